This is an optimization exercise on Yosys and OpenROAD, whose aim is small area, not a production implementation.
At most, simulation tests tie the RTL to the original design; equivalence was not proved.
Order is by start time. A run may have started before the one above it ended, and the first run may already hold edits.
The series may have gaps, and a smaller design here may also do less where the tests do not look.
No functional check of the RTL was part of runs 5 to 8 and 11 to 13.

==> design/flow/constraint.sdc <==
create_clock -name core_clock -period 10.0 [get_ports {clk}]
set_input_delay 2.0000 -clock core_clock [delete_from_list [all_inputs] [get_ports {clk}]]
set_output_delay 2.0000 -clock core_clock [all_outputs]
set_load 0.01 [all_outputs]
==> design/flow/config.mk <==
export PLATFORM = sky130hd
export DESIGN_NAME = uplink_rx
export DESIGN_NICKNAME = uplink_rx
export VERILOG_FILES = /design/flow/design.v
export SDC_FILE = /design/flow/constraint.sdc
export NUM_CORES = 4
export LEC_CHECK = 0
export CAP_MARGIN = 20
export CORE_MARGIN = 2
export CORE_UTILIZATION = 40
export PLACE_DENSITY = 0.6
export SLEW_MARGIN = 20
==> design/flow/design.v <==
module uplink_rx (
    input  wire        clk,
    input  wire        rst,           
    input  wire        port_kind,     
    input  wire        sof,           
    input  wire        bit_valid,     
    input  wire        bit_data,
    input  wire [15:0] ov_thr,        
    input  wire [15:0] uv_thr,        
    output reg         frame_done,    
    output reg  [1:0]  frame_err,     
    output reg  [3:0]  ftype,
    output reg  [7:0]  seq,
    output reg  [7:0]  len,
    output reg  [31:0] status,
    output reg         val_valid,     
    output reg  [4:0]  val_idx,
    output reg  [15:0] val_data,
    output reg         val_ov,
    output reg         val_uv,
    output reg         val_sus
);
    localparam [1:0] ERR_OK = 2'd0, ERR_HEADER = 2'd1, ERR_CRC = 2'd2;
    localparam [3:0] FT_CELLS = 4'h8, FT_STRING = 4'h9, FT_TEMPS = 4'hA,
                     FT_READ_RESP = 4'hB, FT_WRITE_ACK = 4'hC,
                     FT_STATUS = 4'hD, FT_NACK = 4'hF;
    localparam [31:0] CRC_POLY = 32'h04C1_1DB7;
    localparam [1:0] S_IDLE = 2'd0, S_HDR = 2'd1, S_BODY = 2'd2, S_CHECK = 2'd3;
    reg [1:0]  state;
    reg [8:0]  bit_cnt;         
    reg [31:0] hdr_sr;
    reg [31:0] crc;             
    reg [15:0] hw_sr;           
    reg [4:0]  hw_cnt;          
    reg [15:0] pbuf [0:23];     
    reg [31:0] status_sr;
    reg [31:0] crc_rx;          
    reg [8:0]  pay_bits;        
    reg [4:0]  n_vals;          
    reg        rel_active;
    reg [4:0]  rel_idx;
    reg [4:0]  rel_n;
    wire [31:0] hdr_word = {hdr_sr[30:0], bit_data};
    wire [3:0]  h_ftype  = hdr_word[31:28];
    wire [7:0]  h_len    = hdr_word[19:12];
    reg hdr_ok;
    always @(*) begin
        case (h_ftype)
            FT_CELLS:     hdr_ok = (port_kind == 1'b0) && (h_len == 8'd48);
            FT_STRING:    hdr_ok = (port_kind == 1'b1) && (h_len == 8'd16);
            FT_TEMPS:     hdr_ok = (port_kind == 1'b0) && (h_len == 8'd36);
            FT_READ_RESP: hdr_ok = (h_len == 8'd4) || (h_len == 8'd8) ||
                                   (h_len == 8'd12) || (h_len == 8'd16);
            FT_WRITE_ACK: hdr_ok = (h_len == 8'd0);
            FT_STATUS:    hdr_ok = (h_len == 8'd0);
            FT_NACK:      hdr_ok = (h_len == 8'd4);
            default:      hdr_ok = 1'b0;
        endcase
        if (hdr_word[11:0] != 12'd0)
            hdr_ok = 1'b0;
    end
    wire [31:0] crc_next = {crc[30:0], 1'b0} ^ ((crc[31] ^ bit_data) ? CRC_POLY : 32'd0);
    always @(posedge clk) begin
        if (rst) begin
            state      <= S_IDLE;
            bit_cnt    <= 9'd0;
            hdr_sr     <= 32'd0;
            crc        <= 32'hFFFF_FFFF;
            hw_sr      <= 16'd0;
            hw_cnt     <= 5'd0;
            status_sr  <= 32'd0;
            crc_rx     <= 32'd0;
            pay_bits   <= 9'd0;
            n_vals     <= 5'd0;
            rel_active <= 1'b0;
            rel_idx    <= 5'd0;
            rel_n      <= 5'd0;
            frame_done <= 1'b0;
            frame_err  <= ERR_OK;
            ftype      <= 4'd0;
            seq        <= 8'd0;
            len        <= 8'd0;
            status     <= 32'd0;
            val_valid  <= 1'b0;
            val_idx    <= 5'd0;
            val_data   <= 16'd0;
            val_ov     <= 1'b0;
            val_uv     <= 1'b0;
            val_sus    <= 1'b0;
        end else begin
            frame_done <= 1'b0;
            if (sof) begin
                state   <= S_HDR;
                bit_cnt <= 9'd0;
                crc     <= 32'hFFFF_FFFF;
                hw_cnt  <= 5'd0;
            end else begin
                case (state)
                    S_IDLE: ;
                    S_HDR: if (bit_valid) begin
                        hdr_sr  <= hdr_word;
                        crc     <= crc_next;
                        bit_cnt <= bit_cnt + 9'd1;
                        if (bit_cnt == 9'd31) begin
                            bit_cnt <= 9'd0;
                            if (hdr_ok) begin
                                state    <= S_BODY;
                                pay_bits <= {h_len, 3'b000};
                                n_vals   <= h_len[5:1];
                            end else begin
                                state      <= S_IDLE;
                                frame_done <= 1'b1;
                                frame_err  <= ERR_HEADER;
                            end
                        end
                    end
                    S_BODY: if (bit_valid) begin
                        bit_cnt <= bit_cnt + 9'd1;
                        if (bit_cnt < pay_bits) begin
                            crc   <= crc_next;
                            hw_sr <= {hw_sr[14:0], bit_data};
                            if (bit_cnt[3:0] == 4'd15) begin
                                pbuf[hw_cnt] <= {hw_sr[14:0], bit_data};
                                hw_cnt       <= hw_cnt + 5'd1;
                            end
                        end else if (bit_cnt < pay_bits + 9'd32) begin
                            crc       <= crc_next;
                            status_sr <= {status_sr[30:0], bit_data};
                        end else begin
                            crc_rx <= {crc_rx[30:0], bit_data};
                            if (bit_cnt == pay_bits + 9'd63)
                                state <= S_CHECK;
                        end
                    end
                    S_CHECK: begin
                        state      <= S_IDLE;
                        frame_done <= 1'b1;
                        if (crc_rx == ~crc) begin
                            frame_err  <= ERR_OK;
                            ftype      <= hdr_sr[31:28];
                            seq        <= hdr_sr[27:20];
                            len        <= hdr_sr[19:12];
                            status     <= status_sr;
                            if (n_vals != 5'd0) begin
                                rel_active <= 1'b1;
                                rel_idx    <= 5'd0;
                                rel_n      <= n_vals;
                            end
                        end else begin
                            frame_err <= ERR_CRC;
                        end
                    end
                endcase
            end
            val_valid <= 1'b0;
            if (rel_active) begin
                val_valid <= 1'b1;
                val_idx   <= rel_idx;
                val_data  <= pbuf[rel_idx];
                if (ftype == FT_CELLS) begin
                    val_ov  <= pbuf[rel_idx] > ov_thr;
                    val_uv  <= pbuf[rel_idx] < uv_thr;
                    val_sus <= (pbuf[rel_idx] > 16'd50000) || status[25];
                end else begin
                    val_ov  <= 1'b0;
                    val_uv  <= 1'b0;
                    val_sus <= 1'b0;
                end
                rel_idx <= rel_idx + 5'd1;
                if (rel_idx == rel_n - 5'd1)
                    rel_active <= 1'b0;
            end
        end
    end
endmodule
==> design/flow/run.sh <==
#!/bin/bash
# synth_recipe.tcl (not shown) runs the flow's synth.tcl, then flattens the netlist and writes it again
# the make line also repeats each setting of config.mk as NAME=value (left out here)
make -C /OpenROAD-flow-scripts/flow DESIGN_CONFIG=/design/flow/config.mk WORK_HOME=/design/flow/orfs CLKGATE_MAP_FILE= SYNTH_SCRIPT=/design/flow/synth_recipe.tcl finish
==> parameters.txt, run 1 <==
Parameter                              Value

Setup path
  Category of the worst setup path capture point    flop
  Required @ worst endpoint    10.48 ns
  Nature of the critical path startpoint    flop
  Worst Path Arrival    5.00 ns
  Largest fanout on the critical path    33
  CP Class    flop to flop

Route
  Vias/cell    5.337
  Total wirelength of the detailed-routed design    64.34 mm
  Wire length per cell after detailed routing    22.02 um
  Via count    15594
  Initial detailed-routing violation count    1316
  ANT nets after route    0
  Number of detailed-route iterations in the first pass    5
  Drc violations    0

Logic synthesis
  Share of async-settable or async-resettable flops after synthesis    0
  Post-Syn Area    26180 um^2
  Mean cell area of the mapped netlist    13.89 um^2
  Cell types occupying the most area after synthesis    edfxtp_1 (44%), dfxtp_1 (20%), mux2i_1 (7.6%)
  Area leader, netlist    edfxtp_1
  Sequential area share after synthesis    0.6400
  Number of warnings reported in the yosys synthesis log    1
  FF+latch count, synth    645
  Flip-flop cell with the highest count after synthesis    edfxtp_1
  Number of synthesized flops with an enable pin    384
  Share of Yosys cell area claimed by the top area cell type    0.4405
  Synthesized instance count    1885
  Distinct cell type count after synthesis    66

GRT
  All-layer global routing usage    0.1910
  Global-route wire length before repair    96.92 mm
  Antenna violations before repair    1
  Largest net degree at the start of global routing    80
  Overflow after GRT    0
  Via count of the first global-routing pass    15519

Floorplan
  Area enclosed by the die boundary    67510 um^2
  Starting density of the core    0.4054
  Chip height    259.8 um
  Floorplan core area    64580 um^2
  I/O pin count    118
  Count of standard-cell rows    93
  Die X-Extent    259.8 um

Clocking
  TritonCTS clock tree    done
  Cells resized by post-CTS repair    0
  CTS Buf Count    69
  Number of buffers on the longest clock path    3
  Clock Latency Late Sink    0.61 ns
  Post-CTS setup buffer count    0
  Cts-stage hold buffer count    0
  Number of sinks handled by clock tree synthesis    645
  Clock slew at reported path FFs    0.06 ns
  Number of levels in the clock H-tree    3
  Library cell used as clock root buffer    clkbuf_16

STA
  Min Tclk post-route    4.516 ns
  Fin. Hold Viols    0
  Fraction of the cycle the final worst path needs    0.4516
  Max Slew Vio Count    0
  Final setup violating endpoints    0
  Worst clock skew on the final layout    0.02983 ns
  Maximum operating frequency    221.4 MHz
  Worst-margin pin slew    1.094 ns
  RSZ-0062 raised after global routing    false
  Setup TNS    0 ns
  Max-slew headroom at the worst pin    0.2700

Flow run
  Maxcap violations    0

Finish
  Most frequent cells in the layout    edfxtp_1 (384), nor2_1 (267), dfxtp_1 (250), mux2i_1 (200), clkdlybuf4s50_1 (116)
  Share of layout cells above drive strength 1    0.1311
  Relative area change from synthesis to final layout    16.88%
  Most frequent standard cell in the layout excluding fill and tap cells    edfxtp_1
  Diodes inserted    0
  Count of filler cells inserted in the layout    5676
  Number of nets at the end of the flow    2102

Run status
  Run status  timing/DRC/antenna clean

Place
  DP HPWL    41.31 mm
  RePlAce Congestion    0.7919
  Buffers added on ports    117

Min path
  HP Class    flop to flop
==> through the flow <==
stage / area (um^2) / cells / worst slack [ns] / hold slack (ns) / utilization
after global placement: 28300 / 2797 / 5.163 / 0.4464 / 0.4381
after floorplan: 26180 / 1885 / 5.987 / 0.4360 / -
after detailed placement: 28300 / 2797 / 5.081 / 0.4633 / 0.4382
after global routing: 30600 / 2922 / 5.240 / 0.4803 / 0.4738
after CTS: 30590 / 2922 / 5.365 / 0.4715 / 0.4737
final: 30600 / 2922 / 5.484 / 0.4686 / 0.4738
==> final cells by class <==
class | count | area (um^2) | area share
tap | 855 | 1070 | 0.03496
inverter | 51 | 191.4 | 0.006256
multi-input combinational | 1089 | 8798 | 0.2875
clock inverter | 27 | 270.3 | 0.008832
sequential | 645 | 16770 | 0.5482
clock buffer | 98 | 2022 | 0.06608
timing repair buffer | 157 | 1473 | 0.04813
==> synth_stat cells (4+ instances only) <==
cell type,number
mux4_1,10
nor2b_1,12
clkbuf_1,62
inv_1,50
a221oi_1,4
a21oi_1,61
dfxtp_1,261
a21o_1,7
nor3_1,23
a211oi_1,11
mux2_2,8
nand4_1,16
buf_4,11
nor2_1,276
a22oi_1,6
o22ai_1,10
buf_1,8
nand3_1,24
o21a_1,6
o211ai_1,5
xnor2_1,65
nand3b_1,7
o21ai_0,8
nand2b_1,6
or2_2,5
xor2_1,9
a2111oi_0,5
edfxtp_1,384
nor4_1,12
mux4_2,84
a32oi_1,4
buf_2,16
nand2_1,104
nor3b_1,6
mux2i_1,200
ha_1,51
==> final timing paths <==
path                            cells after the start  slack (ns)       start    endpoint
worst min-delay path                                2        0.47  hdr_sr[11]  hdr_sr[12]
worst max-delay path                               13        5.48        flop      val_ov
worst min register to register                      2        0.47  hdr_sr[11]  hdr_sr[12]
worst max register to register                     13        5.48        flop      val_ov
==> flip-flops by register name (all words and copies together), names as in the netlist, 4 cells and up, named ones only <==
register and cells:
crc 32, len 8, seq 8, crc_rx 32, status 32, val_data 16, hw_cnt 5, rel_idx 5
hw_sr 15, status_sr 32, pbuf 384, val_idx 5, hdr_sr 32, bit_cnt 9, rel_n 5, ftype 4
n_vals 4
==> layer usage <==
layer	share of wire	wire length (um)	track usage
met5	0	0	0
met2	0.47	30350	0.3039
met3	0.055	3538	0.03363
met4	0.026	1650	0.05875
met1	0.45	28810	0.2672
==> logic make-up after synthesis <==
kind of cell	synth area share
flip-flops	0.6400
AO/OA/AOI/OAI	0.03780
AND/OR/NAND/NOR	0.08531
adder cells (fa/ha/maj)	0.02437
buffers and inverters	0.02552
multiplexers	0.1622
XOR/XNOR	0.02476
==> worst max-delay path: stages (launching register included) <==
cell and delay [ns]:
dfxtp_4 0.78, buf_4 0.55, mux4_1 0.68, mux2_2 0.29, nand2_1 0.10, or3b_2 0.52
ha_1 0.31, nor2b_1 0.13, o21a_1 0.16, o21a_1 0.17, o211ai_1 0.15, a21oi_1 0.08
nand4b_1 0.19, a22o_1 0.22
Power of run 1 is not shown: the default activity estimate is doubtful for this run.
==> inputs of run 2 (changes only) <==
==> design/flow/design.v (replaced) <==
module uplink_rx (
    input  wire        clk,
    input  wire        rst,           
    input  wire        port_kind,     
    input  wire        sof,           
    input  wire        bit_valid,     
    input  wire        bit_data,
    input  wire [15:0] ov_thr,        
    input  wire [15:0] uv_thr,        
    output reg         frame_done,    
    output wire [1:0]  frame_err,     
    output wire [3:0]  ftype,
    output wire [7:0]  seq,
    output wire [7:0]  len,
    output wire [31:0] status,
    output wire        val_valid,     
    output wire [4:0]  val_idx,
    output wire [15:0] val_data,
    output wire        val_ov,
    output wire        val_uv,
    output wire        val_sus
);
    localparam [31:0] CRC_POLY = 32'h04C1_1DB7;
    localparam [2:0] S_IDLE = 3'd0, S_HDR = 3'd1, S_PAY = 3'd2, S_STAT = 3'd3,
                     S_CRC = 3'd4, S_DEAD = 3'd5;
    reg [2:0]  st;
    reg [8:0]  cnt;         
    reg [4:0]  ph;          
    reg        stg;         
    reg [31:0] crc;
    reg [31:0] stat_sr;
    reg [3:0]  ft_sr;
    reg [7:0]  seq_sr;
    reg [3:0]  w_sr;        
    reg        zbad;        
    reg        rel_pend, rel_act;
    wire [8:0] nxt = cnt + 9'd1;
    wire [4:0] b   = nxt[4:0];
    wire in_hdr  = (st == S_HDR);
    wire in_pay  = (st == S_PAY);
    wire in_stat = (st == S_STAT);
    wire in_crc  = (st == S_CRC);
    reg pair_ok;
    always @(*) begin
        case (ft_sr)
            4'h8: pair_ok = !port_kind && (w_sr == 4'd12);
            4'h9: pair_ok =  port_kind && (w_sr == 4'd4);
            4'hA: pair_ok = !port_kind && (w_sr == 4'd9);
            4'hB: pair_ok = (w_sr >= 4'd1) && (w_sr <= 4'd4);
            4'hC: pair_ok = (w_sr == 4'd0);
            4'hD: pair_ok = (w_sr == 4'd0);
            4'hF: pair_ok = (w_sr == 4'd1);
            default: pair_ok = 1'b0;
        endcase
    end
    wire hdr_ok = pair_ok && !zbad && !bit_data;
    wire hdr_end  = in_hdr && (b == 5'd31);
    wire pay_end  = in_pay && (nxt[8:5] == w_sr) && (b == 5'd0);
    wire stat_end = in_stat && (b == 5'd0);
    wire crc_end  = in_crc && (b == 5'd31);
    wire crc_ok = &crc;
    wire dead   = (st == S_DEAD);
    always @(posedge clk) begin
        if (rst) begin
            st         <= S_IDLE;
            frame_done <= 1'b0;
            rel_pend   <= 1'b0;
            rel_act    <= 1'b0;
        end else begin
            frame_done <= 1'b0;
            if (sof) begin
                st <= S_HDR;
            end else if (bit_valid) begin
                if (hdr_end) begin
                    st <= hdr_ok ? S_PAY : S_DEAD;
                    frame_done <= !hdr_ok;
                end
                if (pay_end)  st <= S_STAT;
                if (stat_end) st <= S_CRC;
                if (crc_end) begin
                    st <= S_IDLE;
                    frame_done <= 1'b1;
                end
            end
            if (frame_done && !dead && crc_ok && (w_sr != 4'd0))
                rel_pend <= 1'b1;
            else if (ph == 5'd23)
                rel_pend <= 1'b0;
            if (rel_pend && ph == 5'd23)
                rel_act <= 1'b1;
            else if (ph == {w_sr, 1'b1} - 5'd2)
                rel_act <= 1'b0;
        end
    end
    always @(posedge clk) begin
        ph <= (rst || ph == 5'd23) ? 5'd0 : ph + 5'd1;
        if (sof)
            cnt <= 9'd479;
        else if (bit_valid)
            cnt <= nxt;
        if (bit_valid) begin
            stg <= bit_data;
            crc <= {crc[30:0], bit_data ^ in_hdr} ^ ((crc[31] && !in_hdr) ? CRC_POLY : 32'd0);
        end
        if (bit_valid && in_hdr) begin
            if (b <= 5'd11) {ft_sr, seq_sr} <= {ft_sr[2:0], seq_sr, bit_data};
            if (b >= 5'd14 && b <= 5'd17) w_sr <= {w_sr[2:0], bit_data};
        end
        if (sof)
            zbad <= 1'b0;
        else if (bit_valid && in_hdr && (b == 5'd12 || b == 5'd13 || b >= 5'd18) && bit_data)
            zbad <= 1'b1;
        if (bit_valid && (in_pay || (in_stat && !stat_end)))
            stat_sr <= {stat_sr[30:0], bit_data};
    end
    wire [4:0] wi = cnt[8:4];
    wire       wslot = in_pay && (ph[2:0] == wi[2:0]) && (wi[4:3] != 2'd3);
    wire [1:0] dq = ph[4:3] - wi[4:3];
    wire [1:0] q  = (dq == 2'd3) ? 2'd2 : (ph[4:3] == 2'd0 && wi[4:3] == 2'd2) ? 2'd1 : dq;
    wire we0 = wslot && (q == 2'd0);
    wire we1 = wslot && (q == 2'd1);
    wire we2 = wslot && (q == 2'd2);
    genvar l;
    generate
        for (l = 0; l < 16; l = l + 1) begin : lane
            reg [23:0] r;
            wire sel = (cnt[3:0] == l);
            always @(posedge clk) begin
                r <= {r[22:16], (we2 && sel) ? stg : r[15],
                      r[14:8],  (we1 && sel) ? stg : r[7],
                      r[6:0],   (we0 && sel) ? stg : r[23]};
            end
            assign val_data[15 - l] = r[23];
        end
    endgenerate
    assign val_valid = rel_act;
    assign val_idx   = ph;
    wire cells = w_sr[3] & w_sr[2];
    assign val_ov  = cells && (val_data > ov_thr);
    assign val_uv  = cells && (val_data < uv_thr);
    assign val_sus = cells && ((val_data > 16'd50000) || stat_sr[25]);
    assign frame_err = {!dead && !crc_ok, dead};
    assign ftype  = ft_sr;
    assign seq    = seq_sr;
    assign len    = {2'b00, w_sr, 2'b00};
    assign status = stat_sr;
endmodule
==> run 2 against run 1 <==
Compared with the run above: maximum frequency shrank 30%; setup slack worse by 1.9 ns; non-clock buffer count decreased by 40; first-iteration DRC count decreased by 71%; synthesized cell count is 47% lower; critical path type is now input port to output pin; largest cell class unchanged.
==> parameters.txt, run 2 <==
Parameter                              Value

Place
  Cell area reported after detailed placement    15460 um^2 (was 28300 um^2)
  Inst Count DP    1524 (was 2797)
  DP HPWL    16.13 mm (was 41.31 mm)
  Buffers added on ports    113 (was 117)
  RePlAce Congestion    0.7431 (was 0.7919)

Clocking
  Clock slew at reported path FFs    0.06 ns (about the same)
  Clock Latency Late Sink    0.55 ns (was 0.61 ns)
  Number of buffers on the longest clock path    3 (unchanged)
  Number of sinks handled by clock tree synthesis    486 (was 645)
  CTS Buf Count    46 (was 69)
  Library cell used as clock root buffer    clkbuf_16 (unchanged)
  TritonCTS clock tree    done (unchanged)
  Cts-stage hold buffer count    0 (unchanged)
  Number of levels in the clock H-tree    2 (was 3)
  Cells resized by post-CTS repair    0 (unchanged)
  Post-CTS setup buffer count    0 (unchanged)

Finish
  Share of layout cells above drive strength 1    0.1207 (was 0.1311)
  Diodes inserted    0 (unchanged)
  Number of nets at the end of the flow    1195 (was 2102)
  Biggest register    lane.r (was pbuf)
  Most frequent cells in the layout    dfxtp_1 (405), clkdlybuf4s50_1 (112), edfxtp_1 (81), nor2_1 (53), mux2_2 (48) (was edfxtp_1 (384), nor2_1 (267), dfxtp_1 (250), mux2i_1 (200), clkdlybuf4s50_1 (116))
  Registers with the most flip-flops    lane.r (384), crc (32), stat_sr (32)
  Number of standard cells in the layout, taps in and fillers out    1607 (was 2922)
  Fin area    17020 um^2 (was 30600 um^2)
  Relative area change from synthesis to final layout    20.99% (was 16.88%)
  Largest register FFs    384 (unchanged)
  Most frequent standard cell in the layout excluding fill and tap cells    dfxtp_1 (was edfxtp_1)

Floorplan
  Chip height    191.5 um (was 259.8 um)
  Die X-Extent    191.5 um (was 259.8 um)
  Area enclosed by the die boundary    36680 um^2 (was 67510 um^2)
  I/O pin count    118 (unchanged)
  Floorplan core area    34630 um^2 (was 64580 um^2)
  Starting density of the core    0.4062 (was 0.4054)
  Count of standard-cell rows    68 (was 93)

Route
  Total wirelength of the detailed-routed design    25.38 mm (was 64.34 mm)
  ANT nets after route    0 (unchanged)
  Drc violations    0 (unchanged)
  Number of detailed-route iterations in the first pass    4 (was 5)
  Initial detailed-routing violation count    384 (was 1316)
  Wire length per cell after detailed routing    15.79 um (was 22.02 um)
  Via count    7483 (was 15594)
  Vias/cell    4.657 (was 5.337)

Logic synthesis
  Sequential area share after synthesis    0.7493 (was 0.6400)
  Number of warnings reported in the yosys synthesis log    1 (unchanged)
  Post-Syn Area    14070 um^2 (was 26180 um^2)
  Flip-flop cell with the highest count after synthesis    dfxtp_1 (was edfxtp_1)
  Distinct cell type count after synthesis    61 (was 66)
  Most frequent cell after synthesis    dfxtp_1 (was edfxtp_1)
  FF+latch count, synth    486 (was 645)
  Synthesized instance count    1007 (was 1885)
  Area leader, netlist    dfxtp_1 (was edfxtp_1)
  Share of Yosys cell area claimed by the top area cell type    0.5764 (was 0.4405)
  Number of synthesized flops with an enable pin    81 (was 384)
  Share of async-settable or async-resettable flops after synthesis    0 (unchanged)
  Top cell types by occurrence after synthesis    dfxtp_1 (405), edfxtp_1 (81), nor2_1 (53), mux2_2 (48), nand2_1 (46) (was edfxtp_1 (384), nor2_1 (276), dfxtp_1 (261), mux2i_1 (200), nand2_1 (104))
  Cell types occupying the most area after synthesis    dfxtp_1 (58%), edfxtp_1 (17%), mux2_2 (3.8%) (was edfxtp_1 (44%), dfxtp_1 (20%), mux2i_1 (7.6%))
  Mean cell area of the mapped netlist    13.97 um^2 (was 13.89 um^2)

Setup path
  Nature of the critical path startpoint    input port (was flop)
  Top cell by count, worst path    clkdlybuf4s50_1 (was o21a_1)
  Depth of the worst register-to-register path    7 (was 13)
  Chain of cells forming the critical path    clkdlybuf4s50_1 > inv_1 > ha_1 > nand4_1 > or4_1 > nand3_1 > or3_1 > o22ai_1 > clkdlybuf4s50_1 (was buf_4 > mux4_1 > mux2_2 > nand2_1 > or3b_2 > ha_1 > nor2b_1 > o21a_1 > o21a_1 > o211ai_1 > a21oi_1 > nand4b_1 > a22o_1)
  FF-to-FF setup slack    6.86 ns (was 5.48 ns)
  Max incr delay on CP    0.57 ns (was 0.78 ns)
  Worst Path Arrival    4.41 ns (was 5.00 ns)
  Required @ worst endpoint    8.00 ns (was 10.48 ns)
  Category of the worst setup path capture point    output pin (was flop)
  Max stage delay cell, worst path    or4_1 (was dfxtp_4)
  Reg2Reg Capture Point    st[1] (was val_ov)
  RR Startpoint    cnt[0]
  CP Class    input port to output pin (was flop to flop)
  Largest fanout on the critical path    3 (was 33)

Run status
  Run status  timing/DRC/antenna clean (unchanged)

STA
  Setup TNS    0 ns (unchanged)
  Worst-margin pin slew    1.057 ns (was 1.094 ns)
  Min Tclk post-route    6.409 ns (was 4.516 ns)
  Maximum operating frequency    156.0 MHz (was 221.4 MHz)
  Final worst hold slack    0.3150 ns (was 0.4686 ns)
  Max-slew headroom at the worst pin    0.2955 (was 0.2700)
  Max Slew Vio Count    0 (unchanged)
  RSZ-0062 raised after global routing    false (unchanged)
  Worst clock skew on the final layout    0.01833 ns (was 0.02983 ns)
  Final setup violating endpoints    0 (unchanged)
  Fin. Hold Viols    0 (unchanged)
  Fraction of the cycle the final worst path needs    0.6409 (was 0.4516)

GRT
  Largest net degree at the start of global routing    56 (was 80)
  Antenna violations before repair    0 (was 1)
  Overflow after GRT    0 (unchanged)
  Via count of the first global-routing pass    7236 (was 15519)
  All-layer global routing usage    0.1397 (was 0.1910)
  Global-route wire length before repair    39.57 mm (was 96.92 mm)

Min path
  Worst hold path startpoint    lane[1].r[11] (was hdr_sr[11])
  HP Class    flop to flop (unchanged)
  Hold Crit Depth    0 (was 2)
  Hold-critical path endpoint    lane[1].r[12] (was hdr_sr[12])

Flow run
  Maxcap violations    0 (unchanged)
run 2: changes by cell type after synthesis, moves of 46 or more:
| cell | previous run | this run |
|---|---|---|
| clkbuf_1 | 62 | 16 |
| dfxtp_1 | 261 | 405 |
| edfxtp_1 | 384 | 81 |
| mux2i_1 | 200 | 0 |
| mux4_2 | 84 | 0 |
| nand2_1 | 104 | 46 |
| nor2_1 | 276 | 53 |
run 2: logic make-up after synthesis:
family                   Yosys count  synth area share
flip-flops                       486            0.7493
AND/OR/NAND/NOR                  204           0.07312
buffers and inverters             97           0.03620
AO/OA/AOI/OAI                     96           0.04528
multiplexers                      48           0.03843
adder cells (fa/ha/maj)           40           0.03558
XOR/XNOR                          35           0.02179
other                              1         0.0002666
run 2: final cells by class:
class / instances / area, um^2
Multi-Input combinational cell: 427 / 3044
Tap cell: 455 / 569.3
Inverter: 39 / 146.4
Timing Repair Buffer: 117 / 1156
Clock buffer: 64 / 1359
Sequential cell: 486 / 10540
Clock inverter: 19 / 203.9
Fill cell: 2985 / 17610
run 2: how the worst max path moves through the flow:
stage | cells past startpoint | endpoint | slack (ns) | start
after CTS | 10 | val_ov | 3.54 | ov_thr[2]
after global routing | 10 | val_ov | 3.47 | ov_thr[2]
after global placement | 10 | val_ov | 3.55 | ov_thr[2]
final | 9 | val_ov | 3.59 | ov_thr[15]
after detailed placement | 10 | val_ov | 3.54 | ov_thr[2]
after floorplan | 7 | val_ov | 4.80 | ov_thr[15]
run 2: stage by stage:
stage | worst slack, ns | utilization
CTS | 3.536 | 0.4915
finish | 3.591 | 0.4915
floorplan | 4.804 | -
global route | 3.465 | 0.4915
global placement | 3.553 | 0.4463
detailed placement | 3.542 | 0.4463
run 2: per-layer routing:
layer | wire length, um | GRT usage
met1 | 12550 | 0.1971
met2 | 10880 | 0.2098
met3 | 1395 | 0.03268
met4 | 557 | 0.04882
met5 | 0 | 0
run 2: critical path, delay by kind of cell:
family / cells / cell delay, ns
compound gates: 1 / 0.08
fa+ha+maj: 1 / 0.30
buf+inv: 3 / 1.00
simple gates: 4 / 1.01
Power of run 2 is not shown: the default activity estimate is doubtful for this run.
==> inputs of run 3 (changes only) <==
==> design/flow/config.mk (replaced) <==
export PLATFORM = sky130hd
export DESIGN_NAME = uplink_rx
export DESIGN_NICKNAME = uplink_rx
export VERILOG_FILES = /design/flow/design.v
export SDC_FILE = /design/flow/constraint.sdc
export NUM_CORES = 4
export LEC_CHECK = 0
export ABC_AREA = 1
export CAP_MARGIN = 20
export CORE_MARGIN = 2
export CORE_UTILIZATION = 70
export CTS_BUF_LIST = sky130_fd_sc_hd__clkbuf_8 sky130_fd_sc_hd__clkbuf_16
export CTS_CLUSTER_DIAMETER = 60
export CTS_CLUSTER_SIZE = 30
export PLACE_DENSITY = 0.85
export SLEW_MARGIN = 20
==> run 3 against run 2 <==
Compared with the run above: area after synthesis decreased by 2.0%; via count increased by 0.57%; flip-flop and latch count unchanged; utilization increased by 32 points; routed wire length decreased by 7.0%; sequential share of layout area increased by 5.0 points; critical path depth increased by 1; setup slack improved by 0.18 ns; highest routed layer unchanged; largest cell class unchanged; worst hold slack improved by 0.0049 ns.
==> parameters.txt, run 3 <==
Parameter                              Value

Route
  Vias/cell    5.144 (was 4.657)
  Initial detailed-routing violation count    519 (was 384)
  Via count    7526 (was 7483)
  ANT nets after route    0 (unchanged)
  Number of detailed-route iterations in the first pass    5 (was 4)
  Total wirelength of the detailed-routed design    23.62 mm (was 25.38 mm)
  Drc violations    0 (unchanged)
  Wire length per cell after detailed routing    16.14 um (was 15.79 um)

Logic synthesis
  Simple logic cell fraction of the synthesized area    0.09535 (was 0.07312)
  Synthesized instance count    1080 (was 1007)
  Most frequent cell after synthesis    dfxtp_1 (unchanged)
  Mean cell area of the mapped netlist    12.77 um^2 (was 13.97 um^2)
  Top cell types by occurrence after synthesis    dfxtp_1 (405), nand2_1 (172), inv_1 (84), edfxtp_1 (81), nor2_1 (53) (was dfxtp_1 (405), edfxtp_1 (81), nor2_1 (53), mux2_2 (48), nand2_1 (46))
  Largest family of logic cells by synthesized area    simple AND/OR/NAND/NOR gates (unchanged)
  Post-Syn Area    13790 um^2 (was 14070 um^2)
  Share of the synthesized area in compound gates (AO/OA/AOI/OAI)    0.04736 (was 0.04528)
  Post-synthesis share of cell area spent on full adders, half adders and majority gates    0.03629 (was 0.03558)
  Share of async-settable or async-resettable flops after synthesis    0 (unchanged)
  Number of warnings reported in the yosys synthesis log    1 (unchanged)
  Post-synthesis mux area share    0 (was 0.03843)
  Distinct cell type count after synthesis    45 (was 61)
  Flip-flop cell with the highest count after synthesis    dfxtp_1 (unchanged)
  Share of Yosys cell area claimed by the top area cell type    0.5879 (was 0.5764)
  Number of synthesized flops with an enable pin    81 (unchanged)
  Xor/xnor cell area share of the yosys netlist    0.01588 (was 0.02179)
  Sequential area share after synthesis    0.7643 (was 0.7493)
  Cell types occupying the most area after synthesis    dfxtp_1 (59%), edfxtp_1 (18%), nand2_1 (4.7%) (was dfxtp_1 (58%), edfxtp_1 (17%), mux2_2 (3.8%))
  Area leader, netlist    dfxtp_1 (unchanged)
  FF+latch count, synth    486 (unchanged)

Clocking
  TritonCTS clock tree    done (unchanged)
  CTS Buf Count    22 (was 46)
  Cells resized by post-CTS repair    0 (unchanged)
  Post-CTS setup buffer count    0 (unchanged)
  Number of levels in the clock H-tree    1 (was 2)
  Clock Latency Late Sink    0.53 ns (was 0.55 ns)
  Clock slew at reported path FFs    0.10 ns (was 0.06 ns)
  Number of buffers on the longest clock path    3 (unchanged)
  Number of sinks handled by clock tree synthesis    486 (unchanged)
  Library cell used as clock root buffer    clkbuf_16 (unchanged)
  Cts-stage hold buffer count    0 (unchanged)

Floorplan
  I/O pin count    118 (unchanged)
  Floorplan core area    19400 um^2 (was 34630 um^2)
  Die X-Extent    144.4 um (was 191.5 um)
  Starting density of the core    0.7109 (was 0.4062)
  Count of standard-cell rows    51 (was 68)
  Chip height    144.4 um (was 191.5 um)
  Area enclosed by the die boundary    20840 um^2 (was 36680 um^2)

Setup path
  Largest fanout on the critical path    2 (was 3)
  CP Class    input port to output pin (unchanged)
  Category of the worst setup path capture point    output pin (unchanged)
  Nature of the critical path startpoint    input port (unchanged)
  Worst Path Arrival    4.23 ns (was 4.41 ns)
  Required @ worst endpoint    8.00 ns (about the same)

GRT
  Largest net degree at the start of global routing    49 (was 56)
  Overflow after GRT    0 (unchanged)
  Antenna violations before repair    0 (unchanged)
  Via count of the first global-routing pass    7332 (was 7236)
  Global-route wire length before repair    36.47 mm (was 39.57 mm)
  All-layer global routing usage    0.2258 (was 0.1397)

Place
  Buffers added on ports    113 (unchanged)
  Setup slack after placement    3.776 ns (was 3.542 ns)
  RePlAce Congestion    0.8746 (was 0.7431)
  DP HPWL    15.41 mm (was 16.13 mm)

Run status
  Run status  timing/DRC/antenna clean (unchanged)

Finish
  Count of filler cells inserted in the layout    1059 (was 2985)
  Largest register FFs    384 (unchanged)
  Most frequent cells in the layout    dfxtp_1 (405), nand2_1 (172), clkdlybuf4s50_1 (112), inv_1 (85), edfxtp_1 (81) (was dfxtp_1 (405), clkdlybuf4s50_1 (112), edfxtp_1 (81), nor2_1 (53), mux2_2 (48))
  Number of nets at the end of the flow    1266 (was 1195)
  Diodes inserted    0 (unchanged)
  Relative area change from synthesis to final layout    14.16% (was 20.99%)
  Most frequent standard cell in the layout excluding fill and tap cells    dfxtp_1 (unchanged)
  Fraction of the core area covered by cells at the end of the flow    0.8116 (was 0.4915)
  Registers with the most flip-flops    lane.r (384), crc (32), stat_sr (32) (unchanged)
  Biggest register    lane.r (unchanged)
  Share of layout cells above drive strength 1    0.04925 (was 0.1207)

STA
  Max Slew Vio Count    0 (unchanged)
  Worst-margin pin slew    1.059 ns (was 1.057 ns)
  Fin. Hold Viols    0 (unchanged)
  Min Tclk post-route    6.226 ns (was 6.409 ns)
  Maximum operating frequency    160.6 MHz (was 156.0 MHz)
  Worst-case setup margin in the final layout    3.774 ns (was 3.591 ns)
  Final setup violating endpoints    0 (unchanged)
  RSZ-0062 raised after global routing    false (unchanged)
  Fraction of the cycle the final worst path needs    0.6226 (was 0.6409)
  Max-slew headroom at the worst pin    0.2890 (was 0.2955)
  Final worst hold slack    0.3200 ns (was 0.3150 ns)
  Setup TNS    0 ns (unchanged)
  Worst clock skew on the final layout    0.01911 ns (was 0.01833 ns)

Flow run
  Maxcap violations    0 (unchanged)

Min path
  HP Class    flop to flop (unchanged)
run 3: changes by cell type after synthesis, sizes merged, moves of 5 or more:
cell	delta
clkbuf	-7
and3	-8
xnor2	-9
nor2b	-11
nand3b	-6
mux2	-48
nand2	+131
a21o	-8
buf	-16
inv	+45
a21oi	+7
and4	-5
o21ai	+40
run 3: kinds of logic (layout without fill, tap and decap cells):
| logic type | after synthesis | count (layout) |
|---|---|---|
| AO/OA/AOI/OAI | 116 | 116 |
| XOR/XNOR | 23 | 23 |
| flip-flops | 486 | 486 |
| adder cells (fa/ha/maj) | 40 | 40 |
| AND/OR/NAND/NOR | 295 | 295 |
| buffers and inverters | 119 | 234 |
| other | 1 | 4 |
run 3: layout make-up:
type,count,area (um^2),share of cell area
Sequential cell,486,10540,0.6695
Timing Repair Buffer,116,1149,0.07296
Multi-Input combinational cell,478,2715,0.1725
Tap cell,265,331.6,0.02106
Clock inverter,10,103.9,0.006596
Inverter,84,315.3,0.02003
Clock buffer,24,589.3,0.03743
run 3: stage by stage:
step / std cells / instance area, um^2
after detailed placement: 1429 / 15050
after global routing: 1463 / 15740
after CTS: 1463 / 15740
after global placement: 1429 / 15050
final: 1463 / 15740
after floorplan: 1083 / 13800
run 3: worst paths after layout:
kind,start,endpoint,slack (ns),depth (start not counted)
setup / recovery,ov_thr[11],val_ov,3.77,10
hold / removal,lane[12].r[17],lane[12].r[18],0.32,0
setup reg to reg,ph[3],lane[10].r[16],7.29,8
hold reg to reg,lane[12].r[17],lane[12].r[18],0.32,0
run 3: critical path, stage by stage:
cell and delay, ns:
clkdlybuf4s50_1 0.46, inv_1 0.04, ha_1 0.29, nand2_1 0.07, or2_2 0.29, a21oi_1 0.13
nor3_1 0.06, a31o_2 0.22, a21oi_1 0.11, clkdlybuf4s50_1 0.55
run 3: metal layers:
metal  global-route usage  vias to the layer above  wire length [um]
li1                     -                     3721                 -
met1               0.3061                     3571             10440
met2               0.3879                      201             11450
met3              0.03576                       33              1326
met4              0.05314                        0               391
met5                    0                        -                 0
Power of run 3 is not shown: the default activity estimate is doubtful for this run.
==> inputs of run 4 (changes only) <==
==> design/flow/flow/run.sh (new file) <==
#!/bin/bash
# Standard ORFS layout, with the smallest buffer on the ports and no CTS dummy loads.
set -euo pipefail
export BUFFER_PORTS_ARGS="-buffer_cell sky130_fd_sc_hd__buf_1"
export CTS_ARGS="-sink_clustering_enable -repair_clock_nets -dont_use_dummy_load -sink_clustering_size 30 -sink_clustering_max_diameter 60 -buf_list {sky130_fd_sc_hd__clkbuf_8 sky130_fd_sc_hd__clkbuf_16}"
bash standard.sh > standard.log 2>&1
==> design/flow/standard.sh (new file) <==
#!/bin/bash
# synth_recipe.tcl (not shown) runs the flow's synth.tcl, then flattens the netlist and writes it again
# the make line also repeats each setting of config.mk as NAME=value (left out here)
make -C /OpenROAD-flow-scripts/flow DESIGN_CONFIG=/design/flow/config.mk WORK_HOME=/design/flow/orfs CLKGATE_MAP_FILE= SYNTH_SCRIPT=/design/flow/synth_recipe.tcl "${@:-finish}"
removed: design/flow/run.sh
==> run 4 against run 3 <==
Compared with the run above: setup slack improved by 0.77 ns; maximum frequency rose by 14%; utilization fell by 4.2 points; design area fell by 5.1%.
==> parameters.txt, run 4 <==
Parameter                              Value

Run status
  Run status  timing/DRC/antenna clean (unchanged)

Route
  Total wirelength of the detailed-routed design    23.44 mm (was 23.62 mm)
  Number of detailed-route iterations in the first pass    5 (unchanged)
  Drc violations    0 (unchanged)
  Vias/cell    5.232 (was 5.144)
  Initial detailed-routing violation count    493 (was 519)
  Wire length per cell after detailed routing    16.13 um (was 16.14 um)
  ANT nets after route    0 (unchanged)
  Via count    7602 (was 7526)

STA
  Max-slew headroom at the worst pin    0.2942 (was 0.2890)
  RSZ-0062 raised after global routing    false (unchanged)
  Min Tclk post-route    5.455 ns (was 6.226 ns)
  Fraction of the cycle the final worst path needs    0.5455 (was 0.6226)
  Fin. Hold Viols    0 (unchanged)
  Setup TNS    0 ns (unchanged)
  Final setup violating endpoints    0 (unchanged)
  Max Slew Vio Count    0 (unchanged)
  Maximum operating frequency    183.3 MHz (was 160.6 MHz)
  Worst clock skew on the final layout    0.04448 ns (was 0.01911 ns)
  Worst-margin pin slew    1.051 ns (was 1.059 ns)

Finish
  Biggest register    lane.r (unchanged)
  Most frequent standard cell in the layout excluding fill and tap cells    dfxtp_1 (unchanged)
  Number of standard cells in the layout, taps in and fillers out    1453 (was 1463)
  Number of nets at the end of the flow    1268 (was 1266)
  Diodes inserted    0 (unchanged)
  Largest register FFs    384 (unchanged)
  Most frequent cells in the layout    dfxtp_1 (405), nand2_1 (172), buf_1 (112), inv_1 (84), edfxtp_1 (81) (was dfxtp_1 (405), nand2_1 (172), clkdlybuf4s50_1 (112), inv_1 (85), edfxtp_1 (81))
  Registers with the most flip-flops    lane.r (384), crc (32), stat_sr (32) (unchanged)
  Count of filler cells inserted in the layout    1149 (was 1059)
  Relative area change from synthesis to final layout    8.284% (was 14.16%)
  Share of layout cells above drive strength 1    0.04209 (was 0.04925)

Clocking
  Cts-stage hold buffer count    0 (unchanged)
  Number of levels in the clock H-tree    1 (unchanged)
  Library cell used as clock root buffer    clkbuf_16 (unchanged)
  Cells resized by post-CTS repair    0 (unchanged)
  Number of buffers on the longest clock path    3 (unchanged)
  Clock Latency Late Sink    0.54 ns (was 0.53 ns)
  CTS Buf Count    23 (was 22)
  TritonCTS clock tree    done (unchanged)
  Number of sinks handled by clock tree synthesis    486 (unchanged)
  Clock slew at reported path FFs    0.09 ns (was 0.10 ns)
  Post-CTS setup buffer count    0 (unchanged)

Setup path
  CP Class    input port to output pin (unchanged)
  Max stage delay cell, worst path    ha_1 (was clkdlybuf4s50_1)
  Top cell by count, worst path    a21oi_1
  Nature of the critical path startpoint    input port (unchanged)
  Chain of cells forming the critical path    buf_1 > inv_1 > ha_1 > a21oi_1 > or2_2 > a21oi_1 > nor3_1 > a31o_2 > a21oi_1 > buf_1 (was clkdlybuf4s50_1 > inv_1 > ha_1 > nand2_1 > or2_2 > a21oi_1 > nor3_1 > a31o_2 > a21oi_1 > clkdlybuf4s50_1)
  Worst Path Arrival    3.45 ns (was 4.23 ns)
  Buffering stage count on the worst path with inverters included    3 (unchanged)
  Category of the worst setup path capture point    output pin (unchanged)
  Kind of cell adding the most delay to the critical path    compound AO/OA/AOI/OAI gates (was buffers and inverters)
  Max incr delay on CP    0.30 ns (was 0.55 ns)
  Largest fanout on the critical path    2 (unchanged)
  Required @ worst endpoint    8.00 ns (about the same)

GRT
  Largest net degree at the start of global routing    49 (unchanged)
  Antenna violations before repair    0 (unchanged)
  GR Layer Usage met3    0.03377 (was 0.03576)
  M2 GR Usage    0.3849 (was 0.3879)
  Overflow after GRT    0 (unchanged)
  Global-route wire length before repair    36.12 mm (was 36.47 mm)
  All-layer global routing usage    0.2256 (was 0.2258)
  Via count of the first global-routing pass    7446 (was 7332)
  M1 GR Usage    0.3015 (was 0.3061)
  Busiest metal layer after global routing    met2 (unchanged)

Floorplan
  Count of standard-cell rows    51 (unchanged)
  Starting density of the core    0.7109 (unchanged)
  Area enclosed by the die boundary    20840 um^2 (unchanged)
  Die X-Extent    144.4 um (unchanged)
  I/O pin count    118 (unchanged)
  Floorplan core area    19400 um^2 (unchanged)
  Chip height    144.4 um (unchanged)

Flow run
  Maxcap violations    0 (unchanged)

Logic synthesis
  Area leader, netlist    dfxtp_1 (unchanged)
  Sequential area share after synthesis    0.7643 (unchanged)
  Number of warnings reported in the yosys synthesis log    1 (unchanged)
  Share of Yosys cell area claimed by the top area cell type    0.5879 (unchanged)
  Cell types occupying the most area after synthesis    dfxtp_1 (59%), edfxtp_1 (18%), nand2_1 (4.7%) (unchanged)
  Share of async-settable or async-resettable flops after synthesis    0 (unchanged)
  FF+latch count, synth    486 (unchanged)
  Number of synthesized flops with an enable pin    81 (unchanged)
  Post-Syn Area    13790 um^2 (unchanged)
  Top cell types by occurrence after synthesis    dfxtp_1 (405), nand2_1 (172), inv_1 (84), edfxtp_1 (81), nor2_1 (53) (unchanged)
  Mean cell area of the mapped netlist    12.77 um^2 (unchanged)
  Most frequent cell after synthesis    dfxtp_1 (unchanged)
  Distinct cell type count after synthesis    45 (unchanged)
  Synthesized instance count    1080 (unchanged)
  Flip-flop cell with the highest count after synthesis    dfxtp_1 (unchanged)

Place
  RePlAce Congestion    0.8435 (was 0.8746)
  DP HPWL    15.66 mm (was 15.41 mm)
  Buffers added on ports    113 (unchanged)
  Inst Count DP    1430 (was 1429)

Min path
  HP Class    flop to flop (unchanged)
-- run 4: cell counts after synthesis --
Identical to the previous run, type by type.
-- run 4: cell type report --
type                       count  area [um^2]  share of cell area
sequential                   486        10540              0.7058
multi-input combinational    478         2715              0.1818
clock buffer                  23        575.6             0.03854
timing repair buffer         117        455.4             0.03050
tap                          265        331.6             0.02220
inverter                      84        315.3             0.02111
-- run 4: routing by layer --
layer | vias to the layer above | routed length, um
met5 | - | 0
met4 | 0 | 469
met3 | 35 | 1227
met2 | 247 | 11360
met1 | 3606 | 10380
li1 | 3714 | -
-- run 4: worst reg2reg max path, delay by kind of cell, from the launching register on --
kind            cells  cell delay (ns)
simple gates        5             1.53
flops               1             0.45
fa+ha+maj           1             0.38
buf+inv             1             0.13
compound gates      1             0.11
-- run 4: final timing paths --
path                  startpoint        endpoint  slack, ns  cells past startpoint
setup reg to reg           ph[3]  lane[10].r[16]       7.29                      8
hold / removal    lane[11].r[14]  lane[11].r[15]       0.29                      0
hold reg to reg   lane[11].r[14]  lane[11].r[15]       0.29                      0
setup / recovery       ov_thr[9]          val_ov       4.55                     10
-- run 4: through the flow --
stage               setup WS [ns]  hold WS (ns)    util  cell area (um^2)
detailed placement          4.562        0.3121  0.7401             14360
global route                4.334        0.2857  0.7698             14930
CTS                         4.556        0.2901  0.7698             14930
global placement            4.602        0.3097  0.7401             14360
floorplan                   4.281        0.3096       -             13800
finish                      4.545        0.2906  0.7698             14930
-- run 4: logic make-up (layout without fill, tap and decap cells) --
group,Yosys count,count (layout),share of synthesized area
AND/OR/NAND/NOR,295,295,0.09536
buffers and inverters,119,224,0.04055
flip-flops,486,486,0.7643
AO/OA/AOI/OAI,116,116,0.04736
adder cells (fa/ha/maj),40,40,0.03629
other,1,4,0.0002719
XOR/XNOR,23,23,0.01588
Power of run 4 is not shown: the default activity estimate is doubtful for this run.
==> inputs of run 5 (changes only) <==
--- a/design/flow/design.v
+++ b/design/flow/design.v
@@ -26,7 +26,7 @@
     reg [2:0]  st;
     reg [8:0]  cnt;         
     reg [4:0]  ph;          
-    reg        stg;         
+    reg [3:0]  stg;         
     reg [31:0] crc;
     reg [31:0] stat_sr;
     reg [3:0]  ft_sr;
@@ -99,7 +99,7 @@
         else if (bit_valid)
             cnt <= nxt;
         if (bit_valid) begin
-            stg <= bit_data;
+            stg[nxt[1:0]] <= bit_data;
             crc <= {crc[30:0], bit_data ^ in_hdr} ^ ((crc[31] && !in_hdr) ? CRC_POLY : 32'd0);
         end
         if (bit_valid && in_hdr) begin
@@ -113,32 +113,40 @@
         if (bit_valid && (in_pay || (in_stat && !stat_end)))
             stat_sr <= {stat_sr[30:0], bit_data};
     end
-    wire [4:0] wi = cnt[8:4];
-    wire       wslot = in_pay && (ph[2:0] == wi[2:0]) && (wi[4:3] != 2'd3);
-    wire [1:0] dq = ph[4:3] - wi[4:3];
-    wire [1:0] q  = (dq == 2'd3) ? 2'd2 : (ph[4:3] == 2'd0 && wi[4:3] == 2'd2) ? 2'd1 : dq;
-    wire we0 = wslot && (q == 2'd0);
-    wire we1 = wslot && (q == 2'd1);
-    wire we2 = wslot && (q == 2'd2);
+    wire       wen = in_pay || in_stat || in_crc;
+    wire [3:0] wj  = cnt[3:0];
+    wire [4:0] wi  = cnt[8:4];
+    wire [4:0] ph1 = ph + 5'd1;
+    wire       eq0 = (ph == wi);           
+    wire       eq1 = (ph1 == wi);          
     genvar l;
     generate
         for (l = 0; l < 16; l = l + 1) begin : lane
             reg [23:0] r;
-            wire sel = (cnt[3:0] == l);
-            always @(posedge clk) begin
-                r <= {r[22:16], (we2 && sel) ? stg : r[15],
-                      r[14:8],  (we1 && sel) ? stg : r[7],
-                      r[6:0],   (we0 && sel) ? stg : r[23]};
-            end
+            wire cur  = (wj >= l) && (wj <= l + 3);
+            wire prev = (l >= 13) && (wj <= l - 13);
+            wire we   = wen && ((cur && eq0) || (prev && eq1));
+            always @(posedge clk)
+                r <= {r[22:0], we ? stg[l % 4] : r[23]};
             assign val_data[15 - l] = r[23];
         end
     endgenerate
     assign val_valid = rel_act;
     assign val_idx   = ph;
+    function automatic gt16(input [15:0] a, input [15:0] b);
+        integer k;
+        reg c;
+        begin
+            c = 1'b0;
+            for (k = 0; k < 16; k = k + 1)
+                c = (a[k] & ~b[k]) | ((a[k] | ~b[k]) & c);
+            gt16 = c;
+        end
+    endfunction
     wire cells = w_sr[3] & w_sr[2];
-    assign val_ov  = cells && (val_data > ov_thr);
-    assign val_uv  = cells && (val_data < uv_thr);
-    assign val_sus = cells && ((val_data > 16'd50000) || stat_sr[25]);
+    assign val_ov  = cells && gt16(val_data, ov_thr);
+    assign val_uv  = cells && gt16(uv_thr, val_data);
+    assign val_sus = cells && (gt16(val_data, 16'd50000) || stat_sr[25]);
     assign frame_err = {!dead && !crc_ok, dead};
     assign ftype  = ft_sr;
     assign seq    = seq_sr;
==> design/flow/flow/run.sh (replaced) <==
#!/bin/bash
# Standard ORFS layout, with the smallest buffer on the ports and no CTS dummy loads.
set -euo pipefail
export BUFFER_PORTS_ARGS="-buffer_cell sky130_fd_sc_hd__buf_1"
export CTS_ARGS="-sink_clustering_enable -repair_clock_nets -dont_use_dummy_load -sink_clustering_size 40 -sink_clustering_max_diameter 45 -buf_list {sky130_fd_sc_hd__clkbuf_16}"
bash standard.sh > standard.log 2>&1
==> design/flow/config.mk (replaced) <==
export PLATFORM = sky130hd
export DESIGN_NAME = uplink_rx
export DESIGN_NICKNAME = uplink_rx
export VERILOG_FILES = /design/flow/design.v
export SDC_FILE = /design/flow/constraint.sdc
export NUM_CORES = 4
export LEC_CHECK = 0
export ABC_AREA = 1
export CAP_MARGIN = 20
export CORE_MARGIN = 2
export CORE_UTILIZATION = 85
export PLACE_DENSITY = 0.92
export SLEW_MARGIN = 20
==> run 5 against run 4 <==
Compared with the run above: the run now fails in clock tree synthesis (4_1_cts); area after synthesis is 3.2% lower; synthesized cell count fell by 6.9%.
==> parameters.txt, run 5 <==
Parameter                              Value

Place
  RePlAce Congestion    0.8751 (was 0.8435)
  Cell area reported after detailed placement    13870 um^2 (was 14360 um^2)
  Setup slack after placement    4.260 ns (was 4.562 ns)
  Inst Count DP    1307 (was 1430)
  Buffers added on ports    113 (unchanged)
  DP HPWL    20.70 mm (was 15.66 mm)

Run status
  First error line in the log    [ERROR DPL-0033] detailed placement checks failed during check placement.
  Run status    stopped before the end (was timing/DRC/antenna clean)
  Last stage the flow got to    clock tree synthesis (4_1_cts)

Floorplan
  Count of standard-cell rows    45 (was 51)
  Starting density of the core    0.8748 (was 0.7109)
  I/O pin count    118 (unchanged)
  Die X-Extent    129.3 um (was 144.4 um)
  Chip height    129.3 um (was 144.4 um)

Logic synthesis
  Cell types occupying the most area after synthesis    dfxtp_1 (61%), edfxtp_1 (19%), nand2_1 (3.8%) (was dfxtp_1 (59%), edfxtp_1 (18%), nand2_1 (4.7%))
  Share of async-settable or async-resettable flops after synthesis    0 (unchanged)
  Sequential area share after synthesis    0.7964 (was 0.7643)
  Flip-flop cell with the highest count after synthesis    dfxtp_1 (unchanged)
  Synthesized instance count    1006 (was 1080)
  Share of Yosys cell area claimed by the top area cell type    0.6074 (was 0.5879)
  Top cell types by occurrence after synthesis    dfxtp_1 (405), nand2_1 (134), inv_1 (105), edfxtp_1 (84), o21ai_0 (42) (was dfxtp_1 (405), nand2_1 (172), inv_1 (84), edfxtp_1 (81), nor2_1 (53))
  FF+latch count, synth    489 (was 486)
  Post-Syn Area    13350 um^2 (was 13790 um^2)
  Number of synthesized flops with an enable pin    84 (was 81)
  Mean cell area of the mapped netlist    13.27 um^2 (was 12.77 um^2)
  Most frequent cell after synthesis    dfxtp_1 (unchanged)
  Area leader, netlist    dfxtp_1 (unchanged)
  Number of warnings reported in the yosys synthesis log    1 (unchanged)
  Distinct cell type count after synthesis    52 (was 45)

Clocking
  Cts-stage hold buffer count    0 (unchanged)
  Library cell used as clock root buffer    clkbuf_16 (unchanged)
  Cells resized by post-CTS repair    0 (unchanged)
  Number of buffers on the longest clock path    3 (unchanged)
  Post-CTS setup buffer count    0 (unchanged)
  CTS Buf Count    34 (was 23)
  Number of sinks handled by clock tree synthesis    489 (was 486)
  Number of levels in the clock H-tree    2 (was 1)
==> run 5: kinds of logic after synthesis <==
family | count (synthesis) | synth area share
flip-flops | 489 | 0.7964
AND/OR/NAND/NOR | 230 | 0.07883
buffers and inverters | 140 | 0.04734
AO/OA/AOI/OAI | 102 | 0.04509
XOR/XNOR | 32 | 0.02100
adder cells (fa/ha/maj) | 11 | 0.01031
other | 1 | 0.0002809
multiplexers | 1 | 0.0007499
==> run 5: how the worst max path moves through the flow <==
stage                 endpoint  cells past startpoint
floorplan           stat_sr[0]                      3
global placement        val_ov                     21
detailed placement      val_ov                     21
==> run 5: per-stage QoR <==
stage / util / hold slack (ns)
3_3_place_gp: 0.9091 / 0.3097
3_5_place_dp: 0.9091 / 0.3121
2_1_floorplan: - / 0.3096
==> inputs of run 6 (changes only) <==
==> design/flow/flow/run.sh (replaced) <==
#!/bin/bash
# Standard ORFS layout, with the smallest buffer on the ports and no CTS dummy loads.
set -euo pipefail
export BUFFER_PORTS_ARGS="-buffer_cell sky130_fd_sc_hd__buf_1"
export CTS_ARGS="-sink_clustering_enable -repair_clock_nets -dont_use_dummy_load -sink_clustering_size 18 -sink_clustering_max_diameter 40 -buf_list {sky130_fd_sc_hd__clkbuf_8}"
bash standard.sh > standard.log 2>&1
--- a/design/flow/config.mk
+++ b/design/flow/config.mk
@@ -8,6 +8,6 @@
 export ABC_AREA = 1
 export CAP_MARGIN = 20
 export CORE_MARGIN = 2
-export CORE_UTILIZATION = 85
-export PLACE_DENSITY = 0.92
+export CORE_UTILIZATION = 80
+export PLACE_DENSITY = 0.9
 export SLEW_MARGIN = 20
==> run 6 against run 5 <==
Compared with the run above: the run now finishes clean; synthesized cell count unchanged; area after synthesis unchanged.
==> parameters.txt, run 6 <==
Parameter                              Value

Floorplan
  Area enclosed by the die boundary    17730 um^2
  Chip height    133.2 um (was 129.3 um)
  Starting density of the core    0.8106 (was 0.8748)
  Count of standard-cell rows    47 (was 45)
  Die X-Extent    133.2 um (was 129.3 um)
  I/O pin count    118 (unchanged)
  Floorplan core area    16470 um^2

Finish
  Diodes inserted    0
  Number of standard cells in the layout, taps in and fillers out    1355
  Most frequent standard cell in the layout excluding fill and tap cells    dfxtp_1
  Registers with the most flip-flops    lane.r (384), crc (32), stat_sr (32)
  Most frequent cells in the layout    dfxtp_1 (405), nand2_1 (134), buf_1 (112), inv_1 (105), edfxtp_1 (84)
  Count of filler cells inserted in the layout    685
  Fraction of the core area covered by cells at the end of the flow    0.8757
  Largest register FFs    384
  Biggest register    lane.r
  Relative area change from synthesis to final layout    8.024%
  Number of nets at the end of the flow    1186
  Share of layout cells above drive strength 1    0.05991

Route
  Total wirelength of the detailed-routed design    25.26 mm
  Drc violations    0
  Initial detailed-routing violation count    580
  ANT nets after route    0
  Number of detailed-route iterations in the first pass    5
  Wire length per cell after detailed routing    18.64 um
  Vias/cell    5.463
  Via count    7403

STA
  Worst-case setup margin in the final layout    4.150 ns
  Fin. Hold Viols    0
  Final setup violating endpoints    0
  Worst-margin pin slew    0.9605 ns
  Max Slew Vio Count    0
  Max-slew headroom at the worst pin    0.3506
  Maximum operating frequency    171.0 MHz
  Min Tclk post-route    5.850 ns
  Worst clock skew on the final layout    0.05542 ns
  Fraction of the cycle the final worst path needs    0.5850
  Setup TNS    0 ns
  RSZ-0062 raised after global routing    false

Setup path
  CP Class    input port to output pin
  Required @ worst endpoint    8.00 ns
  Nature of the critical path startpoint    input port
  Worst Path Arrival    3.85 ns
  Category of the worst setup path capture point    output pin
  Largest fanout on the critical path    2

Logic synthesis
  Share of Yosys cell area claimed by the top area cell type    0.6074 (unchanged)
  Most frequent cell after synthesis    dfxtp_1 (unchanged)
  Area leader, netlist    dfxtp_1 (unchanged)
  Sequential area share after synthesis    0.7964 (unchanged)
  Number of synthesized flops with an enable pin    84 (unchanged)
  Number of warnings reported in the yosys synthesis log    1 (unchanged)
  Flip-flop cell with the highest count after synthesis    dfxtp_1 (unchanged)
  Post-Syn Area    13350 um^2 (unchanged)
  Cell types occupying the most area after synthesis    dfxtp_1 (61%), edfxtp_1 (19%), nand2_1 (3.8%) (unchanged)
  Top cell types by occurrence after synthesis    dfxtp_1 (405), nand2_1 (134), inv_1 (105), edfxtp_1 (84), o21ai_0 (42) (unchanged)
  Share of async-settable or async-resettable flops after synthesis    0 (unchanged)
  FF+latch count, synth    489 (unchanged)
  Distinct cell type count after synthesis    52 (unchanged)
  Synthesized instance count    1006 (unchanged)
  Mean cell area of the mapped netlist    13.27 um^2 (unchanged)

Clocking
  Number of levels in the clock H-tree    2 (unchanged)
  TritonCTS clock tree    done
  Clock Latency Late Sink    0.55 ns
  Cts-stage hold buffer count    0 (unchanged)
  Number of buffers on the longest clock path    3 (unchanged)
  CTS Buf Count    39 (was 34)
  Cells resized by post-CTS repair    0 (unchanged)
  Clock slew at reported path FFs    0.09 ns
  Library cell used as clock root buffer    clkbuf_8 (was clkbuf_16)
  Post-CTS setup buffer count    0 (unchanged)
  Number of sinks handled by clock tree synthesis    489 (unchanged)

Place
  Buffers added on ports    113 (unchanged)
  Setup slack after placement    4.452 ns (was 4.260 ns)
  Inst Count DP    1316 (was 1307)
  RePlAce Congestion    0.8910 (was 0.8751)
  DP HPWL    16.00 mm (was 20.70 mm)

GRT
  All-layer global routing usage    0.2941
  Antenna violations before repair    0
  Overflow after GRT    0
  Via count of the first global-routing pass    7500
  Global-route wire length before repair    39.83 mm
  Largest net degree at the start of global routing    43

Min path
  HP Class    flop to flop

Flow run
  Maxcap violations    0

Run status
  Run status  timing/DRC/antenna clean (was stopped before the end)
[run 6: cell counts after synthesis]
No cell type changed its count.
[run 6: layout make-up]
type                            instances  area, um^2  area share
Tap cell                              220       275.3     0.01909
Timing Repair Buffer                  116       447.9     0.03107
Multi-Input combinational cell        380        2110      0.1463
Inverter                              111       419.2     0.02907
Sequential cell                       489       10630      0.7372
Clock buffer                           39       536.8     0.03723
[run 6: stage by stage]
step	cell area, um^2	hold slack [ns]
2_1_floorplan	13360	0.3096
3_3_place_gp	13880	0.3097
3_5_place_dp	13880	0.3121
4_1_cts	14420	0.2817
5_1_grt	14420	0.2809
6_report	14420	0.2811
[run 6: metal layers]
layer / vias up / part of all wire / track usage
met3: 84 / 0.070 / 0.06735
met4: 0 / 0.039 / 0.1229
met5: - / 0 / 0
met1: 3485 / 0.40 / 0.3641
met2: 363 / 0.49 / 0.5049
li1: 3471 / - / -
[run 6: path summary, 6_finish.rpt]
kind | start | end | slack [ns] | cells past startpoint
worst max register to register | cnt[0] | w_sr[2] | 7.08 | 11
worst min register to register | lane[10].r[6] | lane[10].r[7] | 0.28 | 0
worst min-delay path | lane[10].r[6] | lane[10].r[7] | 0.28 | 0
worst max-delay path | ov_thr[1] | val_ov | 4.15 | 21
[run 6: cells by family (layout without fill, tap and decap cells)]
family	after synthesis	count (layout)	share of synthesized area
DFF	489	489	0.7964
adders and majority gates	11	11	0.01031
other	1	4	0.0002809
AOI/OAI and AO/OA	102	102	0.04509
buffers and inverters	140	266	0.04734
and+or+nand+nor	230	230	0.07883
muxes	1	1	0.0007499
xor gates and xnor gates	32	32	0.02100
[run 6: critical path, cell delays in order]
cell and delay [ns]:
buf_1 0.09, inv_1 0.07, nand2_1 0.07, o21ai_0 0.14
nand2_1 0.10, nand2_1 0.07, nand2_1 0.05, nand2_1 0.07
nand2_1 0.09, nand2_1 0.08, nand2_1 0.06, nand2_1 0.06
nand2_1 0.05, nand2_1 0.08, nand2_1 0.07, nand2_1 0.08
nand2_1 0.07, nand2_1 0.07, nand2_1 0.07, a21oi_1 0.22
buf_1 0.19
Power of run 6 is not shown: the default activity estimate is doubtful for this run.
==> inputs of run 7 (changes only) <==
==> design/flow/flow/run.sh (replaced) <==
#!/bin/bash
# The standard ORFS layout with three changes:
#  - synthesis: the same script (synth_recipe.tcl), but ABC maps with an
#    area-oriented script (flow/area.abc); registers are mapped before ABC
#    and are unchanged;
#  - the port buffers are sky130_fd_sc_hd__buf_1;
#  - CTS clusters sinks under clkbuf_8 buffers, without dummy loads.
set -euo pipefail
W=$PWD
{ head -n 1 synth_recipe.tcl; cat flow/abc_override.tcl; tail -n +2 synth_recipe.tcl; } > flow_synth.tcl
sed "s#SYNTH_SCRIPT=[^ ]*#SYNTH_SCRIPT=$W/flow_synth.tcl#" standard.sh > flow_standard.sh
grep -q "SYNTH_SCRIPT=$W/flow_synth.tcl" flow_standard.sh
export AREA_ABC_SCRIPT=$W/flow/area.abc
export BUFFER_PORTS_ARGS="-buffer_cell sky130_fd_sc_hd__buf_1"
export CTS_ARGS="-sink_clustering_enable -repair_clock_nets -dont_use_dummy_load -sink_clustering_size 18 -sink_clustering_max_diameter 40 -buf_list {sky130_fd_sc_hd__clkbuf_8}"
bash flow_standard.sh > standard.log 2>&1
==> design/flow/flow/abc_override.tcl (new file) <==
# Run ABC with an area-oriented script (flow/area.abc) in place of ORFS's.
proc abc {args} {
  set i [lsearch -exact $args -script]
  if {$i >= 0} { lset args [expr {$i + 1}] $::env(AREA_ABC_SCRIPT) }
  yosys abc {*}$args
}
==> design/flow/flow/area.abc (new file) <==
strash; dc2; dch -f; map -a; mfs2; strash; dch -f; map -a; topo; dnsize -c
==> run 7 against run 6 <==
Compared with the run above: critical endpoint is now val_uv; still clean; worst hold slack better by 0.019 ns; global-route usage is 1.9 points higher; clock skew is 0.017 ns higher; largest cell class unchanged.
==> parameters.txt, run 7 <==
Parameter                              Value

Route
  Wire length per cell after detailed routing    21.00 um (was 18.64 um)
  Total wirelength of the detailed-routed design    25.98 mm (was 25.26 mm)
  Vias/cell    5.752 (was 5.463)
  Via count    7115 (was 7403)
  Initial detailed-routing violation count    601 (was 580)
  Drc violations    0 (unchanged)
  ANT nets after route    0 (unchanged)
  Number of detailed-route iterations in the first pass    5 (unchanged)

Setup path
  RR Startpoint    cnt[2] (was cnt[0])
  Max stage delay cell, worst path    o21ai_0 (was a21oi_1)
  Depth of the worst register-to-register path    15 (was 11)
  Top cell by count, worst path    o21ai_0 (was nand2_1)
  Required @ worst endpoint    8.00 ns (about the same)
  CP Class    input port to output pin (unchanged)
  Max incr delay on CP    0.35 ns (was 0.22 ns)
  Worst Path Arrival    4.42 ns (was 3.85 ns)
  Kind of cell adding the most delay to the critical path    compound AO/OA/AOI/OAI gates (was simple AND/OR/NAND/NOR gates)
  Origin of the worst setup path    uv_thr[2] (was ov_thr[1])
  Chain of cells forming the critical path    buf_1 > o22ai_1 > o21ai_0 > o21a_1 > a221oi_1 > o21ai_0 > a221oi_1 > o21ai_0 > o221ai_1 > a21oi_1 > o22ai_1 > a211oi_1 > buf_1 (was buf_1 > inv_1 > nand2_1 > o21ai_0 > nand2_1 > nand2_1 > nand2_1 > nand2_1 > nand2_1 > nand2_1 > nand2_1 > nand2_1 > nand2_1 > nand2_1 > nand2_1 > nand2_1 > nand2_1 > nand2_1 > nand2_1 > a21oi_1 > buf_1)
  Depth of the critical timing path with buffers and inverters included    13 (was 21)
  Category of the worst setup path capture point    output pin (unchanged)
  Nature of the critical path startpoint    input port (unchanged)
  Largest fanout on the critical path    2 (unchanged)
  Buffering stage count on the worst path with inverters included    2 (was 3)

STA
  Fin. Hold Viols    0 (unchanged)
  Setup TNS    0 ns (unchanged)
  Final setup violating endpoints    0 (unchanged)
  Max-slew headroom at the worst pin    0.2938 (was 0.3506)
  RSZ-0062 raised after global routing    false (unchanged)
  Worst-margin pin slew    1.059 ns (was 0.9605 ns)
  Fraction of the cycle the final worst path needs    0.6421 (was 0.5850)
  Maximum operating frequency    155.7 MHz (was 171.0 MHz)
  Min Tclk post-route    6.421 ns (was 5.850 ns)
  Worst clock skew on the final layout    0.07228 ns (was 0.05542 ns)
  Max Slew Vio Count    0 (unchanged)

Logic synthesis
  Top cell types by occurrence after synthesis    dfxtp_1 (405), edfxtp_1 (84), clkinv_1 (64), nor2_1 (53), nand2_1 (42) (was dfxtp_1 (405), nand2_1 (134), inv_1 (105), edfxtp_1 (84), o21ai_0 (42))
  FF+latch count, synth    489 (unchanged)
  Most frequent cell after synthesis    dfxtp_1 (unchanged)
  Synthesized instance count    886 (was 1006)
  Sequential area share after synthesis    0.8280 (was 0.7964)
  Number of warnings reported in the yosys synthesis log    1 (unchanged)
  Area leader, netlist    dfxtp_1 (unchanged)
  Flip-flop cell with the highest count after synthesis    dfxtp_1 (unchanged)
  Cell types occupying the most area after synthesis    dfxtp_1 (63%), edfxtp_1 (20%), clkinv_1 (1.9%) (was dfxtp_1 (61%), edfxtp_1 (19%), nand2_1 (3.8%))
  Number of synthesized flops with an enable pin    84 (unchanged)
  Mean cell area of the mapped netlist    14.49 um^2 (was 13.27 um^2)
  Share of async-settable or async-resettable flops after synthesis    0 (unchanged)
  Share of Yosys cell area claimed by the top area cell type    0.6315 (was 0.6074)
  Distinct cell type count after synthesis    33 (was 52)
  Post-Syn Area    12840 um^2 (was 13350 um^2)

Finish
  Relative area change from synthesis to final layout    8.508% (was 8.024%)
  Number of nets at the end of the flow    1072 (was 1186)
  Most frequent cells in the layout    dfxtp_1 (405), buf_1 (112), edfxtp_1 (84), clkinv_1 (64), nor2_1 (53) (was dfxtp_1 (405), nand2_1 (134), buf_1 (112), inv_1 (105), edfxtp_1 (84))
  Largest register FFs    384 (unchanged)
  Most frequent standard cell in the layout excluding fill and tap cells    dfxtp_1 (unchanged)
  Share of layout cells above drive strength 1    0.04212 (was 0.05991)
  Diodes inserted    0 (unchanged)
  Registers with the most flip-flops    lane.r (384), crc (32), stat_sr (32) (unchanged)
  Fraction of the core area covered by cells at the end of the flow    0.8834 (was 0.8757)
  Count of filler cells inserted in the layout    590 (was 685)
  Biggest register    lane.r (unchanged)

Clocking
  Cells resized by post-CTS repair    0 (unchanged)
  Library cell used as clock root buffer    clkbuf_8 (unchanged)
  CTS Buf Count    38 (was 39)
  Number of sinks handled by clock tree synthesis    489 (unchanged)
  Cts-stage hold buffer count    0 (unchanged)
  Clock slew at reported path FFs    0.11 ns (was 0.09 ns)
  Number of levels in the clock H-tree    2 (unchanged)
  Post-CTS setup buffer count    0 (unchanged)
  Number of buffers on the longest clock path    3 (unchanged)
  TritonCTS clock tree    done (unchanged)
  Clock Latency Late Sink    0.57 ns (was 0.55 ns)

Floorplan
  Chip height    130.7 um (was 133.2 um)
  I/O pin count    118 (unchanged)
  Floorplan core area    15770 um^2 (was 16470 um^2)
  Starting density of the core    0.8141 (was 0.8106)
  Area enclosed by the die boundary    17080 um^2 (was 17730 um^2)
  Count of standard-cell rows    46 (was 47)
  Die X-Extent    130.7 um (was 133.2 um)

GRT
  Overflow after GRT    0 (unchanged)
  Largest net degree at the start of global routing    48 (was 43)
  Via count of the first global-routing pass    7279 (was 7500)
  All-layer global routing usage    0.3136 (was 0.2941)
  Global-route wire length before repair    39.16 mm (was 39.83 mm)
  Antenna violations before repair    0 (unchanged)

Place
  DP HPWL    15.87 mm (was 16.00 mm)
  Buffers added on ports    113 (unchanged)
  RePlAce Congestion    0.8606 (was 0.8910)

Run status
  Run status  timing/DRC/antenna clean (unchanged)

Min path
  Worst hold path startpoint    lane[1].r[4] (was lane[10].r[6])
  Hold Crit Depth    0 (unchanged)
  HP Class    flop to flop (unchanged)

Flow run
  Maxcap violations    0 (unchanged)
run 7: changes by cell type after synthesis, moves of 8 or more:
cell,delta
inv_1,-105
a31oi_1,+10
clkinv_1,+63
o21ai_0,-15
nor2_1,+29
a21oi_1,+14
xor2_1,-8
xnor2_1,+9
nand2_1,-92
run 7: worst register-to-register path, stage by stage, from the launching register on:
cell,delay [ns]
dfxtp_1,0.67
clkinv_1,0.42
nor2_1,0.28
clkinv_1,0.11
nor2_1,0.14
clkinv_1,0.13
nor2_1,0.21
nor2_1,0.14
nor3_1,0.27
o2111ai_1,0.15
or4_1,0.59
nand2_1,0.09
nand2_1,0.12
clkinv_1,0.15
a21oi_1,0.07
nor3_1,0.16
run 7: per-layer routing:
metal	global-route usage	wire length, um	vias to the layer above
met4	0.1333	1074	0
met3	0.08917	2309	115
met5	0	0	-
met1	0.3807	10170	3321
li1	-	-	3214
met2	0.5322	12420	465
run 7: worst paths after layout:
path / to / slack, ns
worst max register to register: st[1] / 6.18
worst min-delay path: lane[1].r[5] / 0.30
worst max-delay path: val_uv / 3.58
worst min register to register: lane[1].r[5] / 0.30
run 7: per-stage QoR:
step / cells / hold slack (ns) / setup WS, ns / area [um^2]
finish: 1237 / 0.3004 / 3.579 / 13930
global route: 1237 / 0.2923 / 3.548 / 13930
CTS: 1237 / 0.2902 / 3.719 / 13930
detailed placement: 1199 / 0.3121 / 3.885 / 13410
global placement: 1199 / 0.3095 / 4.262 / 13410
floorplan: 889 / 0.3096 / 4.603 / 12850
run 7: final cells by class:
type | instances | area (um^2) | area share
well taps | 216 | 270.3 | 0.01940
flip-flops and latches | 489 | 10630 | 0.7631
clock buffers | 38 | 523.0 | 0.03754
multi-input cells | 315 | 1827 | 0.1311
repair buffers | 115 | 440.4 | 0.03161
inverters | 64 | 240.2 | 0.01724
run 7: cell families after synthesis:
group | count (synthesis) | synth area share
AND/OR/NAND/NOR | 139 | 0.04668
buffers and inverters | 85 | 0.03099
flip-flops | 489 | 0.8280
other | 1 | 0.0002921
XOR/XNOR | 33 | 0.02251
AO/OA/AOI/OAI | 128 | 0.06081
adder cells (fa/ha/maj) | 11 | 0.01072
Power of run 7 is not shown: the default activity estimate is doubtful for this run.
==> inputs of run 8 (changes only) <==
==> design/flow/flow/area.abc (replaced) <==
strash; ifraig; scorr; dc2; strash; &get -n; &dch -f; &nf -R 1000; &put; topo; dnsize -c
==> run 8 against run 7 <==
Compared with the run above: still clean on timing, DRC and antenna; worst hold slack got worse by 0.0096 ns; synthesized cell count fell by 3.4%; non-clock buffer count fell by 2; largest cell class unchanged; highest routed layer unchanged.
==> parameters.txt, run 8 <==
Parameter                              Value

GRT
  Largest net degree at the start of global routing    53 (was 48)
  Via count of the first global-routing pass    7174 (was 7279)
  Overflow after GRT    0 (unchanged)
  Global-route wire length before repair    39.90 mm (was 39.16 mm)
  All-layer global routing usage    0.3231 (was 0.3136)
  Antenna violations before repair    1 (was 0)

Setup path
  Worst Path Arrival    5.98 ns (was 4.42 ns)
  Required @ worst endpoint    8.00 ns (about the same)
  Worst setup endpoint    val_uv (unchanged)
  FF-to-FF setup slack    6.35 ns (was 6.18 ns)
  Max stage delay cell, worst path    maj3_1 (was o21ai_0)
  Reg2Reg Capture Point    st[0] (was st[1])
  Origin of the worst setup path    uv_thr[0] (was uv_thr[2])
  Depth of the worst register-to-register path    11 (was 15)
  Kind of cell adding the most delay to the critical path    adder cells (was compound AO/OA/AOI/OAI gates)
  Category of the worst setup path capture point    output pin (unchanged)
  CP Class    input port to output pin (unchanged)
  Nature of the critical path startpoint    input port (unchanged)
  Chain of cells forming the critical path    buf_1 > nor2b_1 > maj3_1 > maj3_1 > maj3_1 > maj3_1 > o21ai_0 > o2bb2ai_1 > a21o_1 > a2bb2oi_1 > maj3_1 > o21ai_0 > nand2_1 > a22o_1 > o221a_1 > a221oi_1 > nor3_1 > buf_1 (was buf_1 > o22ai_1 > o21ai_0 > o21a_1 > a221oi_1 > o21ai_0 > a221oi_1 > o21ai_0 > o221ai_1 > a21oi_1 > o22ai_1 > a211oi_1 > buf_1)
  Largest fanout on the critical path    1 (was 2)
  Top cell by count, worst path    maj3_1 (was o21ai_0)
  Buffering stage count on the worst path with inverters included    2 (unchanged)
  RR Startpoint    cnt[2] (unchanged)
  Max incr delay on CP    0.46 ns (was 0.35 ns)
  Depth of the critical timing path with buffers and inverters included    18 (was 13)

Clocking
  Post-CTS setup buffer count    0 (unchanged)
  Cells resized by post-CTS repair    0 (unchanged)
  Clock slew at reported path FFs    0.11 ns (about the same)
  Number of buffers on the longest clock path    3 (unchanged)
  Cts-stage hold buffer count    0 (unchanged)
  CTS Buf Count    39 (was 38)
  TritonCTS clock tree    done (unchanged)
  Number of sinks handled by clock tree synthesis    489 (unchanged)
  Library cell used as clock root buffer    clkbuf_8 (unchanged)
  Number of levels in the clock H-tree    2 (unchanged)
  Clock Latency Late Sink    0.56 ns (was 0.57 ns)

Route
  Vias/cell    5.862 (was 5.752)
  ANT nets after route    0 (unchanged)
  Top sig layer    met4 (unchanged)
  Total wirelength of the detailed-routed design    26.95 mm (was 25.98 mm)
  Drc violations    0 (unchanged)
  Number of detailed-route iterations in the first pass    6 (was 5)
  Via count    7076 (was 7115)
  Met1 Routed Length    10.27 mm (was 10.17 mm)
  Routed length on met3    2.401 mm (was 2.309 mm)
  Initial detailed-routing violation count    555 (was 601)
  Wire length per cell after detailed routing    22.33 um (was 21.00 um)
  Wire length on met2    13.00 mm (was 12.42 mm)

STA
  RSZ-0062 raised after global routing    false (unchanged)
  Worst-margin pin slew    1.026 ns (was 1.059 ns)
  Final setup violating endpoints    0 (unchanged)
  Setup TNS    0 ns (unchanged)
  Max-slew headroom at the worst pin    0.3160 (was 0.2938)
  Min Tclk post-route    7.982 ns (was 6.421 ns)
  Maximum operating frequency    125.3 MHz (was 155.7 MHz)
  Fin. Hold Viols    0 (unchanged)
  Max Slew Vio Count    0 (unchanged)
  Fraction of the cycle the final worst path needs    0.7982 (was 0.6421)
  Worst clock skew on the final layout    0.05573 ns (was 0.07228 ns)

Logic synthesis
  Cell types occupying the most area after synthesis    dfxtp_1 (63%), edfxtp_1 (20%), xnor2_1 (2.0%) (was dfxtp_1 (63%), edfxtp_1 (20%), clkinv_1 (1.9%))
  Top cell types by occurrence after synthesis    dfxtp_1 (405), edfxtp_1 (84), clkinv_1 (36), a21oi_1 (35), nor2_1 (34) (was dfxtp_1 (405), edfxtp_1 (84), clkinv_1 (64), nor2_1 (53), nand2_1 (42))
  FF+latch count, synth    489 (unchanged)
  Most frequent cell after synthesis    dfxtp_1 (unchanged)
  Number of synthesized flops with an enable pin    84 (unchanged)
  Mean cell area of the mapped netlist    15.07 um^2 (was 14.49 um^2)
  Share of Yosys cell area claimed by the top area cell type    0.6285 (was 0.6315)
  Post-Syn Area    12900 um^2 (was 12840 um^2)
  Share of async-settable or async-resettable flops after synthesis    0 (unchanged)
  Flip-flop cell with the highest count after synthesis    dfxtp_1 (unchanged)
  Distinct cell type count after synthesis    50 (was 33)
  Sequential area share after synthesis    0.8241 (was 0.8280)
  Area leader, netlist    dfxtp_1 (unchanged)
  Synthesized instance count    856 (was 886)
  Number of warnings reported in the yosys synthesis log    1 (unchanged)

Place
  DP HPWL    16.55 mm (was 15.87 mm)
  Buffers added on ports    113 (unchanged)
  Inst Count DP    1167 (was 1199)
  RePlAce Congestion    0.8518 (was 0.8606)

Finish
  Most frequent standard cell in the layout excluding fill and tap cells    dfxtp_1 (unchanged)
  Relative area change from synthesis to final layout    8.468% (was 8.508%)
  Most frequent cells in the layout    dfxtp_1 (405), buf_1 (112), edfxtp_1 (84), clkbuf_8 (39), clkinv_1 (36) (was dfxtp_1 (405), buf_1 (112), edfxtp_1 (84), clkinv_1 (64), nor2_1 (53))
  Share of layout cells above drive strength 1    0.04242 (was 0.04212)
  Registers with the most flip-flops    lane.r (384), crc (32), stat_sr (32) (unchanged)
  Number of standard cells in the layout, taps in and fillers out    1207 (was 1237)
  Largest register FFs    384 (unchanged)
  Biggest register    lane.r (unchanged)
  Number of nets at the end of the flow    1041 (was 1072)

Floorplan
  Floorplan core area    15830 um^2 (was 15770 um^2)
  Chip height    131.0 um (was 130.7 um)
  Starting density of the core    0.8150 (was 0.8141)
  Area enclosed by the die boundary    17160 um^2 (was 17080 um^2)
  Count of standard-cell rows    46 (unchanged)
  I/O pin count    118 (unchanged)
  Die X-Extent    131.0 um (was 130.7 um)

Min path
  HP Class    flop to flop (unchanged)
  Hold Crit Depth    0 (unchanged)

Flow run
  Maxcap violations    0 (unchanged)

Run status
  Run status  timing/DRC/antenna clean (unchanged)
## run 8: cell types whose count changed in the layout (fill, tap and decap cells not counted), sizes merged, moves of 4 or more
cell and change:
clkinv -28, maj3 +10, nand2 -12, nand2b +6
nor2 -19, nor3 +4, o22ai -14, xnor2 +8
xor2 -4
## run 8: metal layers
layer / track usage / up-vias
li1: - / 3156
met1: 0.3836 / 3328
met5: 0 / -
met2: 0.5364 / 466
met3: 0.1026 / 126
met4: 0.1608 / 0
## run 8: cell type report
| type | instances | area (um^2) |
|---|---|---|
| Timing Repair Buffer | 113 | 425.4 |
| Clock buffer | 39 | 536.8 |
| Inverter | 36 | 135.1 |
| Multi-Input combinational cell | 313 | 1992 |
| Tap cell | 216 | 270.3 |
| Fill cell | 592 | 1836 |
| Antenna cell | 1 | 2.502 |
| Sequential cell | 489 | 10630 |
## run 8: how the worst min path moves through the flow
| stage | start | to | slack (ns) |
|---|---|---|---|
| global route | lane[4].r[2] | lane[4].r[3] | 0.30 |
| floorplan | lane[0].r[9] | lane[0].r[10] | 0.31 |
| detailed placement | lane[0].r[22] | lane[0].r[23] | 0.31 |
| global placement | lane[4].r[17] | lane[4].r[18] | 0.31 |
| finish | lane[12].r[7] | lane[12].r[8] | 0.29 |
| CTS | lane[12].r[7] | lane[12].r[8] | 0.30 |
## run 8: cells by family after synthesis
group	share of synthesized area
multiplexers	0.004171
AND/OR/NAND/NOR	0.04908
flip-flops	0.8241
XOR/XNOR	0.02512
buffers and inverters	0.02270
adder cells (fa/ha/maj)	0.01843
other	0.0002907
AO/OA/AOI/OAI	0.05616
## run 8: metrics by stage
step / utilization / hold WS, ns / setup slack (ns) / area [um^2]
floorplan: - / 0.3096 / 3.064 / 12910
global placement: 0.8498 / 0.3098 / 2.773 / 13450
detailed placement: 0.8498 / 0.3121 / 2.462 / 13450
CTS: 0.8837 / 0.2959 / 2.260 / 13990
global route: 0.8839 / 0.2959 / 1.877 / 13990
finish: 0.8840 / 0.2908 / 2.018 / 13990
Power of run 8 is not shown: the default activity estimate is doubtful for this run.
==> inputs of run 9 (changes only) <==
--- a/design/flow/design.v
+++ b/design/flow/design.v
@@ -21,8 +21,8 @@
     output wire        val_sus
 );
     localparam [31:0] CRC_POLY = 32'h04C1_1DB7;
-    localparam [2:0] S_IDLE = 3'd0, S_HDR = 3'd1, S_PAY = 3'd2, S_STAT = 3'd3,
-                     S_CRC = 3'd4, S_DEAD = 3'd5;
+    localparam [2:0] S_IDLE = 3'b000, S_DEAD = 3'b001, S_HDR = 3'b010,
+                     S_PAY = 3'b100, S_STAT = 3'b101, S_CRC = 3'b110;
     reg [2:0]  st;
     reg [8:0]  cnt;         
     reg [4:0]  ph;          
@@ -113,7 +113,7 @@
         if (bit_valid && (in_pay || (in_stat && !stat_end)))
             stat_sr <= {stat_sr[30:0], bit_data};
     end
-    wire       wen = in_pay || in_stat || in_crc;
+    wire       wen = st[2];
     wire [3:0] wj  = cnt[3:0];
     wire [4:0] wi  = cnt[8:4];
     wire [4:0] ph1 = ph + 5'd1;
@@ -127,8 +127,8 @@
             wire prev = (l >= 13) && (wj <= l - 13);
             wire we   = wen && ((cur && eq0) || (prev && eq1));
             always @(posedge clk)
-                r <= {r[22:0], we ? stg[l % 4] : r[23]};
-            assign val_data[15 - l] = r[23];
+                r <= {r[22:0], we ? ~stg[l % 4] : r[23]};
+            assign val_data[15 - l] = ~r[23];
         end
     endgenerate
     assign val_valid = rel_act;
==> design/flow/flow/area.abc (replaced) <==
strash; dc2; dch -f; map -a; mfs2; strash; dch -f; map -a; topo; dnsize -c
==> run 9 against run 8 <==
Compared with the run above: synthesized cell count up 2.1%; routed wire length down 6.6%; clock skew about the same; via count about the same.
==> parameters.txt, run 9 <==
Parameter                              Value

Clocking
  Cells resized by post-CTS repair    0 (unchanged)
  Clock slew at reported path FFs    0.10 ns (was 0.11 ns)
  Post-CTS setup buffer count    0 (unchanged)
  Cts-stage hold buffer count    0 (unchanged)
  CTS Buf Count    37 (was 39)
  TritonCTS clock tree    done (unchanged)
  Number of levels in the clock H-tree    2 (unchanged)
  Number of sinks handled by clock tree synthesis    489 (unchanged)
  Library cell used as clock root buffer    clkbuf_8 (unchanged)
  Number of buffers on the longest clock path    3 (unchanged)
  Clock Latency Late Sink    0.55 ns (was 0.56 ns)

Setup path
  FF-to-FF setup slack    6.32 ns (was 6.35 ns)
  Required @ worst endpoint    8.00 ns (about the same)
  Nature of the critical path startpoint    input port (unchanged)
  Depth of the worst register-to-register path    14 (was 11)
  RR Startpoint    cnt[1] (was cnt[2])
  CP Class    input port to output pin (unchanged)
  Reg2Reg Capture Point    st[0] (unchanged)
  Category of the worst setup path capture point    output pin (unchanged)
  Largest fanout on the critical path    2 (was 1)
  Worst Path Arrival    4.25 ns (was 5.98 ns)

Route
  Drc violations    0 (unchanged)
  Total wirelength of the detailed-routed design    25.16 mm (was 26.95 mm)
  Vias/cell    5.701 (was 5.862)
  ANT nets after route    0 (unchanged)
  Initial detailed-routing violation count    654 (was 555)
  Number of detailed-route iterations in the first pass    6 (unchanged)
  Wire length per cell after detailed routing    20.29 um (was 22.33 um)
  Via count    7069 (was 7076)

Finish
  Most frequent cells in the layout    dfxtp_1 (405), buf_1 (112), edfxtp_1 (84), clkinv_1 (65), nor2_1 (59) (was dfxtp_1 (405), buf_1 (112), edfxtp_1 (84), clkbuf_8 (39), clkinv_1 (36))
  Diodes inserted    0 (was 1)
  Area of all sequential standard cells    10630 um^2 (unchanged)
  Registers with the most flip-flops    lane.r (384), crc (32), stat_sr (32) (unchanged)
  Share of layout cells above drive strength 1    0.04395 (was 0.04242)
  Area of the multi-input gates    1852 um^2 (was 1992 um^2)
  Number of nets at the end of the flow    1075 (was 1041)
  Largest register FFs    384 (unchanged)
  Biggest register    lane.r (unchanged)
  Relative area change from synthesis to final layout    9.502% (was 8.468%)
  Most frequent standard cell in the layout excluding fill and tap cells    dfxtp_1 (unchanged)
  Count of filler cells inserted in the layout    602 (was 592)

STA
  Fin. Hold Viols    0 (unchanged)
  Fraction of the cycle the final worst path needs    0.6247 (was 0.7982)
  Setup TNS    0 ns (unchanged)
  Worst clock skew on the final layout    0.05542 ns (was 0.05573 ns)
  Min Tclk post-route    6.247 ns (was 7.982 ns)
  RSZ-0062 raised after global routing    false (unchanged)
  Max-slew headroom at the worst pin    0.3175 (was 0.3160)
  Final setup violating endpoints    0 (unchanged)
  Worst-margin pin slew    1.024 ns (was 1.026 ns)
  Max Slew Vio Count    0 (unchanged)
  Maximum operating frequency    160.1 MHz (was 125.3 MHz)

Min path
  Hold-critical path endpoint    lane[12].r[23] (was lane[12].r[8])
  HP Class    flop to flop (unchanged)
  Hold Crit Depth    0 (unchanged)
  Worst hold path startpoint    lane[12].r[22] (was lane[12].r[7])

Logic synthesis
  Number of synthesized flops with an enable pin    84 (unchanged)
  Share of async-settable or async-resettable flops after synthesis    0 (unchanged)
  Sequential area share after synthesis    0.8348 (was 0.8241)
  Area leader, netlist    dfxtp_1 (unchanged)
  Distinct cell type count after synthesis    33 (was 50)
  Flip-flop cell with the highest count after synthesis    dfxtp_1 (unchanged)
  Most frequent cell after synthesis    dfxtp_1 (unchanged)
  Number of warnings reported in the yosys synthesis log    1 (unchanged)
  Post-Syn Area    12730 um^2 (was 12900 um^2)
  Synthesized instance count    874 (was 856)
  Cell types occupying the most area after synthesis    dfxtp_1 (64%), edfxtp_1 (20%), clkinv_1 (1.9%) (was dfxtp_1 (63%), edfxtp_1 (20%), xnor2_1 (2.0%))
  Share of Yosys cell area claimed by the top area cell type    0.6367 (was 0.6285)
  FF+latch count, synth    489 (unchanged)
  Mean cell area of the mapped netlist    14.57 um^2 (was 15.07 um^2)
  Top cell types by occurrence after synthesis    dfxtp_1 (405), edfxtp_1 (84), clkinv_1 (65), nor2_1 (59), nand2_1 (47) (was dfxtp_1 (405), edfxtp_1 (84), clkinv_1 (36), a21oi_1 (35), nor2_1 (34))

Run status
  Run status  timing/DRC/antenna clean (unchanged)

Place
  DP HPWL    15.41 mm (was 16.55 mm)
  RePlAce Congestion    0.8327 (was 0.8518)
  Buffers added on ports    113 (unchanged)

Floorplan
  Floorplan core area    15710 um^2 (was 15830 um^2)
  I/O pin count    118 (unchanged)
  Area enclosed by the die boundary    16940 um^2 (was 17160 um^2)
  Die X-Extent    130.2 um (was 131.0 um)
  Chip height    130.2 um (was 131.0 um)
  Count of standard-cell rows    46 (unchanged)
  Starting density of the core    0.8104 (was 0.8150)

GRT
  Global-route wire length before repair    38.44 mm (was 39.90 mm)
  Largest net degree at the start of global routing    48 (was 53)
  Overflow after GRT    0 (unchanged)
  Antenna violations before repair    0 (was 1)
  Via count of the first global-routing pass    7197 (was 7174)
  All-layer global routing usage    0.3056 (was 0.3231)

Flow run
  Maxcap violations    0 (unchanged)
-- run 9: changes by cell type in the layout (fill, tap and decap cells not counted), moves of 6 or more --
cell,before,now
clkinv_1,36,65
maj3_1,10,0
nand2_1,30,47
nand2b_1,6,0
nand3_1,10,19
nor2_1,33,59
nor3_1,19,8
o22ai_1,6,13
xnor2_1,29,19
xor2_1,8,16
-- run 9: critical path, stage by stage --
cell,delay (ns)
buf_1,0.13
o22ai_1,0.12
a21oi_1,0.20
a221oi_1,0.09
o21ai_0,0.23
a221oi_1,0.11
o21ai_0,0.22
o221ai_1,0.16
nand2_1,0.12
o21ai_0,0.09
a211o_1,0.28
a211oi_1,0.28
buf_1,0.22
-- run 9: worst max path at each step --
stage,startpoint,endpoint,slack [ns],cells after the start
after floorplan,uv_thr[1],val_uv,4.55,11
after global placement,uv_thr[1],val_uv,4.12,13
after detailed placement,ov_thr[1],val_ov,3.91,15
after CTS,uv_thr[1],val_uv,3.83,13
after global routing,uv_thr[1],val_uv,3.60,13
final,uv_thr[3],val_uv,3.75,13
-- run 9: cell families after synthesis --
family / after synthesis / synth area share
flops: 489 / 0.8348
simple gates: 152 / 0.05139
other cells: 1 / 0.0002945
xor+xnor: 35 / 0.02407
compound gates: 116 / 0.05650
buf+inv: 70 / 0.02211
fa+ha+maj: 11 / 0.01081
-- run 9: area by class of cell --
cell class,count,share of cell area
Sequential cell,489,0.7624
Multi-Input combinational cell,318,0.1328
Clock buffer,37,0.03652
Timing Repair Buffer,115,0.03141
Tap cell,216,0.01938
Inverter,65,0.01750
-- run 9: metrics by stage --
stage	instances	instance area, um^2	util	setup slack, ns	hold slack (ns)
detailed placement	1203	13430	0.8550	3.907	0.3121
floorplan	877	12740	-	4.555	0.3096
global placement	1202	13430	0.8547	4.117	0.3100
finish	1240	13940	0.8874	3.753	0.2991
global route	1240	13940	0.8874	3.597	0.3025
CTS	1240	13940	0.8874	3.833	0.2988
-- run 9: metal layers --
metal / share of wire / routed length, um / vias up / global-route usage
li1: - / - / 3214 / -
met1: 0.40 / 9964 / 3364 / 0.3773
met2: 0.48 / 12040 / 390 / 0.5115
met3: 0.081 / 2033 / 101 / 0.08241
met4: 0.045 / 1124 / 0 / 0.1366
met5: 0 / 0 / - / 0
Power of run 9 is not shown: the default activity estimate is doubtful for this run.
==> inputs of run 10 (changes only) <==
==> design/flow/flow/run.sh (replaced) <==
#!/bin/bash
# The standard ORFS layout with three changes:
#  - synthesis: the same script (synth_recipe.tcl), but ABC maps with an
#    area-oriented script (flow/area.abc); registers are mapped before ABC
#    and are unchanged;
#  - the port buffers are sky130_fd_sc_hd__buf_1;
#  - CTS clusters sinks under clkbuf_16 buffers, without dummy loads.
set -euo pipefail
W=$PWD
{ head -n 1 synth_recipe.tcl; cat flow/abc_override.tcl; tail -n +2 synth_recipe.tcl; } > flow_synth.tcl
sed "s#SYNTH_SCRIPT=[^ ]*#SYNTH_SCRIPT=$W/flow_synth.tcl#" standard.sh > flow_standard.sh
grep -q "SYNTH_SCRIPT=$W/flow_synth.tcl" flow_standard.sh
export AREA_ABC_SCRIPT=$W/flow/area.abc
export BUFFER_PORTS_ARGS="-buffer_cell sky130_fd_sc_hd__buf_1"
export CTS_ARGS="-sink_clustering_enable -repair_clock_nets -dont_use_dummy_load -sink_clustering_size 36 -sink_clustering_max_diameter 50 -buf_list {sky130_fd_sc_hd__clkbuf_16}"
bash flow_standard.sh > standard.log 2>&1
==> run 10 against run 9 <==
Compared with the run above: still clean; maximum frequency down 2.5%; global-route usage up 2.7 points; area after synthesis unchanged; clock skew down 0.0076 ns; highest routed layer unchanged.
==> parameters.txt, run 10 <==
Parameter                              Value

Route
  Drc violations    0 (unchanged)
  Via count    7254 (was 7069)
  Vias/cell    5.907 (was 5.701)
  Number of detailed-route iterations in the first pass    5 (was 6)
  ANT nets after route    0 (unchanged)
  Wire length per cell after detailed routing    22.81 um (was 20.29 um)
  Total wirelength of the detailed-routed design    28.01 mm (was 25.16 mm)
  Initial detailed-routing violation count    676 (was 654)

Floorplan
  Die X-Extent    130.2 um (unchanged)
  Chip height    130.2 um (unchanged)
  Starting density of the core    0.8104 (unchanged)
  Count of standard-cell rows    46 (unchanged)
  I/O pin count    118 (unchanged)
  Floorplan core area    15710 um^2 (unchanged)
  Area enclosed by the die boundary    16940 um^2 (unchanged)

GRT
  Global-route wire length before repair    41.30 mm (was 38.44 mm)
  All-layer global routing usage    0.3325 (was 0.3056)
  Antenna violations before repair    0 (unchanged)
  Largest net degree at the start of global routing    48 (unchanged)
  Overflow after GRT    0 (unchanged)
  Via count of the first global-routing pass    7272 (was 7197)

Clocking
  TritonCTS clock tree    done (unchanged)
  Cells resized by post-CTS repair    0 (unchanged)
  Number of sinks handled by clock tree synthesis    489 (unchanged)
  Clock slew at reported path FFs    0.12 ns (was 0.10 ns)
  CTS Buf Count    25 (was 37)
  Cts-stage hold buffer count    0 (unchanged)
  Post-CTS setup buffer count    0 (unchanged)
  Library cell used as clock root buffer    clkbuf_16 (was clkbuf_8)
  Number of buffers on the longest clock path    3 (unchanged)
  Number of levels in the clock H-tree    1 (was 2)
  Clock Latency Late Sink    0.55 ns (about the same)

Place
  RePlAce Congestion    0.8327 (unchanged)
  DP HPWL    15.41 mm (unchanged)
  Buffers added on ports    113 (unchanged)

STA
  Max Slew Vio Count    0 (unchanged)
  Fraction of the cycle the final worst path needs    0.6405 (was 0.6247)
  Worst clock skew on the final layout    0.04785 ns (was 0.05542 ns)
  Final setup violating endpoints    0 (unchanged)
  Final worst hold slack    0.2891 ns (was 0.2991 ns)
  Setup TNS    0 ns (unchanged)
  Max-slew headroom at the worst pin    0.2437 (was 0.3175)
  Fin. Hold Viols    0 (unchanged)
  Maximum operating frequency    156.1 MHz (was 160.1 MHz)
  Worst-margin pin slew    1.134 ns (was 1.024 ns)
  Min Tclk post-route    6.405 ns (was 6.247 ns)
  RSZ-0062 raised after global routing    false (unchanged)

Logic synthesis
  Area leader, netlist    dfxtp_1 (unchanged)
  Number of synthesized flops with an enable pin    84 (unchanged)
  Share of Yosys cell area claimed by the top area cell type    0.6367 (unchanged)
  Post-Syn Area    12730 um^2 (unchanged)
  Synthesized instance count    874 (unchanged)
  Number of warnings reported in the yosys synthesis log    1 (unchanged)
  Sequential area share after synthesis    0.8348 (unchanged)
  Cell types occupying the most area after synthesis    dfxtp_1 (64%), edfxtp_1 (20%), clkinv_1 (1.9%) (unchanged)
  Distinct cell type count after synthesis    33 (unchanged)
  Most frequent cell after synthesis    dfxtp_1 (unchanged)
  Mean cell area of the mapped netlist    14.57 um^2 (unchanged)
  Share of async-settable or async-resettable flops after synthesis    0 (unchanged)
  Top cell types by occurrence after synthesis    dfxtp_1 (405), edfxtp_1 (84), clkinv_1 (65), nor2_1 (59), nand2_1 (47) (unchanged)
  FF+latch count, synth    489 (unchanged)
  Flip-flop cell with the highest count after synthesis    dfxtp_1 (unchanged)

Setup path
  Max incr delay on CP    0.27 ns (was 0.28 ns)
  FF-to-FF setup slack    6.33 ns (was 6.32 ns)
  Chain of cells forming the critical path    buf_1 > a22oi_1 > a21oi_1 > o221ai_1 > a21oi_1 > o22ai_1 > a21oi_1 > o22ai_1 > nand2_1 > o221ai_1 > nand3_1 > o221ai_1 > a21oi_1 > a211oi_1 > buf_1 (was buf_1 > o22ai_1 > a21oi_1 > a221oi_1 > o21ai_0 > a221oi_1 > o21ai_0 > o221ai_1 > nand2_1 > o21ai_0 > a211o_1 > a211oi_1 > buf_1)
  Required @ worst endpoint    8.00 ns (about the same)
  Worst Path Arrival    4.41 ns (was 4.25 ns)
  Category of the worst setup path capture point    output pin (unchanged)
  Top cell by count, worst path    a21oi_1 (was o21ai_0)
  Max stage delay cell, worst path    a21oi_1 (was a211o_1)
  CP Class    input port to output pin (unchanged)
  Largest fanout on the critical path    2 (unchanged)
  Nature of the critical path startpoint    input port (unchanged)

Finish
  Biggest register    lane.r (unchanged)
  Largest register FFs    384 (unchanged)
  Count of filler cells inserted in the layout    557 (was 602)
  Relative area change from synthesis to final layout    10.42% (was 9.502%)
  Most frequent cells in the layout    dfxtp_1 (405), buf_1 (112), edfxtp_1 (84), clkinv_1 (65), nor2_1 (59) (unchanged)
  Share of layout cells above drive strength 1    0.03261 (was 0.04395)
  Most frequent standard cell in the layout excluding fill and tap cells    dfxtp_1 (unchanged)
  Registers with the most flip-flops    lane.r (384), crc (32), stat_sr (32) (unchanged)
  Number of nets at the end of the flow    1063 (was 1075)
  Diodes inserted    0 (unchanged)
  Fraction of the core area covered by cells at the end of the flow    0.8948 (was 0.8874)

Run status
  Run status  timing/DRC/antenna clean (unchanged)

Flow run
  Maxcap violations    0 (unchanged)

Min path
  HP Class    flop to flop (unchanged)
## run 10: final timing paths
path	start	end	depth (start not counted)
max	ov_thr[2]	val_ov	15
min	lane[6].r[17]	lane[6].r[18]	0
max reg2reg	cnt[0]	st[1]	15
min reg2reg	lane[6].r[17]	lane[6].r[18]	0
## run 10: cell type report
type	instances	area, um^2	area share
sequential	489	10630	0.7561
timing repair buffer	115	437.9	0.03115
clock buffer	25	625.6	0.04450
tap	216	270.3	0.01922
inverter	65	244.0	0.01735
multi-input combinational	318	1852	0.1317
## run 10: cell families (layout without fill, tap and decap cells)
family	after synthesis	after routing	synth area share
AOI/OAI and AO/OA	116	116	0.05650
other	1	4	0.0002945
and+or+nand+nor	152	152	0.05139
buffers and inverters	70	205	0.02211
adders and majority gates	11	11	0.01081
xor gates and xnor gates	35	35	0.02407
DFF	489	489	0.8348
## run 10: critical path, delay by kind of cell
family | cells | cell delay [ns]
buffers and inverters | 2 | 0.35
AND/OR/NAND/NOR | 2 | 0.25
AO/OA/AOI/OAI | 11 | 1.83
## run 10: through the flow
stage / instance area (um^2) / std cells / worst slack (ns)
final: 14060 / 1228 / 3.595
after global routing: 14060 / 1228 / 3.520
after CTS: 14060 / 1228 / 3.682
after detailed placement: 13430 / 1203 / 3.907
after global placement: 13430 / 1202 / 4.117
after floorplan: 12740 / 877 / 4.555
## run 10: metal layers
layer | up-vias | GRT usage | part of all wire
li1 | 3187 | - | -
met1 | 3460 | 0.3949 | 0.37
met2 | 489 | 0.5781 | 0.49
met3 | 118 | 0.08077 | 0.088
met4 | 0 | 0.1524 | 0.053
met5 | - | 0 | 0
Power of run 10 is not shown: the default activity estimate is doubtful for this run.
==> inputs of run 11 (changes only) <==
--- a/design/flow/design.v
+++ b/design/flow/design.v
@@ -26,10 +26,9 @@
     reg [2:0]  st;
     reg [8:0]  cnt;         
     reg [4:0]  ph;          
-    reg [3:0]  stg;         
     reg [31:0] crc;
     reg [31:0] stat_sr;
-    reg [3:0]  ft_sr;
+    reg [2:0]  ft_sr;       
     reg [7:0]  seq_sr;
     reg [3:0]  w_sr;        
     reg        zbad;        
@@ -42,7 +41,7 @@
     wire in_crc  = (st == S_CRC);
     reg pair_ok;
     always @(*) begin
-        case (ft_sr)
+        case ({1'b1, ft_sr})
             4'h8: pair_ok = !port_kind && (w_sr == 4'd12);
             4'h9: pair_ok =  port_kind && (w_sr == 4'd4);
             4'hA: pair_ok = !port_kind && (w_sr == 4'd9);
@@ -99,16 +98,15 @@
         else if (bit_valid)
             cnt <= nxt;
         if (bit_valid) begin
-            stg[nxt[1:0]] <= bit_data;
             crc <= {crc[30:0], bit_data ^ in_hdr} ^ ((crc[31] && !in_hdr) ? CRC_POLY : 32'd0);
         end
         if (bit_valid && in_hdr) begin
-            if (b <= 5'd11) {ft_sr, seq_sr} <= {ft_sr[2:0], seq_sr, bit_data};
+            if (b <= 5'd11) {ft_sr, seq_sr} <= {ft_sr[1:0], seq_sr, bit_data};
             if (b >= 5'd14 && b <= 5'd17) w_sr <= {w_sr[2:0], bit_data};
         end
         if (sof)
             zbad <= 1'b0;
-        else if (bit_valid && in_hdr && (b == 5'd12 || b == 5'd13 || b >= 5'd18) && bit_data)
+        else if (bit_valid && in_hdr && (b == 5'd0 ? !bit_data : (b == 5'd12 || b == 5'd13 || b >= 5'd18) && bit_data))
             zbad <= 1'b1;
         if (bit_valid && (in_pay || (in_stat && !stat_end)))
             stat_sr <= {stat_sr[30:0], bit_data};
@@ -123,11 +121,12 @@
     generate
         for (l = 0; l < 16; l = l + 1) begin : lane
             reg [23:0] r;
+            wire [1:0] d = wj[1:0] - l;    
             wire cur  = (wj >= l) && (wj <= l + 3);
             wire prev = (l >= 13) && (wj <= l - 13);
             wire we   = wen && ((cur && eq0) || (prev && eq1));
             always @(posedge clk)
-                r <= {r[22:0], we ? ~stg[l % 4] : r[23]};
+                r <= {r[22:0], we ? ~stat_sr[d] : r[23]};
             assign val_data[15 - l] = ~r[23];
         end
     endgenerate
@@ -148,7 +147,7 @@
     assign val_uv  = cells && gt16(uv_thr, val_data);
     assign val_sus = cells && (gt16(val_data, 16'd50000) || stat_sr[25]);
     assign frame_err = {!dead && !crc_ok, dead};
-    assign ftype  = ft_sr;
+    assign ftype  = {1'b1, ft_sr};
     assign seq    = seq_sr;
     assign len    = {2'b00, w_sr, 2'b00};
     assign status = stat_sr;
==> design/flow/flow/run.sh (replaced) <==
#!/bin/bash
# The standard ORFS layout with three changes:
#  - synthesis: the same script (synth_recipe.tcl), but ABC maps with an
#    area-oriented script (flow/area.abc); registers are mapped before ABC
#    and are unchanged;
#  - the port buffers are sky130_fd_sc_hd__buf_1;
#  - CTS clusters sinks under clkbuf_8 buffers, without dummy loads.
set -euo pipefail
W=$PWD
{ head -n 1 synth_recipe.tcl; cat flow/abc_override.tcl; tail -n +2 synth_recipe.tcl; } > flow_synth.tcl
sed "s#SYNTH_SCRIPT=[^ ]*#SYNTH_SCRIPT=$W/flow_synth.tcl#" standard.sh > flow_standard.sh
grep -q "SYNTH_SCRIPT=$W/flow_synth.tcl" flow_standard.sh
export AREA_ABC_SCRIPT=$W/flow/area.abc
export BUFFER_PORTS_ARGS="-buffer_cell sky130_fd_sc_hd__buf_1"
export CTS_ARGS="-sink_clustering_enable -repair_clock_nets -dont_use_dummy_load -sink_clustering_size 18 -sink_clustering_max_diameter 40 -buf_list {sky130_fd_sc_hd__clkbuf_8}"
bash flow_standard.sh > standard.log 2>&1
==> run 11 against run 10 <==
Compared with the run above: global-route usage is 1.3 points higher; setup slack better by 0.11 ns; utilization is 0.57 points higher; die area is 1.1% lower; non-clock buffer count is 1 lower; design area is 1.9% lower.
==> parameters.txt, run 11 <==
Parameter                              Value

Run status
  Run status  timing/DRC/antenna clean (unchanged)

Logic synthesis
  Area leader, netlist    dfxtp_1 (unchanged)
  Number of synthesized flops with an enable pin    79 (was 84)
  Most frequent cell after synthesis    dfxtp_1 (unchanged)
  Top cell types by occurrence after synthesis    dfxtp_1 (405), edfxtp_1 (79), clkinv_1 (63), nor2_1 (60), nand2_1 (48) (was dfxtp_1 (405), edfxtp_1 (84), clkinv_1 (65), nor2_1 (59), nand2_1 (47))
  Cell types occupying the most area after synthesis    dfxtp_1 (64%), edfxtp_1 (19%), clkinv_1 (1.9%) (was dfxtp_1 (64%), edfxtp_1 (20%), clkinv_1 (1.9%))
  Share of async-settable or async-resettable flops after synthesis    0 (unchanged)
  Sequential area share after synthesis    0.8322 (was 0.8348)
  FF+latch count, synth    484 (was 489)
  Number of warnings reported in the yosys synthesis log    1 (unchanged)
  Share of Yosys cell area claimed by the top area cell type    0.6438 (was 0.6367)
  Mean cell area of the mapped netlist    14.38 um^2 (was 14.57 um^2)
  Post-Syn Area    12590 um^2 (was 12730 um^2)
  Synthesized instance count    876 (was 874)
  Distinct cell type count after synthesis    35 (was 33)
  Flip-flop cell with the highest count after synthesis    dfxtp_1 (unchanged)

Setup path
  Worst Path Arrival    4.30 ns (was 4.41 ns)
  Nature of the critical path startpoint    input port (unchanged)
  Largest fanout on the critical path    1 (was 2)
  Reg2Reg Capture Point    stat_sr[12] (was st[1])
  Depth of the worst register-to-register path    11 (was 15)
  CP Class    input port to output pin (unchanged)
  Max incr delay on CP    0.31 ns (was 0.27 ns)
  Max stage delay cell, worst path    o21ai_0 (was a21oi_1)
  RR Startpoint    cnt[0] (unchanged)
  FF-to-FF setup slack    5.92 ns (was 6.33 ns)
  Required @ worst endpoint    8.00 ns (about the same)
  Category of the worst setup path capture point    output pin (unchanged)
  Chain of cells forming the critical path    buf_1 > o211ai_1 > a21oi_1 > a221oi_1 > o21a_1 > a2bb2oi_1 > o21ai_0 > o221ai_1 > a21oi_1 > o221ai_1 > a211oi_1 > buf_1 (was buf_1 > a22oi_1 > a21oi_1 > o221ai_1 > a21oi_1 > o22ai_1 > a21oi_1 > o22ai_1 > nand2_1 > o221ai_1 > nand3_1 > o221ai_1 > a21oi_1 > a211oi_1 > buf_1)

Finish
  Largest register FFs    384 (unchanged)
  Count of filler cells inserted in the layout    516 (was 557)
  Most frequent cells in the layout    dfxtp_1 (405), buf_1 (111), edfxtp_1 (79), clkinv_1 (63), nor2_1 (60) (was dfxtp_1 (405), buf_1 (112), edfxtp_1 (84), clkinv_1 (65), nor2_1 (59))
  Most frequent standard cell in the layout excluding fill and tap cells    dfxtp_1 (unchanged)
  Biggest register    lane.r (unchanged)
  Diodes inserted    0 (unchanged)
  Registers with the most flip-flops    lane.r (384), crc (32), stat_sr (32) (unchanged)
  Share of layout cells above drive strength 1    0.04102 (was 0.03261)
  Number of nets at the end of the flow    1075 (was 1063)
  Relative area change from synthesis to final layout    9.508% (was 10.42%)

Clocking
  Number of levels in the clock H-tree    2 (was 1)
  Cells resized by post-CTS repair    0 (unchanged)
  Cts-stage hold buffer count    0 (unchanged)
  TritonCTS clock tree    done (unchanged)
  Library cell used as clock root buffer    clkbuf_8 (was clkbuf_16)
  Post-CTS setup buffer count    0 (unchanged)
  Number of sinks handled by clock tree synthesis    484 (was 489)
  Number of buffers on the longest clock path    3 (unchanged)
  CTS Buf Count    37 (was 25)
  Clock slew at reported path FFs    0.11 ns (was 0.12 ns)
  Clock Latency Late Sink    0.55 ns (about the same)

STA
  Fin. Hold Viols    0 (unchanged)
  Setup TNS    0 ns (unchanged)
  Maximum operating frequency    158.8 MHz (was 156.1 MHz)
  Final setup violating endpoints    0 (unchanged)
  Max Slew Vio Count    0 (unchanged)
  RSZ-0062 raised after global routing    false (unchanged)
  Max-slew headroom at the worst pin    0.3268 (was 0.2437)
  Fraction of the cycle the final worst path needs    0.6297 (was 0.6405)
  Worst clock skew on the final layout    0.04106 ns (was 0.04785 ns)
  Min Tclk post-route    6.297 ns (was 6.405 ns)
  Worst-margin pin slew    1.001 ns (was 1.134 ns)

Route
  Number of detailed-route iterations in the first pass    5 (unchanged)
  Drc violations    0 (unchanged)
  Wire length per cell after detailed routing    23.02 um (was 22.81 um)
  ANT nets after route    0 (unchanged)
  Vias/cell    6.028 (was 5.907)
  Initial detailed-routing violation count    724 (was 676)
  Via count    7444 (was 7254)
  Total wirelength of the detailed-routed design    28.43 mm (was 28.01 mm)

GRT
  Antenna violations before repair    0 (unchanged)
  Overflow after GRT    0 (unchanged)
  Largest net degree at the start of global routing    46 (was 48)
  Via count of the first global-routing pass    7692 (was 7272)
  Global-route wire length before repair    42.57 mm (was 41.30 mm)
  All-layer global routing usage    0.3458 (was 0.3325)

Place
  DP HPWL    17.04 mm (was 15.41 mm)
  RePlAce Congestion    0.8889 (was 0.8327)
  Buffers added on ports    112 (was 113)

Min path
  Hold Crit Depth    0 (unchanged)
  HP Class    flop to flop (unchanged)
  Hold-critical path endpoint    lane[13].r[8] (was lane[6].r[18])
  Worst hold path startpoint    lane[13].r[7] (was lane[6].r[17])

Floorplan
  Floorplan core area    15310 um^2 (was 15710 um^2)
  Starting density of the core    0.8223 (was 0.8104)
  Chip height    129.5 um (was 130.2 um)
  I/O pin count    118 (unchanged)
  Die X-Extent    129.5 um (was 130.2 um)
  Area enclosed by the die boundary    16760 um^2 (was 16940 um^2)
  Count of standard-cell rows    45 (was 46)

Flow run
  Maxcap violations    0 (unchanged)
==> run 11: cell types whose count changed after synthesis, sizes merged, moves of 3 or more <==
cell | before | now
xnor2 | 19 | 22
o2111ai | 3 | 0
edfxtp | 84 | 79
a21oi | 33 | 40
o22ai | 13 | 20
xor2 | 16 | 9
nor3 | 8 | 12
==> run 11: layout make-up <==
class | instances | area, um^2 | area share
tap | 211 | 264.0 | 0.01914
clock buffer | 37 | 509.2 | 0.03693
sequential | 484 | 10480 | 0.7599
inverter | 63 | 236.5 | 0.01715
multi-input combinational | 326 | 1864 | 0.1352
timing repair buffer | 114 | 436.7 | 0.03166
==> run 11: per-layer routing <==
layer	vias to the layer above	track usage	share of wire
met4	0	0.2226	0.074
met1	3517	0.4033	0.35
met5	-	0	0
li1	3213	-	-
met3	178	0.07143	0.080
met2	536	0.5873	0.49
==> run 11: cell families after synthesis <==
kind of cell,synth area share
simple gates,0.05385
flops,0.8322
other cells,0.0005963
xor+xnor,0.02156
mux,0.0007949
buf+inv,0.02235
compound gates,0.05773
fa+ha+maj,0.01093
==> run 11: per-stage QoR <==
stage / setup slack (ns) / instance area [um^2] / hold slack [ns] / std cells / utilization
2_1_floorplan: 4.130 / 12600 / 0.3096 / 879 / -
3_3_place_gp: 4.285 / 13270 / 0.3101 / 1198 / 0.8667
3_5_place_dp: 4.070 / 13270 / 0.3121 / 1198 / 0.8667
4_1_cts: 3.839 / 13780 / 0.2955 / 1235 / 0.8999
5_1_grt: 3.628 / 13790 / 0.2957 / 1235 / 0.9005
6_report: 3.703 / 13790 / 0.2947 / 1235 / 0.9005
==> run 11: how the worst max path moves through the flow <==
stage / slack [ns] / from / end
CTS: 3.84 / uv_thr[1] / val_uv
finish: 3.70 / uv_thr[0] / val_uv
floorplan: 4.13 / bit_valid / stat_sr[0]
detailed placement: 4.07 / ov_thr[1] / val_ov
global placement: 4.29 / uv_thr[1] / val_uv
global route: 3.63 / uv_thr[0] / val_uv
==> run 11: critical path, delay by kind of cell <==
kind	cells	cell delay [ns]
buffers and inverters	2	0.33
AO/OA/AOI/OAI	10	1.98
Power of run 11 is not shown: the default activity estimate is doubtful for this run.
==> inputs of run 12 (changes only) <==
==> design/flow/flow/area.abc (replaced) <==
strash; dc2; dch -f; map -a; mfs2; strash; dch -f; map -a; mfs2; strash; dch -f; map -a; topo; dnsize -c
==> run 12 against run 11 <==
Compared with the run above: the run now fails in detailed placement (3_5_place_dp); area after synthesis about the same; synthesized cell count up 0.23%.
==> parameters.txt, run 12 <==
Parameter                              Value

Run status
  Run status    stopped before the end (was timing/DRC/antenna clean)
  Last stage the flow got to    detailed placement (3_5_place_dp)
  First error line in the log    [ERROR DPL-0033] detailed placement checks failed during check placement.

Logic synthesis
  Mean cell area of the mapped netlist    14.35 um^2 (was 14.38 um^2)
  Area leader, netlist    dfxtp_1 (unchanged)
  Share of Yosys cell area claimed by the top area cell type    0.6434 (was 0.6438)
  Top cell types by occurrence after synthesis    dfxtp_1 (405), edfxtp_1 (79), clkinv_1 (71), nor2_1 (55), nand2_1 (43) (was dfxtp_1 (405), edfxtp_1 (79), clkinv_1 (63), nor2_1 (60), nand2_1 (48))
  Cell types occupying the most area after synthesis    dfxtp_1 (64%), edfxtp_1 (19%), clkinv_1 (2.1%) (was dfxtp_1 (64%), edfxtp_1 (19%), clkinv_1 (1.9%))
  FF+latch count, synth    484 (unchanged)
  Number of synthesized flops with an enable pin    79 (unchanged)
  Synthesized instance count    878 (was 876)
  Post-Syn Area    12600 um^2 (was 12590 um^2)
  Sequential area share after synthesis    0.8317 (was 0.8322)
  Share of async-settable or async-resettable flops after synthesis    0 (unchanged)
  Flip-flop cell with the highest count after synthesis    dfxtp_1 (unchanged)
  Number of warnings reported in the yosys synthesis log    1 (unchanged)
  Most frequent cell after synthesis    dfxtp_1 (unchanged)
  Distinct cell type count after synthesis    34 (was 35)

Floorplan
  I/O pin count    118 (unchanged)
  Chip height    129.5 um (about the same)
  Count of standard-cell rows    45 (unchanged)
  Die X-Extent    129.5 um (about the same)
  Starting density of the core    0.8228 (was 0.8223)

Place
  Buffers added on ports    112 (unchanged)
  RePlAce Congestion    0.8888 (was 0.8889)
  DP HPWL    17.28 mm (was 17.04 mm)
[run 12: cell count changes after synthesis, sizes merged, moves of 2 or more]
cell,previous run,this run
nor2,60,55
xnor2,22,15
nand2,48,43
nand4,10,8
or2,0,2
a221oi,1,3
o22ai,20,17
xor2,9,13
o41ai,2,0
o21ai,25,36
nand3,18,15
clkinv,63,71
a211oi,4,2
[run 12: cell families after synthesis]
logic type,count (synthesis),share of synthesized area
buffers and inverters,77,0.02472
AND/OR/NAND/NOR,141,0.04796
XOR/XNOR,28,0.01946
AO/OA/AOI/OAI,135,0.06464
adder cells (fa/ha/maj),11,0.01092
flip-flops,484,0.8317
other,2,0.0005960
[run 12: per-stage QoR]
stage / worst slack (ns) / hold WS [ns]
floorplan: 4.161 / 0.3096
global placement: 4.225 / 0.3101
[run 12: worst max-delay path by stage]
stage | start | endpoint | depth (start not counted)
after global placement | uv_thr[1] | val_uv | 12
after floorplan | bit_valid | stat_sr[0] | 2
==> inputs of run 13 (changes only) <==
--- a/design/flow/flow/run.sh
+++ b/design/flow/flow/run.sh
@@ -12,5 +12,5 @@
 grep -q "SYNTH_SCRIPT=$W/flow_synth.tcl" flow_standard.sh
 export AREA_ABC_SCRIPT=$W/flow/area.abc
 export BUFFER_PORTS_ARGS="-buffer_cell sky130_fd_sc_hd__buf_1"
-export CTS_ARGS="-sink_clustering_enable -repair_clock_nets -dont_use_dummy_load -sink_clustering_size 18 -sink_clustering_max_diameter 40 -buf_list {sky130_fd_sc_hd__clkbuf_8}"
+export CTS_ARGS="-sink_clustering_enable -repair_clock_nets -dont_use_dummy_load -sink_clustering_size 16 -sink_clustering_max_diameter 60 -buf_list {sky130_fd_sc_hd__clkbuf_8}"
 bash flow_standard.sh > standard.log 2>&1
==> design/flow/flow/area.abc (replaced) <==
strash; dc2; dch -f; map -a; mfs2; strash; dch -f; map -a; topo; dnsize -c
==> run 13 against run 12 <==
Compared with the run above: the run now finishes clean; synthesized cell count decreased by 0.23%; area after synthesis about the same.
==> parameters.txt, run 13 <==
Parameter                              Value

Route
  Total wirelength of the detailed-routed design    28.98 mm
  Vias/cell    6.126
  Drc violations    0
  Initial detailed-routing violation count    923
  Via count    7560
  ANT nets after route    0
  Wire length per cell after detailed routing    23.48 um
  Number of detailed-route iterations in the first pass    6

Flow run
  Maxcap violations    0

Logic synthesis
  Area leader, netlist    dfxtp_1 (unchanged)
  Top cell types by occurrence after synthesis    dfxtp_1 (405), edfxtp_1 (79), clkinv_1 (63), nor2_1 (60), nand2_1 (48) (was dfxtp_1 (405), edfxtp_1 (79), clkinv_1 (71), nor2_1 (55), nand2_1 (43))
  Most frequent cell after synthesis    dfxtp_1 (unchanged)
  Cell types occupying the most area after synthesis    dfxtp_1 (64%), edfxtp_1 (19%), clkinv_1 (1.9%) (was dfxtp_1 (64%), edfxtp_1 (19%), clkinv_1 (2.1%))
  FF+latch count, synth    484 (unchanged)
  Distinct cell type count after synthesis    35 (was 34)
  Share of async-settable or async-resettable flops after synthesis    0 (unchanged)
  Synthesized instance count    876 (was 878)
  Post-Syn Area    12590 um^2 (was 12600 um^2)
  Flip-flop cell with the highest count after synthesis    dfxtp_1 (unchanged)
  Number of warnings reported in the yosys synthesis log    1 (unchanged)
  Sequential area share after synthesis    0.8322 (was 0.8317)
  Number of synthesized flops with an enable pin    79 (unchanged)
  Share of Yosys cell area claimed by the top area cell type    0.6438 (was 0.6434)
  Mean cell area of the mapped netlist    14.38 um^2 (was 14.35 um^2)

STA
  RSZ-0062 raised after global routing    false
  Fraction of the cycle the final worst path needs    0.6289
  Final setup violating endpoints    0
  Worst clock skew on the final layout    0.05512 ns
  Worst-margin pin slew    0.9621 ns
  Max-slew headroom at the worst pin    0.3532
  Fin. Hold Viols    0
  Setup TNS    0 ns
  Maximum operating frequency    159.0 MHz
  Max Slew Vio Count    0
  Min Tclk post-route    6.289 ns

Min path
  Hold Crit Depth    0
  Hold-critical path endpoint    lane[3].r[15]
  Worst hold path startpoint    lane[3].r[14]
  HP Class    flop to flop

Setup path
  Category of the worst setup path capture point    output pin
  Depth of the worst register-to-register path    11
  Max stage delay cell, worst path    a211oi_1
  Required @ worst endpoint    8.00 ns
  Nature of the critical path startpoint    input port
  Buffering stage count on the worst path with inverters included    2
  Max incr delay on CP    0.29 ns
  Kind of cell adding the most delay to the critical path    compound AO/OA/AOI/OAI gates
  Chain of cells forming the critical path    buf_1 > a22oi_1 > a21oi_1 > a221oi_1 > o21a_1 > a2bb2oi_1 > o21ai_0 > o221ai_1 > a21oi_1 > o221ai_1 > a211oi_1 > buf_1
  FF-to-FF setup slack    5.75 ns
  Reg2Reg Capture Point    stat_sr[25]
  RR Startpoint    cnt[0]
  Largest fanout on the critical path    2
  CP Class    input port to output pin
  Worst Path Arrival    4.29 ns

Clocking
  CTS Buf Count    36
  Number of sinks handled by clock tree synthesis    484
  Number of levels in the clock H-tree    2
  Clock slew at reported path FFs    0.09 ns
  Cts-stage hold buffer count    0
  Cells resized by post-CTS repair    0
  Library cell used as clock root buffer    clkbuf_8
  Clock Latency Late Sink    0.55 ns
  Post-CTS setup buffer count    0
  Number of buffers on the longest clock path    3
  TritonCTS clock tree    done

Floorplan
  I/O pin count    118 (unchanged)
  Floorplan core area    15310 um^2
  Die X-Extent    129.5 um (about the same)
  Chip height    129.5 um (about the same)
  Area enclosed by the die boundary    16760 um^2
  Count of standard-cell rows    45 (unchanged)
  Starting density of the core    0.8223 (was 0.8228)

Place
  RePlAce Congestion    0.8889 (was 0.8888)
  Buffers added on ports    112 (unchanged)
  DP HPWL    17.04 mm (was 17.28 mm)

GRT
  Via count of the first global-routing pass    7738
  All-layer global routing usage    0.3505
  Global-route wire length before repair    43.41 mm
  Antenna violations before repair    0
  Largest net degree at the start of global routing    46
  Overflow after GRT    0

Finish
  Area of all sequential standard cells    10480 um^2
  Relative area change from synthesis to final layout    9.399%
  Area of the multi-input gates    1864 um^2
  Most frequent standard cell in the layout excluding fill and tap cells    dfxtp_1
  Most frequent cells in the layout    dfxtp_1 (405), buf_1 (111), edfxtp_1 (79), clkinv_1 (63), nor2_1 (60)
  Largest register FFs    384
  Count of filler cells inserted in the layout    532
  Share of layout cells above drive strength 1    0.04008
  Number of nets at the end of the flow    1074
  Registers with the most flip-flops    lane.r (384), crc (32), stat_sr (32)
  Diodes inserted    0
  Biggest register    lane.r

Run status
  Run status  timing/DRC/antenna clean (was stopped before the end)
run 13: worst reg2reg max path, stage by stage (launching register included):
cell and delay (ns):
dfxtp_1 0.68, clkinv_1 0.44, nor2_1 0.44, nand2_1 0.19
clkinv_1 0.13, nor2_1 0.06, nor2_1 0.26, nor2_1 0.12
nand3_1 0.20, nor2_1 0.15, nor4_2 0.74, buf_4 0.47
run 13: final cells by class:
class / instances / area share
sequential: 484 / 0.7607
timing repair buffer: 114 / 0.03170
inverter: 63 / 0.01716
multi-input combinational: 326 / 0.1353
clock buffer: 36 / 0.03596
tap: 211 / 0.01916
run 13: per-stage QoR:
stage               hold slack [ns]  area [um^2]  std cells  utilization  setup WS, ns
floorplan                    0.3096        12600        879            -         4.130
global placement             0.3101        13270       1198       0.8667         4.285
detailed placement           0.3121        13270       1198       0.8667         4.070
CTS                          0.3198        13770       1234       0.8990         3.846
global route                 0.3274        13780       1234       0.8996         3.595
finish                       0.3173        13780       1234       0.8996         3.711
run 13: cells by family after synthesis:
logic type      Yosys count  synth area share
simple gates            157           0.05385
buf+inv                  69           0.02235
mux                       1         0.0007949
xor+xnor                 31           0.02156
flops                   484            0.8322
other cells               2         0.0005963
fa+ha+maj                11           0.01093
compound gates          121           0.05773
run 13: metal layers:
layer | vias up | wire [um] | track usage
li1 | 3204 | - | -
met1 | 3546 | 10260 | 0.4141
met2 | 611 | 14430 | 0.6043
met3 | 199 | 2349 | 0.07019
met4 | 0 | 1936 | 0.1992
met5 | - | 0 | 0
run 13: how the worst max path moves through the flow:
stage	start	to	slack (ns)	depth (start not counted)
final	uv_thr[1]	val_uv	3.71	12
after CTS	uv_thr[1]	val_uv	3.85	12
after detailed placement	ov_thr[1]	val_ov	4.07	13
after global placement	uv_thr[1]	val_uv	4.29	12
after floorplan	bit_valid	stat_sr[0]	4.13	2
after global routing	uv_thr[1]	val_uv	3.60	12
Power of run 13 is not shown: the default activity estimate is doubtful for this run.
==> inputs of run 14 (changes only) <==
==> design/flow/design.v (replaced) <==
module uplink_rx (
    input  wire        clk,
    input  wire        rst,           
    input  wire        port_kind,     
    input  wire        sof,           
    input  wire        bit_valid,     
    input  wire        bit_data,
    input  wire [15:0] ov_thr,        
    input  wire [15:0] uv_thr,        
    output reg         frame_done,    
    output wire [1:0]  frame_err,     
    output wire [3:0]  ftype,
    output wire [7:0]  seq,
    output wire [7:0]  len,
    output wire [31:0] status,
    output wire        val_valid,     
    output wire [4:0]  val_idx,
    output wire [15:0] val_data,
    output wire        val_ov,
    output wire        val_uv,
    output wire        val_sus
);
    localparam [31:0] CRC_POLY = 32'h04C1_1DB7;
    localparam [2:0] S_IDLE = 3'b000, S_DEAD = 3'b001, S_HDR = 3'b010,
                     S_PAY = 3'b100, S_STAT = 3'b101, S_CRC = 3'b110;
    reg [2:0]  st;
    reg [8:0]  cnt;         
    reg [4:0]  ph;          
    reg [31:0] crc;
    reg [31:0] sr;          
    reg [2:0]  ft_r;        
    reg [7:0]  seq_r;
    reg [3:0]  w_r;         
    reg        st25;        
    reg        rel_pend, rel_act;
    wire [4:0] ph1 = ph + 5'd1;
    wire [4:0] b   = cnt[4:0];
    wire in_hdr  = (st == S_HDR);
    wire in_pay  = (st == S_PAY);
    wire in_stat = (st == S_STAT);
    wire in_crc  = (st == S_CRC);
    wire [2:0] h_ft  = sr[29:27];
    wire [3:0] h_w   = sr[16:13];
    reg pair_ok;
    always @(*) begin
        case (h_ft)
            3'h0: pair_ok = !port_kind && (h_w == 4'd12);
            3'h1: pair_ok =  port_kind && (h_w == 4'd4);
            3'h2: pair_ok = !port_kind && (h_w == 4'd9);
            3'h3: pair_ok = (h_w >= 4'd1) && (h_w <= 4'd4);
            3'h4: pair_ok = (h_w == 4'd0);
            3'h5: pair_ok = (h_w == 4'd0);
            3'h7: pair_ok = (h_w == 4'd1);
            default: pair_ok = 1'b0;
        endcase
    end
    wire hdr_ok = pair_ok && sr[30] && (sr[18:17] == 2'd0) &&
                  (sr[12:0] == 13'd0) && !bit_data;
    wire hdr_end  = in_hdr && (b == 5'd31);
    wire pay_end  = in_pay && (cnt[8:5] == w_r) && (b == 5'd0);
    wire stat_end = in_stat && (b == 5'd0);
    wire crc_end  = in_crc && (b == 5'd31);
    wire crc_ok = &crc;
    wire dead   = (st == S_DEAD);
    always @(posedge clk) begin
        if (rst) begin
            st         <= S_IDLE;
            frame_done <= 1'b0;
            rel_pend   <= 1'b0;
            rel_act    <= 1'b0;
        end else begin
            frame_done <= 1'b0;
            if (sof) begin
                st <= S_HDR;
            end else if (bit_valid) begin
                if (hdr_end) begin
                    st <= hdr_ok ? S_PAY : S_DEAD;
                    frame_done <= !hdr_ok;
                end
                if (pay_end)  st <= S_STAT;
                if (stat_end) st <= S_CRC;
                if (crc_end) begin
                    st <= S_IDLE;
                    frame_done <= 1'b1;
                end
            end
            if (frame_done && !dead && crc_ok && (w_r != 4'd0))
                rel_pend <= 1'b1;
            else if (ph == 5'd23)
                rel_pend <= 1'b0;
            if (rel_pend && ph == 5'd23)
                rel_act <= 1'b1;
            else if (ph1 == {w_r, 1'b0})
                rel_act <= 1'b0;
        end
    end
    always @(posedge clk) begin
        ph <= (rst || ph == 5'd23) ? 5'd0 : ph1;
        if (sof)
            cnt <= 9'd480;
        else if (bit_valid)
            cnt <= cnt + 9'd1;
        if (bit_valid)
            crc <= {crc[30:0], bit_data ^ in_hdr} ^ ((crc[31] && !in_hdr) ? CRC_POLY : 32'd0);
        if (bit_valid && (in_hdr || in_pay || (in_stat && !stat_end)))
            sr <= {sr[30:0], bit_data};
        if (bit_valid && hdr_end) begin
            ft_r  <= h_ft;
            seq_r <= sr[26:19];
            w_r   <= h_w;
        end
        if (bit_valid && crc_end)
            st25 <= sr[25];
    end
    wire       wen = st[2];
    wire [3:0] wj  = cnt[3:0];
    wire [4:0] wi  = cnt[8:4];
    wire       eq0 = (ph == wi);           
    wire       eq1 = (ph1 == wi);          
    genvar l;
    generate
        for (l = 0; l < 16; l = l + 1) begin : lane
            reg [23:0] r;
            wire [1:0] d = wj[1:0] - 2'd1 - l;    
            wire cur  = (wj > l) && (wj <= l + 4);
            wire prev = (l >= 12) && (wj <= l - 12);
            wire we   = wen && ((cur && eq0) || (prev && eq1));
            always @(posedge clk)
                r <= {r[22:0], we ? ~sr[d] : r[23]};
            assign val_data[15 - l] = ~r[23];
        end
    endgenerate
    assign val_valid = rel_act;
    assign val_idx   = ph;
    function automatic gt16(input [15:0] a, input [15:0] b);
        integer k;
        reg c;
        begin
            c = 1'b0;
            for (k = 0; k < 16; k = k + 1)
                c = (a[k] & ~b[k]) | ((a[k] | ~b[k]) & c);
            gt16 = c;
        end
    endfunction
    wire cells = w_r[3] & w_r[2];
    assign val_ov  = cells && gt16(val_data, ov_thr);
    assign val_uv  = cells && gt16(uv_thr, val_data);
    assign val_sus = cells && (gt16(val_data, 16'd50000) || st25);
    assign frame_err = {!dead && !crc_ok, dead};
    assign ftype  = {1'b1, ft_r};
    assign seq    = seq_r;
    assign len    = {2'b00, w_r, 2'b00};
    assign status = sr;
endmodule
--- a/design/flow/flow/run.sh
+++ b/design/flow/flow/run.sh
@@ -12,5 +12,5 @@
 grep -q "SYNTH_SCRIPT=$W/flow_synth.tcl" flow_standard.sh
 export AREA_ABC_SCRIPT=$W/flow/area.abc
 export BUFFER_PORTS_ARGS="-buffer_cell sky130_fd_sc_hd__buf_1"
-export CTS_ARGS="-sink_clustering_enable -repair_clock_nets -dont_use_dummy_load -sink_clustering_size 16 -sink_clustering_max_diameter 60 -buf_list {sky130_fd_sc_hd__clkbuf_8}"
+export CTS_ARGS="-sink_clustering_enable -repair_clock_nets -dont_use_dummy_load -sink_clustering_size 20 -sink_clustering_max_diameter 45 -buf_list {sky130_fd_sc_hd__clkbuf_8}"
 bash flow_standard.sh > standard.log 2>&1
==> run 14 against run 13 <==
Compared with the run above: clock skew down 0.012 ns; area after synthesis down 0.92%; non-clock buffer count up 1; die area down 0.89%; still clean on timing, DRC and antenna; critical endpoint unchanged; largest cell class unchanged.
==> parameters.txt, run 14 <==
Parameter                              Value

Setup path
  Nature of the critical path startpoint    input port (unchanged)
  Largest fanout on the critical path    2 (unchanged)
  CP Class    input port to output pin (unchanged)
  Origin of the worst setup path    uv_thr[1] (unchanged)
  FF-to-FF setup slack    6.98 ns (was 5.75 ns)
  Required @ worst endpoint    8.00 ns (about the same)
  Reg2Reg Capture Point    lane[12].r[0] (was stat_sr[25])
  Depth of the worst register-to-register path    10 (was 11)
  Category of the worst setup path capture point    output pin (unchanged)
  RR Startpoint    ph[3] (was cnt[0])
  Worst Path Arrival    4.54 ns (was 4.29 ns)

STA
  Final setup violating endpoints    0 (unchanged)
  Fraction of the cycle the final worst path needs    0.6542 (was 0.6289)
  Maximum operating frequency    152.9 MHz (was 159.0 MHz)
  Max-slew headroom at the worst pin    0.3916 (was 0.3532)
  Min Tclk post-route    6.542 ns (was 6.289 ns)
  Fin. Hold Viols    0 (unchanged)
  RSZ-0062 raised after global routing    false (unchanged)
  Worst-case setup margin in the final layout    3.458 ns (was 3.711 ns)
  Worst clock skew on the final layout    0.04308 ns (was 0.05512 ns)
  Worst-margin pin slew    0.9126 ns (was 0.9621 ns)
  Max Slew Vio Count    0 (unchanged)
  Setup TNS    0 ns (unchanged)

Logic synthesis
  Cell types occupying the most area after synthesis    dfxtp_1 (65%), edfxtp_1 (19%), clkinv_1 (2.0%) (was dfxtp_1 (64%), edfxtp_1 (19%), clkinv_1 (1.9%))
  Share of the synthesized area in compound gates (AO/OA/AOI/OAI)    0.05967 (was 0.05772)
  Post-synthesis share of cell area spent on full adders, half adders and majority gates    0.005014 (was 0.01093)
  Synthesized instance count    866 (was 876)
  Number of warnings reported in the yosys synthesis log    1 (unchanged)
  Number of synthesized flops with an enable pin    80 (was 79)
  Share of Yosys cell area claimed by the top area cell type    0.6482 (was 0.6438)
  Sequential area share after synthesis    0.8408 (was 0.8322)
  Simple logic cell fraction of the synthesized area    0.05265 (was 0.05385)
  Most frequent cell after synthesis    dfxtp_1 (unchanged)
  Top cell types by occurrence after synthesis    dfxtp_1 (404), edfxtp_1 (80), clkinv_1 (67), nor2_1 (63) (was dfxtp_1 (405), edfxtp_1 (79), clkinv_1 (63), nor2_1 (60), nand2_1 (48))
  Share of async-settable or async-resettable flops after synthesis    0 (unchanged)
  FF+latch count, synth    484 (unchanged)
  Largest family of logic cells by synthesized area    compound AO/OA/AOI/OAI gates (unchanged)
  Xor/xnor cell area share of the yosys netlist    0.01755 (was 0.02156)
  Mean cell area of the mapped netlist    14.41 um^2 (was 14.38 um^2)
  Area leader, netlist    dfxtp_1 (unchanged)
  Post-Syn Area    12480 um^2 (was 12590 um^2)
  Flip-flop cell with the highest count after synthesis    dfxtp_1 (unchanged)
  Post-synthesis mux area share    0 (was 0.0007948)
  Distinct cell type count after synthesis    33 (was 35)

Clocking
  Library cell used as clock root buffer    clkbuf_8 (unchanged)
  CTS Buf Count    35 (was 36)
  Clock Latency Late Sink    0.56 ns (was 0.55 ns)
  Cells resized by post-CTS repair    0 (unchanged)
  Number of sinks handled by clock tree synthesis    484 (unchanged)
  Number of levels in the clock H-tree    2 (unchanged)
  TritonCTS clock tree    done (unchanged)
  Number of buffers on the longest clock path    3 (unchanged)
  Cts-stage hold buffer count    0 (unchanged)
  Post-CTS setup buffer count    0 (unchanged)
  Clock slew at reported path FFs    0.10 ns (was 0.09 ns)

Min path
  Hold-critical path endpoint    lane[0].r[4] (was lane[3].r[15])
  Hold Crit Depth    0 (unchanged)
  HP Class    flop to flop (unchanged)
  Worst hold path startpoint    lane[0].r[3] (was lane[3].r[14])

GRT
  Antenna violations before repair    0 (unchanged)
  Largest net degree at the start of global routing    38 (was 46)
  Via count of the first global-routing pass    7262 (was 7738)
  Overflow after GRT    0 (unchanged)
  Global-route wire length before repair    39.19 mm (was 43.41 mm)
  All-layer global routing usage    0.3206 (was 0.3505)

Floorplan
  Chip height    128.9 um (was 129.5 um)
  I/O pin count    118 (unchanged)
  Die X-Extent    128.9 um (was 129.5 um)
  Count of standard-cell rows    45 (unchanged)
  Floorplan core area    15200 um^2 (was 15310 um^2)
  Area enclosed by the die boundary    16610 um^2 (was 16760 um^2)
  Starting density of the core    0.8207 (was 0.8223)

Route
  Total wirelength of the detailed-routed design    25.69 mm (was 28.98 mm)
  Wire length per cell after detailed routing    21.39 um (was 23.48 um)
  Via count    7137 (was 7560)
  ANT nets after route    0 (unchanged)
  Drc violations    0 (unchanged)
  Number of detailed-route iterations in the first pass    6 (unchanged)
  Initial detailed-routing violation count    884 (was 923)
  Vias/cell    5.943 (was 6.126)

Finish
  Fraction of the core area covered by cells at the end of the flow    0.8951 (was 0.8996)
  Biggest register    lane.r (unchanged)
  Relative area change from synthesis to final layout    9.066% (was 9.399%)
  Largest register FFs    384 (unchanged)
  Fin area    13610 um^2 (was 13780 um^2)
  Diodes inserted    0 (unchanged)
  Most frequent standard cell in the layout excluding fill and tap cells    dfxtp_1 (unchanged)
  Count of filler cells inserted in the layout    566 (was 532)
  Share of layout cells above drive strength 1    0.04146 (was 0.04008)
  Registers with the most flip-flops    lane.r (384), crc (32), sr (32) (was lane.r (384), crc (32), stat_sr (32))
  Most frequent cells in the layout    dfxtp_1 (404), buf_1 (111), edfxtp_1 (80), clkinv_1 (67), nor2_1 (63) (was dfxtp_1 (405), buf_1 (111), edfxtp_1 (79), clkinv_1 (63), nor2_1 (60))
  Number of nets at the end of the flow    1058 (was 1074)

Flow run
  Maxcap violations    0 (unchanged)

Place
  Buffers added on ports    112 (unchanged)
  Setup slack after placement    3.519 ns (was 4.070 ns)
  RePlAce Congestion    0.8176 (was 0.8889)
  Cell area reported after detailed placement    13130 um^2 (was 13270 um^2)
  DP HPWL    16.51 mm (was 17.04 mm)

Run status
  Run status  timing/DRC/antenna clean (unchanged)
==> run 14: routing by layer <==
metal | vias up | track usage | part of all wire | wire (um)
met5 | - | 0 | 0 | 0
met4 | 0 | 0.1835 | 0.053 | 1349
met3 | 129 | 0.08524 | 0.087 | 2242
met2 | 476 | 0.5431 | 0.49 | 12680
met1 | 3358 | 0.3722 | 0.37 | 9417
li1 | 3174 | - | - | -
==> run 14: critical path, cell delays in order <==
cell,delay (ns)
buf_1,0.14
o21ai_0,0.11
o21ai_0,0.20
a221oi_1,0.11
o21ai_0,0.19
o21ai_0,0.11
a21oi_1,0.15
a21oi_1,0.08
nor2_1,0.15
a21oi_1,0.05
o21ai_0,0.19
o221a_2,0.21
a221oi_1,0.04
o21ai_0,0.23
o221ai_1,0.18
a21oi_1,0.21
buf_1,0.19
==> run 14: final cells by class <==
| class | count | area (um^2) | area share |
|---|---|---|---|
| inverters | 67 | 251.5 | 0.01848 |
| flip-flops and latches | 484 | 10490 | 0.7709 |
| multi-input cells | 312 | 1705 | 0.1253 |
| well taps | 188 | 235.2 | 0.01729 |
| clock buffers | 35 | 481.7 | 0.03540 |
| repair buffers | 115 | 444.2 | 0.03264 |
==> run 14: kinds of logic (layout without fill, tap and decap cells) <==
logic type      count (synthesis)  after routing
compound gates                126            126
xor+xnor                       25             25
flops                         484            484
buf+inv                        73            217
simple gates                  151            151
other cells                     2              5
fa+ha+maj                       5              5
==> run 14: per-stage QoR <==
stage | hold WS [ns] | std cells
after detailed placement | 0.3121 | 1166
after CTS | 0.2993 | 1201
after global routing | 0.2959 | 1201
after floorplan | 0.3096 | 869
final | 0.2994 | 1201
after global placement | 0.3096 | 1166
==> run 14: how the worst max path moves through the flow <==
stage | endpoint | cells after the start
detailed placement | val_uv | 17
global route | val_uv | 17
floorplan | val_uv | 15
finish | val_uv | 17
CTS | val_uv | 17
global placement | val_ov | 14
Power of run 14 is not shown: the default activity estimate is doubtful for this run.
==> inputs of run 15 (changes only) <==
--- a/design/flow/flow/run.sh
+++ b/design/flow/flow/run.sh
@@ -12,5 +12,5 @@
 grep -q "SYNTH_SCRIPT=$W/flow_synth.tcl" flow_standard.sh
 export AREA_ABC_SCRIPT=$W/flow/area.abc
 export BUFFER_PORTS_ARGS="-buffer_cell sky130_fd_sc_hd__buf_1"
-export CTS_ARGS="-sink_clustering_enable -repair_clock_nets -dont_use_dummy_load -sink_clustering_size 20 -sink_clustering_max_diameter 45 -buf_list {sky130_fd_sc_hd__clkbuf_8}"
+export CTS_ARGS="-sink_clustering_enable -repair_clock_nets -dont_use_dummy_load -sink_clustering_size 18 -sink_clustering_max_diameter 40 -buf_list {sky130_fd_sc_hd__clkbuf_8}"
 bash flow_standard.sh > standard.log 2>&1
==> run 15 against run 14 <==
Compared with the run above: still clean; utilization up 0.27 points; critical path depth did not move; global-route usage up 0.35 points; final cell count up 0.25%; maximum frequency about the same; setup slack worse by 0.0038 ns.
==> parameters.txt, run 15 <==
Parameter                              Value

Run status
  Run status  timing/DRC/antenna clean (unchanged)

Logic synthesis
  Flip-flop cell with the highest count after synthesis    dfxtp_1 (unchanged)
  FF+latch count, synth    484 (unchanged)
  Share of async-settable or async-resettable flops after synthesis    0 (unchanged)
  Synthesized instance count    866 (unchanged)
  Sequential area share after synthesis    0.8408 (unchanged)
  Distinct cell type count after synthesis    33 (unchanged)
  Top cell types by occurrence after synthesis    dfxtp_1 (404), edfxtp_1 (80), clkinv_1 (67), nor2_1 (63) (unchanged)
  Most frequent cell after synthesis    dfxtp_1 (unchanged)
  Post-Syn Area    12480 um^2 (unchanged)
  Area leader, netlist    dfxtp_1 (unchanged)
  Number of synthesized flops with an enable pin    80 (unchanged)
  Cell types occupying the most area after synthesis    dfxtp_1 (65%), edfxtp_1 (19%), clkinv_1 (2.0%) (unchanged)
  Share of Yosys cell area claimed by the top area cell type    0.6482 (unchanged)
  Number of warnings reported in the yosys synthesis log    1 (unchanged)
  Mean cell area of the mapped netlist    14.41 um^2 (unchanged)

GRT
  Global-route wire length before repair    39.88 mm (was 39.19 mm)
  Antenna violations before repair    0 (unchanged)
  Via count of the first global-routing pass    7345 (was 7262)
  All-layer global routing usage    0.3242 (was 0.3206)
  Overflow after GRT    0 (unchanged)
  Largest net degree at the start of global routing    38 (unchanged)

Finish
  Share of layout cells above drive strength 1    0.04429 (was 0.04146)
  Number of nets at the end of the flow    1061 (was 1058)
  Biggest register    lane.r (unchanged)
  Most frequent standard cell in the layout excluding fill and tap cells    dfxtp_1 (unchanged)
  Most frequent cells in the layout    dfxtp_1 (404), buf_1 (111), edfxtp_1 (80), clkinv_1 (67), nor2_1 (63) (unchanged)
  Registers with the most flip-flops    lane.r (384), crc (32), sr (32) (unchanged)
  Number of standard cells in the layout, taps in and fillers out    1204 (was 1201)
  Fraction of the core area covered by cells at the end of the flow    0.8979 (was 0.8951)
  Diodes inserted    0 (unchanged)
  Largest register FFs    384 (unchanged)
  Relative area change from synthesis to final layout    9.396% (was 9.066%)

Min path
  Worst hold path startpoint    lane[7].r[19] (was lane[0].r[3])
  HP Class    flop to flop (unchanged)
  Hold Crit Depth    0 (unchanged)

Route
  Total wirelength of the detailed-routed design    26.03 mm (was 25.69 mm)
  Initial detailed-routing violation count    669 (was 884)
  Number of detailed-route iterations in the first pass    8 (was 6)
  ANT nets after route    0 (unchanged)
  Drc violations    0 (unchanged)
  Via count    7153 (was 7137)
  Vias/cell    5.941 (was 5.943)
  Wire length per cell after detailed routing    21.62 um (was 21.39 um)

STA
  Setup TNS    0 ns (unchanged)
  Worst clock skew on the final layout    0.04216 ns (was 0.04308 ns)
  Final setup violating endpoints    0 (unchanged)
  Min Tclk post-route    6.546 ns (was 6.542 ns)
  Max Slew Vio Count    0 (unchanged)
  Worst-margin pin slew    0.9487 ns (was 0.9126 ns)
  Max-slew headroom at the worst pin    0.3675 (was 0.3916)
  Fraction of the cycle the final worst path needs    0.6546 (was 0.6542)
  RSZ-0062 raised after global routing    false (unchanged)
  Fin. Hold Viols    0 (unchanged)
  Maximum operating frequency    152.8 MHz (was 152.9 MHz)

Floorplan
  Count of standard-cell rows    45 (unchanged)
  Area enclosed by the die boundary    16610 um^2 (unchanged)
  I/O pin count    118 (unchanged)
  Chip height    128.9 um (unchanged)
  Floorplan core area    15200 um^2 (unchanged)
  Starting density of the core    0.8207 (unchanged)
  Die X-Extent    128.9 um (unchanged)

Place
  RePlAce Congestion    0.8176 (unchanged)
  Buffers added on ports    112 (unchanged)
  DP HPWL    16.51 mm (unchanged)
  Inst Count DP    1166 (unchanged)

Clocking
  Post-CTS setup buffer count    0 (unchanged)
  Number of levels in the clock H-tree    2 (unchanged)
  Clock Latency Late Sink    0.56 ns (about the same)
  TritonCTS clock tree    done (unchanged)
  Clock slew at reported path FFs    0.10 ns (about the same)
  Cts-stage hold buffer count    0 (unchanged)
  Number of buffers on the longest clock path    3 (unchanged)
  Cells resized by post-CTS repair    0 (unchanged)
  Number of sinks handled by clock tree synthesis    484 (unchanged)
  CTS Buf Count    38 (was 35)
  Library cell used as clock root buffer    clkbuf_8 (unchanged)

Setup path
  CP Class    input port to output pin (unchanged)
  RR Startpoint    cnt[0] (was ph[3])
  Worst Path Arrival    4.55 ns (was 4.54 ns)
  Category of the worst setup path capture point    output pin (unchanged)
  Depth of the worst register-to-register path    12 (was 10)
  Largest fanout on the critical path    2 (unchanged)
  Origin of the worst setup path    uv_thr[1] (unchanged)
  Required @ worst endpoint    8.00 ns (about the same)
  Nature of the critical path startpoint    input port (unchanged)

Flow run
  Maxcap violations    0 (unchanged)
## run 15: cell counts after synthesis
No cell type changed its count.
## run 15: worst max-delay path: stages
cell	delay [ns]
buf_1	0.13
o21ai_0	0.11
o21ai_0	0.19
a221oi_1	0.12
o21ai_0	0.19
o21ai_0	0.11
a21oi_1	0.15
a21oi_1	0.06
nor2_1	0.12
a21oi_1	0.05
o21ai_0	0.20
o221a_2	0.22
a221oi_1	0.04
o21ai_0	0.24
o221ai_1	0.18
a21oi_1	0.23
buf_1	0.20
## run 15: layout make-up
class | instances | area, um^2
Tap cell | 188 | 235.2
Fill cell | 543 | 1553
Inverter | 67 | 251.5
Clock buffer | 38 | 523.0
Multi-Input combinational cell | 312 | 1705
Sequential cell | 484 | 10490
Timing Repair Buffer | 115 | 444.2
## run 15: metrics by stage
step	cell area, um^2	setup slack (ns)	hold WS (ns)
final	13650	3.454	0.2989
after global routing	13650	3.199	0.2831
after CTS	13650	3.473	0.2946
after detailed placement	13130	3.519	0.3121
after global placement	13130	3.947	0.3096
after floorplan	12490	4.410	0.3096
## run 15: path summary, 6_finish.rpt
| check | slack (ns) | endpoint |
|---|---|---|
| setup reg to reg | 7.05 | st[2] |
| hold / removal | 0.30 | lane[7].r[20] |
| setup / recovery | 3.45 | val_uv |
| hold reg to reg | 0.30 | lane[7].r[20] |
## run 15: cells by family after synthesis
family,share of synthesized area
AOI/OAI and AO/OA,0.05967
xor gates and xnor gates,0.01755
adders and majority gates,0.005014
buffers and inverters,0.02377
DFF,0.8408
other,0.0006019
and+or+nand+nor,0.05265
## run 15: per-layer routing
metal / up-vias / part of all wire / GRT usage / wire length [um]
met4: 0 / 0.042 / 0.1387 / 1102
met1: 3421 / 0.37 / 0.3825 / 9694
li1: 3178 / - / - / -
met2: 440 / 0.50 / 0.5599 / 12970
met5: - / 0 / 0 / 0
met3: 114 / 0.087 / 0.09356 / 2257
Power of run 15 is not shown: the default activity estimate is doubtful for this run.
==> inputs of run 16 (changes only) <==
--- a/design/flow/flow/run.sh
+++ b/design/flow/flow/run.sh
@@ -12,5 +12,5 @@
 grep -q "SYNTH_SCRIPT=$W/flow_synth.tcl" flow_standard.sh
 export AREA_ABC_SCRIPT=$W/flow/area.abc
 export BUFFER_PORTS_ARGS="-buffer_cell sky130_fd_sc_hd__buf_1"
-export CTS_ARGS="-sink_clustering_enable -repair_clock_nets -dont_use_dummy_load -sink_clustering_size 18 -sink_clustering_max_diameter 40 -buf_list {sky130_fd_sc_hd__clkbuf_8}"
+export CTS_ARGS="-sink_clustering_enable -repair_clock_nets -dont_use_dummy_load -buf_list {sky130_fd_sc_hd__clkbuf_8}"
 bash flow_standard.sh > standard.log 2>&1
==> run 16 against run 15 <==
Compared with the run above: routed wire length grew 23%; synthesized cell count is the same; area after synthesis is the same; critical path depth is the same; final cell count grew 2.4%; sequential share of layout area shrank 2.2 points.
==> parameters.txt, run 16 <==
Parameter                              Value

Run status
  Run status  timing/DRC/antenna clean (unchanged)

Finish
  Area of all sequential standard cells    10490 um^2 (unchanged)
  Relative area change from synthesis to final layout    12.60% (was 9.396%)
  Share of layout cells above drive strength 1    0.07081 (was 0.04429)
  Largest register FFs    384 (unchanged)
  Most frequent cells in the layout    dfxtp_1 (404), buf_1 (111), edfxtp_1 (80), clkinv_1 (67), clkbuf_8 (67) (was dfxtp_1 (404), buf_1 (111), edfxtp_1 (80), clkinv_1 (67), nor2_1 (63))
  Count of filler cells inserted in the layout    391 (was 543)
  Diodes inserted    0 (unchanged)
  Number of nets at the end of the flow    1090 (was 1061)
  Area of the multi-input gates    1705 um^2 (unchanged)
  Most frequent standard cell in the layout excluding fill and tap cells    dfxtp_1 (unchanged)
  Registers with the most flip-flops    lane.r (384), crc (32), sr (32) (unchanged)
  Biggest register    lane.r (unchanged)

Floorplan
  Chip height    128.9 um (unchanged)
  I/O pin count    118 (unchanged)
  Area enclosed by the die boundary    16610 um^2 (unchanged)
  Floorplan core area    15200 um^2 (unchanged)
  Starting density of the core    0.8207 (unchanged)
  Count of standard-cell rows    45 (unchanged)
  Die X-Extent    128.9 um (unchanged)

STA
  Maximum operating frequency    142.6 MHz (was 152.8 MHz)
  RSZ-0062 raised after global routing    false (unchanged)
  Final setup violating endpoints    0 (unchanged)
  Fin. Hold Viols    0 (unchanged)
  Max-slew headroom at the worst pin    0.3896 (was 0.3675)
  Max Slew Vio Count    0 (unchanged)
  Min Tclk post-route    7.012 ns (was 6.546 ns)
  Worst-margin pin slew    0.9156 ns (was 0.9487 ns)
  Fraction of the cycle the final worst path needs    0.7012 (was 0.6546)
  Setup TNS    0 ns (unchanged)
  Worst clock skew on the final layout    0.05415 ns (was 0.04216 ns)

Logic synthesis
  Post-Syn Area    12480 um^2 (unchanged)
  Area leader, netlist    dfxtp_1 (unchanged)
  FF+latch count, synth    484 (unchanged)
  Distinct cell type count after synthesis    33 (unchanged)
  Flip-flop cell with the highest count after synthesis    dfxtp_1 (unchanged)
  Top cell types by occurrence after synthesis    dfxtp_1 (404), edfxtp_1 (80), clkinv_1 (67), nor2_1 (63) (unchanged)
  Most frequent cell after synthesis    dfxtp_1 (unchanged)
  Simple logic cell fraction of the synthesized area    0.05265 (unchanged)
  Post-synthesis mux area share    0 (unchanged)
  Share of Yosys cell area claimed by the top area cell type    0.6482 (unchanged)
  Mean cell area of the mapped netlist    14.41 um^2 (unchanged)
  Post-synthesis share of cell area spent on full adders, half adders and majority gates    0.005014 (unchanged)
  Share of async-settable or async-resettable flops after synthesis    0 (unchanged)
  Share of the synthesized area in compound gates (AO/OA/AOI/OAI)    0.05967 (unchanged)
  Number of warnings reported in the yosys synthesis log    1 (unchanged)
  Sequential area share after synthesis    0.8408 (unchanged)
  Xor/xnor cell area share of the yosys netlist    0.01755 (unchanged)
  Synthesized instance count    866 (unchanged)
  Cell types occupying the most area after synthesis    dfxtp_1 (65%), edfxtp_1 (19%), clkinv_1 (2.0%) (unchanged)
  Largest family of logic cells by synthesized area    compound AO/OA/AOI/OAI gates (unchanged)
  Number of synthesized flops with an enable pin    80 (unchanged)

Setup path
  Nature of the critical path startpoint    input port (unchanged)
  CP Class    input port to output pin (unchanged)
  Origin of the worst setup path    uv_thr[0] (was uv_thr[1])
  Depth of the worst register-to-register path    12 (unchanged)
  Largest fanout on the critical path    1 (was 2)
  RR Startpoint    cnt[0] (unchanged)
  Worst Path Arrival    5.01 ns (was 4.55 ns)
  Reg2Reg Capture Point    st[2] (unchanged)
  FF-to-FF setup slack    6.49 ns (was 7.05 ns)
  Worst setup endpoint    val_uv (unchanged)
  Required @ worst endpoint    8.00 ns (about the same)
  Category of the worst setup path capture point    output pin (unchanged)

Clocking
  Library cell used as clock root buffer    clkbuf_8 (unchanged)
  Number of levels in the clock H-tree    3 (was 2)
  Cells resized by post-CTS repair    0 (unchanged)
  Number of sinks handled by clock tree synthesis    484 (unchanged)
  Cts-stage hold buffer count    0 (unchanged)
  Clock Latency Late Sink    0.59 ns (was 0.56 ns)
  Number of buffers on the longest clock path    3 (unchanged)
  TritonCTS clock tree    done (unchanged)
  Post-CTS setup buffer count    0 (unchanged)
  Clock slew at reported path FFs    0.07 ns (was 0.10 ns)
  CTS Buf Count    67 (was 38)

GRT
  Via count of the first global-routing pass    8382 (was 7345)
  Overflow after GRT    0 (unchanged)
  Largest net degree at the start of global routing    38 (unchanged)
  All-layer global routing usage    0.4054 (was 0.3242)
  Antenna violations before repair    1 (was 0)
  Global-route wire length before repair    48.62 mm (was 39.88 mm)

Place
  RePlAce Congestion    0.8176 (unchanged)
  Buffers added on ports    112 (unchanged)
  DP HPWL    16.51 mm (unchanged)

Route
  Wire length per cell after detailed routing    25.98 um (was 21.62 um)
  Initial detailed-routing violation count    1187 (was 669)
  Number of detailed-route iterations in the first pass    7 (was 8)
  Vias/cell    6.416 (was 5.941)
  Total wirelength of the detailed-routed design    32.04 mm (was 26.03 mm)
  Drc violations    0 (unchanged)
  Via count    7911 (was 7153)
  ANT nets after route    0 (unchanged)

Flow run
  Maxcap violations    0 (unchanged)

Min path
  HP Class    flop to flop (unchanged)
-- run 16: changes by cell type in the layout (fill, tap and decap cells not counted), sizes merged --
cell | before | now
clkbuf | 39 | 68
-- run 16: logic make-up after synthesis --
family / after synthesis
flops: 484
other cells: 2
simple gates: 151
compound gates: 126
xor+xnor: 25
buf+inv: 73
fa+ha+maj: 5
-- run 16: how the worst min path moves through the flow --
stage / endpoint / start / depth (start not counted)
6_report: lane[3].r[3] / lane[3].r[2] / 0
5_1_grt: lane[13].r[9] / lane[13].r[8] / 0
4_1_cts: lane[8].r[4] / lane[8].r[3] / 0
3_5_place_dp: lane[13].r[16] / lane[13].r[15] / 0
3_3_place_gp: lane[2].r[16] / lane[2].r[15] / 0
2_1_floorplan: lane[0].r[10] / lane[0].r[9] / 0
-- run 16: metrics by stage --
step | instances | hold WS [ns] | area, um^2 | utilization | worst slack, ns
2_1_floorplan | 869 | 0.3096 | 12490 | - | 4.410
3_3_place_gp | 1166 | 0.3096 | 13130 | 0.8635 | 3.947
3_5_place_dp | 1166 | 0.3121 | 13130 | 0.8635 | 3.519
4_1_cts | 1233 | 0.2910 | 14050 | 0.9241 | 3.191
5_1_grt | 1233 | 0.2996 | 14050 | 0.9241 | 2.664
6_report | 1233 | 0.2898 | 14050 | 0.9241 | 2.988
-- run 16: metal layers --
layer / global-route usage / up-vias / wire (um) / part of all wire
li1: - / 3232 / - / -
met1: 0.4510 / 3677 / 10810 / 0.34
met2: 0.6536 / 738 / 15140 / 0.47
met3: 0.1576 / 262 / 3616 / 0.11
met4: 0.2660 / 2 / 2456 / 0.077
met5: 0 / - / 13 / 0.00041
-- run 16: worst max-delay path: stages --
cell      delay, ns
buf_1          0.20
o21ai_0        0.16
o21ai_0        0.21
a221oi_1       0.12
o21ai_0        0.24
o21ai_0        0.16
a21oi_1        0.20
a21oi_1        0.11
nor2_1         0.14
a21oi_1        0.05
o21ai_0        0.20
o221a_2        0.23
a221oi_1       0.06
o21ai_0        0.26
o221ai_1       0.20
a21oi_1        0.27
buf_1          0.20
-- run 16: final cells by class --
cell class | count | area share
clock buffer | 67 | 0.06564
tap | 188 | 0.01674
multi-input combinational | 312 | 0.1214
inverter | 67 | 0.01790
timing repair buffer | 115 | 0.03162
sequential | 484 | 0.7467
Power of run 16 is not shown: the default activity estimate is doubtful for this run.
==> inputs of run 17 (changes only) <==
--- a/design/flow/design.v
+++ b/design/flow/design.v
@@ -31,7 +31,6 @@
     reg [2:0]  ft_r;        
     reg [7:0]  seq_r;
     reg [3:0]  w_r;         
-    reg        st25;        
     reg        rel_pend, rel_act;
     wire [4:0] ph1 = ph + 5'd1;
     wire [4:0] b   = cnt[4:0];
@@ -39,8 +38,9 @@
     wire in_pay  = (st == S_PAY);
     wire in_stat = (st == S_STAT);
     wire in_crc  = (st == S_CRC);
-    wire [2:0] h_ft  = sr[29:27];
-    wire [3:0] h_w   = sr[16:13];
+    wire [30:0] hs   = ~crc[30:0];
+    wire [2:0] h_ft  = hs[29:27];
+    wire [3:0] h_w   = hs[16:13];
     reg pair_ok;
     always @(*) begin
         case (h_ft)
@@ -54,8 +54,8 @@
             default: pair_ok = 1'b0;
         endcase
     end
-    wire hdr_ok = pair_ok && sr[30] && (sr[18:17] == 2'd0) &&
-                  (sr[12:0] == 13'd0) && !bit_data;
+    wire hdr_ok = pair_ok && hs[30] && (hs[18:17] == 2'd0) &&
+                  (hs[12:0] == 13'd0) && !bit_data;
     wire hdr_end  = in_hdr && (b == 5'd31);
     wire pay_end  = in_pay && (cnt[8:5] == w_r) && (b == 5'd0);
     wire stat_end = in_stat && (b == 5'd0);
@@ -102,15 +102,13 @@
             cnt <= cnt + 9'd1;
         if (bit_valid)
             crc <= {crc[30:0], bit_data ^ in_hdr} ^ ((crc[31] && !in_hdr) ? CRC_POLY : 32'd0);
-        if (bit_valid && (in_hdr || in_pay || (in_stat && !stat_end)))
+        if (bit_valid && (in_pay || (in_stat && !stat_end)))
             sr <= {sr[30:0], bit_data};
         if (bit_valid && hdr_end) begin
             ft_r  <= h_ft;
-            seq_r <= sr[26:19];
+            seq_r <= hs[26:19];
             w_r   <= h_w;
         end
-        if (bit_valid && crc_end)
-            st25 <= sr[25];
     end
     wire       wen = st[2];
     wire [3:0] wj  = cnt[3:0];
@@ -145,7 +143,7 @@
     wire cells = w_r[3] & w_r[2];
     assign val_ov  = cells && gt16(val_data, ov_thr);
     assign val_uv  = cells && gt16(uv_thr, val_data);
-    assign val_sus = cells && (gt16(val_data, 16'd50000) || st25);
+    assign val_sus = cells && (gt16(val_data, 16'd50000) || sr[25]);
     assign frame_err = {!dead && !crc_ok, dead};
     assign ftype  = {1'b1, ft_r};
     assign seq    = seq_r;
--- a/design/flow/flow/run.sh
+++ b/design/flow/flow/run.sh
@@ -12,5 +12,5 @@
 grep -q "SYNTH_SCRIPT=$W/flow_synth.tcl" flow_standard.sh
 export AREA_ABC_SCRIPT=$W/flow/area.abc
 export BUFFER_PORTS_ARGS="-buffer_cell sky130_fd_sc_hd__buf_1"
-export CTS_ARGS="-sink_clustering_enable -repair_clock_nets -dont_use_dummy_load -buf_list {sky130_fd_sc_hd__clkbuf_8}"
+export CTS_ARGS="-sink_clustering_enable -repair_clock_nets -dont_use_dummy_load -sink_clustering_size 18 -sink_clustering_max_diameter 40 -buf_list {sky130_fd_sc_hd__clkbuf_8}"
 bash flow_standard.sh > standard.log 2>&1
--- a/design/flow/config.mk
+++ b/design/flow/config.mk
@@ -8,6 +8,6 @@
 export ABC_AREA = 1
 export CAP_MARGIN = 20
 export CORE_MARGIN = 2
-export CORE_UTILIZATION = 80
+export CORE_UTILIZATION = 82
 export PLACE_DENSITY = 0.9
 export SLEW_MARGIN = 20
==> run 17 against run 16 <==
Compared with the run above: still clean on timing, DRC and antenna; synthesized cell count fell by 0.12%; critical path depth fell by 2; sequential share of layout area rose by 2.3 points; maximum frequency rose by 11%; via count fell by 8.5%; final cell count fell by 2.7%; design area fell by 3.3%; die area fell by 2.6%; flip-flop and latch count fell by 1; register-to-register slack improved by 0.39 ns; critical path type unchanged; critical endpoint unchanged; largest cell class unchanged; highest routed layer is now met4.
==> parameters.txt, run 17 <==
Parameter                              Value

Setup path
  Worst Path Arrival    4.31 ns (was 5.01 ns)
  RR Startpoint    cnt[2] (was cnt[0])
  CP Class    input port to output pin (unchanged)
  Largest fanout on the critical path    2 (was 1)
  Category of the worst setup path capture point    output pin (unchanged)
  Origin of the worst setup path    uv_thr[2] (was uv_thr[0])
  Nature of the critical path startpoint    input port (unchanged)
  Required @ worst endpoint    8.00 ns (about the same)

Logic synthesis
  Mean cell area of the mapped netlist    14.39 um^2 (was 14.41 um^2)
  Post-Syn Area    12450 um^2 (was 12480 um^2)
  Share of Yosys cell area claimed by the top area cell type    0.6498 (was 0.6482)
  Flip-flop cell with the highest count after synthesis    dfxtp_1 (unchanged)
  Number of synthesized flops with an enable pin    79 (was 80)
  Area leader, netlist    dfxtp_1 (unchanged)
  Distinct cell type count after synthesis    30 (was 33)
  Synthesized instance count    865 (was 866)
  Sequential area share after synthesis    0.8405 (was 0.8408)
  Cell types occupying the most area after synthesis    dfxtp_1 (65%), edfxtp_1 (19%), clkinv_1 (2.2%) (was dfxtp_1 (65%), edfxtp_1 (19%), clkinv_1 (2.0%))
  Top cell types by occurrence after synthesis    dfxtp_1 (404), edfxtp_1 (79), clkinv_1 (73), nand2_1 (59), a21oi_1 (46) (was dfxtp_1 (404), edfxtp_1 (80), clkinv_1 (67), nor2_1 (63))
  Number of warnings reported in the yosys synthesis log    1 (unchanged)
  Most frequent cell after synthesis    dfxtp_1 (unchanged)
  Share of async-settable or async-resettable flops after synthesis    0 (unchanged)
  FF+latch count, synth    483 (was 484)

Finish
  Diodes inserted    0 (unchanged)
  Share of layout cells above drive strength 1    0.04150 (was 0.07081)
  Largest register FFs    384 (unchanged)
  Number of nets at the end of the flow    1057 (was 1090)
  Count of filler cells inserted in the layout    477 (was 391)
  Area of the multi-input gates    1688 um^2 (was 1705 um^2)
  Fraction of the core area covered by cells at the end of the flow    0.9040 (was 0.9241)
  Fin area    13590 um^2 (was 14050 um^2)
  Relative area change from synthesis to final layout    9.189% (was 12.60%)
  Number of standard cells in the layout, taps in and fillers out    1200 (was 1233)
  Most frequent standard cell in the layout excluding fill and tap cells    dfxtp_1 (unchanged)
  Biggest register    lane.r (unchanged)
  Most frequent cells in the layout    dfxtp_1 (404), buf_1 (111), edfxtp_1 (79), clkinv_1 (73), nand2_1 (59) (was dfxtp_1 (404), buf_1 (111), edfxtp_1 (80), clkinv_1 (67), clkbuf_8 (67))
  Registers with the most flip-flops    lane.r (384), crc (32), sr (32) (unchanged)
  Area of all sequential standard cells    10460 um^2 (was 10490 um^2)

Clocking
  Number of buffers on the longest clock path    3 (unchanged)
  Number of sinks handled by clock tree synthesis    483 (was 484)
  Library cell used as clock root buffer    clkbuf_8 (unchanged)
  Cts-stage hold buffer count    0 (unchanged)
  Number of levels in the clock H-tree    2 (was 3)
  CTS Buf Count    36 (was 67)
  Clock Latency Late Sink    0.56 ns (was 0.59 ns)
  Post-CTS setup buffer count    0 (unchanged)
  TritonCTS clock tree    done (unchanged)
  Cells resized by post-CTS repair    0 (unchanged)
  Clock slew at reported path FFs    0.09 ns (was 0.07 ns)

Place
  RePlAce Congestion    0.8774 (was 0.8176)
  Cell area reported after detailed placement    13090 um^2 (was 13130 um^2)
  Buffers added on ports    112 (unchanged)
  DP HPWL    15.75 mm (was 16.51 mm)
  Inst Count DP    1164 (was 1166)

GRT
  Via count of the first global-routing pass    7392 (was 8382)
  Overflow after GRT    0 (unchanged)
  All-layer global routing usage    0.3409 (was 0.4054)
  Largest net degree at the start of global routing    42 (was 38)
  Global-route wire length before repair    40.99 mm (was 48.62 mm)
  Antenna violations before repair    0 (was 1)

Floorplan
  Floorplan core area    15030 um^2 (was 15200 um^2)
  Starting density of the core    0.8279 (was 0.8207)
  I/O pin count    118 (unchanged)
  Area enclosed by the die boundary    16180 um^2 (was 16610 um^2)
  Count of standard-cell rows    45 (unchanged)
  Die X-Extent    127.2 um (was 128.9 um)
  Chip height    127.2 um (was 128.9 um)

STA
  Fin. Hold Viols    0 (unchanged)
  Fraction of the cycle the final worst path needs    0.6312 (was 0.7012)
  Worst clock skew on the final layout    0.05098 ns (was 0.05415 ns)
  Setup TNS    0 ns (unchanged)
  Maximum operating frequency    158.4 MHz (was 142.6 MHz)
  Worst-margin pin slew    0.9484 ns (was 0.9156 ns)
  Max Slew Vio Count    0 (unchanged)
  RSZ-0062 raised after global routing    false (unchanged)
  Final setup violating endpoints    0 (unchanged)
  Max-slew headroom at the worst pin    0.3678 (was 0.3896)
  Min Tclk post-route    6.312 ns (was 7.012 ns)

Route
  Initial detailed-routing violation count    710 (was 1187)
  ANT nets after route    0 (unchanged)
  Routed length on met3    2.153 mm (was 3.616 mm)
  Vias/cell    6.033 (was 6.416)
  Number of detailed-route iterations in the first pass    5 (was 7)
  Wire length on met2    13.72 mm (was 15.14 mm)
  Wire length per cell after detailed routing    22.63 um (was 25.98 um)
  Total wirelength of the detailed-routed design    27.16 mm (was 32.04 mm)
  Top sig layer    met4 (was met5)
  Drc violations    0 (unchanged)
  Via count    7239 (was 7911)
  Met1 Routed Length    9.632 mm (was 10.81 mm)

Min path
  Worst hold path startpoint    lane[2].r[9] (was lane[3].r[2])
  HP Class    flop to flop (unchanged)

Run status
  Run status  timing/DRC/antenna clean (unchanged)

Flow run
  Maxcap violations    0 (unchanged)
==> run 17: changes by cell type after synthesis, moves of 5 or more <==
cell	delta
a21oi_1	+6
clkinv_1	+6
o21ai_0	-8
nor4_1	-5
o22ai_1	+6
nand2_1	+20
nor2_1	-24
==> run 17: cell type report <==
| cell class | count | area share |
|---|---|---|
| Clock buffer | 36 | 0.03646 |
| Inverter | 73 | 0.02016 |
| Multi-Input combinational cell | 306 | 0.1242 |
| Sequential cell | 483 | 0.7697 |
| Tap cell | 188 | 0.01731 |
| Timing Repair Buffer | 114 | 0.03213 |
==> run 17: kinds of logic (layout without fill, tap and decap cells) <==
kind of cell	count (synthesis)	after routing	synth area share
compound gates	129	129	0.06183
xor+xnor	26	26	0.01830
flops	483	483	0.8405
simple gates	141	141	0.04816
fa+ha+maj	5	5	0.005027
buf+inv	79	223	0.02564
other cells	2	5	0.0006034
==> run 17: metrics by stage <==
step / setup WS (ns) / hold slack [ns]
after floorplan: 4.499 / 0.3096
after global placement: 4.084 / 0.3102
after detailed placement: 3.894 / 0.3121
after CTS: 3.715 / 0.2859
after global routing: 3.421 / 0.2770
final: 3.688 / 0.2856
==> run 17: per-layer routing <==
layer	up-vias	GRT usage
met5	-	0
met4	0	0.1972
met3	151	0.07286
met2	491	0.5901
met1	3439	0.3966
li1	3158	-
==> run 17: final timing paths <==
path,endpoint,slack (ns),cells past startpoint
hold reg to reg,lane[2].r[10],0.29,0
setup / recovery,val_uv,3.69,15
hold / removal,lane[2].r[10],0.29,0
setup reg to reg,seq_r[7],6.88,8
==> run 17: critical path, cell delays in order <==
cell	delay, ns
buf_1	0.07
clkinv_1	0.09
o22ai_1	0.16
a21oi_1	0.08
a21oi_1	0.16
o21ai_0	0.11
a21oi_1	0.14
o22ai_1	0.10
a21oi_1	0.18
a221o_1	0.16
o221ai_1	0.17
a21oi_1	0.21
o221ai_1	0.15
a211oi_1	0.34
buf_1	0.19
Power of run 17 is not shown: the default activity estimate is doubtful for this run.
==> inputs of run 18 (changes only) <==
--- a/design/flow/config.mk
+++ b/design/flow/config.mk
@@ -8,6 +8,6 @@
 export ABC_AREA = 1
 export CAP_MARGIN = 20
 export CORE_MARGIN = 2
-export CORE_UTILIZATION = 82
+export CORE_UTILIZATION = 80
 export PLACE_DENSITY = 0.9
 export SLEW_MARGIN = 20
==> run 18 against run 17 <==
Compared with the run above: sequential share of layout area down 0.085 points; maximum frequency down 2.6%; flip-flop and latch count unchanged; utilization down 0.91 points; area after synthesis unchanged; largest cell class unchanged; worst hold slack worse by 0.011 ns; count of clock-buffer cells in the layout up 1; critical path depth unchanged; critical endpoint unchanged; first-iteration DRC count up 4.1%; still clean.
==> parameters.txt, run 18 <==
Parameter                              Value

Setup path
  Top cell by count, worst path    a21oi_1 (unchanged)
  Category of the worst setup path capture point    output pin (unchanged)
  CP Class    input port to output pin (unchanged)
  FF-to-FF setup slack    6.88 ns (about the same)
  Buffering stage count on the worst path with inverters included    2 (was 3)
  Required @ worst endpoint    8.00 ns (about the same)
  Nature of the critical path startpoint    input port (unchanged)
  Largest fanout on the critical path    2 (unchanged)
  Worst Path Arrival    4.48 ns (was 4.31 ns)
  Chain of cells forming the critical path    buf_1 > o21ai_0 > o22ai_1 > a21oi_1 > a21oi_1 > o21ai_0 > a21oi_1 > o22ai_1 > a21oi_1 > a221o_1 > o221ai_1 > a21oi_1 > o221ai_1 > a211oi_1 > buf_1 (was buf_1 > clkinv_1 > o22ai_1 > a21oi_1 > a21oi_1 > o21ai_0 > a21oi_1 > o22ai_1 > a21oi_1 > a221o_1 > o221ai_1 > a21oi_1 > o221ai_1 > a211oi_1 > buf_1)
  Max incr delay on CP    0.34 ns (about the same)
  Max stage delay cell, worst path    a211oi_1 (unchanged)
  Kind of cell adding the most delay to the critical path    compound AO/OA/AOI/OAI gates (unchanged)

Finish
  Number of nets at the end of the flow    1057 (unchanged)
  Largest register FFs    384 (unchanged)
  Registers with the most flip-flops    lane.r (384), crc (32), sr (32) (unchanged)
  Count of filler cells inserted in the layout    564 (was 477)
  Most frequent standard cell in the layout excluding fill and tap cells    dfxtp_1 (unchanged)
  Biggest register    lane.r (unchanged)
  Most frequent cells in the layout    dfxtp_1 (404), buf_1 (111), edfxtp_1 (79), clkinv_1 (73), nand2_1 (59) (unchanged)
  Share of layout cells above drive strength 1    0.04150 (unchanged)
  Number of standard cells in the layout, taps in and fillers out    1201 (was 1200)
  Relative area change from synthesis to final layout    9.309% (was 9.189%)

Clocking
  Number of sinks handled by clock tree synthesis    483 (unchanged)
  Cells resized by post-CTS repair    0 (unchanged)
  CTS Buf Count    37 (was 36)
  Clock slew at reported path FFs    0.10 ns (was 0.09 ns)
  TritonCTS clock tree    done (unchanged)
  Clock Latency Late Sink    0.55 ns (was 0.56 ns)
  Post-CTS setup buffer count    0 (unchanged)
  Library cell used as clock root buffer    clkbuf_8 (unchanged)
  Number of buffers on the longest clock path    3 (unchanged)
  Number of levels in the clock H-tree    2 (unchanged)
  Cts-stage hold buffer count    0 (unchanged)

Min path
  HP Class    flop to flop (unchanged)

Route
  Total wirelength of the detailed-routed design    25.49 mm (was 27.16 mm)
  Initial detailed-routing violation count    739 (was 710)
  Via count    7088 (was 7239)
  ANT nets after route    0 (unchanged)
  Drc violations    0 (unchanged)
  Wire length per cell after detailed routing    21.22 um (was 22.63 um)
  Vias/cell    5.902 (was 6.033)
  Number of detailed-route iterations in the first pass    6 (was 5)

Floorplan
  Die X-Extent    128.7 um (was 127.2 um)
  Starting density of the core    0.8187 (was 0.8279)
  Floorplan core area    15200 um^2 (was 15030 um^2)
  Count of standard-cell rows    45 (unchanged)
  I/O pin count    118 (unchanged)
  Chip height    128.7 um (was 127.2 um)
  Area enclosed by the die boundary    16570 um^2 (was 16180 um^2)

STA
  Min Tclk post-route    6.481 ns (was 6.312 ns)
  Fin. Hold Viols    0 (unchanged)
  Worst-margin pin slew    1.023 ns (was 0.9484 ns)
  RSZ-0062 raised after global routing    false (unchanged)
  Worst clock skew on the final layout    0.04864 ns (was 0.05098 ns)
  Max Slew Vio Count    0 (unchanged)
  Final setup violating endpoints    0 (unchanged)
  Max-slew headroom at the worst pin    0.3179 (was 0.3678)
  Maximum operating frequency    154.3 MHz (was 158.4 MHz)
  Fraction of the cycle the final worst path needs    0.6481 (was 0.6312)
  Setup TNS    0 ns (unchanged)

Place
  DP HPWL    16.71 mm (was 15.75 mm)
  Inst Count DP    1163 (was 1164)
  Buffers added on ports    112 (unchanged)
  RePlAce Congestion    0.8404 (was 0.8774)

Logic synthesis
  Distinct cell type count after synthesis    30 (unchanged)
  Number of synthesized flops with an enable pin    79 (unchanged)
  Top cell types by occurrence after synthesis    dfxtp_1 (404), edfxtp_1 (79), clkinv_1 (73), nand2_1 (59), a21oi_1 (46) (unchanged)
  FF+latch count, synth    483 (unchanged)
  Number of warnings reported in the yosys synthesis log    1 (unchanged)
  Share of Yosys cell area claimed by the top area cell type    0.6498 (unchanged)
  Mean cell area of the mapped netlist    14.39 um^2 (unchanged)
  Most frequent cell after synthesis    dfxtp_1 (unchanged)
  Cell types occupying the most area after synthesis    dfxtp_1 (65%), edfxtp_1 (19%), clkinv_1 (2.2%) (unchanged)
  Sequential area share after synthesis    0.8405 (unchanged)
  Share of async-settable or async-resettable flops after synthesis    0 (unchanged)
  Post-Syn Area    12450 um^2 (unchanged)
  Synthesized instance count    865 (unchanged)
  Area leader, netlist    dfxtp_1 (unchanged)
  Flip-flop cell with the highest count after synthesis    dfxtp_1 (unchanged)

GRT
  Overflow after GRT    0 (unchanged)
  Global-route wire length before repair    39.26 mm (was 40.99 mm)
  All-layer global routing usage    0.3197 (was 0.3409)
  Antenna violations before repair    1 (was 0)
  Largest net degree at the start of global routing    42 (unchanged)
  Via count of the first global-routing pass    7273 (was 7392)

Flow run
  Maxcap violations    0 (unchanged)

Run status
  Run status  timing/DRC/antenna clean (unchanged)
run 18: kinds of logic (layout without fill, tap and decap cells):
logic type,after synthesis,count (layout),share of synthesized area
AND/OR/NAND/NOR,141,141,0.04816
buffers and inverters,79,223,0.02564
flip-flops,483,483,0.8405
AO/OA/AOI/OAI,129,129,0.06183
adder cells (fa/ha/maj),5,5,0.005027
XOR/XNOR,26,26,0.01830
other,2,6,0.0006034
run 18: through the flow:
step                utilization  hold WS (ns)  setup WS, ns  area [um^2]
CTS                      0.8947        0.2793         3.545        13600
detailed placement       0.8612        0.3121         3.802        13090
global route             0.8947        0.2705         3.370        13600
floorplan                     -        0.3096         4.499        12460
global placement         0.8608        0.3104         4.047        13090
finish                   0.8949        0.2747         3.519        13600
run 18: layer usage:
metal / track usage / vias to the layer above / routed length (um) / share of wire
li1: - / 3165 / - / -
met1: 0.3836 / 3329 / 9377 / 0.37
met2: 0.5462 / 439 / 12530 / 0.49
met3: 0.07277 / 155 / 2207 / 0.087
met4: 0.1650 / 0 / 1381 / 0.054
met5: 0 / - / 0 / 0
run 18: layout make-up:
| cell class | count | area [um^2] | area share |
|---|---|---|---|
| clock buffers | 37 | 509.2 | 0.03743 |
| flip-flops and latches | 483 | 10460 | 0.7689 |
| diodes | 1 | 2.502 | 0.0001839 |
| well taps | 188 | 235.2 | 0.01729 |
| multi-input cells | 306 | 1694 | 0.1245 |
| inverters | 73 | 274.0 | 0.02014 |
| repair buffers | 113 | 429.2 | 0.03155 |
run 18: final timing paths:
kind | start | to | cells past startpoint
min reg2reg | lane[1].r[12] | lane[1].r[13] | 0
min | lane[1].r[12] | lane[1].r[13] | 0
max | uv_thr[1] | val_uv | 15
max reg2reg | cnt[2] | ft_r[2] | 7
run 18: worst register-to-register path, delay by kind of cell (launching register included):
| kind | cells | cell delay [ns] |
|---|---|---|
| adder cells (fa/ha/maj) | 1 | 0.18 |
| buffers and inverters | 2 | 0.57 |
| AND/OR/NAND/NOR | 4 | 1.39 |
| flip-flops | 1 | 0.56 |
Power of run 18 is not shown: the default activity estimate is doubtful for this run.
==> inputs of run 19 (changes only) <==
--- a/design/flow/design.v
+++ b/design/flow/design.v
@@ -115,16 +115,22 @@
     wire [4:0] wi  = cnt[8:4];
     wire       eq0 = (ph == wi);           
     wire       eq1 = (ph1 == wi);          
+    wire [3:0] gwe;
+    assign gwe[0] = wen && (wj[3:2] == 2'd1) && eq0;
+    assign gwe[1] = wen && (wj[3:2] == 2'd2) && eq0;
+    assign gwe[2] = wen && (wj[3:2] == 2'd3) && eq0;
+    assign gwe[3] = wen && (wj[3:2] == 2'd0) && eq1;
+    wire [3:0] src;
+    assign src[0] = sr[wj[1:0] + 3'd3];
+    assign src[1] = sr[wj[1:0] + 3'd2];
+    assign src[2] = sr[wj[1:0] + 3'd1];
+    assign src[3] = sr[wj[1:0]];
     genvar l;
     generate
         for (l = 0; l < 16; l = l + 1) begin : lane
             reg [23:0] r;
-            wire [1:0] d = wj[1:0] - 2'd1 - l;    
-            wire cur  = (wj > l) && (wj <= l + 4);
-            wire prev = (l >= 12) && (wj <= l - 12);
-            wire we   = wen && ((cur && eq0) || (prev && eq1));
             always @(posedge clk)
-                r <= {r[22:0], we ? ~sr[d] : r[23]};
+                r <= {r[22:0], gwe[l / 4] ? ~src[l % 4] : r[23]};
             assign val_data[15 - l] = ~r[23];
         end
     endgenerate
==> run 19 against run 18 <==
Compared with the run above: synthesized cell count decreased by 3.7%; area after synthesis decreased by 1.2%; register-to-register slack improved by 0.59 ns; die area decreased by 1.2%; worst hold slack improved by 0.023 ns; sequential share of layout area increased by 0.83 points; via count decreased by 6.4%; utilization decreased by 0.29 points; count of clock-buffer cells in the layout increased by 1; flip-flop and latch count unchanged; largest cell class unchanged; highest routed layer unchanged.
==> parameters.txt, run 19 <==
Parameter                              Value

Run status
  Run status  timing/DRC/antenna clean (unchanged)

GRT
  Overflow after GRT    0 (unchanged)
  All-layer global routing usage    0.3055 (was 0.3197)
  Via count of the first global-routing pass    6785 (was 7273)
  Largest net degree at the start of global routing    38 (was 42)
  Antenna violations before repair    0 (was 1)
  Global-route wire length before repair    37.36 mm (was 39.26 mm)

Logic synthesis
  Share of async-settable or async-resettable flops after synthesis    0 (unchanged)
  Area leader, netlist    dfxtp_1 (unchanged)
  Sequential area share after synthesis    0.8511 (was 0.8405)
  Post-Syn Area    12290 um^2 (was 12450 um^2)
  Distinct cell type count after synthesis    32 (was 30)
  Share of Yosys cell area claimed by the top area cell type    0.6580 (was 0.6498)
  Synthesized instance count    833 (was 865)
  Flip-flop cell with the highest count after synthesis    dfxtp_1 (unchanged)
  Number of synthesized flops with an enable pin    79 (unchanged)
  FF+latch count, synth    483 (unchanged)
  Number of warnings reported in the yosys synthesis log    1 (unchanged)
  Top cell types by occurrence after synthesis    dfxtp_1 (404), edfxtp_1 (79), clkinv_1 (73), nand2_1 (52), o21ai_0 (36) (was dfxtp_1 (404), edfxtp_1 (79), clkinv_1 (73), nand2_1 (59), a21oi_1 (46))
  Cell types occupying the most area after synthesis    dfxtp_1 (66%), edfxtp_1 (19%), clkinv_1 (2.2%) (was dfxtp_1 (65%), edfxtp_1 (19%), clkinv_1 (2.2%))
  Most frequent cell after synthesis    dfxtp_1 (unchanged)
  Mean cell area of the mapped netlist    14.75 um^2 (was 14.39 um^2)

STA
  Fraction of the cycle the final worst path needs    0.6376 (was 0.6481)
  Final worst hold slack    0.2977 ns (was 0.2747 ns)
  Maximum operating frequency    156.8 MHz (was 154.3 MHz)
  Min Tclk post-route    6.376 ns (was 6.481 ns)
  Fin. Hold Viols    0 (unchanged)
  Final setup violating endpoints    0 (unchanged)
  Worst clock skew on the final layout    0.04945 ns (was 0.04864 ns)
  RSZ-0062 raised after global routing    false (unchanged)
  Worst-margin pin slew    0.9210 ns (was 1.023 ns)
  Max Slew Vio Count    0 (unchanged)
  Max-slew headroom at the worst pin    0.3860 (was 0.3179)
  Setup TNS    0 ns (unchanged)

Floorplan
  Floorplan core area    15090 um^2 (was 15200 um^2)
  I/O pin count    118 (unchanged)
  Area enclosed by the die boundary    16370 um^2 (was 16570 um^2)
  Starting density of the core    0.8145 (was 0.8187)
  Count of standard-cell rows    45 (unchanged)
  Die X-Extent    128.0 um (was 128.7 um)
  Chip height    128.0 um (was 128.7 um)

Route
  Drc violations    0 (unchanged)
  Vias/cell    5.676 (was 5.902)
  Number of detailed-route iterations in the first pass    5 (was 6)
  Wire length per cell after detailed routing    20.77 um (was 21.22 um)
  Total wirelength of the detailed-routed design    24.29 mm (was 25.49 mm)
  Initial detailed-routing violation count    639 (was 739)
  Via count    6635 (was 7088)
  ANT nets after route    0 (unchanged)

Clocking
  Cells resized by post-CTS repair    0 (unchanged)
  Number of levels in the clock H-tree    2 (unchanged)
  Cts-stage hold buffer count    0 (unchanged)
  Post-CTS setup buffer count    0 (unchanged)
  Clock slew at reported path FFs    0.11 ns (was 0.10 ns)
  Clock Latency Late Sink    0.56 ns (was 0.55 ns)
  CTS Buf Count    38 (was 37)
  Number of buffers on the longest clock path    3 (unchanged)
  TritonCTS clock tree    done (unchanged)
  Number of sinks handled by clock tree synthesis    483 (unchanged)
  Library cell used as clock root buffer    clkbuf_8 (unchanged)

Place
  DP HPWL    14.80 mm (was 16.71 mm)
  Buffers added on ports    112 (unchanged)
  RePlAce Congestion    0.8434 (was 0.8404)

Finish
  Relative area change from synthesis to final layout    9.509% (was 9.309%)
  Registers with the most flip-flops    lane.r (384), crc (32), sr (32) (unchanged)
  Most frequent cells in the layout    dfxtp_1 (404), buf_1 (111), edfxtp_1 (79), clkinv_1 (73), nand2_1 (52) (was dfxtp_1 (404), buf_1 (111), edfxtp_1 (79), clkinv_1 (73), nand2_1 (59))
  Area of all sequential standard cells    10460 um^2 (unchanged)
  Biggest register    lane.r (unchanged)
  Share of layout cells above drive strength 1    0.04383 (was 0.04150)
  Count of filler cells inserted in the layout    542 (was 564)
  Largest register FFs    384 (unchanged)
  Most frequent standard cell in the layout excluding fill and tap cells    dfxtp_1 (unchanged)
  Number of nets at the end of the flow    1025 (was 1057)
  Area of the multi-input gates    1538 um^2 (was 1694 um^2)
  Diodes inserted    0 (was 1)

Min path
  HP Class    flop to flop (unchanged)
  Worst hold path startpoint    lane[3].r[11] (was lane[1].r[12])

Setup path
  Origin of the worst setup path    uv_thr[1] (unchanged)
  CP Class    input port to output pin (unchanged)
  Top cell by count, worst path    a21oi_1 (unchanged)
  Chain of cells forming the critical path    buf_1 > o21ai_0 > nor2_1 > a21oi_1 > a21oi_1 > o221ai_1 > a21oi_1 > o22ai_1 > a21oi_1 > o22ai_1 > a21oi_1 > o22ai_1 > a211oi_1 > buf_1 (was buf_1 > o21ai_0 > o22ai_1 > a21oi_1 > a21oi_1 > o21ai_0 > a21oi_1 > o22ai_1 > a21oi_1 > a221o_1 > o221ai_1 > a21oi_1 > o221ai_1 > a211oi_1 > buf_1)
  Category of the worst setup path capture point    output pin (unchanged)
  Required @ worst endpoint    8.00 ns (about the same)
  Largest fanout on the critical path    2 (unchanged)
  Buffering stage count on the worst path with inverters included    2 (unchanged)
  Max stage delay cell, worst path    a211oi_1 (unchanged)
  Kind of cell adding the most delay to the critical path    compound AO/OA/AOI/OAI gates (unchanged)
  Nature of the critical path startpoint    input port (unchanged)
  Max incr delay on CP    0.33 ns (was 0.34 ns)
  RR Startpoint    cnt[0] (was cnt[2])
  Worst Path Arrival    4.38 ns (was 4.48 ns)

Flow run
  Maxcap violations    0 (unchanged)
run 19: cell types whose count changed after synthesis, moves of 4 or more:
| cell | before | now |
|---|---|---|
| nand3_1 | 16 | 10 |
| a21oi_1 | 46 | 28 |
| nor2_1 | 39 | 34 |
| o22ai_1 | 12 | 18 |
| nand4_1 | 8 | 12 |
| nor3_1 | 14 | 9 |
| a31oi_1 | 8 | 3 |
| o21ai_0 | 32 | 36 |
| nand2_1 | 59 | 52 |
run 19: metrics by stage:
stage          cells  utilization  cell area (um^2)  setup slack [ns]
5_1_grt         1169       0.8920             13460             3.389
3_3_place_gp    1131       0.8567             12930             4.291
2_1_floorplan    836            -             12300             4.203
3_5_place_dp    1131       0.8567             12930             3.866
4_1_cts         1169       0.8914             13450             3.717
6_report        1169       0.8920             13460             3.624
run 19: layout make-up:
type | instances | share of cell area
Sequential cell | 483 | 0.7772
Multi-Input combinational cell | 274 | 0.1143
Clock buffer | 38 | 0.03886
Timing Repair Buffer | 113 | 0.03189
Inverter | 73 | 0.02036
Tap cell | 188 | 0.01748
run 19: logic make-up (layout without fill, tap and decap cells):
kind of cell,Yosys count,after routing,synth area share
flip-flops,483,483,0.8511
buffers and inverters,79,224,0.02596
XOR/XNOR,26,26,0.01853
adder cells (fa/ha/maj),4,4,0.004072
AND/OR/NAND/NOR,128,128,0.04581
multiplexers,2,2,0.001629
other,2,5,0.0006110
AO/OA/AOI/OAI,109,109,0.05233
run 19: per-layer routing:
layer  vias to the layer above  track usage  wire length, um
met1                      3202       0.3893             9674
met2                       317       0.5165            12140
met3                        84      0.06177             1476
met5                         -            0                0
li1                       3032            -                -
met4                         0       0.1312              996
run 19: worst reg2reg max path, stage by stage, from the launching register on:
cell and delay, ns:
dfxtp_1 0.53, ha_1 0.27, nand2_1 0.11, nor2_1 0.13, ha_1 0.15, and3_1 0.22
nand2_1 0.10, nor2_2 0.63
run 19: path summary, 6_finish.rpt:
check | endpoint | slack [ns] | depth (start not counted)
worst max-delay path | val_uv | 3.62 | 14
worst min register to register | lane[3].r[12] | 0.30 | 0
worst max register to register | seq_r[5] | 7.47 | 7
worst min-delay path | lane[3].r[12] | 0.30 | 0
Power of run 19 is not shown: the default activity estimate is doubtful for this run.
==> inputs of run 20 (changes only) <==
--- a/design/flow/design.v
+++ b/design/flow/design.v
@@ -26,7 +26,7 @@
     reg [2:0]  st;
     reg [8:0]  cnt;         
     reg [4:0]  ph;          
-    reg [31:0] crc;
+    reg [31:0] crcn;        
     reg [31:0] sr;          
     reg [2:0]  ft_r;        
     reg [7:0]  seq_r;
@@ -38,7 +38,7 @@
     wire in_pay  = (st == S_PAY);
     wire in_stat = (st == S_STAT);
     wire in_crc  = (st == S_CRC);
-    wire [30:0] hs   = ~crc[30:0];
+    wire [30:0] hs   = crcn[30:0];
     wire [2:0] h_ft  = hs[29:27];
     wire [3:0] h_w   = hs[16:13];
     reg pair_ok;
@@ -60,7 +60,7 @@
     wire pay_end  = in_pay && (cnt[8:5] == w_r) && (b == 5'd0);
     wire stat_end = in_stat && (b == 5'd0);
     wire crc_end  = in_crc && (b == 5'd31);
-    wire crc_ok = &crc;
+    wire crc_ok = (crcn == 32'd0);
     wire dead   = (st == S_DEAD);
     always @(posedge clk) begin
         if (rst) begin
@@ -101,7 +101,7 @@
         else if (bit_valid)
             cnt <= cnt + 9'd1;
         if (bit_valid)
-            crc <= {crc[30:0], bit_data ^ in_hdr} ^ ((crc[31] && !in_hdr) ? CRC_POLY : 32'd0);
+            crcn <= {crcn[30:0], bit_data ^ !in_hdr} ^ ((!crcn[31] && !in_hdr) ? CRC_POLY : 32'd0);
         if (bit_valid && (in_pay || (in_stat && !stat_end)))
             sr <= {sr[30:0], bit_data};
         if (bit_valid && hdr_end) begin
--- a/design/flow/flow/run.sh
+++ b/design/flow/flow/run.sh
@@ -12,5 +12,5 @@
 grep -q "SYNTH_SCRIPT=$W/flow_synth.tcl" flow_standard.sh
 export AREA_ABC_SCRIPT=$W/flow/area.abc
 export BUFFER_PORTS_ARGS="-buffer_cell sky130_fd_sc_hd__buf_1"
-export CTS_ARGS="-sink_clustering_enable -repair_clock_nets -dont_use_dummy_load -sink_clustering_size 18 -sink_clustering_max_diameter 40 -buf_list {sky130_fd_sc_hd__clkbuf_8}"
+export CTS_ARGS="-sink_clustering_enable -repair_clock_nets -dont_use_dummy_load -sink_clustering_size 16 -sink_clustering_max_diameter 40 -buf_list {sky130_fd_sc_hd__clkbuf_8}"
 bash flow_standard.sh > standard.log 2>&1
==> run 20 against run 19 <==
Compared with the run above: still clean on timing, DRC and antenna; design area down 0.29%; area after synthesis down 0.53%; routed wire length up 7.2%; critical path depth up 4; maximum frequency down 8.3%; critical endpoint unchanged; highest routed layer unchanged.
==> parameters.txt, run 20 <==
Parameter                              Value

Run status
  Run status  timing/DRC/antenna clean (unchanged)

STA
  Max-slew headroom at the worst pin    0.3466 (was 0.3860)
  Fin. Hold Viols    0 (unchanged)
  RSZ-0062 raised after global routing    false (unchanged)
  Min Tclk post-route    6.951 ns (was 6.376 ns)
  Fraction of the cycle the final worst path needs    0.6951 (was 0.6376)
  Final setup violating endpoints    0 (unchanged)
  Maximum operating frequency    143.9 MHz (was 156.8 MHz)
  Max Slew Vio Count    0 (unchanged)
  Final worst hold slack    0.3054 ns (was 0.2977 ns)
  Worst-margin pin slew    0.9554 ns (was 0.9210 ns)
  Setup TNS    0 ns (unchanged)
  Worst clock skew on the final layout    0.04192 ns (was 0.04945 ns)

GRT
  All-layer global routing usage    0.3256 (was 0.3055)
  Antenna violations before repair    0 (unchanged)
  M2 GR Usage    0.5599 (was 0.5165)
  GR Layer Usage met3    0.06951 (was 0.06177)
  Largest net degree at the start of global routing    40 (was 38)
  Busiest metal layer after global routing    met2 (unchanged)
  Global-route wire length before repair    39.16 mm (was 37.36 mm)
  Overflow after GRT    0 (unchanged)
  Via count of the first global-routing pass    7013 (was 6785)
  M1 GR Usage    0.3954 (was 0.3893)

Setup path
  CP Class    input port to output pin (unchanged)
  Nature of the critical path startpoint    input port (unchanged)
  Category of the worst setup path capture point    output pin (unchanged)
  FF-to-FF setup slack    7.20 ns (was 7.47 ns)
  Required @ worst endpoint    8.00 ns (about the same)
  Depth of the worst register-to-register path    7 (unchanged)
  RR Startpoint    cnt[6] (was cnt[0])
  Largest fanout on the critical path    2 (unchanged)
  Worst Path Arrival    4.95 ns (was 4.38 ns)
  Reg2Reg Capture Point    lane[2].r[0] (was seq_r[5])

Finish
  Most frequent standard cell in the layout excluding fill and tap cells    dfxtp_1 (unchanged)
  Largest register FFs    384 (unchanged)
  Share of layout cells above drive strength 1    0.04969 (was 0.04383)
  Count of filler cells inserted in the layout    508 (was 542)
  Biggest register    lane.r (unchanged)
  Most frequent cells in the layout    dfxtp_1 (404), buf_1 (111), edfxtp_1 (79), clkinv_1 (52), nor2_1 (48) (was dfxtp_1 (404), buf_1 (111), edfxtp_1 (79), clkinv_1 (73), nand2_1 (52))
  Diodes inserted    0 (unchanged)
  Area of all sequential standard cells    10460 um^2 (unchanged)
  Number of nets at the end of the flow    1010 (was 1025)
  Area of the multi-input gates    1556 um^2 (was 1538 um^2)
  Registers with the most flip-flops    lane.r (384), crcn (32), sr (32) (was lane.r (384), crc (32), sr (32))
  Relative area change from synthesis to final layout    9.774% (was 9.509%)

Route
  Via count    6730 (was 6635)
  ANT nets after route    0 (unchanged)
  Number of detailed-route iterations in the first pass    5 (unchanged)
  Initial detailed-routing violation count    596 (was 639)
  Wire length per cell after detailed routing    22.55 um (was 20.77 um)
  Total wirelength of the detailed-routed design    26.02 mm (was 24.29 mm)
  Drc violations    0 (unchanged)
  Vias/cell    5.832 (was 5.676)

Floorplan
  Chip height    127.6 um (was 128.0 um)
  Starting density of the core    0.8102 (was 0.8145)
  Floorplan core area    15090 um^2 (unchanged)
  Die X-Extent    127.6 um (was 128.0 um)
  I/O pin count    118 (unchanged)
  Area enclosed by the die boundary    16290 um^2 (was 16370 um^2)
  Count of standard-cell rows    45 (unchanged)

Logic synthesis
  Share of async-settable or async-resettable flops after synthesis    0 (unchanged)
  Top cell types by occurrence after synthesis    dfxtp_1 (404), edfxtp_1 (79), clkinv_1 (52), nor2_1 (49), o21ai_0 (45) (was dfxtp_1 (404), edfxtp_1 (79), clkinv_1 (73), nand2_1 (52), o21ai_0 (36))
  Number of synthesized flops with an enable pin    79 (unchanged)
  Synthesized instance count    816 (was 833)
  Area leader, netlist    dfxtp_1 (unchanged)
  Sequential area share after synthesis    0.8556 (was 0.8511)
  Mean cell area of the mapped netlist    14.98 um^2 (was 14.75 um^2)
  Cell types occupying the most area after synthesis    dfxtp_1 (66%), edfxtp_1 (19%), o21ai_0 (1.8%) (was dfxtp_1 (66%), edfxtp_1 (19%), clkinv_1 (2.2%))
  Distinct cell type count after synthesis    32 (unchanged)
  Number of warnings reported in the yosys synthesis log    1 (unchanged)
  Post-Syn Area    12230 um^2 (was 12290 um^2)
  Share of Yosys cell area claimed by the top area cell type    0.6615 (was 0.6580)
  FF+latch count, synth    483 (unchanged)
  Most frequent cell after synthesis    dfxtp_1 (unchanged)
  Flip-flop cell with the highest count after synthesis    dfxtp_1 (unchanged)

Min path
  HP Class    flop to flop (unchanged)
  Worst hold path startpoint    lane[15].r[18] (was lane[3].r[11])
  Hold Crit Depth    0 (unchanged)
  Hold-critical path endpoint    lane[15].r[19] (was lane[3].r[12])

Clocking
  Number of buffers on the longest clock path    3 (unchanged)
  CTS Buf Count    39 (was 38)
  Cells resized by post-CTS repair    0 (unchanged)
  Post-CTS setup buffer count    0 (unchanged)
  Clock Latency Late Sink    0.56 ns (about the same)
  Library cell used as clock root buffer    clkbuf_8 (unchanged)
  Clock slew at reported path FFs    0.09 ns (was 0.11 ns)
  Number of sinks handled by clock tree synthesis    483 (unchanged)
  Cts-stage hold buffer count    0 (unchanged)
  Number of levels in the clock H-tree    2 (unchanged)
  TritonCTS clock tree    done (unchanged)

Place
  DP HPWL    15.76 mm (was 14.80 mm)
  Buffers added on ports    112 (unchanged)
  RePlAce Congestion    0.8723 (was 0.8434)

Flow run
  Maxcap violations    0 (unchanged)
-- run 20: changes by cell type after synthesis, moves of 5 or more --
cell,change
nor3_1,+9
nand2_1,-10
o21ai_0,+9
clkinv_1,-21
nor2_1,+15
nand4_1,-5
a221oi_1,+5
a21oi_1,-9
o22ai_1,-9
xor2_1,-5
-- run 20: routing by layer --
metal,vias to the layer above,wire (um)
met2,395,12900
met1,3225,9848
li1,3001,-
met3,109,1994
met4,0,1277
met5,-,0
-- run 20: worst max-delay path by stage --
| stage | startpoint | end | slack [ns] | cells after the start |
|---|---|---|---|---|
| 6_report | uv_thr[1] | val_uv | 3.05 | 18 |
| 5_1_grt | uv_thr[1] | val_uv | 2.98 | 18 |
| 4_1_cts | uv_thr[1] | val_uv | 3.20 | 18 |
| 3_5_place_dp | uv_thr[1] | val_uv | 3.69 | 18 |
| 3_3_place_gp | uv_thr[1] | val_uv | 4.03 | 18 |
| 2_1_floorplan | uv_thr[1] | val_uv | 4.36 | 16 |
-- run 20: layout make-up --
| cell class | instances | share of cell area |
|---|---|---|
| clock buffer | 39 | 0.04000 |
| multi-input combinational | 278 | 0.1160 |
| timing repair buffer | 114 | 0.03254 |
| inverter | 52 | 0.01454 |
| sequential | 483 | 0.7794 |
| tap | 188 | 0.01753 |
-- run 20: cell families after synthesis --
group	Yosys count	share of synthesized area
AO/OA/AOI/OAI	108	0.05404
XOR/XNOR	25	0.01791
adder cells (fa/ha/maj)	4	0.004094
buffers and inverters	58	0.01965
flip-flops	483	0.8556
other	2	0.0006143
AND/OR/NAND/NOR	136	0.04810
-- run 20: through the flow --
step                      setup WS [ns]  utilization  cells  area (um^2)
after global placement            4.032       0.8530   1115        12870
after floorplan                   4.358            -    819        12240
final                             3.049       0.8894   1154        13420
after detailed placement          3.691       0.8530   1115        12870
after global routing              2.982       0.8894   1154        13420
after CTS                         3.201       0.8886   1154        13410
-- run 20: worst max-delay path, stage by stage --
cell and delay [ns]:
buf_1 0.10, a22oi_1 0.22, o21ai_0 0.15, o21ai_0 0.12, a21oi_1 0.13, a221oi_1 0.45, nor2_1 0.13, a21oi_1 0.19
nor2_1 0.09, a221oi_1 0.30, nor2_1 0.11, a21oi_1 0.16, nor2_1 0.06, a221oi_1 0.22, o21ai_0 0.11, o221ai_1 0.09
a211oi_1 0.15, buf_1 0.16
Power of run 20 is not shown: the default activity estimate is doubtful for this run.
==> inputs of run 21 (changes only) <==
--- a/design/flow/flow/run.sh
+++ b/design/flow/flow/run.sh
@@ -12,5 +12,5 @@
 grep -q "SYNTH_SCRIPT=$W/flow_synth.tcl" flow_standard.sh
 export AREA_ABC_SCRIPT=$W/flow/area.abc
 export BUFFER_PORTS_ARGS="-buffer_cell sky130_fd_sc_hd__buf_1"
-export CTS_ARGS="-sink_clustering_enable -repair_clock_nets -dont_use_dummy_load -sink_clustering_size 16 -sink_clustering_max_diameter 40 -buf_list {sky130_fd_sc_hd__clkbuf_8}"
+export CTS_ARGS="-sink_clustering_enable -repair_clock_nets -dont_use_dummy_load -sink_clustering_size 20 -sink_clustering_max_diameter 40 -root_buf sky130_fd_sc_hd__clkbuf_16 -sink_clustering_buffer sky130_fd_sc_hd__clkbuf_8 -buf_list {sky130_fd_sc_hd__clkbuf_8 sky130_fd_sc_hd__clkbuf_16}"
 bash flow_standard.sh > standard.log 2>&1
==> run 21 against run 20 <==
Compared with the run above: still clean on timing, DRC and antenna; routed wire length is 1.7% lower; register-to-register slack worse by 0.24 ns; critical path depth stayed put; clock skew is 0.019 ns higher; worst hold slack worse by 0.0020 ns; sequential share of layout area is 0.087 points lower; global-route usage is 0.54 points lower; non-clock buffer count stayed put; first-iteration DRC count is 24% higher; utilization is 0.099 points higher; setup slack better by 0.25 ns; critical path type unchanged.
==> parameters.txt, run 21 <==
Parameter                              Value

Finish
  Largest register FFs    384 (unchanged)
  Most frequent standard cell in the layout excluding fill and tap cells    dfxtp_1 (unchanged)
  Most frequent cells in the layout    dfxtp_1 (404), buf_1 (111), edfxtp_1 (79), clkinv_1 (52), nor2_1 (48) (unchanged)
  Number of nets at the end of the flow    1007 (was 1010)
  Relative area change from synthesis to final layout    9.897% (was 9.774%)
  Share of layout cells above drive strength 1    0.04673 (was 0.04969)
  Biggest register    lane.r (unchanged)
  Diodes inserted    0 (unchanged)
  Registers with the most flip-flops    lane.r (384), crcn (32), sr (32) (unchanged)

Logic synthesis
  Share of Yosys cell area claimed by the top area cell type    0.6615 (unchanged)
  Post-Syn Area    12230 um^2 (unchanged)
  Largest family of logic cells by synthesized area    compound AO/OA/AOI/OAI gates (unchanged)
  Mean cell area of the mapped netlist    14.98 um^2 (unchanged)
  Most frequent cell after synthesis    dfxtp_1 (unchanged)
  Top cell types by occurrence after synthesis    dfxtp_1 (404), edfxtp_1 (79), clkinv_1 (52), nor2_1 (49), o21ai_0 (45) (unchanged)
  Xor/xnor cell area share of the yosys netlist    0.01791 (unchanged)
  Simple logic cell fraction of the synthesized area    0.04810 (unchanged)
  Number of warnings reported in the yosys synthesis log    1 (unchanged)
  FF+latch count, synth    483 (unchanged)
  Flip-flop cell with the highest count after synthesis    dfxtp_1 (unchanged)
  Cell types occupying the most area after synthesis    dfxtp_1 (66%), edfxtp_1 (19%), o21ai_0 (1.8%) (unchanged)
  Area leader, netlist    dfxtp_1 (unchanged)
  Share of the synthesized area in compound gates (AO/OA/AOI/OAI)    0.05404 (unchanged)
  Distinct cell type count after synthesis    32 (unchanged)
  Sequential area share after synthesis    0.8556 (unchanged)
  Post-synthesis mux area share    0 (unchanged)
  Post-synthesis share of cell area spent on full adders, half adders and majority gates    0.004094 (unchanged)
  Share of async-settable or async-resettable flops after synthesis    0 (unchanged)
  Number of synthesized flops with an enable pin    79 (unchanged)
  Synthesized instance count    816 (unchanged)

Clocking
  Number of buffers on the longest clock path    3 (unchanged)
  Library cell used as clock root buffer    clkbuf_16 (was clkbuf_8)
  Number of sinks handled by clock tree synthesis    483 (unchanged)
  Clock Latency Late Sink    0.51 ns (was 0.56 ns)
  TritonCTS clock tree    done (unchanged)
  Clock slew at reported path FFs    0.12 ns (was 0.09 ns)
  CTS Buf Count    36 (was 39)
  Post-CTS setup buffer count    0 (unchanged)
  Number of levels in the clock H-tree    2 (unchanged)
  Cells resized by post-CTS repair    0 (unchanged)
  Cts-stage hold buffer count    0 (unchanged)

Min path
  Hold-critical path endpoint    lane[7].r[23] (was lane[15].r[19])
  Hold Crit Depth    0 (unchanged)
  Worst hold path startpoint    lane[7].r[22] (was lane[15].r[18])
  HP Class    flop to flop (unchanged)

Route
  Number of detailed-route iterations in the first pass    5 (unchanged)
  Wire length per cell after detailed routing    22.22 um (was 22.55 um)
  Total wirelength of the detailed-routed design    25.58 mm (was 26.02 mm)
  Via count    6656 (was 6730)
  Initial detailed-routing violation count    738 (was 596)
  Drc violations    0 (unchanged)
  Vias/cell    5.783 (was 5.832)
  ANT nets after route    0 (unchanged)

STA
  Max Slew Vio Count    0 (unchanged)
  Fraction of the cycle the final worst path needs    0.6702 (was 0.6951)
  Max-slew headroom at the worst pin    0.2358 (was 0.3466)
  Worst-case setup margin in the final layout    3.298 ns (was 3.049 ns)
  Maximum operating frequency    149.2 MHz (was 143.9 MHz)
  Worst clock skew on the final layout    0.06118 ns (was 0.04192 ns)
  Fin. Hold Viols    0 (unchanged)
  RSZ-0062 raised after global routing    false (unchanged)
  Worst-margin pin slew    1.117 ns (was 0.9554 ns)
  Min Tclk post-route    6.702 ns (was 6.951 ns)
  Final setup violating endpoints    0 (unchanged)
  Setup TNS    0 ns (unchanged)

Floorplan
  Die X-Extent    127.6 um (unchanged)
  Count of standard-cell rows    45 (unchanged)
  Starting density of the core    0.8102 (unchanged)
  Area enclosed by the die boundary    16290 um^2 (unchanged)
  I/O pin count    118 (unchanged)
  Chip height    127.6 um (unchanged)
  Floorplan core area    15090 um^2 (unchanged)

Setup path
  Nature of the critical path startpoint    input port (unchanged)
  Depth of the worst register-to-register path    7 (unchanged)
  Reg2Reg Capture Point    lane[6].r[0] (was lane[2].r[0])
  RR Startpoint    cnt[6] (unchanged)
  FF-to-FF setup slack    6.96 ns (was 7.20 ns)
  Largest fanout on the critical path    2 (unchanged)
  Required @ worst endpoint    8.00 ns (about the same)
  Category of the worst setup path capture point    output pin (unchanged)
  CP Class    input port to output pin (unchanged)
  Worst Path Arrival    4.70 ns (was 4.95 ns)

GRT
  Via count of the first global-routing pass    6798 (was 7013)
  Overflow after GRT    0 (unchanged)
  Antenna violations before repair    0 (unchanged)
  All-layer global routing usage    0.3202 (was 0.3256)
  Largest net degree at the start of global routing    40 (unchanged)
  Global-route wire length before repair    38.70 mm (was 39.16 mm)

Run status
  Run status  timing/DRC/antenna clean (unchanged)

Flow run
  Maxcap violations    0 (unchanged)

Place
  RePlAce Congestion    0.8723 (unchanged)
  Setup slack after placement    3.691 ns (unchanged)
  DP HPWL    15.76 mm (unchanged)
  Buffers added on ports    112 (unchanged)
## run 21: per-stage QoR
| stage | cells | utilization | hold slack, ns | area, um^2 |
|---|---|---|---|---|
| final | 1151 | 0.8904 | 0.3034 | 13440 |
| after global placement | 1115 | 0.8530 | 0.3098 | 12870 |
| after global routing | 1151 | 0.8904 | 0.3071 | 13440 |
| after detailed placement | 1115 | 0.8530 | 0.3121 | 12870 |
| after floorplan | 819 | - | 0.3096 | 12240 |
| after CTS | 1151 | 0.8896 | 0.2938 | 13420 |
## run 21: worst max-delay path, stage by stage
cell	delay (ns)
buf_1	0.11
o22ai_1	0.21
o21ai_0	0.13
o21ai_0	0.10
a21oi_1	0.10
a221oi_1	0.28
nor2_1	0.08
a21oi_1	0.12
nor2_1	0.08
a221oi_1	0.33
nor2_1	0.08
a21oi_1	0.17
nor2_1	0.07
a221oi_1	0.29
o21ai_0	0.15
o221ai_1	0.11
a211oi_1	0.15
buf_1	0.16
## run 21: worst max-delay path by stage
| stage | to | cells after the start | slack (ns) | start |
|---|---|---|---|---|
| 4_1_cts | val_uv | 18 | 3.35 | uv_thr[2] |
| 6_report | val_uv | 18 | 3.30 | uv_thr[2] |
| 2_1_floorplan | val_uv | 16 | 4.36 | uv_thr[1] |
| 3_5_place_dp | val_uv | 18 | 3.69 | uv_thr[1] |
| 3_3_place_gp | val_uv | 18 | 4.03 | uv_thr[1] |
| 5_1_grt | val_uv | 18 | 3.13 | uv_thr[2] |
## run 21: kinds of logic after synthesis
| logic type | count (synthesis) |
|---|---|
| flip-flops | 483 |
| AO/OA/AOI/OAI | 108 |
| buffers and inverters | 58 |
| other | 2 |
| AND/OR/NAND/NOR | 136 |
| XOR/XNOR | 25 |
| adder cells (fa/ha/maj) | 4 |
## run 21: area by class of cell
cell class                      instances  area, um^2
Clock buffer                           36       551.8
Fill cell                             499        1654
Inverter                               52       195.2
Multi-Input combinational cell        278        1556
Sequential cell                       483       10460
Tap cell                              188       235.2
Timing Repair Buffer                  114       436.7
## run 21: metal layers
layer | global-route usage | part of all wire | vias to the layer above | wire [um]
met5 | 0 | 0 | - | 0
met4 | 0.1138 | 0.034 | 0 | 880
met3 | 0.06910 | 0.072 | 81 | 1846
met2 | 0.5590 | 0.51 | 383 | 13000
met1 | 0.3989 | 0.39 | 3195 | 9849
li1 | - | - | 2997 | -
Power of run 21 is not shown: the default activity estimate is doubtful for this run.
==> inputs of run 22 (changes only) <==
--- a/design/flow/flow/run.sh
+++ b/design/flow/flow/run.sh
@@ -12,5 +12,5 @@
 grep -q "SYNTH_SCRIPT=$W/flow_synth.tcl" flow_standard.sh
 export AREA_ABC_SCRIPT=$W/flow/area.abc
 export BUFFER_PORTS_ARGS="-buffer_cell sky130_fd_sc_hd__buf_1"
-export CTS_ARGS="-sink_clustering_enable -repair_clock_nets -dont_use_dummy_load -sink_clustering_size 20 -sink_clustering_max_diameter 40 -root_buf sky130_fd_sc_hd__clkbuf_16 -sink_clustering_buffer sky130_fd_sc_hd__clkbuf_8 -buf_list {sky130_fd_sc_hd__clkbuf_8 sky130_fd_sc_hd__clkbuf_16}"
+export CTS_ARGS="-sink_clustering_enable -repair_clock_nets -dont_use_dummy_load -sink_clustering_size 22 -sink_clustering_max_diameter 45 -root_buf sky130_fd_sc_hd__clkbuf_16 -sink_clustering_buffer sky130_fd_sc_hd__clkbuf_8 -buf_list {sky130_fd_sc_hd__clkbuf_8 sky130_fd_sc_hd__clkbuf_16}"
 bash flow_standard.sh > standard.log 2>&1
==> run 22 against run 21 <==
Compared with the run above: critical path type unchanged; die area unchanged; still clean; routed wire length decreased by 1.1%; flip-flop and latch count unchanged; non-clock buffer count unchanged; final cell count decreased by 0.43%.
==> parameters.txt, run 22 <==
Parameter                              Value

Run status
  Run status  timing/DRC/antenna clean (unchanged)

Route
  Initial detailed-routing violation count    545 (was 738)
  Via count    6682 (was 6656)
  ANT nets after route    0 (unchanged)
  Total wirelength of the detailed-routed design    25.30 mm (was 25.58 mm)
  Number of detailed-route iterations in the first pass    6 (was 5)
  Vias/cell    5.831 (was 5.783)
  Wire length per cell after detailed routing    22.08 um (was 22.22 um)
  Drc violations    0 (unchanged)

GRT
  Largest net degree at the start of global routing    40 (unchanged)
  Global-route wire length before repair    38.26 mm (was 38.70 mm)
  Overflow after GRT    0 (unchanged)
  Via count of the first global-routing pass    6843 (was 6798)
  Antenna violations before repair    0 (unchanged)
  All-layer global routing usage    0.3135 (was 0.3202)

STA
  Fin. Hold Viols    0 (unchanged)
  Maximum operating frequency    151.9 MHz (was 149.2 MHz)
  Max Slew Vio Count    0 (unchanged)
  RSZ-0062 raised after global routing    false (unchanged)
  Max-slew headroom at the worst pin    0.1816 (was 0.2358)
  Worst-margin pin slew    1.197 ns (was 1.117 ns)
  Final setup violating endpoints    0 (unchanged)
  Fraction of the cycle the final worst path needs    0.6582 (was 0.6702)
  Min Tclk post-route    6.582 ns (was 6.702 ns)
  Setup TNS    0 ns (unchanged)
  Worst clock skew on the final layout    0.04647 ns (was 0.06118 ns)

Logic synthesis
  Flip-flop cell with the highest count after synthesis    dfxtp_1 (unchanged)
  Share of async-settable or async-resettable flops after synthesis    0 (unchanged)
  FF+latch count, synth    483 (unchanged)
  Post-Syn Area    12230 um^2 (unchanged)
  Post-synthesis mux area share    0 (unchanged)
  Number of synthesized flops with an enable pin    79 (unchanged)
  Most frequent cell after synthesis    dfxtp_1 (unchanged)
  Simple logic cell fraction of the synthesized area    0.04810 (unchanged)
  Distinct cell type count after synthesis    32 (unchanged)
  Share of the synthesized area in compound gates (AO/OA/AOI/OAI)    0.05404 (unchanged)
  Largest family of logic cells by synthesized area    compound AO/OA/AOI/OAI gates (unchanged)
  Post-synthesis share of cell area spent on full adders, half adders and majority gates    0.004094 (unchanged)
  Top cell types by occurrence after synthesis    dfxtp_1 (404), edfxtp_1 (79), clkinv_1 (52), nor2_1 (49), o21ai_0 (45) (unchanged)
  Synthesized instance count    816 (unchanged)
  Mean cell area of the mapped netlist    14.98 um^2 (unchanged)
  Area leader, netlist    dfxtp_1 (unchanged)
  Xor/xnor cell area share of the yosys netlist    0.01791 (unchanged)
  Cell types occupying the most area after synthesis    dfxtp_1 (66%), edfxtp_1 (19%), o21ai_0 (1.8%) (unchanged)
  Share of Yosys cell area claimed by the top area cell type    0.6615 (unchanged)
  Sequential area share after synthesis    0.8556 (unchanged)
  Number of warnings reported in the yosys synthesis log    1 (unchanged)

Clocking
  Cts-stage hold buffer count    0 (unchanged)
  Library cell used as clock root buffer    clkbuf_16 (unchanged)
  Clock slew at reported path FFs    0.12 ns (about the same)
  Number of sinks handled by clock tree synthesis    483 (unchanged)
  CTS Buf Count    31 (was 36)
  Post-CTS setup buffer count    0 (unchanged)
  TritonCTS clock tree    done (unchanged)
  Number of levels in the clock H-tree    1 (was 2)
  Number of buffers on the longest clock path    3 (unchanged)
  Clock Latency Late Sink    0.53 ns (was 0.51 ns)
  Cells resized by post-CTS repair    0 (unchanged)

Finish
  Largest register FFs    384 (unchanged)
  Most frequent cells in the layout    dfxtp_1 (404), buf_1 (111), edfxtp_1 (79), clkinv_1 (52), nor2_1 (48) (unchanged)
  Count of filler cells inserted in the layout    531 (was 499)
  Most frequent standard cell in the layout excluding fill and tap cells    dfxtp_1 (unchanged)
  Biggest register    lane.r (unchanged)
  Number of nets at the end of the flow    1002 (was 1007)
  Fin area    13340 um^2 (was 13440 um^2)
  Diodes inserted    0 (unchanged)
  Relative area change from synthesis to final layout    9.149% (was 9.897%)
  Share of layout cells above drive strength 1    0.04175 (was 0.04673)
  Registers with the most flip-flops    lane.r (384), crcn (32), sr (32) (unchanged)

Setup path
  Required @ worst endpoint    8.00 ns (about the same)
  Nature of the critical path startpoint    input port (unchanged)
  Largest fanout on the critical path    2 (unchanged)
  Worst Path Arrival    4.58 ns (was 4.70 ns)
  CP Class    input port to output pin (unchanged)
  Category of the worst setup path capture point    output pin (unchanged)

Floorplan
  Area enclosed by the die boundary    16290 um^2 (unchanged)
  I/O pin count    118 (unchanged)
  Chip height    127.6 um (unchanged)
  Die X-Extent    127.6 um (unchanged)
  Starting density of the core    0.8102 (unchanged)
  Floorplan core area    15090 um^2 (unchanged)
  Count of standard-cell rows    45 (unchanged)

Place
  Cell area reported after detailed placement    12870 um^2 (unchanged)
  RePlAce Congestion    0.8723 (unchanged)
  Buffers added on ports    112 (unchanged)
  DP HPWL    15.76 mm (unchanged)

Flow run
  Maxcap violations    0 (unchanged)

Min path
  HP Class    flop to flop (unchanged)
[run 22: per-stage QoR]
step	setup WS (ns)	instances	util	hold WS, ns
finish	3.418	1146	0.8843	0.2958
global route	3.303	1146	0.8843	0.2940
CTS	3.473	1146	0.8835	0.2916
detailed placement	3.691	1115	0.8530	0.3121
global placement	4.032	1115	0.8530	0.3098
floorplan	4.358	819	-	0.3096
[run 22: worst paths after layout]
check / cells past startpoint / endpoint / slack (ns) / startpoint
setup / recovery: 18 / val_uv / 3.42 / uv_thr[1]
hold / removal: 0 / lane[11].r[5] / 0.30 / lane[11].r[4]
setup reg to reg: 7 / lane[10].r[0] / 6.91 / cnt[6]
hold reg to reg: 0 / lane[11].r[5] / 0.30 / lane[11].r[4]
[run 22: logic make-up (layout without fill, tap and decap cells)]
group | after synthesis | after routing
DFF | 483 | 483
AOI/OAI and AO/OA | 108 | 108
xor gates and xnor gates | 25 | 25
adders and majority gates | 4 | 4
other | 2 | 5
and+or+nand+nor | 136 | 136
buffers and inverters | 58 | 197
[run 22: area by class of cell]
cell class	count	area (um^2)	area share
clock buffers	31	460.4	0.03451
inverters	52	195.2	0.01463
multi-input cells	278	1556	0.1166
flip-flops and latches	483	10460	0.7839
well taps	188	235.2	0.01763
repair buffers	114	436.7	0.03272
[run 22: metal layers]
| layer | global-route usage | wire length, um | vias to the layer above |
|---|---|---|---|
| met2 | 0.5533 | 12950 | 400 |
| met4 | 0.1054 | 813 | 0 |
| met3 | 0.05905 | 1928 | 93 |
| met5 | 0 | 0 | - |
| met1 | 0.3937 | 9611 | 3203 |
| li1 | - | - | 2986 |
[run 22: critical path, stage by stage]
cell	delay [ns]
buf_1	0.08
a22oi_1	0.22
o21ai_0	0.12
o21ai_0	0.12
a21oi_1	0.13
a221oi_1	0.28
nor2_1	0.10
a21oi_1	0.17
nor2_1	0.07
a221oi_1	0.22
nor2_1	0.09
a21oi_1	0.15
nor2_1	0.08
a221oi_1	0.24
o21ai_0	0.14
o221ai_1	0.10
a211oi_1	0.12
buf_1	0.16
Power of run 22 is not shown: the default activity estimate is doubtful for this run.
==> inputs of run 23 (changes only) <==
--- a/design/flow/design.v
+++ b/design/flow/design.v
@@ -30,10 +30,11 @@
     reg [31:0] sr;          
     reg [2:0]  ft_r;        
     reg [7:0]  seq_r;
-    reg [3:0]  w_r;         
+    reg [2:0]  w_lo;        
     reg        rel_pend, rel_act;
     wire [4:0] ph1 = ph + 5'd1;
     wire [4:0] b   = cnt[4:0];
+    wire [3:0] w_r = {!ft_r[2] && !ft_r[0], w_lo};
     wire in_hdr  = (st == S_HDR);
     wire in_pay  = (st == S_PAY);
     wire in_stat = (st == S_STAT);
@@ -107,7 +108,7 @@
         if (bit_valid && hdr_end) begin
             ft_r  <= h_ft;
             seq_r <= hs[26:19];
-            w_r   <= h_w;
+            w_lo  <= h_w[2:0];
         end
     end
     wire       wen = st[2];
--- a/design/flow/flow/run.sh
+++ b/design/flow/flow/run.sh
@@ -12,5 +12,5 @@
 grep -q "SYNTH_SCRIPT=$W/flow_synth.tcl" flow_standard.sh
 export AREA_ABC_SCRIPT=$W/flow/area.abc
 export BUFFER_PORTS_ARGS="-buffer_cell sky130_fd_sc_hd__buf_1"
-export CTS_ARGS="-sink_clustering_enable -repair_clock_nets -dont_use_dummy_load -sink_clustering_size 22 -sink_clustering_max_diameter 45 -root_buf sky130_fd_sc_hd__clkbuf_16 -sink_clustering_buffer sky130_fd_sc_hd__clkbuf_8 -buf_list {sky130_fd_sc_hd__clkbuf_8 sky130_fd_sc_hd__clkbuf_16}"
+export CTS_ARGS="-sink_clustering_enable -repair_clock_nets -dont_use_dummy_load -sink_clustering_size 16 -sink_clustering_max_diameter 40 -buf_list {sky130_fd_sc_hd__clkbuf_8}"
 bash flow_standard.sh > standard.log 2>&1
==> run 23 against run 22 <==
Compared with the run above: still clean; via count grew 4.1%; final cell count grew 1.5%; worst hold slack gained 0.0046 ns; non-clock buffer count is the same; maximum frequency shrank 4.7%; sequential share of layout area shrank 0.60 points; critical path depth shrank 2; critical endpoint is now val_ov; largest cell class unchanged; highest routed layer unchanged.
==> parameters.txt, run 23 <==
Parameter                              Value

Run status
  Run status  timing/DRC/antenna clean (unchanged)

Logic synthesis
  Distinct cell type count after synthesis    33 (was 32)
  Share of Yosys cell area claimed by the top area cell type    0.6624 (was 0.6615)
  Cell types occupying the most area after synthesis    dfxtp_1 (66%), edfxtp_1 (19%), clkinv_1 (1.8%) (was dfxtp_1 (66%), edfxtp_1 (19%), o21ai_0 (1.8%))
  Flip-flop cell with the highest count after synthesis    dfxtp_1 (unchanged)
  Sequential area share after synthesis    0.8542 (was 0.8556)
  Mean cell area of the mapped netlist    14.80 um^2 (was 14.98 um^2)
  FF+latch count, synth    482 (was 483)
  Share of async-settable or async-resettable flops after synthesis    0 (unchanged)
  Number of warnings reported in the yosys synthesis log    1 (unchanged)
  Post-Syn Area    12210 um^2 (was 12230 um^2)
  Top cell types by occurrence after synthesis    dfxtp_1 (404), edfxtp_1 (78), clkinv_1 (59), nor2_1 (58), nand2_1 (41) (was dfxtp_1 (404), edfxtp_1 (79), clkinv_1 (52), nor2_1 (49), o21ai_0 (45))
  Synthesized instance count    825 (was 816)
  Most frequent cell after synthesis    dfxtp_1 (unchanged)
  Number of synthesized flops with an enable pin    78 (was 79)
  Area leader, netlist    dfxtp_1 (unchanged)

Clocking
  Library cell used as clock root buffer    clkbuf_8 (was clkbuf_16)
  Clock slew at reported path FFs    0.10 ns (was 0.12 ns)
  Post-CTS setup buffer count    0 (unchanged)
  TritonCTS clock tree    done (unchanged)
  Number of buffers on the longest clock path    3 (unchanged)
  Clock Latency Late Sink    0.56 ns (was 0.53 ns)
  Number of sinks handled by clock tree synthesis    482 (was 483)
  Cells resized by post-CTS repair    0 (unchanged)
  CTS Buf Count    39 (was 31)
  Cts-stage hold buffer count    0 (unchanged)
  Number of levels in the clock H-tree    2 (was 1)

Finish
  Most frequent cells in the layout    dfxtp_1 (404), buf_1 (111), edfxtp_1 (78), clkinv_1 (59), nor2_1 (58) (was dfxtp_1 (404), buf_1 (111), edfxtp_1 (79), clkinv_1 (52), nor2_1 (48))
  Share of layout cells above drive strength 1    0.04718 (was 0.04175)
  Registers with the most flip-flops    lane.r (384), crcn (32), sr (32) (unchanged)
  Largest register FFs    384 (unchanged)
  Relative area change from synthesis to final layout    9.807% (was 9.149%)
  Most frequent standard cell in the layout excluding fill and tap cells    dfxtp_1 (unchanged)
  Number of nets at the end of the flow    1019 (was 1002)
  Diodes inserted    0 (unchanged)
  Count of filler cells inserted in the layout    504 (was 531)
  Fraction of the core area covered by cells at the end of the flow    0.8919 (was 0.8843)
  Biggest register    lane.r (unchanged)
  Area of the multi-input gates    1548 um^2 (was 1556 um^2)
  Area of all sequential standard cells    10430 um^2 (was 10460 um^2)

GRT
  Global-route wire length before repair    39.59 mm (was 38.26 mm)
  Antenna violations before repair    0 (unchanged)
  Largest net degree at the start of global routing    37 (was 40)
  All-layer global routing usage    0.3268 (was 0.3135)
  Via count of the first global-routing pass    7046 (was 6843)
  Overflow after GRT    0 (unchanged)

Setup path
  RR Startpoint    ph[0] (was cnt[6])
  Max stage delay cell, worst path    a221oi_1 (unchanged)
  Worst setup endpoint    val_ov (was val_uv)
  Max incr delay on CP    0.43 ns (was 0.28 ns)
  CP Class    input port to output pin (unchanged)
  Top cell by count, worst path    o21ai_0 (was nor2_1)
  Reg2Reg Capture Point    lane[15].r[0] (was lane[10].r[0])
  Buffering stage count on the worst path with inverters included    2 (unchanged)
  Kind of cell adding the most delay to the critical path    compound AO/OA/AOI/OAI gates (unchanged)
  Largest fanout on the critical path    2 (unchanged)
  FF-to-FF setup slack    7.05 ns (was 6.91 ns)
  Worst Path Arrival    4.91 ns (was 4.58 ns)
  Chain of cells forming the critical path    buf_1 > a211oi_1 > nor2_1 > a221oi_1 > o21ai_0 > o21a_1 > a21oi_1 > o21ai_0 > a221oi_1 > o21ai_0 > o21a_1 > a221oi_1 > o21ai_0 > o21a_1 > a211oi_1 > buf_1 (was buf_1 > a22oi_1 > o21ai_0 > o21ai_0 > a21oi_1 > a221oi_1 > nor2_1 > a21oi_1 > nor2_1 > a221oi_1 > nor2_1 > a21oi_1 > nor2_1 > a221oi_1 > o21ai_0 > o221ai_1 > a211oi_1 > buf_1)
  Depth of the critical timing path with buffers and inverters included    16 (was 18)
  Nature of the critical path startpoint    input port (unchanged)
  Required @ worst endpoint    8.00 ns (about the same)
  Depth of the worst register-to-register path    8 (was 7)
  Origin of the worst setup path    ov_thr[1] (was uv_thr[1])
  Category of the worst setup path capture point    output pin (unchanged)

STA
  Max-slew headroom at the worst pin    0.3371 (was 0.1816)
  Worst clock skew on the final layout    0.04118 ns (was 0.04647 ns)
  Max Slew Vio Count    0 (unchanged)
  Fin. Hold Viols    0 (unchanged)
  Fraction of the cycle the final worst path needs    0.6905 (was 0.6582)
  Setup TNS    0 ns (unchanged)
  Worst-margin pin slew    0.9925 ns (was 1.197 ns)
  Min Tclk post-route    6.905 ns (was 6.582 ns)
  Final setup violating endpoints    0 (unchanged)
  Maximum operating frequency    144.8 MHz (was 151.9 MHz)
  RSZ-0062 raised after global routing    false (unchanged)

Floorplan
  Starting density of the core    0.8122 (was 0.8102)
  Area enclosed by the die boundary    16270 um^2 (was 16290 um^2)
  I/O pin count    118 (unchanged)
  Chip height    127.5 um (was 127.6 um)
  Count of standard-cell rows    45 (unchanged)
  Floorplan core area    15030 um^2 (was 15090 um^2)
  Die X-Extent    127.5 um (was 127.6 um)

Route
  Via count    6958 (was 6682)
  Number of detailed-route iterations in the first pass    7 (was 6)
  Wire length per cell after detailed routing    22.42 um (was 22.08 um)
  Drc violations    0 (unchanged)
  Total wirelength of the detailed-routed design    26.08 mm (was 25.30 mm)
  Vias/cell    5.983 (was 5.831)
  Initial detailed-routing violation count    594 (was 545)
  ANT nets after route    0 (unchanged)

Min path
  Worst hold path startpoint    lane[7].r[6] (was lane[11].r[4])
  HP Class    flop to flop (unchanged)

Flow run
  Maxcap violations    0 (unchanged)

Place
  RePlAce Congestion    0.8585 (was 0.8723)
  DP HPWL    15.42 mm (was 15.76 mm)
  Buffers added on ports    112 (unchanged)
-- run 23: cell types whose count changed after synthesis, sizes merged, moves of 2 or more --
cell	delta
a21oi	+16
or2	-2
xor2	-2
nor2	+9
nor3	-6
o21bai	+3
o21ai	-11
nand3	-3
a2bb2oi	-4
o22ai	+3
clkinv	+7
xnor2	-3
-- run 23: final cells by class --
cell class	instances	area share
repair buffers	114	0.03257
clock buffers	39	0.04003
flip-flops and latches	482	0.7779
well taps	188	0.01754
multi-input cells	281	0.1154
inverters	59	0.01652
-- run 23: worst min-delay path by stage --
stage,end,slack [ns],cells past startpoint
2_1_floorplan,lane[0].r[10],0.31,0
3_3_place_gp,lane[8].r[3],0.31,0
3_5_place_dp,lane[10].r[18],0.31,0
4_1_cts,lane[7].r[7],0.28,0
5_1_grt,lane[7].r[7],0.31,0
6_report,lane[7].r[7],0.30,0
-- run 23: cells by family (layout without fill, tap and decap cells) --
kind of cell    after synthesis  in the layout  synth area share
compound gates              117            117           0.05779
xor+xnor                     20             20           0.01435
fa+ha+maj                     4              4          0.004099
buf+inv                      65            212           0.02183
flops                       482            482            0.8542
other cells                   2              5         0.0006150
simple gates                135            135           0.04714
-- run 23: per-layer routing --
metal  GRT usage  wire length (um)  part of all wire
met5           0                 0                 0
met3     0.06491              1933             0.074
met2      0.5665             13310              0.51
met4      0.1467              1256             0.048
met1      0.4011              9576              0.37
-- run 23: per-stage QoR --
stage | area [um^2] | cells | setup WS, ns | hold WS (ns)
finish | 13410 | 1163 | 3.095 | 0.3003
global route | 13410 | 1163 | 2.798 | 0.3063
CTS | 13400 | 1163 | 3.136 | 0.2787
detailed placement | 12860 | 1124 | 3.288 | 0.3121
global placement | 12860 | 1124 | 3.581 | 0.3096
floorplan | 12220 | 828 | 4.114 | 0.3096
Power of run 23 is not shown: the default activity estimate is doubtful for this run.
==> inputs of run 24 (changes only) <==
--- a/design/flow/config.mk
+++ b/design/flow/config.mk
@@ -8,6 +8,6 @@
 export ABC_AREA = 1
 export CAP_MARGIN = 20
 export CORE_MARGIN = 2
-export CORE_UTILIZATION = 80
+export CORE_UTILIZATION = 82
 export PLACE_DENSITY = 0.9
 export SLEW_MARGIN = 20
==> run 24 against run 23 <==
Compared with the run above: area after synthesis unchanged; critical path type unchanged; largest cell class unchanged; flip-flop and latch count unchanged; utilization increased by 3.0 points.
==> parameters.txt, run 24 <==
Parameter                              Value

Floorplan
  Chip height    126.0 um (was 127.5 um)
  Area enclosed by the die boundary    15880 um^2 (was 16270 um^2)
  Starting density of the core    0.8401 (was 0.8122)
  Floorplan core area    14530 um^2 (was 15030 um^2)
  I/O pin count    118 (unchanged)
  Count of standard-cell rows    44 (was 45)
  Die X-Extent    126.0 um (was 127.5 um)

Logic synthesis
  FF+latch count, synth    482 (unchanged)
  Cell types occupying the most area after synthesis    dfxtp_1 (66%), edfxtp_1 (19%), clkinv_1 (1.8%) (unchanged)
  Number of synthesized flops with an enable pin    78 (unchanged)
  Most frequent cell after synthesis    dfxtp_1 (unchanged)
  Mean cell area of the mapped netlist    14.80 um^2 (unchanged)
  Distinct cell type count after synthesis    33 (unchanged)
  Sequential area share after synthesis    0.8542 (unchanged)
  Synthesized instance count    825 (unchanged)
  Flip-flop cell with the highest count after synthesis    dfxtp_1 (unchanged)
  Share of Yosys cell area claimed by the top area cell type    0.6624 (unchanged)
  Post-Syn Area    12210 um^2 (unchanged)
  Share of async-settable or async-resettable flops after synthesis    0 (unchanged)
  Top cell types by occurrence after synthesis    dfxtp_1 (404), edfxtp_1 (78), clkinv_1 (59), nor2_1 (58), nand2_1 (41) (unchanged)
  Area leader, netlist    dfxtp_1 (unchanged)
  Number of warnings reported in the yosys synthesis log    1 (unchanged)

Setup path
  Max stage delay cell, worst path    a221oi_1 (unchanged)
  Buffering stage count on the worst path with inverters included    2 (unchanged)
  Required @ worst endpoint    8.00 ns (about the same)
  RR Startpoint    ph[0] (unchanged)
  Top cell by count, worst path    o21ai_0 (unchanged)
  Max incr delay on CP    0.32 ns (was 0.43 ns)
  Kind of cell adding the most delay to the critical path    compound AO/OA/AOI/OAI gates (unchanged)
  CP Class    input port to output pin (unchanged)
  Largest fanout on the critical path    1 (was 2)
  Worst Path Arrival    4.82 ns (was 4.91 ns)
  Depth of the worst register-to-register path    9 (was 8)
  Reg2Reg Capture Point    lane[13].r[0] (was lane[15].r[0])
  Chain of cells forming the critical path    buf_1 > a211oi_1 > nor2_1 > a221oi_1 > o21ai_0 > o21a_1 > a21oi_1 > o21ai_0 > a221oi_1 > o21ai_0 > o21a_1 > a221oi_1 > o21ai_0 > o21a_1 > a211oi_1 > buf_1 (unchanged)
  Nature of the critical path startpoint    input port (unchanged)
  Category of the worst setup path capture point    output pin (unchanged)
  FF-to-FF setup slack    6.91 ns (was 7.05 ns)

GRT
  Global-route wire length before repair    41.16 mm (was 39.59 mm)
  Largest net degree at the start of global routing    37 (unchanged)
  All-layer global routing usage    0.3440 (was 0.3268)
  Overflow after GRT    0 (unchanged)
  Via count of the first global-routing pass    7463 (was 7046)
  Antenna violations before repair    0 (unchanged)

Finish
  Diodes inserted    0 (unchanged)
  Registers with the most flip-flops    lane.r (384), crcn (32), sr (32) (unchanged)
  Share of layout cells above drive strength 1    0.04615 (was 0.04718)
  Most frequent cells in the layout    dfxtp_1 (404), buf_1 (111), edfxtp_1 (78), clkinv_1 (59), nor2_1 (58) (unchanged)
  Most frequent standard cell in the layout excluding fill and tap cells    dfxtp_1 (unchanged)
  Biggest register    lane.r (unchanged)
  Largest register FFs    384 (unchanged)
  Relative area change from synthesis to final layout    9.673% (was 9.807%)
  Number of nets at the end of the flow    1019 (unchanged)

Route
  Vias/cell    6.247 (was 5.983)
  Via count    7240 (was 6958)
  Initial detailed-routing violation count    719 (was 594)
  ANT nets after route    0 (unchanged)
  Wire length per cell after detailed routing    25.40 um (was 22.42 um)
  Total wirelength of the detailed-routed design    29.44 mm (was 26.08 mm)
  Drc violations    0 (unchanged)
  Number of detailed-route iterations in the first pass    5 (was 7)

Clocking
  Cells resized by post-CTS repair    0 (unchanged)
  Cts-stage hold buffer count    0 (unchanged)
  Post-CTS setup buffer count    0 (unchanged)
  Library cell used as clock root buffer    clkbuf_8 (unchanged)
  TritonCTS clock tree    done (unchanged)
  Number of buffers on the longest clock path    3 (unchanged)
  Clock Latency Late Sink    0.56 ns (about the same)
  Number of levels in the clock H-tree    2 (unchanged)
  CTS Buf Count    38 (was 39)
  Number of sinks handled by clock tree synthesis    482 (unchanged)
  Clock slew at reported path FFs    0.10 ns (about the same)

STA
  Worst-margin pin slew    0.7922 ns (was 0.9925 ns)
  Worst clock skew on the final layout    0.04837 ns (was 0.04118 ns)
  Setup TNS    0 ns (unchanged)
  Max Slew Vio Count    0 (unchanged)
  Min Tclk post-route    6.822 ns (was 6.905 ns)
  Fin. Hold Viols    0 (unchanged)
  Final setup violating endpoints    0 (unchanged)
  Fraction of the cycle the final worst path needs    0.6822 (was 0.6905)
  Max-slew headroom at the worst pin    0.4670 (was 0.3371)
  RSZ-0062 raised after global routing    false (unchanged)
  Maximum operating frequency    146.6 MHz (was 144.8 MHz)

Min path
  Hold Crit Depth    0 (unchanged)
  HP Class    flop to flop (unchanged)
  Worst hold path startpoint    lane[2].r[15] (was lane[7].r[6])
  Hold-critical path endpoint    lane[2].r[16] (was lane[7].r[7])

Place
  DP HPWL    16.94 mm (was 15.42 mm)
  RePlAce Congestion    0.8255 (was 0.8585)
  Buffers added on ports    112 (unchanged)

Flow run
  Maxcap violations    0 (unchanged)

Run status
  Run status  timing/DRC/antenna clean (unchanged)
-- run 24: cell counts after synthesis --
No cell type changed its count.
-- run 24: how the worst max path moves through the flow --
| stage | startpoint | end | cells after the start |
|---|---|---|---|
| after floorplan | ov_thr[0] | val_ov | 14 |
| after global placement | ov_thr[1] | val_ov | 16 |
| after detailed placement | ov_thr[1] | val_ov | 16 |
| after CTS | ov_thr[0] | val_ov | 16 |
| after global routing | ov_thr[1] | val_ov | 16 |
| final | ov_thr[0] | val_ov | 16 |
-- run 24: layer usage --
layer	vias to the layer above	routed length, um	track usage
li1	3026	-	-
met1	3464	10180	0.4017
met2	581	15060	0.5911
met3	169	2370	0.07222
met4	0	1838	0.2030
met5	-	0	0
-- run 24: final cells by class --
| cell class | count | area (um^2) |
|---|---|---|
| Timing Repair Buffer | 115 | 444.2 |
| Multi-Input combinational cell | 281 | 1543 |
| Inverter | 59 | 221.5 |
| Tap cell | 184 | 230.2 |
| Sequential cell | 482 | 10430 |
| Clock buffer | 38 | 523.0 |
| Fill cell | 416 | 1142 |
-- run 24: kinds of logic after synthesis --
group	synth area share
AOI/OAI and AO/OA	0.05779
buffers and inverters	0.02183
DFF	0.8542
other	0.0006150
xor gates and xnor gates	0.01435
adders and majority gates	0.004099
and+or+nand+nor	0.04714
-- run 24: per-stage QoR --
stage	std cells	setup WS, ns	instance area [um^2]	util	hold WS (ns)
after CTS	1159	3.328	13390	0.9210	0.3164
after detailed placement	1121	3.288	12860	0.8850	0.3121
after global placement	1121	3.736	12860	0.8850	0.3100
after floorplan	828	4.114	12220	-	0.3096
final	1159	3.178	13390	0.9214	0.3101
after global routing	1159	2.937	13390	0.9214	0.3152
Power of run 24 is not shown: the default activity estimate is doubtful for this run.
==> inputs of run 25 (changes only) <==
==> design/flow/flow/area.abc (replaced) <==
strash; dc2; dch -f; map -a; mfs2; strash; dch -f; map -a; mfs2; strash; dch -f; map -a; topo; dnsize -c
--- a/design/flow/config.mk
+++ b/design/flow/config.mk
@@ -8,6 +8,6 @@
 export ABC_AREA = 1
 export CAP_MARGIN = 20
 export CORE_MARGIN = 2
-export CORE_UTILIZATION = 82
+export CORE_UTILIZATION = 80
 export PLACE_DENSITY = 0.9
 export SLEW_MARGIN = 20
==> run 25 against run 24 <==
Compared with the run above: die area is 2.3% higher; clock skew is 0.0030 ns lower; still clean on timing, DRC and antenna; worst hold slack worse by 0.0052 ns; utilization is 3.1 points lower; via count is 7.8% lower; flip-flop and latch count stayed put; largest cell class unchanged; highest routed layer unchanged; synthesized cell count is 1.2% lower; count of clock-buffer cells in the layout is 1 higher; register-to-register slack better by 0.17 ns; critical endpoint unchanged; critical path depth is 1 higher.
==> parameters.txt, run 25 <==
Parameter                              Value

Run status
  Run status  timing/DRC/antenna clean (unchanged)

STA
  Worst clock skew on the final layout    0.04542 ns (was 0.04837 ns)
  Final setup violating endpoints    0 (unchanged)
  Max-slew headroom at the worst pin    0.3160 (was 0.4670)
  Setup TNS    0 ns (unchanged)
  RSZ-0062 raised after global routing    false (unchanged)
  Max Slew Vio Count    0 (unchanged)
  Fin. Hold Viols    0 (unchanged)
  Maximum operating frequency    151.0 MHz (was 146.6 MHz)
  Min Tclk post-route    6.623 ns (was 6.822 ns)
  Fraction of the cycle the final worst path needs    0.6623 (was 0.6822)
  Worst-margin pin slew    1.020 ns (was 0.7922 ns)

Finish
  Largest register FFs    384 (unchanged)
  Registers with the most flip-flops    lane.r (384), crcn (32), sr (32) (unchanged)
  Most frequent cells in the layout    dfxtp_1 (404), buf_1 (111), edfxtp_1 (78), clkinv_1 (56) (was dfxtp_1 (404), buf_1 (111), edfxtp_1 (78), clkinv_1 (59), nor2_1 (58))
  Biggest register    lane.r (unchanged)
  Diodes inserted    0 (unchanged)
  Relative area change from synthesis to final layout    9.713% (was 9.673%)
  Count of filler cells inserted in the layout    558 (was 416)
  Most frequent standard cell in the layout excluding fill and tap cells    dfxtp_1 (unchanged)
  Share of layout cells above drive strength 1    0.04461 (was 0.04615)
  Number of nets at the end of the flow    1008 (was 1019)

Setup path
  Largest fanout on the critical path    2 (was 1)
  Max incr delay on CP    0.30 ns (was 0.32 ns)
  CP Class    input port to output pin (unchanged)
  Required @ worst endpoint    8.00 ns (about the same)
  Kind of cell adding the most delay to the critical path    compound AO/OA/AOI/OAI gates (unchanged)
  Worst Path Arrival    4.62 ns (was 4.82 ns)
  Nature of the critical path startpoint    input port (unchanged)
  Max stage delay cell, worst path    a21oi_1 (was a221oi_1)
  Buffering stage count on the worst path with inverters included    2 (unchanged)
  Category of the worst setup path capture point    output pin (unchanged)
  Top cell by count, worst path    a21oi_1 (was o21ai_0)
  Chain of cells forming the critical path    buf_1 > a211oi_1 > nor2_1 > a221oi_1 > o21ai_0 > o21a_1 > a21oi_1 > o21a_1 > nor2_1 > a221oi_1 > o21ai_0 > o21ai_0 > a21oi_1 > a21oi_1 > nand2_1 > a21oi_1 > buf_1 (was buf_1 > a211oi_1 > nor2_1 > a221oi_1 > o21ai_0 > o21a_1 > a21oi_1 > o21ai_0 > a221oi_1 > o21ai_0 > o21a_1 > a221oi_1 > o21ai_0 > o21a_1 > a211oi_1 > buf_1)

Route
  Vias/cell    5.793 (was 6.247)
  Wire length per cell after detailed routing    20.19 um (was 25.40 um)
  Total wirelength of the detailed-routed design    23.26 mm (was 29.44 mm)
  Number of detailed-route iterations in the first pass    8 (was 5)
  Initial detailed-routing violation count    663 (was 719)
  Drc violations    0 (unchanged)
  ANT nets after route    0 (unchanged)
  Via count    6674 (was 7240)

Floorplan
  Area enclosed by the die boundary    16250 um^2 (was 15880 um^2)
  Count of standard-cell rows    45 (was 44)
  Starting density of the core    0.8115 (was 0.8401)
  Die X-Extent    127.5 um (was 126.0 um)
  Chip height    127.5 um (was 126.0 um)
  I/O pin count    118 (unchanged)
  Floorplan core area    15030 um^2 (was 14530 um^2)

Clocking
  Number of levels in the clock H-tree    2 (unchanged)
  Clock slew at reported path FFs    0.09 ns (was 0.10 ns)
  Cts-stage hold buffer count    0 (unchanged)
  Post-CTS setup buffer count    0 (unchanged)
  Number of sinks handled by clock tree synthesis    482 (unchanged)
  Library cell used as clock root buffer    clkbuf_8 (unchanged)
  Number of buffers on the longest clock path    3 (unchanged)
  TritonCTS clock tree    done (unchanged)
  Clock Latency Late Sink    0.56 ns (about the same)
  Cells resized by post-CTS repair    0 (unchanged)
  CTS Buf Count    39 (was 38)

Min path
  HP Class    flop to flop (unchanged)

GRT
  All-layer global routing usage    0.2924 (was 0.3440)
  GR Layer Usage met3    0.04858 (was 0.07222)
  Busiest metal layer after global routing    met2 (unchanged)
  M1 GR Usage    0.3553 (was 0.4017)
  Antenna violations before repair    0 (unchanged)
  Largest net degree at the start of global routing    37 (unchanged)
  Global-route wire length before repair    35.96 mm (was 41.16 mm)
  Via count of the first global-routing pass    6838 (was 7463)
  M2 GR Usage    0.5046 (was 0.5911)
  Overflow after GRT    0 (unchanged)

Logic synthesis
  Mean cell area of the mapped netlist    14.97 um^2 (was 14.80 um^2)
  Flip-flop cell with the highest count after synthesis    dfxtp_1 (unchanged)
  Cell types occupying the most area after synthesis    dfxtp_1 (66%), edfxtp_1 (19%), clkinv_1 (1.7%) (was dfxtp_1 (66%), edfxtp_1 (19%), clkinv_1 (1.8%))
  Post-Syn Area    12200 um^2 (was 12210 um^2)
  Most frequent cell after synthesis    dfxtp_1 (unchanged)
  Share of Yosys cell area claimed by the top area cell type    0.6630 (was 0.6624)
  Share of async-settable or async-resettable flops after synthesis    0 (unchanged)
  Top cell types by occurrence after synthesis    dfxtp_1 (404), edfxtp_1 (78), clkinv_1 (56), nand2_1 (44), nor2_1 (44) (was dfxtp_1 (404), edfxtp_1 (78), clkinv_1 (59), nor2_1 (58), nand2_1 (41))
  Sequential area share after synthesis    0.8550 (was 0.8542)
  Synthesized instance count    815 (was 825)
  Number of warnings reported in the yosys synthesis log    1 (unchanged)
  Number of synthesized flops with an enable pin    78 (unchanged)
  FF+latch count, synth    482 (unchanged)
  Distinct cell type count after synthesis    34 (was 33)
  Area leader, netlist    dfxtp_1 (unchanged)

Flow run
  Maxcap violations    0 (unchanged)

Place
  RePlAce Congestion    0.9081 (was 0.8255)
  DP HPWL    14.78 mm (was 16.94 mm)
  Buffers added on ports    112 (unchanged)
==> run 25: cell count changes after synthesis, moves of 4 or more <==
cell | before | now
a21oi_1 | 35 | 27
nor2_1 | 58 | 44
nor3_1 | 12 | 8
nor4_1 | 7 | 11
o21ai_0 | 34 | 41
==> run 25: cells by family (layout without fill, tap and decap cells) <==
| logic type | count (synthesis) | after routing | synth area share |
|---|---|---|---|
| compound gates | 116 | 116 | 0.05703 |
| fa+ha+maj | 4 | 4 | 0.004103 |
| mux | 2 | 2 | 0.001641 |
| other cells | 2 | 5 | 0.0006156 |
| xor+xnor | 24 | 24 | 0.01723 |
| simple gates | 123 | 123 | 0.04349 |
| buf+inv | 62 | 208 | 0.02092 |
| flops | 482 | 482 | 0.8550 |
==> run 25: cell type report <==
class | count | area, um^2 | area share
multi-input combinational | 274 | 1543 | 0.1153
clock buffer | 39 | 536.8 | 0.04010
sequential | 482 | 10430 | 0.7793
tap | 188 | 235.2 | 0.01758
timing repair buffer | 113 | 429.2 | 0.03207
inverter | 56 | 210.2 | 0.01571
==> run 25: path summary, 6_finish.rpt <==
path | depth (start not counted) | from | to | slack (ns)
hold / removal | 0 | lane[10].r[11] | lane[10].r[12] | 0.30
setup reg to reg | 8 | ph[0] | lane[12].r[0] | 7.08
setup / recovery | 17 | ov_thr[0] | val_ov | 3.38
hold reg to reg | 0 | lane[10].r[11] | lane[10].r[12] | 0.30
==> run 25: per-stage QoR <==
| stage | area [um^2] | hold slack (ns) | setup WS (ns) | instances | utilization |
|---|---|---|---|---|---|
| CTS | 13380 | 0.3090 | 3.408 | 1152 | 0.8899 |
| global route | 13380 | 0.3120 | 3.199 | 1152 | 0.8903 |
| floorplan | 12210 | 0.3096 | 4.172 | 818 | - |
| global placement | 12840 | 0.3106 | 3.796 | 1113 | 0.8542 |
| finish | 13380 | 0.3049 | 3.377 | 1152 | 0.8903 |
| detailed placement | 12840 | 0.3121 | 3.598 | 1113 | 0.8542 |
==> run 25: metal layers <==
layer	up-vias	share of wire
met4	0	0.053
met5	-	0
met3	114	0.065
met1	3178	0.39
li1	3004	-
met2	378	0.49
Power of run 25 is not shown: the default activity estimate is doubtful for this run.
==> inputs of run 26 (changes only) <==
--- a/design/flow/config.mk
+++ b/design/flow/config.mk
@@ -8,6 +8,6 @@
 export ABC_AREA = 1
 export CAP_MARGIN = 20
 export CORE_MARGIN = 2
-export CORE_UTILIZATION = 80
+export CORE_UTILIZATION = 82
 export PLACE_DENSITY = 0.9
 export SLEW_MARGIN = 20
==> run 26 against run 25 <==
Compared with the run above: non-clock buffer count did not move; area after synthesis did not move; global-route usage rose by 5.0 points; utilization rose by 3.0 points; still clean on timing, DRC and antenna; critical path depth did not move; clock skew fell by 0.0040 ns; maximum frequency fell by 4.3%; setup slack got worse by 0.30 ns.
==> parameters.txt, run 26 <==
Parameter                              Value

Route
  Via count    6990 (was 6674)
  ANT nets after route    0 (unchanged)
  Drc violations    0 (unchanged)
  Total wirelength of the detailed-routed design    26.83 mm (was 23.26 mm)
  Initial detailed-routing violation count    696 (was 663)
  Wire length per cell after detailed routing    23.37 um (was 20.19 um)
  Number of detailed-route iterations in the first pass    7 (was 8)
  Vias/cell    6.089 (was 5.793)

Place
  Inst Count DP    1109 (was 1113)
  Buffers added on ports    112 (unchanged)
  DP HPWL    15.88 mm (was 14.78 mm)
  RePlAce Congestion    0.8934 (was 0.9081)
  Setup slack after placement    3.298 ns (was 3.598 ns)

Logic synthesis
  Cell types occupying the most area after synthesis    dfxtp_1 (66%), edfxtp_1 (19%), clkinv_1 (1.7%) (unchanged)
  Synthesized instance count    815 (unchanged)
  Area leader, netlist    dfxtp_1 (unchanged)
  Sequential area share after synthesis    0.8550 (unchanged)
  Simple logic cell fraction of the synthesized area    0.04349 (unchanged)
  Xor/xnor cell area share of the yosys netlist    0.01723 (unchanged)
  Share of async-settable or async-resettable flops after synthesis    0 (unchanged)
  Number of warnings reported in the yosys synthesis log    1 (unchanged)
  Distinct cell type count after synthesis    34 (unchanged)
  Top cell types by occurrence after synthesis    dfxtp_1 (404), edfxtp_1 (78), clkinv_1 (56), nand2_1 (44), nor2_1 (44) (unchanged)
  Post-synthesis mux area share    0.001641 (unchanged)
  Number of synthesized flops with an enable pin    78 (unchanged)
  Flip-flop cell with the highest count after synthesis    dfxtp_1 (unchanged)
  Most frequent cell after synthesis    dfxtp_1 (unchanged)
  Share of Yosys cell area claimed by the top area cell type    0.6630 (unchanged)
  Post-Syn Area    12200 um^2 (unchanged)
  FF+latch count, synth    482 (unchanged)
  Share of the synthesized area in compound gates (AO/OA/AOI/OAI)    0.05703 (unchanged)
  Largest family of logic cells by synthesized area    compound AO/OA/AOI/OAI gates (unchanged)
  Post-synthesis share of cell area spent on full adders, half adders and majority gates    0.004103 (unchanged)
  Mean cell area of the mapped netlist    14.97 um^2 (unchanged)

Clocking
  Number of sinks handled by clock tree synthesis    482 (unchanged)
  TritonCTS clock tree    done (unchanged)
  Library cell used as clock root buffer    clkbuf_8 (unchanged)
  Clock slew at reported path FFs    0.09 ns (about the same)
  Cells resized by post-CTS repair    0 (unchanged)
  CTS Buf Count    39 (unchanged)
  Clock Latency Late Sink    0.54 ns (was 0.56 ns)
  Post-CTS setup buffer count    0 (unchanged)
  Number of levels in the clock H-tree    2 (unchanged)
  Cts-stage hold buffer count    0 (unchanged)
  Number of buffers on the longest clock path    3 (unchanged)

Setup path
  Depth of the worst register-to-register path    8 (unchanged)
  FF-to-FF setup slack    7.00 ns (was 7.08 ns)
  Nature of the critical path startpoint    input port (unchanged)
  Category of the worst setup path capture point    output pin (unchanged)
  Reg2Reg Capture Point    lane[14].r[0] (was lane[12].r[0])
  CP Class    input port to output pin (unchanged)
  Largest fanout on the critical path    2 (unchanged)
  Worst Path Arrival    4.92 ns (was 4.62 ns)
  RR Startpoint    ph[0] (unchanged)
  Required @ worst endpoint    8.00 ns (about the same)

Finish
  Registers with the most flip-flops    lane.r (384), crcn (32), sr (32) (unchanged)
  Most frequent cells in the layout    dfxtp_1 (404), buf_1 (111), edfxtp_1 (78), clkinv_1 (56) (unchanged)
  Share of layout cells above drive strength 1    0.04461 (unchanged)
  Relative area change from synthesis to final layout    9.672% (was 9.713%)
  Count of filler cells inserted in the layout    404 (was 558)
  Most frequent standard cell in the layout excluding fill and tap cells    dfxtp_1 (unchanged)
  Fraction of the core area covered by cells at the end of the flow    0.9205 (was 0.8903)
  Largest register FFs    384 (unchanged)
  Number of standard cells in the layout, taps in and fillers out    1148 (was 1152)
  Number of nets at the end of the flow    1008 (unchanged)
  Diodes inserted    0 (unchanged)
  Biggest register    lane.r (unchanged)

GRT
  Largest net degree at the start of global routing    37 (unchanged)
  All-layer global routing usage    0.3421 (was 0.2924)
  Via count of the first global-routing pass    7221 (was 6838)
  Antenna violations before repair    0 (unchanged)
  Overflow after GRT    0 (unchanged)
  Global-route wire length before repair    40.50 mm (was 35.96 mm)

STA
  Max Slew Vio Count    0 (unchanged)
  Worst clock skew on the final layout    0.04139 ns (was 0.04542 ns)
  Min Tclk post-route    6.923 ns (was 6.623 ns)
  Final setup violating endpoints    0 (unchanged)
  Fraction of the cycle the final worst path needs    0.6923 (was 0.6623)
  RSZ-0062 raised after global routing    false (unchanged)
  Worst-case setup margin in the final layout    3.077 ns (was 3.377 ns)
  Setup TNS    0 ns (unchanged)
  Worst-margin pin slew    0.9972 ns (was 1.020 ns)
  Max-slew headroom at the worst pin    0.3312 (was 0.3160)
  Maximum operating frequency    144.4 MHz (was 151.0 MHz)
  Fin. Hold Viols    0 (unchanged)

Floorplan
  Count of standard-cell rows    44 (was 45)
  Die X-Extent    126.0 um (was 127.5 um)
  Chip height    126.0 um (was 127.5 um)
  Floorplan core area    14530 um^2 (was 15030 um^2)
  Starting density of the core    0.8394 (was 0.8115)
  I/O pin count    118 (unchanged)
  Area enclosed by the die boundary    15870 um^2 (was 16250 um^2)

Min path
  HP Class    flop to flop (unchanged)
  Hold Crit Depth    0 (unchanged)
  Worst hold path startpoint    lane[8].r[22] (was lane[10].r[11])
  Hold-critical path endpoint    lane[8].r[23] (was lane[10].r[12])

Flow run
  Maxcap violations    0 (unchanged)

Run status
  Run status  timing/DRC/antenna clean (unchanged)
-- run 26: cell counts in the layout (fill, tap and decap cells not counted) --
Identical to the previous run, type by type.
-- run 26: critical path: stages --
cell and delay (ns):
buf_1 0.14, o22ai_1 0.12, nor2_1 0.15, a221oi_1 0.06, o21ai_0 0.25, o21a_1 0.16
a21oi_1 0.04, o21a_1 0.20, nor2_1 0.20, a221oi_1 0.10, o21ai_0 0.43, o21ai_0 0.25
a21oi_1 0.22, a21oi_1 0.10, o21bai_1 0.20, a21oi_1 0.11, buf_1 0.16
-- run 26: worst max path at each step --
stage	depth (start not counted)	to	from	slack, ns
5_1_grt	17	val_ov	ov_thr[1]	2.94
3_3_place_gp	17	val_ov	ov_thr[1]	3.83
2_1_floorplan	2	sr[0]	bit_valid	4.17
3_5_place_dp	17	val_ov	ov_thr[1]	3.30
4_1_cts	17	val_ov	ov_thr[2]	3.09
6_report	17	val_ov	ov_thr[2]	3.08
-- run 26: through the flow --
stage,hold WS [ns],instance area (um^2)
global route,0.3100,13380
finish,0.3039,13380
CTS,0.3097,13370
detailed placement,0.3121,12840
global placement,0.3102,12840
floorplan,0.3096,12210
-- run 26: kinds of logic after synthesis --
family / after synthesis
flops: 482
simple gates: 123
compound gates: 116
buf+inv: 62
xor+xnor: 24
fa+ha+maj: 4
other cells: 2
mux: 2
-- run 26: layer usage --
layer  share of wire  wire length [um]  up-vias  global-route usage
met1            0.35              9451     3355              0.3950
met5               0                 0        -                   0
met2            0.51             13750      497              0.6037
met3           0.077              2057      142             0.06924
met4           0.058              1565        0              0.1823
li1                -                 -     2996                   -
-- run 26: layout make-up --
cell class / count / area (um^2) / area share
Clock buffer: 39 / 536.8 / 0.04012
Inverter: 56 / 210.2 / 0.01571
Timing Repair Buffer: 113 / 429.2 / 0.03208
Multi-Input combinational cell: 274 / 1543 / 0.1153
Tap cell: 184 / 230.2 / 0.01721
Sequential cell: 482 / 10430 / 0.7796
Power of run 26 is not shown: the default activity estimate is doubtful for this run.

==> port drivers added, routing unchanged <==
In the flow no input, the clock included, has a driving cell. The finished layouts below were timed again as built, in two steps.
Step 1, drivers: a clkbuf_16 drives clk and a buf_2 each remaining input, both assumed.
Step 2 times the ports against the registers' clock, not the clock port: input delays grow and output delays shrink by t, the midpoint of the rising clock arrivals with the driver on.
Slacks: no drivers / after step 1 / after step 2; pairs: no drivers / after step 1.
run | t, ns | setup WS [ns] | clock arrival spread, ns | pins driven straight from the clock port
run 1 | 0.653 | 5.484 / 5.484 / 5.001 | 0.030 / 0.029 | 1
run 2 | 0.593 | 3.591 / 3.565 / 3.565 | 0.019 / 0.019 | 1
run 3 | 0.570 | 3.774 / 3.746 / 3.746 | 0.020 / 0.020 | 1
run 4 | 0.562 | 4.545 / 4.512 / 4.512 | 0.044 / 0.045 | 1
run 6 | 0.569 | 4.150 / 4.106 / 4.106 | 0.058 / 0.058 | 1
run 7 | 0.576 | 3.579 / 3.547 / 3.547 | 0.077 / 0.077 | 1
run 8 | 0.576 | 2.018 / 1.970 / 1.970 | 0.059 / 0.059 | 1
run 9 | 0.568 | 3.753 / 3.715 / 3.715 | 0.056 / 0.056 | 1
run 10 | 0.576 | 3.595 / 3.568 / 3.568 | 0.052 / 0.052 | 1
run 11 | 0.570 | 3.703 / 3.676 / 3.676 | 0.042 / 0.042 | 1
run 13 | 0.559 | 3.711 / 3.679 / 3.679 | 0.055 / 0.055 | 1
run 14 | 0.583 | 3.458 / 3.431 / 3.431 | 0.044 / 0.044 | 1
run 15 | 0.586 | 3.454 / 3.430 / 3.430 | 0.042 / 0.042 | 1
run 16 | 0.613 | 2.988 / 2.962 / 2.962 | 0.056 / 0.056 | 1
run 17 | 0.567 | 3.688 / 3.662 / 3.662 | 0.055 / 0.055 | 1
run 18 | 0.567 | 3.519 / 3.495 / 3.495 | 0.049 / 0.049 | 1
run 19 | 0.574 | 3.624 / 3.598 / 3.598 | 0.051 / 0.051 | 1
run 20 | 0.579 | 3.049 / 3.001 / 3.001 | 0.043 / 0.043 | 1
run 21 | 0.527 | 3.298 / 3.271 / 3.271 | 0.062 / 0.062 | 1
run 22 | 0.553 | 3.418 / 3.398 / 3.398 | 0.047 / 0.047 | 1
run 23 | 0.575 | 3.095 / 3.068 / 3.068 | 0.047 / 0.047 | 1
run 24 | 0.575 | 3.178 / 3.139 / 3.139 | 0.052 / 0.053 | 1
run 25 | 0.573 | 3.377 / 3.355 / 3.355 | 0.051 / 0.050 | 1
run 26 | 0.570 | 3.077 / 3.053 / 3.053 | 0.059 / 0.059 | 1
After both steps every run listed still meets setup and hold. For run 1, which loses most, drivers alone change the setup slack by 0.000 ns; drivers and shift together by -0.483 ns.
